Background: an optimization exercise with open tools, aiming at small area and a short achievable clock period. Do not read the settings as production practice.
Where RTL was checked, it was by simulation tests only, not by an equivalence proof against the original.
Order is by start time. A run may have started before the one above it ended, and the first run may already hold edits.
Not every run is shown, and edits may drop behaviour that the tests do not exercise.
No functional check of the RTL was part of runs 3 to 7 and 9.

==> flow/design.v <==
module cte_fma (
    input  wire        clk,
    input  wire        rst,        
    input  wire        in_valid,
    input  wire        in_neg,     
    input  wire [31:0] in_a,
    input  wire [31:0] in_b,
    input  wire [31:0] in_c,
    output reg         out_valid,
    output reg  [31:0] out_r
);
    localparam [31:0] QNAN = 32'h7FC0_0000;
    reg        s1_valid;
    reg        s1_neg;
    reg [31:0] s1_a, s1_b, s1_c;
    always @(posedge clk) begin
        if (rst) begin
            s1_valid <= 1'b0;
        end else begin
            s1_valid <= in_valid;
        end
        s1_neg <= in_neg;
        s1_a   <= in_a;
        s1_b   <= in_b;
        s1_c   <= in_c;
    end
    wire       sa = s1_a[31];
    wire       sb = s1_b[31];
    wire       sc = s1_c[31];
    wire [7:0] ea = s1_a[30:23];
    wire [7:0] eb = s1_b[30:23];
    wire [7:0] ec = s1_c[30:23];
    wire a_zero = (ea == 8'd0);
    wire b_zero = (eb == 8'd0);
    wire c_zero = (ec == 8'd0);
    wire a_inf  = (ea == 8'hFF) && (s1_a[22:0] == 23'd0);
    wire b_inf  = (eb == 8'hFF) && (s1_b[22:0] == 23'd0);
    wire c_inf  = (ec == 8'hFF) && (s1_c[22:0] == 23'd0);
    wire a_nan  = (ea == 8'hFF) && (s1_a[22:0] != 23'd0);
    wire b_nan  = (eb == 8'hFF) && (s1_b[22:0] != 23'd0);
    wire c_nan  = (ec == 8'hFF) && (s1_c[22:0] != 23'd0);
    wire [23:0] ma = {1'b1, s1_a[22:0]};
    wire [23:0] mb = {1'b1, s1_b[22:0]};
    wire [23:0] mc = c_zero ? 24'd0 : {1'b1, s1_c[22:0]};
    wire sp  = sa ^ sb ^ s1_neg;    
    wire sub = sp ^ sc;             
    wire [47:0] prod = ma * mb;
    wire [77:0] pp   = {27'd0, prod, 3'd0};
    wire signed [10:0] pe = $signed({3'd0, ea}) + $signed({3'd0, eb}) - 11'sd127;
    wire signed [10:0] d_raw = pe - $signed({3'd0, ec}) + 11'sd27;
    wire [6:0] d = (d_raw < 11'sd0)   ? 7'd0 :
                   (d_raw > 11'sd100) ? 7'd100 : d_raw[6:0];
    wire signed [10:0] eref = (d_raw < 11'sd0) ? $signed({3'd0, ec}) - 11'sd27 : pe;
    wire [155:0] c_wide = {1'b0, mc, 53'd0, 78'd0} >> d;
    wire [77:0]  c_al   = {c_wide[155:79], c_wide[78] | (|c_wide[77:0])};
    wire [78:0] sum_raw = sub ? ({1'b0, pp} - {1'b0, c_al})
                              : ({1'b0, pp} + {1'b0, c_al});
    wire        sum_neg = sub & sum_raw[78];
    wire [77:0] mag     = sum_neg ? (~sum_raw[77:0] + 78'd1) : sum_raw[77:0];
    wire        rsign   = sum_neg ? sc : sp;
    wire        mag_zero = (mag == 78'd0);
    reg [6:0] lead;    
    integer k;
    always @(*) begin
        lead = 7'd0;
        for (k = 0; k < 78; k = k + 1)
            if (mag[k]) lead = k[6:0];
    end
    wire [77:0] norm = mag << (7'd77 - lead);
    wire signed [10:0] e_norm = eref + $signed({4'd0, lead}) - 11'sd49;
    wire [23:0] mant   = norm[77:54];
    wire        guard  = norm[53];
    wire        sticky = |norm[52:0];
    wire        rup    = guard & (sticky | mant[0]);
    wire [24:0] mant_r = {1'b0, mant} + {24'd0, rup};
    wire signed [10:0] e_r = mant_r[24] ? e_norm + 11'sd1 : e_norm;
    wire [22:0] frac_r = mant_r[24] ? mant_r[23:1] : mant_r[22:0];
    wire to_min_normal = (e_norm == 11'sd0) && (&norm[77:54]);
    reg [31:0] fin;
    always @(*) begin
        if (mag_zero)
            fin = {sp & sc, 31'd0};
        else if (e_r >= 11'sd255)
            fin = {rsign, 8'hFF, 23'd0};
        else if (e_norm >= 11'sd1)
            fin = {rsign, e_r[7:0], frac_r};
        else if (to_min_normal)
            fin = {rsign, 8'd1, 23'd0};
        else
            fin = {rsign, 31'd0};
    end
    reg [31:0] res;
    always @(*) begin
        if (a_nan || b_nan || c_nan)
            res = QNAN;
        else if ((a_inf && b_zero) || (a_zero && b_inf))
            res = QNAN;
        else if (a_inf || b_inf)
            res = (c_inf && (sc != sp)) ? QNAN : {sp, 8'hFF, 23'd0};
        else if (c_inf)
            res = {sc, 8'hFF, 23'd0};
        else if (a_zero || b_zero)
            res = c_zero ? {sp & sc, 31'd0} : s1_c;
        else
            res = fin;
    end
    always @(posedge clk) begin
        if (rst) begin
            out_valid <= 1'b0;
        end else begin
            out_valid <= s1_valid;
        end
        out_r <= res;
    end
endmodule
==> flow/run.sh <==
#!/bin/bash
# synth_recipe.tcl (not shown) runs the flow's synth.tcl, then flattens the netlist and writes it again
# the make line also repeats each setting of config.mk as NAME=value (left out here)
make -C /OpenROAD-flow-scripts/flow DESIGN_CONFIG=/design/flow/config.mk WORK_HOME=/design/flow/orfs CLKGATE_MAP_FILE= SYNTH_SCRIPT=/design/flow/synth_recipe.tcl finish
==> flow/config.mk <==
export PLATFORM = sky130hd
export DESIGN_NAME = cte_fma
export DESIGN_NICKNAME = cte_fma
export VERILOG_FILES = /design/flow/design.v
export SDC_FILE = /design/flow/constraint.sdc
export NUM_CORES = 4
export LEC_CHECK = 0
export CAP_MARGIN = 20
export CORE_MARGIN = 2
export CORE_UTILIZATION = 40
export SLEW_MARGIN = 20
==> flow/constraint.sdc <==
create_clock -name core_clock -period 22.0 [get_ports {clk}]
set_input_delay 4.4000 -clock core_clock [delete_from_list [all_inputs] [get_ports {clk}]]
set_output_delay 4.4000 -clock core_clock [all_outputs]
set_load 0.01 [all_outputs]
==> results of run 1 <==
-- worst max-delay path: cells and delay by family, from the launching register on --
kind | cells | cell delay (ns)
AOI/OAI and AO/OA | 39 | 8.87
DFF | 1 | 0.49
adders and majority gates | 10 | 4.17
and+or+nand+nor | 12 | 3.12
xor gates and xnor gates | 3 | 1.05
buffers and inverters | 10 | 1.85
muxes | 3 | 1.26
-- cells by family after synthesis --
group / after synthesis
AO/OA/AOI/OAI: 1729
AND/OR/NAND/NOR: 2410
XOR/XNOR: 233
flip-flops: 131
multiplexers: 184
buffers and inverters: 1099
adder cells (fa/ha/maj): 813
-- repair_timing --
item                       CTS  global route
setup endpoints to repair    0            31
gates resized for setup      0            95
setup buffers                0            15
-- worst max path at each step --
| stage | from | end | slack (ns) | depth (start not counted) |
|---|---|---|---|---|
| after floorplan | s1_a[4] | out_r[24] | 1.66 | 89 |
| after global placement | s1_b[0] | out_r[22] | -0.02 | 83 |
| after detailed placement | s1_b[0] | out_r[22] | 0.29 | 83 |
| after CTS | s1_b[4] | out_r[22] | 0.11 | 83 |
| after global routing | s1_b[4] | out_r[22] | -0.03 | 84 |
| final | s1_b[4] | out_r[22] | 1.04 | 77 |
-- final cells by class --
type	count	area [um2]	share of cell area
Timing Repair Buffer	344	3000	0.0558
Multi-Input combinational cell	5371	42900	0.797
Clock inverter	14	183	0.00339
Clock buffer	18	439	0.00816
Antenna cell	1	2.50	0.0000465
Sequential cell	131	2630	0.0488
Inverter	707	2660	0.0495
Tap cell	1625	2030	0.0378
-- cell usage after synthesis, types with 116 or more instances --
master / instances
sky130_fd_sc_hd__xnor2_1: 162
sky130_fd_sc_hd__nor4_1: 116
sky130_fd_sc_hd__nor2_1: 472
sky130_fd_sc_hd__o21ai_0: 302
sky130_fd_sc_hd__a21oi_1: 392
sky130_fd_sc_hd__nand2_1: 742
sky130_fd_sc_hd__inv_1: 703
sky130_fd_sc_hd__dfxtp_1: 131
sky130_fd_sc_hd__clkbuf_1: 264
sky130_fd_sc_hd__fa_1: 486
sky130_fd_sc_hd__nand3_1: 177
sky130_fd_sc_hd__nor3_1: 171
sky130_fd_sc_hd__ha_1: 327
sky130_fd_sc_hd__and2_1: 267
-- flip-flops by register name, indices dropped and copies added (netlist names) --
name and flops:
s1_neg 1, out_valid 1, s1_c 32, s1_valid 1
out_r 32, s1_a 32, s1_b 32
-- routing by layer --
metal  track usage  wire length [um]  up-vias
li1              -                 -    23300
met1         0.462             91700    25900
met5             0                73        -
met3        0.0897             23600      420
met4         0.110              7600       10
met2         0.511             93500     3000
-- per-stage QoR --
| step | cells | utilization | instance area (um2) |
|---|---|---|---|
| 2_1_floorplan | 6599 | - | 49200 |
| 3_3_place_gp | 8158 | 0.431 | 52600 |
| 3_5_place_dp | 8159 | 0.431 | 52600 |
| 4_1_cts | 8191 | 0.436 | 53200 |
| 5_1_grt | 8210 | 0.442 | 53800 |
| 6_report | 8211 | 0.442 | 53800 |
-- cell usage in the layout, fill, tap and decap left out, drive strengths merged, types with 37 or more instances in the layout --
master	n
a22oi	38
and3	57
nor2	476
xnor2	164
a21boi	41
nor3	178
o31ai	60
o21ai	339
o211ai	73
or2	50
nand4	77
o221ai	39
mux2i	75
buf	211
o21a	41
clkdlybuf4s50	132
xor2	70
o22ai	62
inv	714
mux4	51
o21bai	46
nor2b	37
mux2	59
a21o	82
nand2	742
or3	62
a211oi	71
nor4	123
fa	486
dfxtp	131
a21oi	393
nand2b	62
ha	327
a31oi	74
and2	269
nand3	178
==> notes.md, run 1 <==
run status=finished clean; Clock Tree Buf Depth=2; grt total ovfl=0; Layout fillers=12500; placer's final routability congestion estimate=1.03; fraction of final layout cells sized beyond drive strength 1=0.0890; Required @ worst endpoint=22.42 ns; Crit Path Max Fanout=19; first-pass GRT wire length=325000 um; detailed-route wire length=216000 um; internal reg-to-reg setup slack=1.04 ns; drt wl/cell=26.4 um; Port Buffers=132; fin crit share=0.953; die outline width=355 um; CTS Hold Bufs=0; final worst setup slack=1.04 ns; Initial Utilization=0.404; HP Class=reg2reg; core region area=122000 um2; distinct cell type count of the synthesized netlist=124; Initial DRC Count=6682; R2R Path Start=s1_b[4]; hpwl dp=176000 um; final-report hold violation count=0; cell row count=128; adder-cell share of the synthesized area=0.281; total CTS buffers=17; via count of the first global-routing pass=50600; kind of capture point of the worst setup path=flip-flop; clock insertion delay at the later pin of the skew report=0.53 ns; Yosys top cell by area=sky130_fd_sc_hd__fa_1; total via count in the routed design=52600; max-cap check violation count=0; Routed Antenna Nets=0; xor and xnor area share after synthesis=0.0416; post-synthesis simple-gate area fraction=0.243; count of unresolved DRC violations after routing=0; Min-Delay Endpoint=out_valid; worst hold slack after final layout=0.447 ns; CTS H-tree depth=4; Max-slew headroom=0.131; area enclosed by the die boundary=126000 um2; pin count of the biggest net entering global routing=93; Max Slew Vio Count=0; cell mode on critical path=sky130_fd_sc_hd__a21boi_0; worst-path cell with the longest stage delay=sky130_fd_sc_hd__fa_1; mean number of vias per cell=6.41; complex-gate fraction of the synthesized area=0.241; top_reg_cell synth=sky130_fd_sc_hd__dfxtp_1; kind of launch point of the worst setup path=flip-flop; number of cells on the worst reg-to-reg path=77; clock net sink count=131; critical path data arrival time=21.38 ns; Fin Setup TNS=0 ns; largest cells by area after synthesis=sky130_fd_sc_hd__fa_1 20%, sky130_fd_sc_hd__ha_1 8.3%, sky130_fd_sc_hd__nand2_1 5.7%; post-synthesis area per instance=7.46 um2; total number of yosys warnings=1; floorplan die height=355 um; capture instance of the worst register-to-register path=out_r[22]; CTS tree=done; dominant combinational cell family by area after synthesis=adder cells; post-synthesis register bit count=131; count of TritonRoute iterations in the first routing pass=7; area share of the largest cell type after synthesis=0.198; nets@finish=7485; number of instances in the synthesized netlist=6599; synthesized cell area=49200 um2; Worst Clk Skew=0.0224 ns; fraction of registers with async set/reset=0; worst-margin pin slew=1.29 ns; # setup viols final=0; global-route usage over all layers=0.336; area overhead of the layout relative to synthesis=9.40%; IO Count=133; number of cells on the worst hold path=1; crit path kind=reg2reg; post-synth net total=7512; Max Fclk=47.7 MHz; number of antenna violations at the first check in global routing=6; share of the yosys chip area belonging to registers=0.0533; number of flops mapped to enable cells by yosys=0; post-placement worst setup slack=0.287 ns; share of cell area taken by muxes after synthesis=0.0519; CP max stage delay=0.56 ns; clock root buffer=sky130_fd_sc_hd__clkbuf_16; final period demand of the worst path=20.96 ns; clock slew seen by the registers of the worst setup and hold paths=0.07 ns; worst hold start=s1_valid
Power of run 1 is not shown: default switching activity piles up to over one toggle a cycle in this logic, so the estimate is an artifact.
==> run 2, diff against run 1 <==
==> flow/design.v (replaced) <==
module cte_fma (
    input  wire        clk,
    input  wire        rst,        
    input  wire        in_valid,
    input  wire        in_neg,     
    input  wire [31:0] in_a,
    input  wire [31:0] in_b,
    input  wire [31:0] in_c,
    output reg         out_valid,
    output reg  [31:0] out_r
);
    reg        v0, n0;
    reg [31:0] a0, b0, c0;
    always @(posedge clk) begin
        v0 <= rst ? 1'b0 : in_valid;
        n0 <= in_neg;
        a0 <= in_a;
        b0 <= in_b;
        c0 <= in_c;
    end
    wire       sa = a0[31], sb = b0[31], sc = c0[31];
    wire [7:0] ea = a0[30:23], eb = b0[30:23], ec = c0[30:23];
    wire a_zero = (ea == 8'd0);
    wire b_zero = (eb == 8'd0);
    wire c_zero = (ec == 8'd0);
    wire a_max  = (ea == 8'hFF);
    wire b_max  = (eb == 8'hFF);
    wire c_max  = (ec == 8'hFF);
    wire a_fz   = (a0[22:0] == 23'd0);
    wire b_fz   = (b0[22:0] == 23'd0);
    wire c_fz   = (c0[22:0] == 23'd0);
    wire a_inf  = a_max & a_fz;
    wire b_inf  = b_max & b_fz;
    wire c_inf  = c_max & c_fz;
    wire any_nan = (a_max & ~a_fz) | (b_max & ~b_fz) | (c_max & ~c_fz);
    wire sp  = sa ^ sb ^ n0;
    wire sub = sp ^ sc;
    wire pz  = a_zero | b_zero;
    wire p_inf = a_inf | b_inf;
    wire s1_nan = any_nan | (a_inf & b_zero) | (a_zero & b_inf) |
                  (p_inf & c_inf & sub);
    wire s1_inf = p_inf | c_inf;
    wire s1_isg = p_inf ? sp : sc;
    wire [23:0] ma = pz ? 24'd0 : {1'b1, a0[22:0]};
    wire [23:0] mb = {1'b1, b0[22:0]};
    wire [23:0] mc = c_zero ? 24'd0 : {1'b1, c0[22:0]};
    wire [35:0] pl = ma * mb[11:0];
    wire [35:0] ph = ma * mb[23:12];
    wire signed [10:0] sh_raw = $signed({3'd0, ea}) + $signed({3'd0, eb})
                              - $signed({3'd0, ec}) - 11'sd100;
    wire clamp = pz | sh_raw[10];                  
    wire [6:0] sh = clamp ? 7'd0 :
                    (sh_raw > 11'sd127) ? 7'd127 : sh_raw[6:0];
    wire signed [9:0] e47 = clamp ? $signed({2'd0, ec}) - 10'sd27
                                  : $signed({2'd0, ea}) + $signed({2'd0, eb}) - 10'sd127;
    wire [73:0] c_sh = {mc, 50'd0} >> sh;          
    wire [6:0]  st_n = (sh > 7'd74) ? 7'd24 : (sh > 7'd50 ? sh - 7'd50 : 7'd0);
    wire [23:0] st_m = ~(24'hFF_FFFF << st_n[4:0]) | {24{st_n[4] & st_n[3]}};
    wire        c_st = |(mc & st_m);
    reg        v1, sp1, sc1, sub1, nan1, inf1, isg1;
    reg [35:0] pl1, ph1;
    reg [74:0] cal1;
    reg signed [9:0] e471;
    always @(posedge clk) begin
        v1   <= rst ? 1'b0 : v0;
        sp1  <= sp;
        sc1  <= sc;
        sub1 <= sub;
        nan1 <= s1_nan;
        inf1 <= s1_inf;
        isg1 <= s1_isg;
        pl1  <= pl;
        ph1  <= ph;
        cal1 <= {c_sh, c_st};
        e471 <= e47;
    end
    wire [76:0] cx  = {2'b00, cal1} ^ {77{sub1}};
    wire [76:0] sum = {28'd0, ph1, 13'd0} + {40'd0, pl1, 1'b0} + cx + {76'd0, sub1};
    reg        v2, sp2, sc2, nan2, inf2, isg2;
    reg [76:0] sum2;
    reg signed [9:0] e472;
    always @(posedge clk) begin
        v2   <= rst ? 1'b0 : v1;
        sp2  <= sp1;
        sc2  <= sc1;
        nan2 <= nan1;
        inf2 <= inf1;
        isg2 <= isg1;
        sum2 <= sum;
        e472 <= e471;
    end
    wire        neg = sum2[76];
    wire [75:0] mag = neg ? (~sum2[75:0] + 76'd1) : sum2[75:0];
    reg [6:0] lead;
    integer k;
    always @(*) begin
        lead = 7'd0;
        for (k = 0; k < 76; k = k + 1)
            if (mag[k]) lead = k[6:0];
    end
    reg        v3, nan3, inf3, isg3, rs3, zs3;
    reg [75:0] mag3;
    reg [6:0]  lead3;
    reg signed [9:0] e473;
    always @(posedge clk) begin
        v3    <= rst ? 1'b0 : v2;
        nan3  <= nan2;
        inf3  <= inf2;
        isg3  <= isg2;
        rs3   <= sp2 ^ neg;
        zs3   <= sp2 & sc2;
        mag3  <= mag;
        lead3 <= lead;
        e473  <= e472;
    end
    wire        mag_zero = ~mag3[lead3];
    wire [75:0] norm     = mag3 << (7'd75 - lead3);
    wire signed [9:0] e_norm = e473 + $signed({3'd0, lead3}) - 10'sd47;
    wire [23:0] mant   = norm[75:52];
    wire        guard  = norm[51];
    wire        sticky = |norm[50:0];
    wire        rup    = guard & (sticky | mant[0]);
    wire [24:0] mant_r = {1'b0, mant} + {24'd0, rup};
    wire signed [9:0] e_r = mant_r[24] ? e_norm + 10'sd1 : e_norm;
    wire [22:0] frac_r = mant_r[24] ? mant_r[23:1] : mant_r[22:0];
    wire to_min_normal = (e_norm == 10'sd0) && (&mant);
    reg [31:0] res;
    always @(*) begin
        if (nan3)
            res = 32'h7FC0_0000;
        else if (inf3)
            res = {isg3, 8'hFF, 23'd0};
        else if (mag_zero)
            res = {zs3, 31'd0};
        else if (e_r >= 10'sd255)
            res = {rs3, 8'hFF, 23'd0};
        else if (e_norm >= 10'sd1)
            res = {rs3, e_r[7:0], frac_r};
        else if (to_min_normal)
            res = {rs3, 8'd1, 23'd0};
        else
            res = {rs3, 31'd0};
    end
    always @(posedge clk) begin
        out_valid <= rst ? 1'b0 : v3;
        out_r     <= res;
    end
endmodule
==> notes.md, run 2 <==
total via count in the routed design=35800 (-32%); cells along the critical path=nor4_1 -> nand2_1 -> and3_1 -> and2_1 -> fa_1 -> fa_1 -> fa_1 -> inv_1 -> fa_1 -> inv_1 -> fa_1 -> ha_1 -> a21oi_1 -> o21a_1 -> o211ai_1 -> o311ai_0 -> a21oi_1 -> o41ai_1 -> a21oi_1 -> o21ai_0 -> nand2b_1 -> nor4b_1 -> or3_1; nets@finish=5892 (-21%); final period demand of the worst path=8.51 ns (-12.45 ns); register with the most flip-flops=sum2; Routed Antenna Nets=0 (unchanged); via count of the first global-routing pass=36100 (-29%); clock net sink count=487 (+270%); kind of launch point of the worst setup path=flip-flop; post-synthesis register bit count=487 (+270%); largest cells by area after synthesis=sky130_fd_sc_hd__dfxtp_1 21%, sky130_fd_sc_hd__fa_1 21%, sky130_fd_sc_hd__ha_1 7.4%; dominant delay contributor by cell family on the critical path=simple AND/OR/NAND/NOR gates; CP max stage delay=0.86 ns (+0.30 ns); CTS Hold Bufs=0 (unchanged); pin count of the biggest net entering global routing=68 (-27%); most common cell after layout, fill and taps aside=sky130_fd_sc_hd__inv_1; Required @ worst endpoint=22.49 ns (+0.07 ns); number of instances in the synthesized netlist=5042 (-24%); Buf/Inv on CP=2 (-8); cell row count=124 (-3.1%); Crit Path Max Fanout=25 (+6); count of TritonRoute iterations in the first routing pass=6 (-1); detailed-route wire length=127000 um (-41%); total number of yosys warnings=1 (unchanged); area enclosed by the die boundary=118000 um2 (-6.0%); post-synth net total=5892 (-22%); worst-margin pin slew=1.09 ns (-0.199 ns); total CTS buffers=54 (+37); count of unresolved DRC violations after routing=0 (unchanged); Initial Utilization=0.404 (about the same); fraction of registers with async set/reset=0 (unchanged); run status=finished clean; number of flip-flops in the largest register=77; post-placement worst setup slack=13.67 ns (+13.38 ns); synthesized cell area=46200 um2 (-6.0%); die outline width=344 um (-3.0%); final worst setup slack=13.49 ns (+12.45 ns); mean number of vias per cell=5.43 (-15%); library cell with the highest instance count after synthesis=sky130_fd_sc_hd__inv_1; core region area=115000 um2 (-6.1%); top_reg_cell synth=sky130_fd_sc_hd__dfxtp_1; highest-count cells in the layout ignoring fill and taps=662 x sky130_fd_sc_hd__inv_1, 598 x sky130_fd_sc_hd__nand2_1, 482 x sky130_fd_sc_hd__dfxtp_1; grt total ovfl=0 (unchanged); Max Fclk=117 MHz (+150%); placer's final routability congestion estimate=0.972 (-5.4%); distinct cell type count of the synthesized netlist=101 (-19%); first-pass GRT wire length=202000 um (-38%); kind of capture point of the worst setup path=flip-flop; number of setup buffers added after CTS=0 (unchanged); Port Buffers=132 (unchanged); fin crit share=0.387 (-0.566); Max Slew Vio Count=0 (unchanged); largest registers=sum2: 77 flops, mag3: 76 flops, cal1: 75 flops; drt wl/cell=19.2 um (-27%); PostCTS Resize Cnt=0 (unchanged); worst-path cell with the longest stage delay=sky130_fd_sc_hd__and3_1; RSZ-0062 raised after global routing=false; cell mode on critical path=sky130_fd_sc_hd__fa_1; share of the yosys chip area belonging to registers=0.211 (+0.158); cell types with the highest counts after synthesis=662 x sky130_fd_sc_hd__inv_1, 598 x sky130_fd_sc_hd__nand2_1, 487 x sky130_fd_sc_hd__dfxtp_1; IO Count=133 (unchanged); area share of the largest cell type after synthesis=0.211 (+0.0131); Yosys top cell by area=sky130_fd_sc_hd__dfxtp_1; critical path data arrival time=9.00 ns (-12.38 ns); number of antenna violations at the first check in global routing=0 (-6); global-route usage over all layers=0.215 (-0.122); Worst Clk Skew=0.0767 ns (+0.0543 ns); area overhead of the layout relative to synthesis=9.85%; HP Class=reg2reg; final-report hold violation count=0 (unchanged); clock root buffer=sky130_fd_sc_hd__clkbuf_16; clock slew seen by the registers of the worst setup and hold paths=0.06 ns (about the same); post-synthesis area per instance=9.17 um2 (+23%); clock insertion delay at the later pin of the skew report=0.68 ns (+0.15 ns); CTS tree=done; Initial DRC Count=2695 (-60%); Clock Tree Buf Depth=3 (+1); Max-slew headroom=0.271 (+0.140); crit path kind=reg2reg; Fin Setup TNS=0 ns (unchanged); # setup viols final=0 (unchanged); floorplan die height=344 um (-3.0%); fraction of final layout cells sized beyond drive strength 1=0.0820 (-0.00697); CTS H-tree depth=2 (-2); number of flops mapped to enable cells by yosys=0 (unchanged); max-cap check violation count=0 (unchanged); hpwl dp=99800 um (-43%)
==> run 2: kinds of logic (layout without fill, tap and decap cells) <==
| group | after synthesis | in the layout | synth area share |
|---|---|---|---|
| buf+inv | 919 | 961 | 0.0786 |
| mux | 280 | 280 | 0.0979 |
| fa+ha+maj | 750 | 750 | 0.280 |
| simple gates | 1499 | 1499 | 0.158 |
| compound gates | 796 | 796 | 0.115 |
| xor+xnor | 311 | 311 | 0.0595 |
| flops | 487 | 487 | 0.211 |
| other cells | 0 | 2 | 0 |
==> run 2: final cells by class <==
| type | instances | area, um2 |
|---|---|---|
| diodes | 2 | 5.00 |
| clock buffers | 73 | 1550 |
| multi-input cells | 3636 | 32900 |
| well taps | 1512 | 1890 |
| clock inverters | 25 | 375 |
| flip-flops and latches | 487 | 9760 |
| inverters | 667 | 2500 |
| repair buffers | 196 | 1800 |
| fillers | 11100 | 63700 |
==> run 2: metrics by stage <==
| step | area [um2] | hold slack [ns] | instances | util |
|---|---|---|---|---|
| after detailed placement | 48900 | 0.312 | 6498 | 0.427 |
| after global routing | 50800 | 0.328 | 6596 | 0.444 |
| after floorplan | 46200 | 0.310 | 5042 | - |
| after global placement | 48900 | 0.311 | 6498 | 0.427 |
| after CTS | 50800 | 0.323 | 6596 | 0.443 |
| final | 50800 | 0.322 | 6598 | 0.444 |
==> run 2: worst paths after layout <==
| kind | start | to | slack, ns | cells after the start |
|---|---|---|---|---|
| setup / recovery | b0[27] | ph1[34] | 13.49 | 23 |
| hold / removal | e472[6] | e473[6] | 0.32 | 0 |
| setup reg to reg | b0[27] | ph1[34] | 13.49 | 23 |
| hold reg to reg | e472[6] | e473[6] | 0.32 | 0 |
==> run 2: routing by layer <==
metal / track usage / routed length [um]
met1: 0.284 / 55100
met2: 0.358 / 59500
met3: 0.0267 / 6580
met4: 0.0867 / 5480
met5: 0 / 0
Power of run 2 is not shown: the default activity estimate is doubtful for this run.
==> run 3, diff against run 2 <==
--- a/flow/design.v
+++ b/flow/design.v
@@ -46,17 +46,19 @@
     wire [23:0] mc = c_zero ? 24'd0 : {1'b1, c0[22:0]};
-    wire [35:0] pl = ma * mb[11:0];
-    wire [35:0] ph = ma * mb[23:12];
+    wire [49:0] ms, mcy;
+    mul24cs u_mul (.a(ma), .b(mb), .s(ms), .c(mcy));
     wire signed [10:0] sh_raw = $signed({3'd0, ea}) + $signed({3'd0, eb})
                               - $signed({3'd0, ec}) - 11'sd100;
-    wire clamp = pz | sh_raw[10];                  
-    wire [6:0] sh = clamp ? 7'd0 :
-                    (sh_raw > 11'sd127) ? 7'd127 : sh_raw[6:0];
-    wire signed [9:0] e47 = clamp ? $signed({2'd0, ec}) - 10'sd27
-                                  : $signed({2'd0, ea}) + $signed({2'd0, eb}) - 10'sd127;
-    wire [73:0] c_sh = {mc, 50'd0} >> sh;          
-    wire [6:0]  st_n = (sh > 7'd74) ? 7'd24 : (sh > 7'd50 ? sh - 7'd50 : 7'd0);
+    wire lo = pz | sh_raw[10];                     
+    wire hi = ~sh_raw[10] & (|sh_raw[9:7]);        
+    wire signed [9:0] e47 = lo ? $signed({2'd0, ec}) - 10'sd27
+                               : $signed({2'd0, ea}) + $signed({2'd0, eb}) - 10'sd127;
+    wire [6:0]  sh7  = sh_raw[6:0];
+    wire [23:0] mcx  = mc ^ {24{sub}};
+    wire [73:0] c_sh = {{128{sub}}, mcx, {50{sub}}} >> sh7;   
+    wire [6:0]  st_n = (sh7 > 7'd74) ? 7'd24 : (sh7 > 7'd50 ? sh7 - 7'd50 : 7'd0);
     wire [23:0] st_m = ~(24'hFF_FFFF << st_n[4:0]) | {24{st_n[4] & st_n[3]}};
-    wire        c_st = |(mc & st_m);
+    wire        c_st = hi ? ~c_zero : (~lo & |(mc & st_m));
+    wire [73:0] c_al = lo ? {mcx, {50{sub}}} : (hi ? {74{sub}} : c_sh);
     reg        v1, sp1, sc1, sub1, nan1, inf1, isg1;
-    reg [35:0] pl1, ph1;
+    reg [49:0] ms1, mcy1;
     reg [74:0] cal1;
@@ -71,9 +73,16 @@
         isg1 <= s1_isg;
-        pl1  <= pl;
-        ph1  <= ph;
-        cal1 <= {c_sh, c_st};
+        ms1  <= ms;
+        mcy1 <= mcy;
+        cal1 <= {c_al, c_st ^ sub};
         e471 <= e47;
     end
-    wire [76:0] cx  = {2'b00, cal1} ^ {77{sub1}};
-    wire [76:0] sum = {28'd0, ph1, 13'd0} + {40'd0, pl1, 1'b0} + cx + {76'd0, sub1};
+    localparam [76:0] M49 = ~77'd0 << 49;          
+    wire [76:0] cx  = {{2{sub1}}, cal1};
+    wire [76:0] opa = {26'd0, ms1, 1'b0};
+    wire [76:0] opb = {26'd0, mcy1, 1'b0};
+    wire [76:0] s_a = opa ^ opb ^ cx;
+    wire [76:0] c_a = {(opa[75:0] & opb[75:0]) | (opa[75:0] & cx[75:0]) | (opb[75:0] & cx[75:0]), 1'b0};
+    wire [76:0] s_b = s_a ^ c_a ^ M49;
+    wire [76:0] c_b = {(s_a[75:0] & c_a[75:0]) | (s_a[75:0] & M49[75:0]) | (c_a[75:0] & M49[75:0]), sub1};
+    wire [76:0] sum = s_b + c_b;
     reg        v2, sp2, sc2, nan2, inf2, isg2;
@@ -93,12 +102,16 @@
     wire [75:0] mag = neg ? (~sum2[75:0] + 76'd1) : sum2[75:0];
-    reg [6:0] lead;
+    reg [6:0] lz, tz;
     integer k;
     always @(*) begin
-        lead = 7'd0;
+        lz = 7'd76;
         for (k = 0; k < 76; k = k + 1)
-            if (mag[k]) lead = k[6:0];
+            if (mag[k]) lz = 7'd75 - k[6:0];
+        tz = 7'd76;
+        for (k = 75; k >= 0; k = k - 1)
+            if (sum2[k]) tz = k[6:0];
     end
-    reg        v3, nan3, inf3, isg3, rs3, zs3;
+    wire zero = ~|sum2;
+    reg        v3, nan3, inf3, isg3, rs3, zs3, zero3;
     reg [75:0] mag3;
-    reg [6:0]  lead3;
+    reg [6:0]  lz3, tz3;
     reg signed [9:0] e473;
@@ -112,11 +125,18 @@
         mag3  <= mag;
-        lead3 <= lead;
+        lz3   <= lz;
+        tz3   <= tz;
+        zero3 <= zero;
         e473  <= e472;
     end
-    wire        mag_zero = ~mag3[lead3];
-    wire [75:0] norm     = mag3 << (7'd75 - lead3);
-    wire signed [9:0] e_norm = e473 + $signed({3'd0, lead3}) - 10'sd47;
-    wire [23:0] mant   = norm[75:52];
-    wire        guard  = norm[51];
-    wire        sticky = |norm[50:0];
+    wire [75:0] q6 = lz3[6] ? {mag3[11:0], 64'd0} : mag3;
+    wire [55:0] q5 = lz3[5] ? {q6[43:0], 12'd0} : q6[75:20];
+    wire [39:0] q4 = lz3[4] ? q5[39:0] : q5[55:16];
+    wire [31:0] q3 = lz3[3] ? q4[31:0] : q4[39:8];
+    wire [27:0] q2 = lz3[2] ? q3[27:0] : q3[31:4];
+    wire [25:0] q1 = lz3[1] ? q2[25:0] : q2[27:2];
+    wire [24:0] q0 = lz3[0] ? q1[24:0] : q1[25:1];
+    wire signed [9:0] e_norm = e473 - $signed({3'd0, lz3}) + 10'sd28;
+    wire [23:0] mant   = q0[24:1];
+    wire        guard  = q0[0];
+    wire        sticky = ({1'b0, tz3} + {1'b0, lz3}) < 8'd51;
     wire        rup    = guard & (sticky | mant[0]);
@@ -132,3 +152,3 @@
             res = {isg3, 8'hFF, 23'd0};
-        else if (mag_zero)
+        else if (zero3)
             res = {zs3, 31'd0};
@@ -148 +168,1094 @@
 endmodule
+module mul24cs (
+    input  wire [23:0] a,
+    input  wire [23:0] b,
+    output wire [49:0] s,
+    output wire [49:0] c
+);
+    wire neg0 = b[1] & ~(b[0] & 1'b0);
+    wire one0 = b[0] ^ 1'b0;
+    wire two0 = (b[1] & ~b[0] & ~1'b0) | (~b[1] & b[0] & 1'b0);
+    wire sn0 = ~neg0;
+    wire [24:0] pp0;
+    assign pp0[0] = ((one0 & a[0]) | (two0 & 1'b0)) ^ neg0;
+    assign pp0[1] = ((one0 & a[1]) | (two0 & a[0])) ^ neg0;
+    assign pp0[2] = ((one0 & a[2]) | (two0 & a[1])) ^ neg0;
+    assign pp0[3] = ((one0 & a[3]) | (two0 & a[2])) ^ neg0;
+    assign pp0[4] = ((one0 & a[4]) | (two0 & a[3])) ^ neg0;
+    assign pp0[5] = ((one0 & a[5]) | (two0 & a[4])) ^ neg0;
+    assign pp0[6] = ((one0 & a[6]) | (two0 & a[5])) ^ neg0;
+    assign pp0[7] = ((one0 & a[7]) | (two0 & a[6])) ^ neg0;
+    assign pp0[8] = ((one0 & a[8]) | (two0 & a[7])) ^ neg0;
+    assign pp0[9] = ((one0 & a[9]) | (two0 & a[8])) ^ neg0;
+    assign pp0[10] = ((one0 & a[10]) | (two0 & a[9])) ^ neg0;
+    assign pp0[11] = ((one0 & a[11]) | (two0 & a[10])) ^ neg0;
+    assign pp0[12] = ((one0 & a[12]) | (two0 & a[11])) ^ neg0;
+    assign pp0[13] = ((one0 & a[13]) | (two0 & a[12])) ^ neg0;
+    assign pp0[14] = ((one0 & a[14]) | (two0 & a[13])) ^ neg0;
+    assign pp0[15] = ((one0 & a[15]) | (two0 & a[14])) ^ neg0;
+    assign pp0[16] = ((one0 & a[16]) | (two0 & a[15])) ^ neg0;
+    assign pp0[17] = ((one0 & a[17]) | (two0 & a[16])) ^ neg0;
+    assign pp0[18] = ((one0 & a[18]) | (two0 & a[17])) ^ neg0;
+    assign pp0[19] = ((one0 & a[19]) | (two0 & a[18])) ^ neg0;
+    assign pp0[20] = ((one0 & a[20]) | (two0 & a[19])) ^ neg0;
+    assign pp0[21] = ((one0 & a[21]) | (two0 & a[20])) ^ neg0;
+    assign pp0[22] = ((one0 & a[22]) | (two0 & a[21])) ^ neg0;
+    assign pp0[23] = ((one0 & a[23]) | (two0 & a[22])) ^ neg0;
+    assign pp0[24] = ((one0 & 1'b0) | (two0 & a[23])) ^ neg0;
+    wire neg1 = b[3] & ~(b[2] & b[1]);
+    wire one1 = b[2] ^ b[1];
+    wire two1 = (b[3] & ~b[2] & ~b[1]) | (~b[3] & b[2] & b[1]);
+    wire sn1 = ~neg1;
+    wire [24:0] pp1;
+    assign pp1[0] = ((one1 & a[0]) | (two1 & 1'b0)) ^ neg1;
+    assign pp1[1] = ((one1 & a[1]) | (two1 & a[0])) ^ neg1;
+    assign pp1[2] = ((one1 & a[2]) | (two1 & a[1])) ^ neg1;
+    assign pp1[3] = ((one1 & a[3]) | (two1 & a[2])) ^ neg1;
+    assign pp1[4] = ((one1 & a[4]) | (two1 & a[3])) ^ neg1;
+    assign pp1[5] = ((one1 & a[5]) | (two1 & a[4])) ^ neg1;
+    assign pp1[6] = ((one1 & a[6]) | (two1 & a[5])) ^ neg1;
+    assign pp1[7] = ((one1 & a[7]) | (two1 & a[6])) ^ neg1;
+    assign pp1[8] = ((one1 & a[8]) | (two1 & a[7])) ^ neg1;
+    assign pp1[9] = ((one1 & a[9]) | (two1 & a[8])) ^ neg1;
+    assign pp1[10] = ((one1 & a[10]) | (two1 & a[9])) ^ neg1;
+    assign pp1[11] = ((one1 & a[11]) | (two1 & a[10])) ^ neg1;
+    assign pp1[12] = ((one1 & a[12]) | (two1 & a[11])) ^ neg1;
+    assign pp1[13] = ((one1 & a[13]) | (two1 & a[12])) ^ neg1;
+    assign pp1[14] = ((one1 & a[14]) | (two1 & a[13])) ^ neg1;
+    assign pp1[15] = ((one1 & a[15]) | (two1 & a[14])) ^ neg1;
+    assign pp1[16] = ((one1 & a[16]) | (two1 & a[15])) ^ neg1;
+    assign pp1[17] = ((one1 & a[17]) | (two1 & a[16])) ^ neg1;
+    assign pp1[18] = ((one1 & a[18]) | (two1 & a[17])) ^ neg1;
+    assign pp1[19] = ((one1 & a[19]) | (two1 & a[18])) ^ neg1;
+    assign pp1[20] = ((one1 & a[20]) | (two1 & a[19])) ^ neg1;
+    assign pp1[21] = ((one1 & a[21]) | (two1 & a[20])) ^ neg1;
+    assign pp1[22] = ((one1 & a[22]) | (two1 & a[21])) ^ neg1;
+    assign pp1[23] = ((one1 & a[23]) | (two1 & a[22])) ^ neg1;
+    assign pp1[24] = ((one1 & 1'b0) | (two1 & a[23])) ^ neg1;
+    wire neg2 = b[5] & ~(b[4] & b[3]);
+    wire one2 = b[4] ^ b[3];
+    wire two2 = (b[5] & ~b[4] & ~b[3]) | (~b[5] & b[4] & b[3]);
+    wire sn2 = ~neg2;
+    wire [24:0] pp2;
+    assign pp2[0] = ((one2 & a[0]) | (two2 & 1'b0)) ^ neg2;
+    assign pp2[1] = ((one2 & a[1]) | (two2 & a[0])) ^ neg2;
+    assign pp2[2] = ((one2 & a[2]) | (two2 & a[1])) ^ neg2;
+    assign pp2[3] = ((one2 & a[3]) | (two2 & a[2])) ^ neg2;
+    assign pp2[4] = ((one2 & a[4]) | (two2 & a[3])) ^ neg2;
+    assign pp2[5] = ((one2 & a[5]) | (two2 & a[4])) ^ neg2;
+    assign pp2[6] = ((one2 & a[6]) | (two2 & a[5])) ^ neg2;
+    assign pp2[7] = ((one2 & a[7]) | (two2 & a[6])) ^ neg2;
+    assign pp2[8] = ((one2 & a[8]) | (two2 & a[7])) ^ neg2;
+    assign pp2[9] = ((one2 & a[9]) | (two2 & a[8])) ^ neg2;
+    assign pp2[10] = ((one2 & a[10]) | (two2 & a[9])) ^ neg2;
+    assign pp2[11] = ((one2 & a[11]) | (two2 & a[10])) ^ neg2;
+    assign pp2[12] = ((one2 & a[12]) | (two2 & a[11])) ^ neg2;
+    assign pp2[13] = ((one2 & a[13]) | (two2 & a[12])) ^ neg2;
+    assign pp2[14] = ((one2 & a[14]) | (two2 & a[13])) ^ neg2;
+    assign pp2[15] = ((one2 & a[15]) | (two2 & a[14])) ^ neg2;
+    assign pp2[16] = ((one2 & a[16]) | (two2 & a[15])) ^ neg2;
+    assign pp2[17] = ((one2 & a[17]) | (two2 & a[16])) ^ neg2;
+    assign pp2[18] = ((one2 & a[18]) | (two2 & a[17])) ^ neg2;
+    assign pp2[19] = ((one2 & a[19]) | (two2 & a[18])) ^ neg2;
+    assign pp2[20] = ((one2 & a[20]) | (two2 & a[19])) ^ neg2;
+    assign pp2[21] = ((one2 & a[21]) | (two2 & a[20])) ^ neg2;
+    assign pp2[22] = ((one2 & a[22]) | (two2 & a[21])) ^ neg2;
+    assign pp2[23] = ((one2 & a[23]) | (two2 & a[22])) ^ neg2;
+    assign pp2[24] = ((one2 & 1'b0) | (two2 & a[23])) ^ neg2;
+    wire neg3 = b[7] & ~(b[6] & b[5]);
+    wire one3 = b[6] ^ b[5];
+    wire two3 = (b[7] & ~b[6] & ~b[5]) | (~b[7] & b[6] & b[5]);
+    wire sn3 = ~neg3;
+    wire [24:0] pp3;
+    assign pp3[0] = ((one3 & a[0]) | (two3 & 1'b0)) ^ neg3;
+    assign pp3[1] = ((one3 & a[1]) | (two3 & a[0])) ^ neg3;
+    assign pp3[2] = ((one3 & a[2]) | (two3 & a[1])) ^ neg3;
+    assign pp3[3] = ((one3 & a[3]) | (two3 & a[2])) ^ neg3;
+    assign pp3[4] = ((one3 & a[4]) | (two3 & a[3])) ^ neg3;
+    assign pp3[5] = ((one3 & a[5]) | (two3 & a[4])) ^ neg3;
+    assign pp3[6] = ((one3 & a[6]) | (two3 & a[5])) ^ neg3;
+    assign pp3[7] = ((one3 & a[7]) | (two3 & a[6])) ^ neg3;
+    assign pp3[8] = ((one3 & a[8]) | (two3 & a[7])) ^ neg3;
+    assign pp3[9] = ((one3 & a[9]) | (two3 & a[8])) ^ neg3;
+    assign pp3[10] = ((one3 & a[10]) | (two3 & a[9])) ^ neg3;
+    assign pp3[11] = ((one3 & a[11]) | (two3 & a[10])) ^ neg3;
+    assign pp3[12] = ((one3 & a[12]) | (two3 & a[11])) ^ neg3;
+    assign pp3[13] = ((one3 & a[13]) | (two3 & a[12])) ^ neg3;
+    assign pp3[14] = ((one3 & a[14]) | (two3 & a[13])) ^ neg3;
+    assign pp3[15] = ((one3 & a[15]) | (two3 & a[14])) ^ neg3;
+    assign pp3[16] = ((one3 & a[16]) | (two3 & a[15])) ^ neg3;
+    assign pp3[17] = ((one3 & a[17]) | (two3 & a[16])) ^ neg3;
+    assign pp3[18] = ((one3 & a[18]) | (two3 & a[17])) ^ neg3;
+    assign pp3[19] = ((one3 & a[19]) | (two3 & a[18])) ^ neg3;
+    assign pp3[20] = ((one3 & a[20]) | (two3 & a[19])) ^ neg3;
+    assign pp3[21] = ((one3 & a[21]) | (two3 & a[20])) ^ neg3;
+    assign pp3[22] = ((one3 & a[22]) | (two3 & a[21])) ^ neg3;
+    assign pp3[23] = ((one3 & a[23]) | (two3 & a[22])) ^ neg3;
+    assign pp3[24] = ((one3 & 1'b0) | (two3 & a[23])) ^ neg3;
+    wire neg4 = b[9] & ~(b[8] & b[7]);
+    wire one4 = b[8] ^ b[7];
+    wire two4 = (b[9] & ~b[8] & ~b[7]) | (~b[9] & b[8] & b[7]);
+    wire sn4 = ~neg4;
+    wire [24:0] pp4;
+    assign pp4[0] = ((one4 & a[0]) | (two4 & 1'b0)) ^ neg4;
+    assign pp4[1] = ((one4 & a[1]) | (two4 & a[0])) ^ neg4;
+    assign pp4[2] = ((one4 & a[2]) | (two4 & a[1])) ^ neg4;
+    assign pp4[3] = ((one4 & a[3]) | (two4 & a[2])) ^ neg4;
+    assign pp4[4] = ((one4 & a[4]) | (two4 & a[3])) ^ neg4;
+    assign pp4[5] = ((one4 & a[5]) | (two4 & a[4])) ^ neg4;
+    assign pp4[6] = ((one4 & a[6]) | (two4 & a[5])) ^ neg4;
+    assign pp4[7] = ((one4 & a[7]) | (two4 & a[6])) ^ neg4;
+    assign pp4[8] = ((one4 & a[8]) | (two4 & a[7])) ^ neg4;
+    assign pp4[9] = ((one4 & a[9]) | (two4 & a[8])) ^ neg4;
+    assign pp4[10] = ((one4 & a[10]) | (two4 & a[9])) ^ neg4;
+    assign pp4[11] = ((one4 & a[11]) | (two4 & a[10])) ^ neg4;
+    assign pp4[12] = ((one4 & a[12]) | (two4 & a[11])) ^ neg4;
+    assign pp4[13] = ((one4 & a[13]) | (two4 & a[12])) ^ neg4;
+    assign pp4[14] = ((one4 & a[14]) | (two4 & a[13])) ^ neg4;
+    assign pp4[15] = ((one4 & a[15]) | (two4 & a[14])) ^ neg4;
+    assign pp4[16] = ((one4 & a[16]) | (two4 & a[15])) ^ neg4;
+    assign pp4[17] = ((one4 & a[17]) | (two4 & a[16])) ^ neg4;
+    assign pp4[18] = ((one4 & a[18]) | (two4 & a[17])) ^ neg4;
+    assign pp4[19] = ((one4 & a[19]) | (two4 & a[18])) ^ neg4;
+    assign pp4[20] = ((one4 & a[20]) | (two4 & a[19])) ^ neg4;
+    assign pp4[21] = ((one4 & a[21]) | (two4 & a[20])) ^ neg4;
+    assign pp4[22] = ((one4 & a[22]) | (two4 & a[21])) ^ neg4;
+    assign pp4[23] = ((one4 & a[23]) | (two4 & a[22])) ^ neg4;
+    assign pp4[24] = ((one4 & 1'b0) | (two4 & a[23])) ^ neg4;
+    wire neg5 = b[11] & ~(b[10] & b[9]);
+    wire one5 = b[10] ^ b[9];
+    wire two5 = (b[11] & ~b[10] & ~b[9]) | (~b[11] & b[10] & b[9]);
+    wire sn5 = ~neg5;
+    wire [24:0] pp5;
+    assign pp5[0] = ((one5 & a[0]) | (two5 & 1'b0)) ^ neg5;
+    assign pp5[1] = ((one5 & a[1]) | (two5 & a[0])) ^ neg5;
+    assign pp5[2] = ((one5 & a[2]) | (two5 & a[1])) ^ neg5;
+    assign pp5[3] = ((one5 & a[3]) | (two5 & a[2])) ^ neg5;
+    assign pp5[4] = ((one5 & a[4]) | (two5 & a[3])) ^ neg5;
+    assign pp5[5] = ((one5 & a[5]) | (two5 & a[4])) ^ neg5;
+    assign pp5[6] = ((one5 & a[6]) | (two5 & a[5])) ^ neg5;
+    assign pp5[7] = ((one5 & a[7]) | (two5 & a[6])) ^ neg5;
+    assign pp5[8] = ((one5 & a[8]) | (two5 & a[7])) ^ neg5;
+    assign pp5[9] = ((one5 & a[9]) | (two5 & a[8])) ^ neg5;
+    assign pp5[10] = ((one5 & a[10]) | (two5 & a[9])) ^ neg5;
+    assign pp5[11] = ((one5 & a[11]) | (two5 & a[10])) ^ neg5;
+    assign pp5[12] = ((one5 & a[12]) | (two5 & a[11])) ^ neg5;
+    assign pp5[13] = ((one5 & a[13]) | (two5 & a[12])) ^ neg5;
+    assign pp5[14] = ((one5 & a[14]) | (two5 & a[13])) ^ neg5;
+    assign pp5[15] = ((one5 & a[15]) | (two5 & a[14])) ^ neg5;
+    assign pp5[16] = ((one5 & a[16]) | (two5 & a[15])) ^ neg5;
+    assign pp5[17] = ((one5 & a[17]) | (two5 & a[16])) ^ neg5;
+    assign pp5[18] = ((one5 & a[18]) | (two5 & a[17])) ^ neg5;
+    assign pp5[19] = ((one5 & a[19]) | (two5 & a[18])) ^ neg5;
+    assign pp5[20] = ((one5 & a[20]) | (two5 & a[19])) ^ neg5;
+    assign pp5[21] = ((one5 & a[21]) | (two5 & a[20])) ^ neg5;
+    assign pp5[22] = ((one5 & a[22]) | (two5 & a[21])) ^ neg5;
+    assign pp5[23] = ((one5 & a[23]) | (two5 & a[22])) ^ neg5;
+    assign pp5[24] = ((one5 & 1'b0) | (two5 & a[23])) ^ neg5;
+    wire neg6 = b[13] & ~(b[12] & b[11]);
+    wire one6 = b[12] ^ b[11];
+    wire two6 = (b[13] & ~b[12] & ~b[11]) | (~b[13] & b[12] & b[11]);
+    wire sn6 = ~neg6;
+    wire [24:0] pp6;
+    assign pp6[0] = ((one6 & a[0]) | (two6 & 1'b0)) ^ neg6;
+    assign pp6[1] = ((one6 & a[1]) | (two6 & a[0])) ^ neg6;
+    assign pp6[2] = ((one6 & a[2]) | (two6 & a[1])) ^ neg6;
+    assign pp6[3] = ((one6 & a[3]) | (two6 & a[2])) ^ neg6;
+    assign pp6[4] = ((one6 & a[4]) | (two6 & a[3])) ^ neg6;
+    assign pp6[5] = ((one6 & a[5]) | (two6 & a[4])) ^ neg6;
+    assign pp6[6] = ((one6 & a[6]) | (two6 & a[5])) ^ neg6;
+    assign pp6[7] = ((one6 & a[7]) | (two6 & a[6])) ^ neg6;
+    assign pp6[8] = ((one6 & a[8]) | (two6 & a[7])) ^ neg6;
+    assign pp6[9] = ((one6 & a[9]) | (two6 & a[8])) ^ neg6;
+    assign pp6[10] = ((one6 & a[10]) | (two6 & a[9])) ^ neg6;
+    assign pp6[11] = ((one6 & a[11]) | (two6 & a[10])) ^ neg6;
+    assign pp6[12] = ((one6 & a[12]) | (two6 & a[11])) ^ neg6;
+    assign pp6[13] = ((one6 & a[13]) | (two6 & a[12])) ^ neg6;
+    assign pp6[14] = ((one6 & a[14]) | (two6 & a[13])) ^ neg6;
+    assign pp6[15] = ((one6 & a[15]) | (two6 & a[14])) ^ neg6;
+    assign pp6[16] = ((one6 & a[16]) | (two6 & a[15])) ^ neg6;
+    assign pp6[17] = ((one6 & a[17]) | (two6 & a[16])) ^ neg6;
+    assign pp6[18] = ((one6 & a[18]) | (two6 & a[17])) ^ neg6;
+    assign pp6[19] = ((one6 & a[19]) | (two6 & a[18])) ^ neg6;
+    assign pp6[20] = ((one6 & a[20]) | (two6 & a[19])) ^ neg6;
+    assign pp6[21] = ((one6 & a[21]) | (two6 & a[20])) ^ neg6;
+    assign pp6[22] = ((one6 & a[22]) | (two6 & a[21])) ^ neg6;
+    assign pp6[23] = ((one6 & a[23]) | (two6 & a[22])) ^ neg6;
+    assign pp6[24] = ((one6 & 1'b0) | (two6 & a[23])) ^ neg6;
+    wire neg7 = b[15] & ~(b[14] & b[13]);
+    wire one7 = b[14] ^ b[13];
+    wire two7 = (b[15] & ~b[14] & ~b[13]) | (~b[15] & b[14] & b[13]);
+    wire sn7 = ~neg7;
+    wire [24:0] pp7;
+    assign pp7[0] = ((one7 & a[0]) | (two7 & 1'b0)) ^ neg7;
+    assign pp7[1] = ((one7 & a[1]) | (two7 & a[0])) ^ neg7;
+    assign pp7[2] = ((one7 & a[2]) | (two7 & a[1])) ^ neg7;
+    assign pp7[3] = ((one7 & a[3]) | (two7 & a[2])) ^ neg7;
+    assign pp7[4] = ((one7 & a[4]) | (two7 & a[3])) ^ neg7;
+    assign pp7[5] = ((one7 & a[5]) | (two7 & a[4])) ^ neg7;
+    assign pp7[6] = ((one7 & a[6]) | (two7 & a[5])) ^ neg7;
+    assign pp7[7] = ((one7 & a[7]) | (two7 & a[6])) ^ neg7;
+    assign pp7[8] = ((one7 & a[8]) | (two7 & a[7])) ^ neg7;
+    assign pp7[9] = ((one7 & a[9]) | (two7 & a[8])) ^ neg7;
+    assign pp7[10] = ((one7 & a[10]) | (two7 & a[9])) ^ neg7;
+    assign pp7[11] = ((one7 & a[11]) | (two7 & a[10])) ^ neg7;
+    assign pp7[12] = ((one7 & a[12]) | (two7 & a[11])) ^ neg7;
+    assign pp7[13] = ((one7 & a[13]) | (two7 & a[12])) ^ neg7;
+    assign pp7[14] = ((one7 & a[14]) | (two7 & a[13])) ^ neg7;
+    assign pp7[15] = ((one7 & a[15]) | (two7 & a[14])) ^ neg7;
+    assign pp7[16] = ((one7 & a[16]) | (two7 & a[15])) ^ neg7;
+    assign pp7[17] = ((one7 & a[17]) | (two7 & a[16])) ^ neg7;
+    assign pp7[18] = ((one7 & a[18]) | (two7 & a[17])) ^ neg7;
+    assign pp7[19] = ((one7 & a[19]) | (two7 & a[18])) ^ neg7;
+    assign pp7[20] = ((one7 & a[20]) | (two7 & a[19])) ^ neg7;
+    assign pp7[21] = ((one7 & a[21]) | (two7 & a[20])) ^ neg7;
+    assign pp7[22] = ((one7 & a[22]) | (two7 & a[21])) ^ neg7;
+    assign pp7[23] = ((one7 & a[23]) | (two7 & a[22])) ^ neg7;
+    assign pp7[24] = ((one7 & 1'b0) | (two7 & a[23])) ^ neg7;
+    wire neg8 = b[17] & ~(b[16] & b[15]);
+    wire one8 = b[16] ^ b[15];
+    wire two8 = (b[17] & ~b[16] & ~b[15]) | (~b[17] & b[16] & b[15]);
+    wire sn8 = ~neg8;
+    wire [24:0] pp8;
+    assign pp8[0] = ((one8 & a[0]) | (two8 & 1'b0)) ^ neg8;
+    assign pp8[1] = ((one8 & a[1]) | (two8 & a[0])) ^ neg8;
+    assign pp8[2] = ((one8 & a[2]) | (two8 & a[1])) ^ neg8;
+    assign pp8[3] = ((one8 & a[3]) | (two8 & a[2])) ^ neg8;
+    assign pp8[4] = ((one8 & a[4]) | (two8 & a[3])) ^ neg8;
+    assign pp8[5] = ((one8 & a[5]) | (two8 & a[4])) ^ neg8;
+    assign pp8[6] = ((one8 & a[6]) | (two8 & a[5])) ^ neg8;
+    assign pp8[7] = ((one8 & a[7]) | (two8 & a[6])) ^ neg8;
+    assign pp8[8] = ((one8 & a[8]) | (two8 & a[7])) ^ neg8;
+    assign pp8[9] = ((one8 & a[9]) | (two8 & a[8])) ^ neg8;
+    assign pp8[10] = ((one8 & a[10]) | (two8 & a[9])) ^ neg8;
+    assign pp8[11] = ((one8 & a[11]) | (two8 & a[10])) ^ neg8;
+    assign pp8[12] = ((one8 & a[12]) | (two8 & a[11])) ^ neg8;
+    assign pp8[13] = ((one8 & a[13]) | (two8 & a[12])) ^ neg8;
+    assign pp8[14] = ((one8 & a[14]) | (two8 & a[13])) ^ neg8;
+    assign pp8[15] = ((one8 & a[15]) | (two8 & a[14])) ^ neg8;
+    assign pp8[16] = ((one8 & a[16]) | (two8 & a[15])) ^ neg8;
+    assign pp8[17] = ((one8 & a[17]) | (two8 & a[16])) ^ neg8;
+    assign pp8[18] = ((one8 & a[18]) | (two8 & a[17])) ^ neg8;
+    assign pp8[19] = ((one8 & a[19]) | (two8 & a[18])) ^ neg8;
+    assign pp8[20] = ((one8 & a[20]) | (two8 & a[19])) ^ neg8;
+    assign pp8[21] = ((one8 & a[21]) | (two8 & a[20])) ^ neg8;
+    assign pp8[22] = ((one8 & a[22]) | (two8 & a[21])) ^ neg8;
+    assign pp8[23] = ((one8 & a[23]) | (two8 & a[22])) ^ neg8;
+    assign pp8[24] = ((one8 & 1'b0) | (two8 & a[23])) ^ neg8;
+    wire neg9 = b[19] & ~(b[18] & b[17]);
+    wire one9 = b[18] ^ b[17];
+    wire two9 = (b[19] & ~b[18] & ~b[17]) | (~b[19] & b[18] & b[17]);
+    wire sn9 = ~neg9;
+    wire [24:0] pp9;
+    assign pp9[0] = ((one9 & a[0]) | (two9 & 1'b0)) ^ neg9;
+    assign pp9[1] = ((one9 & a[1]) | (two9 & a[0])) ^ neg9;
+    assign pp9[2] = ((one9 & a[2]) | (two9 & a[1])) ^ neg9;
+    assign pp9[3] = ((one9 & a[3]) | (two9 & a[2])) ^ neg9;
+    assign pp9[4] = ((one9 & a[4]) | (two9 & a[3])) ^ neg9;
+    assign pp9[5] = ((one9 & a[5]) | (two9 & a[4])) ^ neg9;
+    assign pp9[6] = ((one9 & a[6]) | (two9 & a[5])) ^ neg9;
+    assign pp9[7] = ((one9 & a[7]) | (two9 & a[6])) ^ neg9;
+    assign pp9[8] = ((one9 & a[8]) | (two9 & a[7])) ^ neg9;
+    assign pp9[9] = ((one9 & a[9]) | (two9 & a[8])) ^ neg9;
+    assign pp9[10] = ((one9 & a[10]) | (two9 & a[9])) ^ neg9;
+    assign pp9[11] = ((one9 & a[11]) | (two9 & a[10])) ^ neg9;
+    assign pp9[12] = ((one9 & a[12]) | (two9 & a[11])) ^ neg9;
+    assign pp9[13] = ((one9 & a[13]) | (two9 & a[12])) ^ neg9;
+    assign pp9[14] = ((one9 & a[14]) | (two9 & a[13])) ^ neg9;
+    assign pp9[15] = ((one9 & a[15]) | (two9 & a[14])) ^ neg9;
+    assign pp9[16] = ((one9 & a[16]) | (two9 & a[15])) ^ neg9;
+    assign pp9[17] = ((one9 & a[17]) | (two9 & a[16])) ^ neg9;
+    assign pp9[18] = ((one9 & a[18]) | (two9 & a[17])) ^ neg9;
+    assign pp9[19] = ((one9 & a[19]) | (two9 & a[18])) ^ neg9;
+    assign pp9[20] = ((one9 & a[20]) | (two9 & a[19])) ^ neg9;
+    assign pp9[21] = ((one9 & a[21]) | (two9 & a[20])) ^ neg9;
+    assign pp9[22] = ((one9 & a[22]) | (two9 & a[21])) ^ neg9;
+    assign pp9[23] = ((one9 & a[23]) | (two9 & a[22])) ^ neg9;
+    assign pp9[24] = ((one9 & 1'b0) | (two9 & a[23])) ^ neg9;
+    wire neg10 = b[21] & ~(b[20] & b[19]);
+    wire one10 = b[20] ^ b[19];
+    wire two10 = (b[21] & ~b[20] & ~b[19]) | (~b[21] & b[20] & b[19]);
+    wire sn10 = ~neg10;
+    wire [24:0] pp10;
+    assign pp10[0] = ((one10 & a[0]) | (two10 & 1'b0)) ^ neg10;
+    assign pp10[1] = ((one10 & a[1]) | (two10 & a[0])) ^ neg10;
+    assign pp10[2] = ((one10 & a[2]) | (two10 & a[1])) ^ neg10;
+    assign pp10[3] = ((one10 & a[3]) | (two10 & a[2])) ^ neg10;
+    assign pp10[4] = ((one10 & a[4]) | (two10 & a[3])) ^ neg10;
+    assign pp10[5] = ((one10 & a[5]) | (two10 & a[4])) ^ neg10;
+    assign pp10[6] = ((one10 & a[6]) | (two10 & a[5])) ^ neg10;
+    assign pp10[7] = ((one10 & a[7]) | (two10 & a[6])) ^ neg10;
+    assign pp10[8] = ((one10 & a[8]) | (two10 & a[7])) ^ neg10;
+    assign pp10[9] = ((one10 & a[9]) | (two10 & a[8])) ^ neg10;
+    assign pp10[10] = ((one10 & a[10]) | (two10 & a[9])) ^ neg10;
+    assign pp10[11] = ((one10 & a[11]) | (two10 & a[10])) ^ neg10;
+    assign pp10[12] = ((one10 & a[12]) | (two10 & a[11])) ^ neg10;
+    assign pp10[13] = ((one10 & a[13]) | (two10 & a[12])) ^ neg10;
+    assign pp10[14] = ((one10 & a[14]) | (two10 & a[13])) ^ neg10;
+    assign pp10[15] = ((one10 & a[15]) | (two10 & a[14])) ^ neg10;
+    assign pp10[16] = ((one10 & a[16]) | (two10 & a[15])) ^ neg10;
+    assign pp10[17] = ((one10 & a[17]) | (two10 & a[16])) ^ neg10;
+    assign pp10[18] = ((one10 & a[18]) | (two10 & a[17])) ^ neg10;
+    assign pp10[19] = ((one10 & a[19]) | (two10 & a[18])) ^ neg10;
+    assign pp10[20] = ((one10 & a[20]) | (two10 & a[19])) ^ neg10;
+    assign pp10[21] = ((one10 & a[21]) | (two10 & a[20])) ^ neg10;
+    assign pp10[22] = ((one10 & a[22]) | (two10 & a[21])) ^ neg10;
+    assign pp10[23] = ((one10 & a[23]) | (two10 & a[22])) ^ neg10;
+    assign pp10[24] = ((one10 & 1'b0) | (two10 & a[23])) ^ neg10;
+    wire neg11 = b[23] & ~(b[22] & b[21]);
+    wire one11 = b[22] ^ b[21];
+    wire two11 = (b[23] & ~b[22] & ~b[21]) | (~b[23] & b[22] & b[21]);
+    wire sn11 = ~neg11;
+    wire [24:0] pp11;
+    assign pp11[0] = ((one11 & a[0]) | (two11 & 1'b0)) ^ neg11;
+    assign pp11[1] = ((one11 & a[1]) | (two11 & a[0])) ^ neg11;
+    assign pp11[2] = ((one11 & a[2]) | (two11 & a[1])) ^ neg11;
+    assign pp11[3] = ((one11 & a[3]) | (two11 & a[2])) ^ neg11;
+    assign pp11[4] = ((one11 & a[4]) | (two11 & a[3])) ^ neg11;
+    assign pp11[5] = ((one11 & a[5]) | (two11 & a[4])) ^ neg11;
+    assign pp11[6] = ((one11 & a[6]) | (two11 & a[5])) ^ neg11;
+    assign pp11[7] = ((one11 & a[7]) | (two11 & a[6])) ^ neg11;
+    assign pp11[8] = ((one11 & a[8]) | (two11 & a[7])) ^ neg11;
+    assign pp11[9] = ((one11 & a[9]) | (two11 & a[8])) ^ neg11;
+    assign pp11[10] = ((one11 & a[10]) | (two11 & a[9])) ^ neg11;
+    assign pp11[11] = ((one11 & a[11]) | (two11 & a[10])) ^ neg11;
+    assign pp11[12] = ((one11 & a[12]) | (two11 & a[11])) ^ neg11;
+    assign pp11[13] = ((one11 & a[13]) | (two11 & a[12])) ^ neg11;
+    assign pp11[14] = ((one11 & a[14]) | (two11 & a[13])) ^ neg11;
+    assign pp11[15] = ((one11 & a[15]) | (two11 & a[14])) ^ neg11;
+    assign pp11[16] = ((one11 & a[16]) | (two11 & a[15])) ^ neg11;
+    assign pp11[17] = ((one11 & a[17]) | (two11 & a[16])) ^ neg11;
+    assign pp11[18] = ((one11 & a[18]) | (two11 & a[17])) ^ neg11;
+    assign pp11[19] = ((one11 & a[19]) | (two11 & a[18])) ^ neg11;
+    assign pp11[20] = ((one11 & a[20]) | (two11 & a[19])) ^ neg11;
+    assign pp11[21] = ((one11 & a[21]) | (two11 & a[20])) ^ neg11;
+    assign pp11[22] = ((one11 & a[22]) | (two11 & a[21])) ^ neg11;
+    assign pp11[23] = ((one11 & a[23]) | (two11 & a[22])) ^ neg11;
+    assign pp11[24] = ((one11 & 1'b0) | (two11 & a[23])) ^ neg11;
+    wire neg12 = 1'b0 & ~(1'b0 & b[23]);
+    wire one12 = 1'b0 ^ b[23];
+    wire two12 = (1'b0 & ~1'b0 & ~b[23]) | (~1'b0 & 1'b0 & b[23]);
+    wire sn12 = ~neg12;
+    wire [24:0] pp12;
+    assign pp12[0] = ((one12 & a[0]) | (two12 & 1'b0)) ^ neg12;
+    assign pp12[1] = ((one12 & a[1]) | (two12 & a[0])) ^ neg12;
+    assign pp12[2] = ((one12 & a[2]) | (two12 & a[1])) ^ neg12;
+    assign pp12[3] = ((one12 & a[3]) | (two12 & a[2])) ^ neg12;
+    assign pp12[4] = ((one12 & a[4]) | (two12 & a[3])) ^ neg12;
+    assign pp12[5] = ((one12 & a[5]) | (two12 & a[4])) ^ neg12;
+    assign pp12[6] = ((one12 & a[6]) | (two12 & a[5])) ^ neg12;
+    assign pp12[7] = ((one12 & a[7]) | (two12 & a[6])) ^ neg12;
+    assign pp12[8] = ((one12 & a[8]) | (two12 & a[7])) ^ neg12;
+    assign pp12[9] = ((one12 & a[9]) | (two12 & a[8])) ^ neg12;
+    assign pp12[10] = ((one12 & a[10]) | (two12 & a[9])) ^ neg12;
+    assign pp12[11] = ((one12 & a[11]) | (two12 & a[10])) ^ neg12;
+    assign pp12[12] = ((one12 & a[12]) | (two12 & a[11])) ^ neg12;
+    assign pp12[13] = ((one12 & a[13]) | (two12 & a[12])) ^ neg12;
+    assign pp12[14] = ((one12 & a[14]) | (two12 & a[13])) ^ neg12;
+    assign pp12[15] = ((one12 & a[15]) | (two12 & a[14])) ^ neg12;
+    assign pp12[16] = ((one12 & a[16]) | (two12 & a[15])) ^ neg12;
+    assign pp12[17] = ((one12 & a[17]) | (two12 & a[16])) ^ neg12;
+    assign pp12[18] = ((one12 & a[18]) | (two12 & a[17])) ^ neg12;
+    assign pp12[19] = ((one12 & a[19]) | (two12 & a[18])) ^ neg12;
+    assign pp12[20] = ((one12 & a[20]) | (two12 & a[19])) ^ neg12;
+    assign pp12[21] = ((one12 & a[21]) | (two12 & a[20])) ^ neg12;
+    assign pp12[22] = ((one12 & a[22]) | (two12 & a[21])) ^ neg12;
+    assign pp12[23] = ((one12 & a[23]) | (two12 & a[22])) ^ neg12;
+    assign pp12[24] = ((one12 & 1'b0) | (two12 & a[23])) ^ neg12;
+    wire t1s, t1c;
+    assign {t1c, t1s} = sn0 + pp1[23];
+    wire t2s, t2c;
+    assign {t2c, t2s} = pp1[24] + pp2[22];
+    wire t3s, t3c;
+    assign {t3c, t3s} = pp0[16] + pp1[14];
+    wire t4s, t4c;
+    assign {t4c, t4s} = pp0[17] + pp1[15];
+    wire t5s, t5c;
+    assign {t5c, t5s} = pp0[18] + pp1[16] + pp2[14];
+    wire t6s, t6c;
+    assign {t6c, t6s} = pp3[12] + pp4[10];
+    wire t7s, t7c;
+    assign {t7c, t7s} = pp0[19] + pp1[17] + pp2[15];
+    wire t8s, t8c;
+    assign {t8c, t8s} = pp3[13] + pp4[11];
+    wire t9s, t9c;
+    assign {t9c, t9s} = pp0[20] + pp1[18] + pp2[16];
+    wire t10s, t10c;
+    assign {t10c, t10s} = pp3[14] + pp4[12] + pp5[10];
+    wire t11s, t11c;
+    assign {t11c, t11s} = pp6[8] + pp7[6];
+    wire t12s, t12c;
+    assign {t12c, t12s} = pp0[21] + pp1[19] + pp2[17];
+    wire t13s, t13c;
+    assign {t13c, t13s} = pp3[15] + pp4[13] + pp5[11];
+    wire t14s, t14c;
+    assign {t14c, t14s} = pp6[9] + pp7[7];
+    wire t15s, t15c;
+    assign {t15c, t15s} = pp0[22] + pp1[20] + pp2[18];
+    wire t16s, t16c;
+    assign {t16c, t16s} = pp3[16] + pp4[14] + pp5[12];
+    wire t17s, t17c;
+    assign {t17c, t17s} = pp6[10] + pp7[8] + pp8[6];
+    wire t18s, t18c;
+    assign {t18c, t18s} = pp9[4] + pp10[2];
+    wire t19s, t19c;
+    assign {t19c, t19s} = pp0[23] + pp1[21] + pp2[19];
+    wire t20s, t20c;
+    assign {t20c, t20s} = pp3[17] + pp4[15] + pp5[13];
+    wire t21s, t21c;
+    assign {t21c, t21s} = pp6[11] + pp7[9] + pp8[7];
+    wire t22s, t22c;
+    assign {t22c, t22s} = pp9[5] + pp10[3];
+    wire t23s, t23c;
+    assign {t23c, t23s} = pp0[24] + pp1[22] + pp2[20];
+    wire t24s, t24c;
+    assign {t24c, t24s} = pp3[18] + pp4[16] + pp5[14];
+    wire t25s, t25c;
+    assign {t25c, t25s} = pp6[12] + pp7[10] + pp8[8];
+    wire t26s, t26c;
+    assign {t26c, t26s} = pp9[6] + pp10[4] + pp11[2];
+    wire t27s, t27c;
+    assign {t27c, t27s} = pp2[21] + pp3[19] + pp4[17];
+    wire t28s, t28c;
+    assign {t28c, t28s} = pp5[15] + pp6[13] + pp7[11];
+    wire t29s, t29c;
+    assign {t29c, t29s} = pp8[9] + pp9[7] + pp10[5];
+    wire t30s, t30c;
+    assign {t30c, t30s} = pp11[3] + pp12[1] + 1'b1;
+    wire t31s, t31c;
+    assign {t31c, t31s} = pp3[20] + pp4[18] + pp5[16];
+    wire t32s, t32c;
+    assign {t32c, t32s} = pp6[14] + pp7[12] + pp8[10];
+    wire t33s, t33c;
+    assign {t33c, t33s} = pp9[8] + pp10[6] + pp11[4];
+    wire t34s, t34c;
+    assign {t34c, t34s} = pp12[2] + 1'b1 + t2s;
+    wire t35s, t35c;
+    assign {t35c, t35s} = sn1 + pp2[23] + pp3[21];
+    wire t36s, t36c;
+    assign {t36c, t36s} = pp4[19] + pp5[17] + pp6[15];
+    wire t37s, t37c;
+    assign {t37c, t37s} = pp7[13] + pp8[11] + pp9[9];
+    wire t38s, t38c;
+    assign {t38c, t38s} = pp10[7] + pp11[5] + pp12[3];
+    wire t39s, t39c;
+    assign {t39c, t39s} = pp2[24] + pp3[22] + pp4[20];
+    wire t40s, t40c;
+    assign {t40c, t40s} = pp5[18] + pp6[16] + pp7[14];
+    wire t41s, t41c;
+    assign {t41c, t41s} = pp8[12] + pp9[10] + pp10[8];
+    wire t42s, t42c;
+    assign {t42c, t42s} = pp11[6] + pp12[4];
+    wire t43s, t43c;
+    assign {t43c, t43s} = sn2 + pp3[23] + pp4[21];
+    wire t44s, t44c;
+    assign {t44c, t44s} = pp5[19] + pp6[17] + pp7[15];
+    wire t45s, t45c;
+    assign {t45c, t45s} = pp8[13] + pp9[11] + pp10[9];
+    wire t46s, t46c;
+    assign {t46c, t46s} = pp3[24] + pp4[22] + pp5[20];
+    wire t47s, t47c;
+    assign {t47c, t47s} = pp6[18] + pp7[16] + pp8[14];
+    wire t48s, t48c;
+    assign {t48c, t48s} = pp9[12] + pp10[10];
+    wire t49s, t49c;
+    assign {t49c, t49s} = sn3 + pp4[23] + pp5[21];
+    wire t50s, t50c;
+    assign {t50c, t50s} = pp6[19] + pp7[17] + pp8[15];
+    wire t51s, t51c;
+    assign {t51c, t51s} = pp4[24] + pp5[22] + pp6[20];
+    wire t52s, t52c;
+    assign {t52c, t52s} = pp7[18] + pp8[16];
+    wire t53s, t53c;
+    assign {t53c, t53s} = sn4 + pp5[23] + pp6[21];
+    wire t54s, t54c;
+    assign {t54c, t54s} = pp5[24] + pp6[22];
+    wire t55s, t55c;
+    assign {t55c, t55s} = pp0[10] + pp1[8];
+    wire t56s, t56c;
+    assign {t56c, t56s} = pp0[11] + pp1[9];
+    wire t57s, t57c;
+    assign {t57c, t57s} = pp0[12] + pp1[10] + pp2[8];
+    wire t58s, t58c;
+    assign {t58c, t58s} = pp3[6] + pp4[4];
+    wire t59s, t59c;
+    assign {t59c, t59s} = pp0[13] + pp1[11] + pp2[9];
+    wire t60s, t60c;
+    assign {t60c, t60s} = pp3[7] + pp4[5];
+    wire t61s, t61c;
+    assign {t61c, t61s} = pp0[14] + pp1[12] + pp2[10];
+    wire t62s, t62c;
+    assign {t62c, t62s} = pp3[8] + pp4[6] + pp5[4];
+    wire t63s, t63c;
+    assign {t63c, t63s} = pp6[2] + pp7[0];
+    wire t64s, t64c;
+    assign {t64c, t64s} = pp0[15] + pp1[13] + pp2[11];
+    wire t65s, t65c;
+    assign {t65c, t65s} = pp3[9] + pp4[7] + pp5[5];
+    wire t66s, t66c;
+    assign {t66c, t66s} = pp6[3] + pp7[1];
+    wire t67s, t67c;
+    assign {t67c, t67s} = pp2[12] + pp3[10] + pp4[8];
+    wire t68s, t68c;
+    assign {t68c, t68s} = pp5[6] + pp6[4] + pp7[2];
+    wire t69s, t69c;
+    assign {t69c, t69s} = pp8[0] + neg8 + t3s;
+    wire t70s, t70c;
+    assign {t70c, t70s} = pp2[13] + pp3[11] + pp4[9];
+    wire t71s, t71c;
+    assign {t71c, t71s} = pp5[7] + pp6[5] + pp7[3];
+    wire t72s, t72c;
+    assign {t72c, t72s} = pp8[1] + t4s + t3c;
+    wire t73s, t73c;
+    assign {t73c, t73s} = pp5[8] + pp6[6] + pp7[4];
+    wire t74s, t74c;
+    assign {t74c, t74s} = pp8[2] + pp9[0] + neg9;
+    wire t75s, t75c;
+    assign {t75c, t75s} = t5s + t6s + t4c;
+    wire t76s, t76c;
+    assign {t76c, t76s} = pp5[9] + pp6[7] + pp7[5];
+    wire t77s, t77c;
+    assign {t77c, t77s} = pp8[3] + pp9[1] + t7s;
+    wire t78s, t78c;
+    assign {t78c, t78s} = t8s + t5c + t6c;
+    wire t79s, t79c;
+    assign {t79c, t79s} = pp8[4] + pp9[2] + pp10[0];
+    wire t80s, t80c;
+    assign {t80c, t80s} = neg10 + t9s + t10s;
+    wire t81s, t81c;
+    assign {t81c, t81s} = t11s + t7c + t8c;
+    wire t82s, t82c;
+    assign {t82c, t82s} = pp8[5] + pp9[3] + pp10[1];
+    wire t83s, t83c;
+    assign {t83c, t83s} = t12s + t13s + t14s;
+    wire t84s, t84c;
+    assign {t84c, t84s} = t9c + t10c + t11c;
+    wire t85s, t85c;
+    assign {t85c, t85s} = pp11[0] + neg11 + t15s;
+    wire t86s, t86c;
+    assign {t86c, t86s} = t16s + t17s + t18s;
+    wire t87s, t87c;
+    assign {t87c, t87s} = t12c + t13c + t14c;
+    wire t88s, t88c;
+    assign {t88c, t88s} = pp11[1] + t19s + t20s;
+    wire t89s, t89c;
+    assign {t89c, t89s} = t21s + t22s + t15c;
+    wire t90s, t90c;
+    assign {t90c, t90s} = t16c + t17c + t18c;
+    wire t91s, t91c;
+    assign {t91c, t91s} = pp12[0] + t23s + t24s;
+    wire t92s, t92c;
+    assign {t92c, t92s} = t25s + t26s + t19c;
+    wire t93s, t93c;
+    assign {t93c, t93s} = t20c + t21c + t22c;
+    wire t94s, t94c;
+    assign {t94c, t94s} = t1s + t27s + t28s;
+    wire t95s, t95c;
+    assign {t95c, t95s} = t29s + t30s + t23c;
+    wire t96s, t96c;
+    assign {t96c, t96s} = t24c + t25c + t26c;
+    wire t97s, t97c;
+    assign {t97c, t97s} = t1c + t31s + t32s;
+    wire t98s, t98c;
+    assign {t98c, t98s} = t33s + t34s + t27c;
+    wire t99s, t99c;
+    assign {t99c, t99s} = t28c + t29c + t30c;
+    wire t100s, t100c;
+    assign {t100c, t100s} = t2c + t35s + t36s;
+    wire t101s, t101c;
+    assign {t101c, t101s} = t37s + t38s + t31c;
+    wire t102s, t102c;
+    assign {t102c, t102s} = t32c + t33c + t34c;
+    wire t103s, t103c;
+    assign {t103c, t103s} = 1'b1 + t39s + t40s;
+    wire t104s, t104c;
+    assign {t104c, t104s} = t41s + t42s + t35c;
+    wire t105s, t105c;
+    assign {t105c, t105s} = t36c + t37c + t38c;
+    wire t106s, t106c;
+    assign {t106c, t106s} = pp11[7] + pp12[5] + t43s;
+    wire t107s, t107c;
+    assign {t107c, t107s} = t44s + t45s + t39c;
+    wire t108s, t108c;
+    assign {t108c, t108s} = t40c + t41c + t42c;
+    wire t109s, t109c;
+    assign {t109c, t109s} = pp11[8] + pp12[6] + 1'b1;
+    wire t110s, t110c;
+    assign {t110c, t110s} = t46s + t47s + t48s;
+    wire t111s, t111c;
+    assign {t111c, t111s} = t43c + t44c + t45c;
+    wire t112s, t112c;
+    assign {t112c, t112s} = pp9[13] + pp10[11] + pp11[9];
+    wire t113s, t113c;
+    assign {t113c, t113s} = pp12[7] + t49s + t50s;
+    wire t114s, t114c;
+    assign {t114c, t114s} = t46c + t47c + t48c;
+    wire t115s, t115c;
+    assign {t115c, t115s} = pp9[14] + pp10[12] + pp11[10];
+    wire t116s, t116c;
+    assign {t116c, t116s} = pp12[8] + 1'b1 + t51s;
+    wire t117s, t117c;
+    assign {t117c, t117s} = t52s + t49c + t50c;
+    wire t118s, t118c;
+    assign {t118c, t118s} = pp7[19] + pp8[17] + pp9[15];
+    wire t119s, t119c;
+    assign {t119c, t119s} = pp10[13] + pp11[11] + pp12[9];
+    wire t120s, t120c;
+    assign {t120c, t120s} = t53s + t51c + t52c;
+    wire t121s, t121c;
+    assign {t121c, t121s} = pp7[20] + pp8[18] + pp9[16];
+    wire t122s, t122c;
+    assign {t122c, t122s} = pp10[14] + pp11[12] + pp12[10];
+    wire t123s, t123c;
+    assign {t123c, t123s} = 1'b1 + t54s + t53c;
+    wire t124s, t124c;
+    assign {t124c, t124s} = sn5 + pp6[23] + pp7[21];
+    wire t125s, t125c;
+    assign {t125c, t125s} = pp8[19] + pp9[17] + pp10[15];
+    wire t126s, t126c;
+    assign {t126c, t126s} = pp11[13] + pp12[11] + t54c;
+    wire t127s, t127c;
+    assign {t127c, t127s} = pp6[24] + pp7[22] + pp8[20];
+    wire t128s, t128c;
+    assign {t128c, t128s} = pp9[18] + pp10[16] + pp11[14];
+    wire t129s, t129c;
+    assign {t129c, t129s} = pp12[12] + 1'b1;
+    wire t130s, t130c;
+    assign {t130c, t130s} = sn6 + pp7[23] + pp8[21];
+    wire t131s, t131c;
+    assign {t131c, t131s} = pp9[19] + pp10[17] + pp11[15];
+    wire t132s, t132c;
+    assign {t132c, t132s} = pp7[24] + pp8[22] + pp9[20];
+    wire t133s, t133c;
+    assign {t133c, t133s} = pp10[18] + pp11[16];
+    wire t134s, t134c;
+    assign {t134c, t134s} = sn7 + pp8[23] + pp9[21];
+    wire t135s, t135c;
+    assign {t135c, t135s} = pp8[24] + pp9[22];
+    wire t136s, t136c;
+    assign {t136c, t136s} = pp0[6] + pp1[4];
+    wire t137s, t137c;
+    assign {t137c, t137s} = pp0[7] + pp1[5];
+    wire t138s, t138c;
+    assign {t138c, t138s} = pp0[8] + pp1[6] + pp2[4];
+    wire t139s, t139c;
+    assign {t139c, t139s} = pp3[2] + pp4[0];
+    wire t140s, t140c;
+    assign {t140c, t140s} = pp0[9] + pp1[7] + pp2[5];
+    wire t141s, t141c;
+    assign {t141c, t141s} = pp3[3] + pp4[1];
+    wire t142s, t142c;
+    assign {t142c, t142s} = pp2[6] + pp3[4] + pp4[2];
+    wire t143s, t143c;
+    assign {t143c, t143s} = pp5[0] + neg5 + t55s;
+    wire t144s, t144c;
+    assign {t144c, t144s} = pp2[7] + pp3[5] + pp4[3];
+    wire t145s, t145c;
+    assign {t145c, t145s} = pp5[1] + t56s + t55c;
+    wire t146s, t146c;
+    assign {t146c, t146s} = pp5[2] + pp6[0] + neg6;
+    wire t147s, t147c;
+    assign {t147c, t147s} = t57s + t58s + t56c;
+    wire t148s, t148c;
+    assign {t148c, t148s} = pp5[3] + pp6[1] + t59s;
+    wire t149s, t149c;
+    assign {t149c, t149s} = t60s + t57c + t58c;
+    wire t150s, t150c;
+    assign {t150c, t150s} = neg7 + t61s + t62s;
+    wire t151s, t151c;
+    assign {t151c, t151s} = t63s + t59c + t60c;
+    wire t152s, t152c;
+    assign {t152c, t152s} = t64s + t65s + t66s;
+    wire t153s, t153c;
+    assign {t153c, t153s} = t61c + t62c + t63c;
+    wire t154s, t154c;
+    assign {t154c, t154s} = t67s + t68s + t69s;
+    wire t155s, t155c;
+    assign {t155c, t155s} = t64c + t65c + t66c;
+    wire t156s, t156c;
+    assign {t156c, t156s} = t70s + t71s + t72s;
+    wire t157s, t157c;
+    assign {t157c, t157s} = t67c + t68c + t69c;
+    wire t158s, t158c;
+    assign {t158c, t158s} = t73s + t74s + t75s;
+    wire t159s, t159c;
+    assign {t159c, t159s} = t70c + t71c + t72c;
+    wire t160s, t160c;
+    assign {t160c, t160s} = t76s + t77s + t78s;
+    wire t161s, t161c;
+    assign {t161c, t161s} = t73c + t74c + t75c;
+    wire t162s, t162c;
+    assign {t162c, t162s} = t79s + t80s + t81s;
+    wire t163s, t163c;
+    assign {t163c, t163s} = t76c + t77c + t78c;
+    wire t164s, t164c;
+    assign {t164c, t164s} = t82s + t83s + t84s;
+    wire t165s, t165c;
+    assign {t165c, t165s} = t79c + t80c + t81c;
+    wire t166s, t166c;
+    assign {t166c, t166s} = t85s + t86s + t87s;
+    wire t167s, t167c;
+    assign {t167c, t167s} = t82c + t83c + t84c;
+    wire t168s, t168c;
+    assign {t168c, t168s} = t88s + t89s + t90s;
+    wire t169s, t169c;
+    assign {t169c, t169s} = t85c + t86c + t87c;
+    wire t170s, t170c;
+    assign {t170c, t170s} = t91s + t92s + t93s;
+    wire t171s, t171c;
+    assign {t171c, t171s} = t88c + t89c + t90c;
+    wire t172s, t172c;
+    assign {t172c, t172s} = t94s + t95s + t96s;
+    wire t173s, t173c;
+    assign {t173c, t173s} = t91c + t92c + t93c;
+    wire t174s, t174c;
+    assign {t174c, t174s} = t97s + t98s + t99s;
+    wire t175s, t175c;
+    assign {t175c, t175s} = t94c + t95c + t96c;
+    wire t176s, t176c;
+    assign {t176c, t176s} = t100s + t101s + t102s;
+    wire t177s, t177c;
+    assign {t177c, t177s} = t97c + t98c + t99c;
+    wire t178s, t178c;
+    assign {t178c, t178s} = t103s + t104s + t105s;
+    wire t179s, t179c;
+    assign {t179c, t179s} = t100c + t101c + t102c;
+    wire t180s, t180c;
+    assign {t180c, t180s} = t106s + t107s + t108s;
+    wire t181s, t181c;
+    assign {t181c, t181s} = t103c + t104c + t105c;
+    wire t182s, t182c;
+    assign {t182c, t182s} = t109s + t110s + t111s;
+    wire t183s, t183c;
+    assign {t183c, t183s} = t106c + t107c + t108c;
+    wire t184s, t184c;
+    assign {t184c, t184s} = t112s + t113s + t114s;
+    wire t185s, t185c;
+    assign {t185c, t185s} = t109c + t110c + t111c;
+    wire t186s, t186c;
+    assign {t186c, t186s} = t115s + t116s + t117s;
+    wire t187s, t187c;
+    assign {t187c, t187s} = t112c + t113c + t114c;
+    wire t188s, t188c;
+    assign {t188c, t188s} = t118s + t119s + t120s;
+    wire t189s, t189c;
+    assign {t189c, t189s} = t115c + t116c + t117c;
+    wire t190s, t190c;
+    assign {t190c, t190s} = t121s + t122s + t123s;
+    wire t191s, t191c;
+    assign {t191c, t191s} = t118c + t119c + t120c;
+    wire t192s, t192c;
+    assign {t192c, t192s} = t124s + t125s + t126s;
+    wire t193s, t193c;
+    assign {t193c, t193s} = t121c + t122c + t123c;
+    wire t194s, t194c;
+    assign {t194c, t194s} = t127s + t128s + t129s;
+    wire t195s, t195c;
+    assign {t195c, t195s} = t124c + t125c + t126c;
+    wire t196s, t196c;
+    assign {t196c, t196s} = pp12[13] + t130s + t131s;
+    wire t197s, t197c;
+    assign {t197c, t197s} = t127c + t128c + t129c;
+    wire t198s, t198c;
+    assign {t198c, t198s} = pp12[14] + 1'b1 + t132s;
+    wire t199s, t199c;
+    assign {t199c, t199s} = t133s + t130c + t131c;
+    wire t200s, t200c;
+    assign {t200c, t200s} = pp10[19] + pp11[17] + pp12[15];
+    wire t201s, t201c;
+    assign {t201c, t201s} = t134s + t132c + t133c;
+    wire t202s, t202c;
+    assign {t202c, t202s} = pp10[20] + pp11[18] + pp12[16];
+    wire t203s, t203c;
+    assign {t203c, t203s} = 1'b1 + t135s + t134c;
+    wire t204s, t204c;
+    assign {t204c, t204s} = sn8 + pp9[23] + pp10[21];
+    wire t205s, t205c;
+    assign {t205c, t205s} = pp11[19] + pp12[17] + t135c;
+    wire t206s, t206c;
+    assign {t206c, t206s} = pp9[24] + pp10[22] + pp11[20];
+    wire t207s, t207c;
+    assign {t207c, t207s} = pp12[18] + 1'b1;
+    wire t208s, t208c;
+    assign {t208c, t208s} = sn9 + pp10[23] + pp11[21];
+    wire t209s, t209c;
+    assign {t209c, t209s} = pp10[24] + pp11[22];
+    wire t210s, t210c;
+    assign {t210c, t210s} = pp0[4] + pp1[2];
+    wire t211s, t211c;
+    assign {t211c, t211s} = pp0[5] + pp1[3];
+    wire t212s, t212c;
+    assign {t212c, t212s} = pp2[2] + pp3[0] + neg3;
+    wire t213s, t213c;
+    assign {t213c, t213s} = pp2[3] + pp3[1] + t137s;
+    wire t214s, t214c;
+    assign {t214c, t214s} = neg4 + t138s + t139s;
+    wire t215s, t215c;
+    assign {t215c, t215s} = t140s + t141s + t138c;
+    wire t216s, t216c;
+    assign {t216c, t216s} = t142s + t143s + t140c;
+    wire t217s, t217c;
+    assign {t217c, t217s} = t144s + t145s + t142c;
+    wire t218s, t218c;
+    assign {t218c, t218s} = t146s + t147s + t144c;
+    wire t219s, t219c;
+    assign {t219c, t219s} = t148s + t149s + t146c;
+    wire t220s, t220c;
+    assign {t220c, t220s} = t150s + t151s + t148c;
+    wire t221s, t221c;
+    assign {t221c, t221s} = t152s + t153s + t150c;
+    wire t222s, t222c;
+    assign {t222c, t222s} = t154s + t155s + t152c;
+    wire t223s, t223c;
+    assign {t223c, t223s} = t156s + t157s + t154c;
+    wire t224s, t224c;
+    assign {t224c, t224s} = t158s + t159s + t156c;
+    wire t225s, t225c;
+    assign {t225c, t225s} = t160s + t161s + t158c;
+    wire t226s, t226c;
+    assign {t226c, t226s} = t162s + t163s + t160c;
+    wire t227s, t227c;
+    assign {t227c, t227s} = t164s + t165s + t162c;
+    wire t228s, t228c;
+    assign {t228c, t228s} = t166s + t167s + t164c;
+    wire t229s, t229c;
+    assign {t229c, t229s} = t168s + t169s + t166c;
+    wire t230s, t230c;
+    assign {t230c, t230s} = t170s + t171s + t168c;
+    wire t231s, t231c;
+    assign {t231c, t231s} = t172s + t173s + t170c;
+    wire t232s, t232c;
+    assign {t232c, t232s} = t174s + t175s + t172c;
+    wire t233s, t233c;
+    assign {t233c, t233s} = t176s + t177s + t174c;
+    wire t234s, t234c;
+    assign {t234c, t234s} = t178s + t179s + t176c;
+    wire t235s, t235c;
+    assign {t235c, t235s} = t180s + t181s + t178c;
+    wire t236s, t236c;
+    assign {t236c, t236s} = t182s + t183s + t180c;
+    wire t237s, t237c;
+    assign {t237c, t237s} = t184s + t185s + t182c;
+    wire t238s, t238c;
+    assign {t238c, t238s} = t186s + t187s + t184c;
+    wire t239s, t239c;
+    assign {t239c, t239s} = t188s + t189s + t186c;
+    wire t240s, t240c;
+    assign {t240c, t240s} = t190s + t191s + t188c;
+    wire t241s, t241c;
+    assign {t241c, t241s} = t192s + t193s + t190c;
+    wire t242s, t242c;
+    assign {t242c, t242s} = t194s + t195s + t192c;
+    wire t243s, t243c;
+    assign {t243c, t243s} = t196s + t197s + t194c;
+    wire t244s, t244c;
+    assign {t244c, t244s} = t198s + t199s + t196c;
+    wire t245s, t245c;
+    assign {t245c, t245s} = t200s + t201s + t198c;
+    wire t246s, t246c;
+    assign {t246c, t246s} = t202s + t203s + t200c;
+    wire t247s, t247c;
+    assign {t247c, t247s} = t204s + t205s + t202c;
+    wire t248s, t248c;
+    assign {t248c, t248s} = t206s + t207s + t204c;
+    wire t249s, t249c;
+    assign {t249c, t249s} = pp12[19] + t208s + t206c;
+    wire t250s, t250c;
+    assign {t250c, t250s} = pp12[20] + 1'b1 + t209s;
+    wire t251s, t251c;
+    assign {t251c, t251s} = sn10 + pp11[23] + pp12[21];
+    wire t252s, t252c;
+    assign {t252c, t252s} = pp11[24] + pp12[22];
+    wire t253s, t253c;
+    assign {t253c, t253s} = pp0[2] + pp1[0];
+    wire t254s, t254c;
+    assign {t254c, t254s} = pp0[3] + pp1[1];
+    wire t255s, t255c;
+    assign {t255c, t255s} = pp2[0] + neg2 + t210s;
+    wire t256s, t256c;
+    assign {t256c, t256s} = pp2[1] + t211s + t210c;
+    wire t257s, t257c;
+    assign {t257c, t257s} = t136s + t212s + t211c;
+    wire t258s, t258c;
+    assign {t258c, t258s} = t136c + t213s + t212c;
+    wire t259s, t259c;
+    assign {t259c, t259s} = t137c + t214s + t213c;
+    wire t260s, t260c;
+    assign {t260c, t260s} = t139c + t215s + t214c;
+    wire t261s, t261c;
+    assign {t261c, t261s} = t141c + t216s + t215c;
+    wire t262s, t262c;
+    assign {t262c, t262s} = t143c + t217s + t216c;
+    wire t263s, t263c;
+    assign {t263c, t263s} = t145c + t218s + t217c;
+    wire t264s, t264c;
+    assign {t264c, t264s} = t147c + t219s + t218c;
+    wire t265s, t265c;
+    assign {t265c, t265s} = t149c + t220s + t219c;
+    wire t266s, t266c;
+    assign {t266c, t266s} = t151c + t221s + t220c;
+    wire t267s, t267c;
+    assign {t267c, t267s} = t153c + t222s + t221c;
+    wire t268s, t268c;
+    assign {t268c, t268s} = t155c + t223s + t222c;
+    wire t269s, t269c;
+    assign {t269c, t269s} = t157c + t224s + t223c;
+    wire t270s, t270c;
+    assign {t270c, t270s} = t159c + t225s + t224c;
+    wire t271s, t271c;
+    assign {t271c, t271s} = t161c + t226s + t225c;
+    wire t272s, t272c;
+    assign {t272c, t272s} = t163c + t227s + t226c;
+    wire t273s, t273c;
+    assign {t273c, t273s} = t165c + t228s + t227c;
+    wire t274s, t274c;
+    assign {t274c, t274s} = t167c + t229s + t228c;
+    wire t275s, t275c;
+    assign {t275c, t275s} = t169c + t230s + t229c;
+    wire t276s, t276c;
+    assign {t276c, t276s} = t171c + t231s + t230c;
+    wire t277s, t277c;
+    assign {t277c, t277s} = t173c + t232s + t231c;
+    wire t278s, t278c;
+    assign {t278c, t278s} = t175c + t233s + t232c;
+    wire t279s, t279c;
+    assign {t279c, t279s} = t177c + t234s + t233c;
+    wire t280s, t280c;
+    assign {t280c, t280s} = t179c + t235s + t234c;
+    wire t281s, t281c;
+    assign {t281c, t281s} = t181c + t236s + t235c;
+    wire t282s, t282c;
+    assign {t282c, t282s} = t183c + t237s + t236c;
+    wire t283s, t283c;
+    assign {t283c, t283s} = t185c + t238s + t237c;
+    wire t284s, t284c;
+    assign {t284c, t284s} = t187c + t239s + t238c;
+    wire t285s, t285c;
+    assign {t285c, t285s} = t189c + t240s + t239c;
+    wire t286s, t286c;
+    assign {t286c, t286s} = t191c + t241s + t240c;
+    wire t287s, t287c;
+    assign {t287c, t287s} = t193c + t242s + t241c;
+    wire t288s, t288c;
+    assign {t288c, t288s} = t195c + t243s + t242c;
+    wire t289s, t289c;
+    assign {t289c, t289s} = t197c + t244s + t243c;
+    wire t290s, t290c;
+    assign {t290c, t290s} = t199c + t245s + t244c;
+    wire t291s, t291c;
+    assign {t291c, t291s} = t201c + t246s + t245c;
+    wire t292s, t292c;
+    assign {t292c, t292s} = t203c + t247s + t246c;
+    wire t293s, t293c;
+    assign {t293c, t293s} = t205c + t248s + t247c;
+    wire t294s, t294c;
+    assign {t294c, t294s} = t207c + t249s + t248c;
+    wire t295s, t295c;
+    assign {t295c, t295s} = t208c + t250s + t249c;
+    wire t296s, t296c;
+    assign {t296c, t296s} = t209c + t251s + t250c;
+    wire t297s, t297c;
+    assign {t297c, t297s} = 1'b1 + t252s + t251c;
+    wire t298s, t298c;
+    assign {t298c, t298s} = sn11 + pp12[23] + t252c;
+    assign s[0] = pp0[0];
+    assign c[0] = neg0;
+    assign s[1] = pp0[1];
+    assign c[1] = 1'b0;
+    assign s[2] = neg1;
+    assign c[2] = t253s;
+    assign s[3] = t254s;
+    assign c[3] = t253c;
+    assign s[4] = t255s;
+    assign c[4] = t254c;
+    assign s[5] = t256s;
+    assign c[5] = t255c;
+    assign s[6] = t257s;
+    assign c[6] = t256c;
+    assign s[7] = t258s;
+    assign c[7] = t257c;
+    assign s[8] = t259s;
+    assign c[8] = t258c;
+    assign s[9] = t260s;
+    assign c[9] = t259c;
+    assign s[10] = t261s;
+    assign c[10] = t260c;
+    assign s[11] = t262s;
+    assign c[11] = t261c;
+    assign s[12] = t263s;
+    assign c[12] = t262c;
+    assign s[13] = t264s;
+    assign c[13] = t263c;
+    assign s[14] = t265s;
+    assign c[14] = t264c;
+    assign s[15] = t266s;
+    assign c[15] = t265c;
+    assign s[16] = t267s;
+    assign c[16] = t266c;
+    assign s[17] = t268s;
+    assign c[17] = t267c;
+    assign s[18] = t269s;
+    assign c[18] = t268c;
+    assign s[19] = t270s;
+    assign c[19] = t269c;
+    assign s[20] = t271s;
+    assign c[20] = t270c;
+    assign s[21] = t272s;
+    assign c[21] = t271c;
+    assign s[22] = t273s;
+    assign c[22] = t272c;
+    assign s[23] = t274s;
+    assign c[23] = t273c;
+    assign s[24] = t275s;
+    assign c[24] = t274c;
+    assign s[25] = t276s;
+    assign c[25] = t275c;
+    assign s[26] = t277s;
+    assign c[26] = t276c;
+    assign s[27] = t278s;
+    assign c[27] = t277c;
+    assign s[28] = t279s;
+    assign c[28] = t278c;
+    assign s[29] = t280s;
+    assign c[29] = t279c;
+    assign s[30] = t281s;
+    assign c[30] = t280c;
+    assign s[31] = t282s;
+    assign c[31] = t281c;
+    assign s[32] = t283s;
+    assign c[32] = t282c;
+    assign s[33] = t284s;
+    assign c[33] = t283c;
+    assign s[34] = t285s;
+    assign c[34] = t284c;
+    assign s[35] = t286s;
+    assign c[35] = t285c;
+    assign s[36] = t287s;
+    assign c[36] = t286c;
+    assign s[37] = t288s;
+    assign c[37] = t287c;
+    assign s[38] = t289s;
+    assign c[38] = t288c;
+    assign s[39] = t290s;
+    assign c[39] = t289c;
+    assign s[40] = t291s;
+    assign c[40] = t290c;
+    assign s[41] = t292s;
+    assign c[41] = t291c;
+    assign s[42] = t293s;
+    assign c[42] = t292c;
+    assign s[43] = t294s;
+    assign c[43] = t293c;
+    assign s[44] = t295s;
+    assign c[44] = t294c;
+    assign s[45] = t296s;
+    assign c[45] = t295c;
+    assign s[46] = t297s;
+    assign c[46] = t296c;
+    assign s[47] = t298s;
+    assign c[47] = t297c;
+    assign s[48] = pp12[24];
+    assign c[48] = t298c;
+    assign s[49] = 1'b0;
+    assign c[49] = 1'b0;
+endmodule
==> notes.md, run 3 <==
post-synthesis register bit count=519 (+6.6%); share of the yosys chip area belonging to registers=0.236 (+0.0251); max-cap check violation count=0 (unchanged); nets@finish=5755 (-2.3%); first-pass GRT wire length=226000 um (+12%); Clock Tree Buf Depth=3 (unchanged); count of TritonRoute iterations in the first routing pass=6 (unchanged); Max-slew headroom=0.289 (+0.0176); via count of the first global-routing pass=37000 (+2.4%); post-synth net total=5832 (-1.0%); Fin Setup TNS=0 ns (unchanged); # setup viols final=0 (unchanged); hpwl dp=108000 um (+8.5%); Max Fclk=149 MHz (+27%); Worst Clk Skew=0.0321 ns (-0.0446 ns); capture instance of the worst register-to-register path=ms1[20]; drt wl/cell=22.7 um (+18%); HP Class=reg2reg; CTS Hold Bufs=0 (unchanged); final period demand of the worst path=6.71 ns (-1.80 ns); total CTS buffers=58 (+7.4%); antenna cells=0 (-2); detailed-route wire length=149000 um (+18%); cell types with the highest counts after synthesis=542 x sky130_fd_sc_hd__nor2_1, 519 x sky130_fd_sc_hd__dfxtp_1, 412 x sky130_fd_sc_hd__inv_1; pin count of the biggest net entering global routing=83 (+22%); critical path data arrival time=7.27 ns (-1.73 ns); area enclosed by the die boundary=113000 um2 (-4.7%); cell row count=121 (-2.4%); clock slew seen by the registers of the worst setup and hold paths=0.07 ns (about the same); core region area=109000 um2 (-4.8%); Initial Utilization=0.404 (about the same); number of cells on the worst hold path=0 (unchanged); kind of launch point of the worst setup path=flip-flop; Min-Delay Endpoint=e473[7]; number of setup buffers added after CTS=0 (unchanged); synthesized cell area=44000 um2 (-4.7%); RSZ-0062 raised after global routing=false; count of unresolved DRC violations after routing=0 (unchanged); R2R Path Start=a0[23]; library cell with the highest instance count after synthesis=sky130_fd_sc_hd__nor2_1; post-synthesis area per instance=8.49 um2 (-7.4%); Initial DRC Count=4378 (+62%); Routed Antenna Nets=0 (unchanged); CTS tree=done; number of flops mapped to enable cells by yosys=0 (unchanged); most common cell after layout, fill and taps aside=sky130_fd_sc_hd__nor2_1; register with the most flip-flops=sum2; fraction of final layout cells sized beyond drive strength 1=0.0654 (-0.0166); clock net sink count=519 (+6.6%); global-route usage over all layers=0.259 (+0.0441); highest-count cells in the layout ignoring fill and taps=541 x sky130_fd_sc_hd__nor2_1, 514 x sky130_fd_sc_hd__dfxtp_1, 412 x sky130_fd_sc_hd__inv_1; floorplan die height=336 um (-2.4%); Max Slew Vio Count=0 (unchanged); number of antenna violations at the first check in global routing=3 (+3); number of instances in the synthesized netlist=5187 (+2.9%); kind of capture point of the worst setup path=flip-flop; final-report hold violation count=0 (unchanged); clock root buffer=sky130_fd_sc_hd__clkbuf_16; number of flip-flops in the largest register=77 (unchanged); total number of yosys warnings=1 (unchanged); die outline width=336 um (-2.4%); placer's final routability congestion estimate=0.933 (-4.0%); worst hold start=e472[7]; IO Count=133 (unchanged); grt total ovfl=0 (unchanged); Crit Path Max Fanout=82 (+230%); total via count in the routed design=38200 (+6.7%); fin crit share=0.305 (-0.0817); crit path kind=reg2reg; run status=finished clean; top_reg_cell synth=sky130_fd_sc_hd__dfxtp_1; largest registers=sum2: 77 flops, mag3: 76 flops, cal1: 75 flops; PostCTS Resize Cnt=0 (unchanged); area share of the largest cell type after synthesis=0.236 (+0.0251); distinct cell type count of the synthesized netlist=105 (+4.0%); Yosys top cell by area=sky130_fd_sc_hd__dfxtp_1; Required @ worst endpoint=22.56 ns (+0.07 ns); mean number of vias per cell=5.82 (+7.2%); area overhead of the layout relative to synthesis=10.3%; Port Buffers=132 (unchanged); number of cells on the worst reg-to-reg path=17 (-26%); largest cells by area after synthesis=sky130_fd_sc_hd__dfxtp_1 24%, sky130_fd_sc_hd__fa_1 14%, sky130_fd_sc_hd__xnor2_1 7.9%; fraction of registers with async set/reset=0 (unchanged); clock insertion delay at the later pin of the skew report=0.69 ns (about the same); internal reg-to-reg setup slack=15.29 ns (+1.80 ns); worst-margin pin slew=1.06 ns (-0.0276 ns); CTS H-tree depth=2 (unchanged)
run 3: cell types whose count changed in the layout (fill, tap and decap cells not counted), moves of 30 or more:
cell,previous run,this run
sky130_fd_sc_hd__xnor2_1,205,392
sky130_fd_sc_hd__ha_1,274,240
sky130_fd_sc_hd__inv_1,662,412
sky130_fd_sc_hd__fa_1,475,304
sky130_fd_sc_hd__mux2_2,56,26
sky130_fd_sc_hd__a22oi_1,15,267
sky130_fd_sc_hd__nand2_1,598,359
sky130_fd_sc_hd__o21ai_0,155,274
sky130_fd_sc_hd__dfxtp_1,482,514
sky130_fd_sc_hd__a21oi_1,184,270
sky130_fd_sc_hd__mux4_2,132,33
sky130_fd_sc_hd__and3_1,63,31
sky130_fd_sc_hd__nor2_1,233,541
sky130_fd_sc_hd__and2_1,163,18
run 3: how the worst max path moves through the flow:
stage	depth (start not counted)	startpoint	slack [ns]	end
detailed placement	17	a0[23]	15.48	ms1[20]
global placement	17	a0[28]	15.58	ms1[20]
finish	17	a0[23]	15.29	ms1[20]
CTS	17	a0[23]	15.43	ms1[20]
floorplan	0	out_r[0]	17.27	out_r[0]
global route	17	a0[24]	15.02	cal1[51]
run 3: cells by family after synthesis:
kind of cell	Yosys count	share of synthesized area
xor+xnor	518	0.103
flops	519	0.236
mux	147	0.0435
buf+inv	777	0.0688
compound gates	1303	0.197
fa+ha+maj	545	0.207
simple gates	1378	0.145
run 3: cell type report:
class,count,area [um2]
flip-flops and latches,519,10400
fillers,10700,60400
clock inverters,34,488
inverters,416,1560
multi-input cells,3891,30800
repair buffers,224,2010
clock buffers,71,1560
well taps,1414,1770
run 3: routing by layer:
metal | share of wire | global-route usage | up-vias | wire, um
met5 | 0.00018 | 0 | - | 27
met4 | 0.047 | 0.116 | 4 | 6960
met3 | 0.082 | 0.0431 | 380 | 12200
met2 | 0.44 | 0.403 | 1828 | 65700
met1 | 0.43 | 0.352 | 18200 | 64000
li1 | - | - | 17800 | -
run 3: through the flow:
stage | utilization | std cells | hold slack [ns] | cell area, um2 | worst slack, ns
floorplan | - | 5187 | 0.310 | 44000 | 17.27
global placement | 0.427 | 6464 | 0.311 | 46500 | 15.58
detailed placement | 0.427 | 6464 | 0.312 | 46500 | 15.48
CTS | 0.446 | 6569 | 0.324 | 48600 | 15.43
global route | 0.446 | 6569 | 0.331 | 48600 | 15.02
finish | 0.446 | 6569 | 0.320 | 48600 | 15.29
run 3: critical path, cell delays in order (launching register included):
cell and delay, ns:
sky130_fd_sc_hd__dfxtp_1 0.34, sky130_fd_sc_hd__nor4_1 0.35, sky130_fd_sc_hd__nand2_1 0.49, sky130_fd_sc_hd__nand2_4 0.64, sky130_fd_sc_hd__buf_4 0.69, sky130_fd_sc_hd__buf_4 0.79
sky130_fd_sc_hd__nor2_1 0.14, sky130_fd_sc_hd__xnor2_1 0.19, sky130_fd_sc_hd__fa_1 0.56, sky130_fd_sc_hd__inv_1 0.06, sky130_fd_sc_hd__fa_1 0.49, sky130_fd_sc_hd__inv_1 0.05
sky130_fd_sc_hd__fa_1 0.48, sky130_fd_sc_hd__inv_1 0.06, sky130_fd_sc_hd__fa_1 0.54, sky130_fd_sc_hd__inv_1 0.05, sky130_fd_sc_hd__fa_1 0.48, sky130_fd_sc_hd__inv_1 0.04
Power of run 3 is not shown: the default activity estimate is doubtful for this run.
==> run 4, diff against run 3 <==
--- a/flow/config.mk
+++ b/flow/config.mk
@@ -7,5 +7,5 @@
 export LEC_CHECK = 0
-export CAP_MARGIN = 20
+export CAP_MARGIN = 50
 export CORE_MARGIN = 2
 export CORE_UTILIZATION = 40
-export SLEW_MARGIN = 20
+export SLEW_MARGIN = 70
==> notes.md, run 4 <==
Layout fillers=10600 (-1.0%); nets@finish=5791 (+0.63%); distinct cell type count of the synthesized netlist=105 (unchanged); worst-margin pin slew=0.495 ns (-0.568 ns); mean number of vias per cell=5.83 (+0.12%); # setup viols final=0 (unchanged); clock root buffer=sky130_fd_sc_hd__clkbuf_16; number of flops mapped to enable cells by yosys=0 (unchanged); fin crit share=0.269 (-0.0360); clock net sink count=519 (unchanged); cell row count=121 (unchanged); total CTS buffers=59 (+1.7%); drt wl/cell=22.7 um (about the same); Max Fclk=169 MHz (+13%); number of instances in the synthesized netlist=5187 (unchanged); grt total ovfl=0 (unchanged); clock insertion delay at the later pin of the skew report=0.70 ns (about the same); global-route usage over all layers=0.260 (+0.00119); post-synthesis simple-gate area fraction=0.145 (unchanged); Max Slew Vio Count=0 (unchanged); run status=finished clean; dominant combinational cell family by area after synthesis=adder cells; CTS tree=done; worst-path cell with the longest stage delay=sky130_fd_sc_hd__clkdlybuf4s50_1; final-report hold violation count=0 (unchanged); fraction of registers with async set/reset=0 (unchanged); post-synth net total=5832 (unchanged); floorplan die height=336 um (unchanged); count of TritonRoute iterations in the first routing pass=7 (+1); number of flip-flops in the largest register=77 (unchanged); fraction of final layout cells sized beyond drive strength 1=0.102 (+0.0370); CP max stage delay=0.54 ns (-0.25 ns); library cell with the highest instance count after synthesis=sky130_fd_sc_hd__nor2_1; Buf/Inv on CP=1 (-6); area share of the largest cell type after synthesis=0.236 (unchanged); clock slew seen by the registers of the worst setup and hold paths=0.06 ns (about the same); dominant delay contributor by cell family on the critical path=buffers and inverters; adder-cell share of the synthesized area=0.207 (unchanged); Fin Setup TNS=0 ns (unchanged); share of cell area taken by muxes after synthesis=0.0435 (unchanged); Port Buffers=132 (unchanged); xor and xnor area share after synthesis=0.103 (unchanged); final worst setup slack=16.08 ns (+0.791 ns); area overhead of the layout relative to synthesis=14.0%; Required @ worst endpoint=17.60 ns (-4.96 ns); Max-slew headroom=0.670 (+0.381); final period demand of the worst path=5.92 ns (-0.791 ns); PostCTS Resize Cnt=0 (unchanged); post-placement worst setup slack=16.32 ns (+0.840 ns); HP Class=reg2reg; hpwl dp=109000 um (+0.65%); post-synthesis register bit count=519 (unchanged); kind of launch point of the worst setup path=flip-flop; placer's final routability congestion estimate=0.933 (unchanged); post-synthesis area per instance=8.49 um2 (unchanged); count of unresolved DRC violations after routing=0 (unchanged); Routed Antenna Nets=0 (unchanged); Initial Utilization=0.404 (unchanged); cells along the critical path=clkdlybuf4s50_1; antenna cells=0 (unchanged); Initial DRC Count=4078 (-6.9%); Clock Tree Buf Depth=3 (unchanged); total via count in the routed design=38500 (+0.76%); Worst Clk Skew=0.0379 ns (+0.00581 ns); largest cells by area after synthesis=sky130_fd_sc_hd__dfxtp_1 24%, sky130_fd_sc_hd__fa_1 14%, sky130_fd_sc_hd__xnor2_1 7.9%; CTS H-tree depth=2 (unchanged); share of the yosys chip area belonging to registers=0.236 (unchanged); core region area=109000 um2 (unchanged); via count of the first global-routing pass=37200 (+0.62%); RSZ-0062 raised after global routing=false; top_reg_cell synth=sky130_fd_sc_hd__dfxtp_1; CTS Hold Bufs=0 (unchanged); complex-gate fraction of the synthesized area=0.197 (unchanged); critical path data arrival time=1.52 ns (-5.75 ns); kind of capture point of the worst setup path=primary output; IO Count=133 (unchanged); detailed-route wire length=150000 um (+0.58%); most common cell after layout, fill and taps aside=sky130_fd_sc_hd__nor2_1; first-pass GRT wire length=227000 um (+0.64%); pin count of the biggest net entering global routing=69 (-17%); area enclosed by the die boundary=113000 um2 (unchanged); register with the most flip-flops=sum2; synthesized cell area=44000 um2 (unchanged); number of setup buffers added after CTS=0 (unchanged); cell types with the highest counts after synthesis=542 x sky130_fd_sc_hd__nor2_1, 519 x sky130_fd_sc_hd__dfxtp_1, 412 x sky130_fd_sc_hd__inv_1; number of antenna violations at the first check in global routing=2 (-1); max-cap check violation count=0 (unchanged); total number of yosys warnings=1 (unchanged); highest-count cells in the layout ignoring fill and taps=530 x sky130_fd_sc_hd__nor2_1, 488 x sky130_fd_sc_hd__dfxtp_1, 408 x sky130_fd_sc_hd__inv_1; crit path kind=reg2out; die outline width=336 um (unchanged); Crit Path Max Fanout=1 (-99%); Yosys top cell by area=sky130_fd_sc_hd__dfxtp_1; largest registers=sum2: 77 flops, mag3: 76 flops, cal1: 75 flops
run 4: cell counts after synthesis:
Identical to the previous run, type by type.
run 4: stage by stage:
| step | hold WS (ns) | util | cell area (um2) | std cells |
|---|---|---|---|---|
| finish | 0.322 | 0.460 | 50200 | 6611 |
| global route | 0.325 | 0.460 | 50200 | 6611 |
| CTS | 0.323 | 0.457 | 49800 | 6600 |
| detailed placement | 0.312 | 0.437 | 47700 | 6488 |
| global placement | 0.311 | 0.427 | 46500 | 6464 |
| floorplan | 0.310 | - | 44000 | 5187 |
run 4: cell type report:
cell class              instances  area [um2]  area share
clock inverters                42         538      0.0107
inverters                     416        1570      0.0313
multi-input cells            3891       31700       0.632
clock buffers                  70        1600      0.0319
flip-flops and latches        519       10400       0.208
repair buffers                259        2550      0.0508
well taps                    1414        1770      0.0352
run 4: path summary, 6_finish.rpt:
check                               from  endpoint  slack, ns  cells after the start
worst max-delay path            out_r[8]  out_r[8]      16.08                      1
worst min-delay path             e472[1]   e473[1]       0.32                      0
worst min register to register   e472[1]   e473[1]       0.32                      0
worst max register to register    a0[28]   ms1[20]      16.18                     19
run 4: cells by family (layout without fill, tap and decap cells):
| group | after synthesis | in the layout |
|---|---|---|
| simple gates | 1378 | 1378 |
| compound gates | 1303 | 1303 |
| buf+inv | 777 | 787 |
| fa+ha+maj | 545 | 545 |
| flops | 519 | 519 |
| xor+xnor | 518 | 518 |
| mux | 147 | 147 |
run 4: per-layer routing:
layer | routed length [um] | GRT usage | vias to the layer above
met2 | 66900 | 0.409 | 1842
met1 | 64500 | 0.352 | 18500
met3 | 12100 | 0.0438 | 348
met4 | 6290 | 0.110 | 0
li1 | - | - | 17800
met5 | 0 | 0 | -
Power of run 4 is not shown: the default activity estimate is doubtful for this run.
==> run 5, diff against run 4 <==
--- a/flow/design.v
+++ b/flow/design.v
@@ -43,5 +43,6 @@
     wire s1_isg = p_inf ? sp : sc;
-    wire [23:0] ma = pz ? 24'd0 : {1'b1, a0[22:0]};
+    wire s1_zr  = pz & c_zero;
+    wire [23:0] ma = {1'b1, a0[22:0]};
     wire [23:0] mb = {1'b1, b0[22:0]};
-    wire [23:0] mc = c_zero ? 24'd0 : {1'b1, c0[22:0]};
+    wire [23:0] mc = {1'b1, c0[22:0]};
     wire [49:0] ms, mcy;
@@ -51,3 +52,3 @@
     wire lo = pz | sh_raw[10];                     
-    wire hi = ~sh_raw[10] & (|sh_raw[9:7]);        
+    wire hi = c_zero | (~pz & ~sh_raw[10] & (|sh_raw[9:7]));   
     wire signed [9:0] e47 = lo ? $signed({2'd0, ec}) - 10'sd27
@@ -60,4 +61,4 @@
     wire        c_st = hi ? ~c_zero : (~lo & |(mc & st_m));
-    wire [73:0] c_al = lo ? {mcx, {50{sub}}} : (hi ? {74{sub}} : c_sh);
-    reg        v1, sp1, sc1, sub1, nan1, inf1, isg1;
+    wire [73:0] c_al = hi ? {74{sub}} : (lo ? {mcx, {50{sub}}} : c_sh);
+    reg        v1, sp1, sc1, sub1, nan1, inf1, isg1, zr1;
     reg [49:0] ms1, mcy1;
@@ -73,2 +74,3 @@
         isg1 <= s1_isg;
+        zr1  <= s1_zr;
         ms1  <= ms;
@@ -87,3 +89,3 @@
     wire [76:0] sum = s_b + c_b;
-    reg        v2, sp2, sc2, nan2, inf2, isg2;
+    reg        v2, sp2, sc2, nan2, inf2, isg2, zr2;
     reg [76:0] sum2;
@@ -97,2 +99,3 @@
         isg2 <= isg1;
+        zr2  <= zr1;
         sum2 <= sum;
@@ -127,3 +130,3 @@
         tz3   <= tz;
-        zero3 <= zero;
+        zero3 <= zero | zr2;
         e473  <= e472;
==> flow/flow/run.sh (new file) <==
#!/bin/bash
set -euo pipefail
MARGIN=$(cat "$(dirname "$0")/margin.txt")
bash standard.sh SETUP_SLACK_MARGIN="$MARGIN" finish > standard_flow.log 2>&1
==> flow/flow/margin.txt (new file) <==
16
==> flow/standard.sh (new file) <==
#!/bin/bash
# synth_recipe.tcl (not shown) runs the flow's synth.tcl, then flattens the netlist and writes it again
# the make line also repeats each setting of config.mk as NAME=value (left out here)
make -C /OpenROAD-flow-scripts/flow DESIGN_CONFIG=/design/flow/config.mk WORK_HOME=/design/flow/orfs CLKGATE_MAP_FILE= SYNTH_SCRIPT=/design/flow/synth_recipe.tcl "${@:-finish}"
--- a/flow/config.mk
+++ b/flow/config.mk
@@ -7,5 +7,5 @@
 export LEC_CHECK = 0
-export CAP_MARGIN = 50
+export CAP_MARGIN = 20
 export CORE_MARGIN = 2
 export CORE_UTILIZATION = 40
-export SLEW_MARGIN = 70
+export SLEW_MARGIN = 20
removed: flow/run.sh
==> notes.md, run 5 <==
run status=finished clean; Crit Path Max Fanout=1 (unchanged); die outline width=329 um (-2.0%); fraction of final layout cells sized beyond drive strength 1=0.0804 (-0.0220); first-pass GRT wire length=201000 um (-11%); # setup viols final=0 (unchanged); Max Fclk=169 MHz (-0.17%); grt total ovfl=0 (unchanged); fraction of registers with async set/reset=0 (unchanged); kind of launch point of the worst setup path=flip-flop; final worst setup slack=16.07 ns (-0.0103 ns); core region area=105000 um2 (-3.7%); register with the most flip-flops=sum2; most common cell after layout, fill and taps aside=sky130_fd_sc_hd__dfxtp_1; CTS tree=done; total number of yosys warnings=1 (unchanged); RSZ-0062 raised after global routing=false; count of unresolved DRC violations after routing=0 (unchanged); Fin Setup TNS=0 ns (unchanged); CTS Hold Bufs=0 (unchanged); cells along the critical path=clkdlybuf4s50_1; total via count in the routed design=34600 (-10%); Layout fillers=10200 (-3.6%); worst-margin pin slew=1.16 ns (+0.665 ns); final period demand of the worst path=5.93 ns (+0.0103 ns); CTS H-tree depth=2 (unchanged); Max Slew Vio Count=0 (unchanged); area enclosed by the die boundary=108000 um2 (-4.0%); post-synthesis area per instance=8.99 um2 (+5.9%); fin crit share=0.270 (+0.000468); distinct cell type count of the synthesized netlist=101 (-3.8%); post-synth net total=5344 (-8.4%); total CTS buffers=58 (-1.7%); clock root buffer=sky130_fd_sc_hd__clkbuf_16; IO Count=133 (unchanged); library cell with the highest instance count after synthesis=sky130_fd_sc_hd__dfxtp_1; area overhead of the layout relative to synthesis=11.4%; floorplan die height=329 um (-2.0%); post-placement worst setup slack=15.16 ns (-1.17 ns); number of flip-flops in the largest register=77 (unchanged); clock net sink count=521 (+0.39%); area share of the largest cell type after synthesis=0.247 (+0.0110); pin count of the biggest net entering global routing=67 (-2.9%); clock insertion delay at the later pin of the skew report=0.69 ns (about the same); mean number of vias per cell=5.66 (-2.9%); largest cells by area after synthesis=sky130_fd_sc_hd__dfxtp_1 25%, sky130_fd_sc_hd__fa_1 14%, sky130_fd_sc_hd__ha_1 7.1%; cell types with the highest counts after synthesis=521 x sky130_fd_sc_hd__dfxtp_1, 444 x sky130_fd_sc_hd__inv_1, 305 x sky130_fd_sc_hd__fa_1; number of antenna violations at the first check in global routing=3 (+1); Required @ worst endpoint=17.60 ns (about the same); via count of the first global-routing pass=34300 (-7.8%); worst-path cell with the longest stage delay=sky130_fd_sc_hd__clkdlybuf4s50_1; largest registers=sum2: 77 flops, mag3: 76 flops, cal1: 75 flops; top_reg_cell synth=sky130_fd_sc_hd__dfxtp_1; final-report hold violation count=0 (unchanged); HP Class=reg2reg; highest-count cells in the layout ignoring fill and taps=510 x sky130_fd_sc_hd__dfxtp_1, 442 x sky130_fd_sc_hd__inv_1, 305 x sky130_fd_sc_hd__fa_1; critical path data arrival time=1.53 ns (about the same); crit path kind=reg2out; Buf/Inv on CP=1 (unchanged); Yosys top cell by area=sky130_fd_sc_hd__dfxtp_1; count of TritonRoute iterations in the first routing pass=9 (+2); sequential cell area=10400 um2 (+0.12%); dominant delay contributor by cell family on the critical path=buffers and inverters; number of instances in the synthesized netlist=4699 (-9.4%); CP max stage delay=0.54 ns (about the same); number of flops mapped to enable cells by yosys=0 (unchanged); nets@finish=5324 (-8.1%); Routed Antenna Nets=0 (unchanged); cell row count=119 (-1.7%); detailed-route wire length=130000 um (-13%); Max-slew headroom=0.226 (-0.443); hpwl dp=94900 um (-13%); global-route usage over all layers=0.238 (-0.0220); placer's final routability congestion estimate=0.925 (-0.89%); Port Buffers=132 (unchanged); Worst Clk Skew=0.0723 ns (+0.0345 ns); share of the yosys chip area belonging to registers=0.247 (+0.0110); drt wl/cell=21.2 um (-6.4%); max-cap check violation count=0 (unchanged); synthesized cell area=42200 um2 (-4.1%); kind of capture point of the worst setup path=primary output; Initial DRC Count=3154 (-23%); fraction of the core area covered by cells at the end of the flow=0.448 (-0.0124); Clock Tree Buf Depth=3 (unchanged); area occupied by multi-input gates=29100 um2 (-8.4%); Initial Utilization=0.402 (-0.00166); post-synthesis register bit count=521 (+0.39%); clock slew seen by the registers of the worst setup and hold paths=0.07 ns (about the same)
## run 5: cell count changes after synthesis, moves of 17 or more
cell	previous run	this run
sky130_fd_sc_hd__mux4_2	33	56
sky130_fd_sc_hd__o21bai_1	26	51
sky130_fd_sc_hd__nor2_1	542	284
sky130_fd_sc_hd__clkbuf_1	304	233
sky130_fd_sc_hd__xor2_1	121	278
sky130_fd_sc_hd__o21ai_0	274	228
sky130_fd_sc_hd__xnor2_1	396	257
sky130_fd_sc_hd__nand2_1	360	263
sky130_fd_sc_hd__inv_1	412	444
sky130_fd_sc_hd__a22oi_1	267	250
## run 5: area by class of cell
type / count / area share
Antenna cell: 4 / 0.000213
Clock inverter: 35 / 0.00944
Inverter: 450 / 0.0360
Multi-Input combinational cell: 3429 / 0.618
Sequential cell: 521 / 0.222
Timing Repair Buffer: 219 / 0.0429
Tap cell: 1391 / 0.0370
Clock buffer: 74 / 0.0343
## run 5: worst paths after layout
| kind | start | endpoint | slack, ns | depth (start not counted) |
|---|---|---|---|---|
| worst max-delay path | out_r[3] | out_r[3] | 16.07 | 1 |
| worst min-delay path | e472[0] | e473[0] | 0.32 | 0 |
| worst min register to register | e472[0] | e473[0] | 0.32 | 0 |
| worst max register to register | a0[24] | cal1[13] | 16.36 | 15 |
## run 5: per-layer routing
metal	up-vias	share of wire	GRT usage
met3	352	0.069	0.0365
met4	0	0.049	0.115
met1	16500	0.42	0.308
li1	16200	-	-
met2	1522	0.46	0.389
met5	-	0	0
## run 5: cell families after synthesis
group                      synth area share
muxes                                0.0610
xor gates and xnor gates              0.112
buffers and inverters                0.0685
DFF                                   0.247
adders and majority gates             0.216
AOI/OAI and AO/OA                     0.183
and+or+nand+nor                       0.113
## run 5: timing repair
item,in CTS,in global routing
pin swaps,0,1
gates resized for setup,10,19
setup endpoints to repair,37,62
setup buffers,0,7
## run 5: stage by stage
stage | cells | area [um2] | hold WS, ns
2_1_floorplan | 4699 | 42200 | 0.310
3_3_place_gp | 6002 | 44800 | 0.311
3_5_place_dp | 6002 | 44800 | 0.312
4_1_cts | 6111 | 46900 | 0.320
5_1_grt | 6119 | 47000 | 0.330
6_report | 6123 | 47000 | 0.318
Power of run 5 is not shown: the default activity estimate is doubtful for this run.
==> run 6, diff against run 5 <==
--- a/flow/design.v
+++ b/flow/design.v
@@ -58,5 +58,12 @@
     wire [73:0] c_sh = {{128{sub}}, mcx, {50{sub}}} >> sh7;   
-    wire [6:0]  st_n = (sh7 > 7'd74) ? 7'd24 : (sh7 > 7'd50 ? sh7 - 7'd50 : 7'd0);
-    wire [23:0] st_m = ~(24'hFF_FFFF << st_n[4:0]) | {24{st_n[4] & st_n[3]}};
-    wire        c_st = hi ? ~c_zero : (~lo & |(mc & st_m));
+    reg [4:0] tz_c;
+    integer j;
+    always @(*) begin
+        tz_c = 5'd23;
+        for (j = 22; j >= 0; j = j - 1)
+            if (c0[j]) tz_c = j[4:0];
+    end
+    wire signed [11:0] st_d = $signed({4'd0, ea}) + $signed({4'd0, eb})
+                            - $signed({4'd0, ec}) - $signed({7'd0, tz_c}) - 12'sd151;
+    wire        c_st = ~c_zero & ~pz & ~st_d[11];
     wire [73:0] c_al = hi ? {74{sub}} : (lo ? {mcx, {50{sub}}} : c_sh);
==> flow/run.sh (new file) <==
#!/bin/bash
# synth_recipe.tcl (not shown) runs the flow's synth.tcl, then flattens the netlist and writes it again
# the make line also repeats each setting of config.mk as NAME=value (left out here)
make -C /OpenROAD-flow-scripts/flow DESIGN_CONFIG=/design/flow/config.mk WORK_HOME=/design/flow/orfs CLKGATE_MAP_FILE= SYNTH_SCRIPT=/design/flow/synth_recipe.tcl finish
--- a/flow/config.mk
+++ b/flow/config.mk
@@ -7,5 +7,6 @@
 export LEC_CHECK = 0
-export CAP_MARGIN = 20
+export CAP_MARGIN = 50
 export CORE_MARGIN = 2
-export CORE_UTILIZATION = 40
-export SLEW_MARGIN = 20
+export CORE_UTILIZATION = 55
+export PLACE_DENSITY = 0.7
+export SLEW_MARGIN = 70
removed: flow/flow/run.sh
removed: flow/flow/margin.txt
removed: flow/standard.sh
==> notes.md, run 6 <==
synthesized cell area=42500 um2 (+0.58%); clock slew seen by the registers of the worst setup and hold paths=0.06 ns (about the same); Buf/Inv on CP=1 (unchanged); distinct cell type count of the synthesized netlist=101 (unchanged); post-synthesis register bit count=521 (unchanged); area share of the largest cell type after synthesis=0.246 (-0.00143); CTS tree=done; max-cap check violation count=0 (unchanged); post-synth net total=5424 (+1.5%); CTS H-tree depth=2 (unchanged); post-synthesis area per instance=8.90 um2 (-1.0%); fraction of final layout cells sized beyond drive strength 1=0.106 (+0.0260); count of unresolved DRC violations after routing=0 (unchanged); fraction of registers with async set/reset=0 (unchanged); global-route usage over all layers=0.327 (+0.0886); total via count in the routed design=36100 (+4.2%); number of instances in the synthesized netlist=4775 (+1.6%); number of cells on the worst hold path=0 (unchanged); largest cells by area after synthesis=sky130_fd_sc_hd__dfxtp_1 25%, sky130_fd_sc_hd__fa_1 14%, sky130_fd_sc_hd__ha_1 7.2%; run status=finished clean; Crit Path Max Fanout=1 (unchanged); kind of capture point of the worst setup path=primary output; CP max stage delay=0.54 ns (about the same); worst hold start=inf2; dominant delay contributor by cell family on the critical path=buffers and inverters; Port Buffers=132 (unchanged); worst-margin pin slew=0.493 ns (-0.668 ns); GR Util met1=0.439 (+0.131); cell row count=101 (-15%); core region area=76200 um2 (-27%); PostCTS Resize Cnt=0 (-10); Initial Utilization=0.557 (+0.155); Yosys top cell by area=sky130_fd_sc_hd__dfxtp_1; nets@finish=5434 (+2.1%); antenna cells=0 (-4); count of TritonRoute iterations in the first routing pass=9 (unchanged); crit path kind=reg2out; Routed Antenna Nets=0 (unchanged); internal reg-to-reg setup slack=16.66 ns (+0.30 ns); detailed-route wire length=131000 um (+1.2%); HP Class=reg2reg; library cell with the highest instance count after synthesis=sky130_fd_sc_hd__dfxtp_1; register with the most flip-flops=sum2; most common cell after layout, fill and taps aside=sky130_fd_sc_hd__dfxtp_1; number of flops mapped to enable cells by yosys=0 (unchanged); Required @ worst endpoint=17.60 ns (about the same); most crowded layer after global routing=met2; Worst Clk Skew=0.0369 ns (-0.0354 ns); pin count of the biggest net entering global routing=60 (-10%); worst-path cell with the longest stage delay=sky130_fd_sc_hd__clkdlybuf4s50_1; capture instance of the worst register-to-register path=out_r[20]; Max-slew headroom=0.669 (+0.443); drt wl/cell=22.4 um (+5.7%); Max Fclk=169 MHz (+0.33%); RSZ-0062 raised after global routing=false; R2R Path Start=lz3[5]; top_reg_cell synth=sky130_fd_sc_hd__dfxtp_1; total number of yosys warnings=1 (unchanged); final period demand of the worst path=5.91 ns (-0.0194 ns); clock net sink count=521 (unchanged); critical path data arrival time=1.51 ns (-0.02 ns); floorplan die height=282 um (-14%); die outline width=282 um (-14%); cells along the critical path=clkdlybuf4s50_1; number of cells on the worst reg-to-reg path=17 (+2); kind of launch point of the worst setup path=flip-flop; total CTS buffers=57 (-1.7%); number of antenna violations at the first check in global routing=3 (unchanged); fin crit share=0.269 (-0.000882); mean number of vias per cell=6.16 (+8.8%); number of flip-flops in the largest register=77 (unchanged); share of the yosys chip area belonging to registers=0.246 (-0.00143); area enclosed by the die boundary=79500 um2 (-27%); CTS Hold Bufs=0 (unchanged); grt total ovfl=0 (unchanged); final-report hold violation count=0 (unchanged); largest registers=sum2: 77 flops, mag3: 76 flops, cal1: 75 flops; via count of the first global-routing pass=34700 (+1.1%); area overhead of the layout relative to synthesis=13.1%; highest-count cells in the layout ignoring fill and taps=504 x sky130_fd_sc_hd__dfxtp_1, 433 x sky130_fd_sc_hd__inv_1, 304 x sky130_fd_sc_hd__fa_1; clock root buffer=sky130_fd_sc_hd__clkbuf_16; # setup viols final=0 (unchanged); Layout fillers=6418 (-37%); Fin Setup TNS=0 ns (unchanged); Initial DRC Count=4109 (+30%); first-pass GRT wire length=202000 um (about the same); hpwl dp=95700 um (+0.81%); Max Slew Vio Count=0 (unchanged); Clock Tree Buf Depth=3 (unchanged); placer's final routability congestion estimate=0.954 (+3.2%); M2 GR Usage=0.508 (+0.118); number of setup buffers added after CTS=0 (unchanged); Min-Delay Endpoint=inf3; IO Count=133 (unchanged); global-route track usage on met3=0.0757 (+0.0392); cell types with the highest counts after synthesis=521 x sky130_fd_sc_hd__dfxtp_1, 436 x sky130_fd_sc_hd__inv_1, 304 x sky130_fd_sc_hd__fa_1, 304 x sky130_fd_sc_hd__nor2_1, 298 x sky130_fd_sc_hd__nand2_1; clock insertion delay at the later pin of the skew report=0.65 ns (-0.04 ns)
[run 6: cell count changes in the layout (fill, tap and decap cells not counted), moves of 18 or more]
| cell | delta |
|---|---|
| sky130_fd_sc_hd__mux2i_1 | -33 |
| sky130_fd_sc_hd__nand2_1 | +33 |
| sky130_fd_sc_hd__mux4_2 | -25 |
| sky130_fd_sc_hd__buf_6 | +27 |
| sky130_fd_sc_hd__xnor2_1 | -27 |
| sky130_fd_sc_hd__buf_4 | -30 |
| sky130_fd_sc_hd__o21bai_1 | -25 |
| sky130_fd_sc_hd__xnor2_2 | +23 |
| sky130_fd_sc_hd__o21ai_1 | +18 |
| sky130_fd_sc_hd__o21ai_0 | -22 |
[run 6: cell type report]
class | count | area, um2 | share of cell area
multi-input cells | 3508 | 30200 | 0.628
flip-flops and latches | 521 | 10500 | 0.218
repair buffers | 256 | 2540 | 0.0528
inverters | 441 | 1660 | 0.0346
clock buffers | 78 | 1600 | 0.0332
well taps | 1030 | 1290 | 0.0268
clock inverters | 27 | 323 | 0.00672
[run 6: cells by family after synthesis]
family	synth area share
compound gates	0.186
simple gates	0.123
buf+inv	0.0691
fa+ha+maj	0.215
xor+xnor	0.111
flops	0.246
mux	0.0494
[run 6: worst max-delay path by stage]
stage | from | depth (start not counted) | slack (ns) | endpoint
5_1_grt | out_r[3] | 1 | 16.03 | out_r[3]
3_5_place_dp | lz3[5] | 17 | 16.59 | out_r[20]
4_1_cts | out_r[3] | 1 | 16.05 | out_r[3]
6_report | out_r[3] | 1 | 16.09 | out_r[3]
2_1_floorplan | out_r[0] | 0 | 17.27 | out_r[0]
3_3_place_gp | a0[25] | 16 | 16.17 | cal1[27]
[run 6: metrics by stage]
step	hold WS, ns	instances	setup WS [ns]	cell area [um2]	utilization
floorplan	0.310	4775	17.27	42500	-
global placement	0.312	5704	16.17	44500	0.585
detailed placement	0.312	5744	16.59	45500	0.597
CTS	0.323	5849	16.05	47400	0.622
global route	0.327	5861	16.03	48000	0.630
finish	0.324	5861	16.09	48000	0.630
[run 6: routing by layer]
metal,wire length [um],vias to the layer above
met1,54400,17200
met4,6320,0
met3,12600,421
met2,58100,1842
li1,-,16600
met5,0,-
Power of run 6 is not shown: the default activity estimate is doubtful for this run.
==> run 7, diff against run 6 <==
==> flow/flow/run.sh (new file) <==
#!/bin/bash
# The standard layout (standard.sh: the standard synthesis, then ORFS to
# finish) with two settings changed:
#  - the port buffers that buffer_ports adds are plain buffers (buf.txt)
#    instead of the delay cell it picks by default.
set -euo pipefail
D="$(cd "$(dirname "$0")" && pwd)"
MARGIN=$(cat "$D/margin.txt")
BUF=$(cat "$D/buf.txt")
bash standard.sh SETUP_SLACK_MARGIN="$MARGIN" \
    BUFFER_PORTS_ARGS="-buffer_cell $BUF" finish > standard_flow.log 2>&1
==> flow/flow/buf.txt (new file) <==
sky130_fd_sc_hd__buf_4
==> flow/flow/margin.txt (new file) <==
16.5
==> flow/standard.sh (new file) <==
#!/bin/bash
# synth_recipe.tcl (not shown) runs the flow's synth.tcl, then flattens the netlist and writes it again
# the make line also repeats each setting of config.mk as NAME=value (left out here)
make -C /OpenROAD-flow-scripts/flow DESIGN_CONFIG=/design/flow/config.mk WORK_HOME=/design/flow/orfs CLKGATE_MAP_FILE= SYNTH_SCRIPT=/design/flow/synth_recipe.tcl "${@:-finish}"
--- a/flow/config.mk
+++ b/flow/config.mk
@@ -7,6 +7,5 @@
 export LEC_CHECK = 0
-export CAP_MARGIN = 50
+export CAP_MARGIN = 20
 export CORE_MARGIN = 2
-export CORE_UTILIZATION = 55
-export PLACE_DENSITY = 0.7
-export SLEW_MARGIN = 70
+export CORE_UTILIZATION = 40
+export SLEW_MARGIN = 20
removed: flow/run.sh
==> notes.md, run 7 <==
run status=finished clean; drt wl/cell=22.0 um (-1.6%); detailed-route wire length=136000 um (+3.7%); cell types with the highest counts after synthesis=521 x sky130_fd_sc_hd__dfxtp_1, 436 x sky130_fd_sc_hd__inv_1, 304 x sky130_fd_sc_hd__fa_1, 304 x sky130_fd_sc_hd__nor2_1, 298 x sky130_fd_sc_hd__nand2_1; max-cap check violation count=0 (unchanged); nets@finish=5384 (-0.92%); fraction of registers with async set/reset=0 (unchanged); die outline width=330 um (+17%); final worst setup slack=16.50 ns (+0.409 ns); critical path data arrival time=1.10 ns (-0.41 ns); highest-count cells in the layout ignoring fill and taps=477 x sky130_fd_sc_hd__dfxtp_1, 434 x sky130_fd_sc_hd__inv_1, 303 x sky130_fd_sc_hd__fa_1; Buf/Inv on CP=1 (unchanged); pin count of the biggest net entering global routing=65 (+8.3%); CP max stage delay=0.35 ns (-0.19 ns); Yosys top cell by area=sky130_fd_sc_hd__dfxtp_1; area share of the largest cell type after synthesis=0.246 (unchanged); Initial DRC Count=4077 (-0.78%); post-synthesis register bit count=521 (unchanged); cells along the critical path=buf_6; count of TritonRoute iterations in the first routing pass=8 (-1); most common cell after layout, fill and taps aside=sky130_fd_sc_hd__dfxtp_1; placer's final routability congestion estimate=0.956 (+0.14%); mean number of vias per cell=5.77 (-6.3%); post-synthesis simple-gate area fraction=0.123 (unchanged); Port Buffers=132 (unchanged); number of antenna violations at the first check in global routing=2 (-1); Fin Setup TNS=0 ns (unchanged); HP Class=reg2reg; kind of launch point of the worst setup path=flip-flop; kind of capture point of the worst setup path=primary output; worst-margin pin slew=1.06 ns (+0.564 ns); synthesized cell area=42500 um2 (unchanged); area overhead of the layout relative to synthesis=10.6%; number of flops mapped to enable cells by yosys=0 (unchanged); Max Slew Vio Count=0 (unchanged); number of flip-flops in the largest register=77 (unchanged); complex-gate fraction of the synthesized area=0.186 (unchanged); distinct cell type count of the synthesized netlist=101 (unchanged); post-synth net total=5424 (unchanged); Required @ worst endpoint=17.60 ns (about the same); crit path kind=reg2out; antenna cells=0 (unchanged); total number of yosys warnings=1 (unchanged); register with the most flip-flops=sum2; worst-path cell with the longest stage delay=sky130_fd_sc_hd__dfxtp_2; count of unresolved DRC violations after routing=0 (unchanged); clock root buffer=sky130_fd_sc_hd__clkbuf_16; library cell with the highest instance count after synthesis=sky130_fd_sc_hd__dfxtp_1; total via count in the routed design=35600 (-1.3%); IO Count=133 (unchanged); Initial Utilization=0.404 (-0.154); clock net sink count=521 (unchanged); Routed Antenna Nets=0 (unchanged); Setup crit start=out_r[20]; Max Fclk=182 MHz (+7.4%); CTS Hold Bufs=0 (unchanged); # setup viols final=0 (unchanged); total CTS buffers=60 (+5.3%); fraction of final layout cells sized beyond drive strength 1=0.111 (+0.00499); grt total ovfl=0 (unchanged); first-pass GRT wire length=209000 um (+3.9%); top_reg_cell synth=sky130_fd_sc_hd__dfxtp_1; R2R Path Start=lz3[5]; RSZ-0062 raised after global routing=true; via count of the first global-routing pass=35000 (+0.94%); fin crit share=0.250 (-0.0186); hpwl dp=98400 um (+2.9%); dominant combinational cell family by area after synthesis=adder cells; final period demand of the worst path=5.50 ns (-0.409 ns); share of the yosys chip area belonging to registers=0.246 (unchanged); clock insertion delay at the later pin of the skew report=0.68 ns (+0.03 ns); Layout fillers=10200 (+58%); post-synthesis area per instance=8.90 um2 (unchanged); CTS H-tree depth=2 (unchanged); Max-slew headroom=0.293 (-0.376); xor and xnor area share after synthesis=0.111 (unchanged); dominant delay contributor by cell family on the critical path=flip-flops; largest cells by area after synthesis=sky130_fd_sc_hd__dfxtp_1 25%, sky130_fd_sc_hd__fa_1 14%, sky130_fd_sc_hd__ha_1 7.2%; global-route usage over all layers=0.246 (-0.0804); Worst Clk Skew=0.0365 ns (-0.000370 ns); share of cell area taken by muxes after synthesis=0.0494 (unchanged); Clock Tree Buf Depth=3 (unchanged); largest registers=sum2: 77 flops, mag3: 76 flops, cal1: 75 flops; internal reg-to-reg setup slack=16.80 ns (+0.14 ns); floorplan die height=330 um (+17%); post-placement worst setup slack=16.35 ns (-0.241 ns); CTS tree=done; number of instances in the synthesized netlist=4775 (unchanged); adder-cell share of the synthesized area=0.215 (unchanged); clock slew seen by the registers of the worst setup and hold paths=0.06 ns (about the same); worst hold start=e471[8]; core region area=105000 um2 (+38%); area enclosed by the die boundary=109000 um2 (+37%); final-report hold violation count=0 (unchanged); cell row count=119 (+18%); Crit Path Max Fanout=1 (unchanged)
==> run 7: changes by cell type in the layout (fill, tap and decap cells not counted), moves of 9 or more <==
cell / delta
sky130_fd_sc_hd__clkdlybuf4s50_1: -132
sky130_fd_sc_hd__nor4_1: +15
sky130_fd_sc_hd__buf_1: -14
sky130_fd_sc_hd__buf_16: -9
sky130_fd_sc_hd__o21ai_1: -18
sky130_fd_sc_hd__o21ai_0: +25
sky130_fd_sc_hd__dfxtp_1: -27
sky130_fd_sc_hd__dfxtp_2: +31
sky130_fd_sc_hd__xnor2_2: -20
sky130_fd_sc_hd__xnor2_1: +21
sky130_fd_sc_hd__nor4_2: -14
sky130_fd_sc_hd__buf_4: +115
==> run 7: logic make-up after synthesis <==
family                     after synthesis
xor gates and xnor gates               539
DFF                                    521
and+or+nand+nor                       1072
muxes                                  154
AOI/OAI and AO/OA                     1194
buffers and inverters                  746
adders and majority gates              549
==> run 7: cell type report <==
| cell class | instances | area (um2) | area share |
|---|---|---|---|
| Clock buffer | 78 | 1670 | 0.0355 |
| Timing Repair inverter | 1 | 5.00 | 0.000107 |
| Tap cell | 1391 | 1740 | 0.0371 |
| Clock inverter | 34 | 437 | 0.00930 |
| Multi-Input combinational cell | 3508 | 29300 | 0.624 |
| Timing Repair Buffer | 202 | 1650 | 0.0351 |
| Sequential cell | 521 | 10500 | 0.223 |
| Inverter | 441 | 1660 | 0.0354 |
==> run 7: worst paths after layout <==
kind / end / depth (start not counted)
setup / recovery: out_r[20] / 1
hold reg to reg: e472[8] / 0
hold / removal: e472[8] / 0
setup reg to reg: out_r[20] / 16
==> run 7: layer usage <==
| metal | GRT usage | vias up | wire, um |
|---|---|---|---|
| li1 | - | 16500 | - |
| met5 | 0 | - | 12 |
| met2 | 0.386 | 1678 | 60900 |
| met1 | 0.335 | 17000 | 58000 |
| met4 | 0.103 | 2 | 5890 |
| met3 | 0.0425 | 364 | 11400 |
==> run 7: repair_timing <==
| item | CTS | global route |
|---|---|---|
| gates cloned | 0 | 1 |
| endpoints found under the setup margin | 40 | 111 |
| setup buffers | 0 | 1 |
| gates resized for setup | 63 | 19 |
==> run 7: stage by stage <==
| stage | hold WS [ns] | instance area, um2 | util | instances |
|---|---|---|---|---|
| after global routing | 0.331 | 47000 | 0.446 | 6176 |
| after floorplan | 0.310 | 42500 | - | 4775 |
| after detailed placement | 0.312 | 44600 | 0.424 | 6062 |
| after global placement | 0.310 | 44600 | 0.424 | 6062 |
| final | 0.324 | 47000 | 0.446 | 6176 |
| after CTS | 0.324 | 46900 | 0.446 | 6174 |
Power of run 7 is not shown: the default activity estimate is doubtful for this run.
==> run 8, diff against run 7 <==
--- a/flow/design.v
+++ b/flow/design.v
@@ -95,3 +95,4 @@
     wire [76:0] c_b = {(s_a[75:0] & c_a[75:0]) | (s_a[75:0] & M49[75:0]) | (c_a[75:0] & M49[75:0]), sub1};
-    wire [76:0] sum = s_b + c_b;
+    wire [76:0] sum;
+    add77 u_add (.a(s_b), .b(c_b), .s(sum));
     reg        v2, sp2, sc2, nan2, inf2, isg2, zr2;
@@ -111,3 +112,4 @@
     wire        neg = sum2[76];
-    wire [75:0] mag = neg ? (~sum2[75:0] + 76'd1) : sum2[75:0];
+    wire [75:0] mag;
+    neg76 u_neg (.x(sum2[75:0]), .neg(neg), .m(mag));
     reg [6:0] lz, tz;
@@ -1271 +1273,594 @@
 endmodule
+module add77 (input wire [76:0] a, input wire [76:0] b, output wire [76:0] s);
+    wire [76:0] p0 = a ^ b;
+    wire [76:0] g0 = a & b;
+    wire gg1 = g0[1] | (p0[1] & g0[0]);
+    wire gg2 = g0[3] | (p0[3] & g0[2]);
+    wire pp2 = p0[3] & p0[2];
+    wire gg3 = g0[5] | (p0[5] & g0[4]);
+    wire pp3 = p0[5] & p0[4];
+    wire gg4 = g0[7] | (p0[7] & g0[6]);
+    wire pp4 = p0[7] & p0[6];
+    wire gg5 = g0[9] | (p0[9] & g0[8]);
+    wire pp5 = p0[9] & p0[8];
+    wire gg6 = g0[11] | (p0[11] & g0[10]);
+    wire pp6 = p0[11] & p0[10];
+    wire gg7 = g0[13] | (p0[13] & g0[12]);
+    wire pp7 = p0[13] & p0[12];
+    wire gg8 = g0[15] | (p0[15] & g0[14]);
+    wire pp8 = p0[15] & p0[14];
+    wire gg9 = g0[17] | (p0[17] & g0[16]);
+    wire pp9 = p0[17] & p0[16];
+    wire gg10 = g0[19] | (p0[19] & g0[18]);
+    wire pp10 = p0[19] & p0[18];
+    wire gg11 = g0[21] | (p0[21] & g0[20]);
+    wire pp11 = p0[21] & p0[20];
+    wire gg12 = g0[23] | (p0[23] & g0[22]);
+    wire pp12 = p0[23] & p0[22];
+    wire gg13 = g0[25] | (p0[25] & g0[24]);
+    wire pp13 = p0[25] & p0[24];
+    wire gg14 = g0[27] | (p0[27] & g0[26]);
+    wire pp14 = p0[27] & p0[26];
+    wire gg15 = g0[29] | (p0[29] & g0[28]);
+    wire pp15 = p0[29] & p0[28];
+    wire gg16 = g0[31] | (p0[31] & g0[30]);
+    wire pp16 = p0[31] & p0[30];
+    wire gg17 = g0[33] | (p0[33] & g0[32]);
+    wire pp17 = p0[33] & p0[32];
+    wire gg18 = g0[35] | (p0[35] & g0[34]);
+    wire pp18 = p0[35] & p0[34];
+    wire gg19 = g0[37] | (p0[37] & g0[36]);
+    wire pp19 = p0[37] & p0[36];
+    wire gg20 = g0[39] | (p0[39] & g0[38]);
+    wire pp20 = p0[39] & p0[38];
+    wire gg21 = g0[41] | (p0[41] & g0[40]);
+    wire pp21 = p0[41] & p0[40];
+    wire gg22 = g0[43] | (p0[43] & g0[42]);
+    wire pp22 = p0[43] & p0[42];
+    wire gg23 = g0[45] | (p0[45] & g0[44]);
+    wire pp23 = p0[45] & p0[44];
+    wire gg24 = g0[47] | (p0[47] & g0[46]);
+    wire pp24 = p0[47] & p0[46];
+    wire gg25 = g0[49] | (p0[49] & g0[48]);
+    wire pp25 = p0[49] & p0[48];
+    wire gg26 = g0[51] | (p0[51] & g0[50]);
+    wire pp26 = p0[51] & p0[50];
+    wire gg27 = g0[53] | (p0[53] & g0[52]);
+    wire pp27 = p0[53] & p0[52];
+    wire gg28 = g0[55] | (p0[55] & g0[54]);
+    wire pp28 = p0[55] & p0[54];
+    wire gg29 = g0[57] | (p0[57] & g0[56]);
+    wire pp29 = p0[57] & p0[56];
+    wire gg30 = g0[59] | (p0[59] & g0[58]);
+    wire pp30 = p0[59] & p0[58];
+    wire gg31 = g0[61] | (p0[61] & g0[60]);
+    wire pp31 = p0[61] & p0[60];
+    wire gg32 = g0[63] | (p0[63] & g0[62]);
+    wire pp32 = p0[63] & p0[62];
+    wire gg33 = g0[65] | (p0[65] & g0[64]);
+    wire pp33 = p0[65] & p0[64];
+    wire gg34 = g0[67] | (p0[67] & g0[66]);
+    wire pp34 = p0[67] & p0[66];
+    wire gg35 = g0[69] | (p0[69] & g0[68]);
+    wire pp35 = p0[69] & p0[68];
+    wire gg36 = g0[71] | (p0[71] & g0[70]);
+    wire pp36 = p0[71] & p0[70];
+    wire gg37 = g0[73] | (p0[73] & g0[72]);
+    wire pp37 = p0[73] & p0[72];
+    wire gg38 = g0[75] | (p0[75] & g0[74]);
+    wire pp38 = p0[75] & p0[74];
+    wire gg39 = gg2 | (pp2 & gg1);
+    wire gg40 = gg4 | (pp4 & gg3);
+    wire pp40 = pp4 & pp3;
+    wire gg41 = gg6 | (pp6 & gg5);
+    wire pp41 = pp6 & pp5;
+    wire gg42 = gg8 | (pp8 & gg7);
+    wire pp42 = pp8 & pp7;
+    wire gg43 = gg10 | (pp10 & gg9);
+    wire pp43 = pp10 & pp9;
+    wire gg44 = gg12 | (pp12 & gg11);
+    wire pp44 = pp12 & pp11;
+    wire gg45 = gg14 | (pp14 & gg13);
+    wire pp45 = pp14 & pp13;
+    wire gg46 = gg16 | (pp16 & gg15);
+    wire pp46 = pp16 & pp15;
+    wire gg47 = gg18 | (pp18 & gg17);
+    wire pp47 = pp18 & pp17;
+    wire gg48 = gg20 | (pp20 & gg19);
+    wire pp48 = pp20 & pp19;
+    wire gg49 = gg22 | (pp22 & gg21);
+    wire pp49 = pp22 & pp21;
+    wire gg50 = gg24 | (pp24 & gg23);
+    wire pp50 = pp24 & pp23;
+    wire gg51 = gg26 | (pp26 & gg25);
+    wire pp51 = pp26 & pp25;
+    wire gg52 = gg28 | (pp28 & gg27);
+    wire pp52 = pp28 & pp27;
+    wire gg53 = gg30 | (pp30 & gg29);
+    wire pp53 = pp30 & pp29;
+    wire gg54 = gg32 | (pp32 & gg31);
+    wire pp54 = pp32 & pp31;
+    wire gg55 = gg34 | (pp34 & gg33);
+    wire pp55 = pp34 & pp33;
+    wire gg56 = gg36 | (pp36 & gg35);
+    wire pp56 = pp36 & pp35;
+    wire gg57 = gg38 | (pp38 & gg37);
+    wire pp57 = pp38 & pp37;
+    wire gg58 = gg40 | (pp40 & gg39);
+    wire gg59 = gg42 | (pp42 & gg41);
+    wire pp59 = pp42 & pp41;
+    wire gg60 = gg44 | (pp44 & gg43);
+    wire pp60 = pp44 & pp43;
+    wire gg61 = gg46 | (pp46 & gg45);
+    wire pp61 = pp46 & pp45;
+    wire gg62 = gg48 | (pp48 & gg47);
+    wire pp62 = pp48 & pp47;
+    wire gg63 = gg50 | (pp50 & gg49);
+    wire pp63 = pp50 & pp49;
+    wire gg64 = gg52 | (pp52 & gg51);
+    wire pp64 = pp52 & pp51;
+    wire gg65 = gg54 | (pp54 & gg53);
+    wire pp65 = pp54 & pp53;
+    wire gg66 = gg56 | (pp56 & gg55);
+    wire pp66 = pp56 & pp55;
+    wire gg67 = gg59 | (pp59 & gg58);
+    wire gg68 = gg61 | (pp61 & gg60);
+    wire pp68 = pp61 & pp60;
+    wire gg69 = gg63 | (pp63 & gg62);
+    wire pp69 = pp63 & pp62;
+    wire gg70 = gg65 | (pp65 & gg64);
+    wire pp70 = pp65 & pp64;
+    wire gg71 = gg68 | (pp68 & gg67);
+    wire gg72 = gg70 | (pp70 & gg69);
+    wire pp72 = pp70 & pp69;
+    wire gg73 = gg72 | (pp72 & gg71);
+    wire gg74 = gg69 | (pp69 & gg71);
+    wire gg75 = gg60 | (pp60 & gg67);
+    wire gg76 = gg62 | (pp62 & gg71);
+    wire gg77 = gg64 | (pp64 & gg74);
+    wire gg78 = gg66 | (pp66 & gg73);
+    wire gg79 = gg41 | (pp41 & gg58);
+    wire gg80 = gg43 | (pp43 & gg67);
+    wire gg81 = gg45 | (pp45 & gg75);
+    wire gg82 = gg47 | (pp47 & gg71);
+    wire gg83 = gg49 | (pp49 & gg76);
+    wire gg84 = gg51 | (pp51 & gg74);
+    wire gg85 = gg53 | (pp53 & gg77);
+    wire gg86 = gg55 | (pp55 & gg73);
+    wire gg87 = gg57 | (pp57 & gg78);
+    wire gg88 = gg3 | (pp3 & gg39);
+    wire gg89 = gg5 | (pp5 & gg58);
+    wire gg90 = gg7 | (pp7 & gg79);
+    wire gg91 = gg9 | (pp9 & gg67);
+    wire gg92 = gg11 | (pp11 & gg80);
+    wire gg93 = gg13 | (pp13 & gg75);
+    wire gg94 = gg15 | (pp15 & gg81);
+    wire gg95 = gg17 | (pp17 & gg71);
+    wire gg96 = gg19 | (pp19 & gg82);
+    wire gg97 = gg21 | (pp21 & gg76);
+    wire gg98 = gg23 | (pp23 & gg83);
+    wire gg99 = gg25 | (pp25 & gg74);
+    wire gg100 = gg27 | (pp27 & gg84);
+    wire gg101 = gg29 | (pp29 & gg77);
+    wire gg102 = gg31 | (pp31 & gg85);
+    wire gg103 = gg33 | (pp33 & gg73);
+    wire gg104 = gg35 | (pp35 & gg86);
+    wire gg105 = gg37 | (pp37 & gg78);
+    wire gg106 = g0[2] | (p0[2] & gg1);
+    wire gg107 = g0[4] | (p0[4] & gg39);
+    wire gg108 = g0[6] | (p0[6] & gg88);
+    wire gg109 = g0[8] | (p0[8] & gg58);
+    wire gg110 = g0[10] | (p0[10] & gg89);
+    wire gg111 = g0[12] | (p0[12] & gg79);
+    wire gg112 = g0[14] | (p0[14] & gg90);
+    wire gg113 = g0[16] | (p0[16] & gg67);
+    wire gg114 = g0[18] | (p0[18] & gg91);
+    wire gg115 = g0[20] | (p0[20] & gg80);
+    wire gg116 = g0[22] | (p0[22] & gg92);
+    wire gg117 = g0[24] | (p0[24] & gg75);
+    wire gg118 = g0[26] | (p0[26] & gg93);
+    wire gg119 = g0[28] | (p0[28] & gg81);
+    wire gg120 = g0[30] | (p0[30] & gg94);
+    wire gg121 = g0[32] | (p0[32] & gg71);
+    wire gg122 = g0[34] | (p0[34] & gg95);
+    wire gg123 = g0[36] | (p0[36] & gg82);
+    wire gg124 = g0[38] | (p0[38] & gg96);
+    wire gg125 = g0[40] | (p0[40] & gg76);
+    wire gg126 = g0[42] | (p0[42] & gg97);
+    wire gg127 = g0[44] | (p0[44] & gg83);
+    wire gg128 = g0[46] | (p0[46] & gg98);
+    wire gg129 = g0[48] | (p0[48] & gg74);
+    wire gg130 = g0[50] | (p0[50] & gg99);
+    wire gg131 = g0[52] | (p0[52] & gg84);
+    wire gg132 = g0[54] | (p0[54] & gg100);
+    wire gg133 = g0[56] | (p0[56] & gg77);
+    wire gg134 = g0[58] | (p0[58] & gg101);
+    wire gg135 = g0[60] | (p0[60] & gg85);
+    wire gg136 = g0[62] | (p0[62] & gg102);
+    wire gg137 = g0[64] | (p0[64] & gg73);
+    wire gg138 = g0[66] | (p0[66] & gg103);
+    wire gg139 = g0[68] | (p0[68] & gg86);
+    wire gg140 = g0[70] | (p0[70] & gg104);
+    wire gg141 = g0[72] | (p0[72] & gg78);
+    wire gg142 = g0[74] | (p0[74] & gg105);
+    wire gg143 = g0[76] | (p0[76] & gg87);
+    assign s[0] = p0[0];
+    assign s[1] = p0[1] ^ g0[0];
+    assign s[2] = p0[2] ^ gg1;
+    assign s[3] = p0[3] ^ gg106;
+    assign s[4] = p0[4] ^ gg39;
+    assign s[5] = p0[5] ^ gg107;
+    assign s[6] = p0[6] ^ gg88;
+    assign s[7] = p0[7] ^ gg108;
+    assign s[8] = p0[8] ^ gg58;
+    assign s[9] = p0[9] ^ gg109;
+    assign s[10] = p0[10] ^ gg89;
+    assign s[11] = p0[11] ^ gg110;
+    assign s[12] = p0[12] ^ gg79;
+    assign s[13] = p0[13] ^ gg111;
+    assign s[14] = p0[14] ^ gg90;
+    assign s[15] = p0[15] ^ gg112;
+    assign s[16] = p0[16] ^ gg67;
+    assign s[17] = p0[17] ^ gg113;
+    assign s[18] = p0[18] ^ gg91;
+    assign s[19] = p0[19] ^ gg114;
+    assign s[20] = p0[20] ^ gg80;
+    assign s[21] = p0[21] ^ gg115;
+    assign s[22] = p0[22] ^ gg92;
+    assign s[23] = p0[23] ^ gg116;
+    assign s[24] = p0[24] ^ gg75;
+    assign s[25] = p0[25] ^ gg117;
+    assign s[26] = p0[26] ^ gg93;
+    assign s[27] = p0[27] ^ gg118;
+    assign s[28] = p0[28] ^ gg81;
+    assign s[29] = p0[29] ^ gg119;
+    assign s[30] = p0[30] ^ gg94;
+    assign s[31] = p0[31] ^ gg120;
+    assign s[32] = p0[32] ^ gg71;
+    assign s[33] = p0[33] ^ gg121;
+    assign s[34] = p0[34] ^ gg95;
+    assign s[35] = p0[35] ^ gg122;
+    assign s[36] = p0[36] ^ gg82;
+    assign s[37] = p0[37] ^ gg123;
+    assign s[38] = p0[38] ^ gg96;
+    assign s[39] = p0[39] ^ gg124;
+    assign s[40] = p0[40] ^ gg76;
+    assign s[41] = p0[41] ^ gg125;
+    assign s[42] = p0[42] ^ gg97;
+    assign s[43] = p0[43] ^ gg126;
+    assign s[44] = p0[44] ^ gg83;
+    assign s[45] = p0[45] ^ gg127;
+    assign s[46] = p0[46] ^ gg98;
+    assign s[47] = p0[47] ^ gg128;
+    assign s[48] = p0[48] ^ gg74;
+    assign s[49] = p0[49] ^ gg129;
+    assign s[50] = p0[50] ^ gg99;
+    assign s[51] = p0[51] ^ gg130;
+    assign s[52] = p0[52] ^ gg84;
+    assign s[53] = p0[53] ^ gg131;
+    assign s[54] = p0[54] ^ gg100;
+    assign s[55] = p0[55] ^ gg132;
+    assign s[56] = p0[56] ^ gg77;
+    assign s[57] = p0[57] ^ gg133;
+    assign s[58] = p0[58] ^ gg101;
+    assign s[59] = p0[59] ^ gg134;
+    assign s[60] = p0[60] ^ gg85;
+    assign s[61] = p0[61] ^ gg135;
+    assign s[62] = p0[62] ^ gg102;
+    assign s[63] = p0[63] ^ gg136;
+    assign s[64] = p0[64] ^ gg73;
+    assign s[65] = p0[65] ^ gg137;
+    assign s[66] = p0[66] ^ gg103;
+    assign s[67] = p0[67] ^ gg138;
+    assign s[68] = p0[68] ^ gg86;
+    assign s[69] = p0[69] ^ gg139;
+    assign s[70] = p0[70] ^ gg104;
+    assign s[71] = p0[71] ^ gg140;
+    assign s[72] = p0[72] ^ gg78;
+    assign s[73] = p0[73] ^ gg141;
+    assign s[74] = p0[74] ^ gg105;
+    assign s[75] = p0[75] ^ gg142;
+    assign s[76] = p0[76] ^ gg87;
+endmodule
+module neg76 (input wire [75:0] x, input wire neg, output wire [75:0] m);
+    wire oo1 = x[1] | x[0];
+    wire oo2 = x[3] | x[2];
+    wire oo3 = x[5] | x[4];
+    wire oo4 = x[7] | x[6];
+    wire oo5 = x[9] | x[8];
+    wire oo6 = x[11] | x[10];
+    wire oo7 = x[13] | x[12];
+    wire oo8 = x[15] | x[14];
+    wire oo9 = x[17] | x[16];
+    wire oo10 = x[19] | x[18];
+    wire oo11 = x[21] | x[20];
+    wire oo12 = x[23] | x[22];
+    wire oo13 = x[25] | x[24];
+    wire oo14 = x[27] | x[26];
+    wire oo15 = x[29] | x[28];
+    wire oo16 = x[31] | x[30];
+    wire oo17 = x[33] | x[32];
+    wire oo18 = x[35] | x[34];
+    wire oo19 = x[37] | x[36];
+    wire oo20 = x[39] | x[38];
+    wire oo21 = x[41] | x[40];
+    wire oo22 = x[43] | x[42];
+    wire oo23 = x[45] | x[44];
+    wire oo24 = x[47] | x[46];
+    wire oo25 = x[49] | x[48];
+    wire oo26 = x[51] | x[50];
+    wire oo27 = x[53] | x[52];
+    wire oo28 = x[55] | x[54];
+    wire oo29 = x[57] | x[56];
+    wire oo30 = x[59] | x[58];
+    wire oo31 = x[61] | x[60];
+    wire oo32 = x[63] | x[62];
+    wire oo33 = x[65] | x[64];
+    wire oo34 = x[67] | x[66];
+    wire oo35 = x[69] | x[68];
+    wire oo36 = x[71] | x[70];
+    wire oo37 = x[73] | x[72];
+    wire oo38 = x[75] | x[74];
+    wire oo39 = x[2] | oo1;
+    wire oo40 = oo2 | oo1;
+    wire oo41 = x[6] | oo3;
+    wire oo42 = oo4 | oo3;
+    wire oo43 = x[10] | oo5;
+    wire oo44 = oo6 | oo5;
+    wire oo45 = x[14] | oo7;
+    wire oo46 = oo8 | oo7;
+    wire oo47 = x[18] | oo9;
+    wire oo48 = oo10 | oo9;
+    wire oo49 = x[22] | oo11;
+    wire oo50 = oo12 | oo11;
+    wire oo51 = x[26] | oo13;
+    wire oo52 = oo14 | oo13;
+    wire oo53 = x[30] | oo15;
+    wire oo54 = oo16 | oo15;
+    wire oo55 = x[34] | oo17;
+    wire oo56 = oo18 | oo17;
+    wire oo57 = x[38] | oo19;
+    wire oo58 = oo20 | oo19;
+    wire oo59 = x[42] | oo21;
+    wire oo60 = oo22 | oo21;
+    wire oo61 = x[46] | oo23;
+    wire oo62 = oo24 | oo23;
+    wire oo63 = x[50] | oo25;
+    wire oo64 = oo26 | oo25;
+    wire oo65 = x[54] | oo27;
+    wire oo66 = oo28 | oo27;
+    wire oo67 = x[58] | oo29;
+    wire oo68 = oo30 | oo29;
+    wire oo69 = x[62] | oo31;
+    wire oo70 = oo32 | oo31;
+    wire oo71 = x[66] | oo33;
+    wire oo72 = oo34 | oo33;
+    wire oo73 = x[70] | oo35;
+    wire oo74 = oo36 | oo35;
+    wire oo75 = x[74] | oo37;
+    wire oo76 = oo38 | oo37;
+    wire oo77 = x[4] | oo40;
+    wire oo78 = oo3 | oo40;
+    wire oo79 = oo41 | oo40;
+    wire oo80 = oo42 | oo40;
+    wire oo81 = x[12] | oo44;
+    wire oo82 = oo7 | oo44;
+    wire oo83 = oo45 | oo44;
+    wire oo84 = oo46 | oo44;
+    wire oo85 = x[20] | oo48;
+    wire oo86 = oo11 | oo48;
+    wire oo87 = oo49 | oo48;
+    wire oo88 = oo50 | oo48;
+    wire oo89 = x[28] | oo52;
+    wire oo90 = oo15 | oo52;
+    wire oo91 = oo53 | oo52;
+    wire oo92 = oo54 | oo52;
+    wire oo93 = x[36] | oo56;
+    wire oo94 = oo19 | oo56;
+    wire oo95 = oo57 | oo56;
+    wire oo96 = oo58 | oo56;
+    wire oo97 = x[44] | oo60;
+    wire oo98 = oo23 | oo60;
+    wire oo99 = oo61 | oo60;
+    wire oo100 = oo62 | oo60;
+    wire oo101 = x[52] | oo64;
+    wire oo102 = oo27 | oo64;
+    wire oo103 = oo65 | oo64;
+    wire oo104 = oo66 | oo64;
+    wire oo105 = x[60] | oo68;
+    wire oo106 = oo31 | oo68;
+    wire oo107 = oo69 | oo68;
+    wire oo108 = oo70 | oo68;
+    wire oo109 = x[68] | oo72;
+    wire oo110 = oo35 | oo72;
+    wire oo111 = oo73 | oo72;
+    wire oo112 = oo74 | oo72;
+    wire oo113 = x[8] | oo80;
+    wire oo114 = oo5 | oo80;
+    wire oo115 = oo43 | oo80;
+    wire oo116 = oo44 | oo80;
+    wire oo117 = oo81 | oo80;
+    wire oo118 = oo82 | oo80;
+    wire oo119 = oo83 | oo80;
+    wire oo120 = oo84 | oo80;
+    wire oo121 = x[24] | oo88;
+    wire oo122 = oo13 | oo88;
+    wire oo123 = oo51 | oo88;
+    wire oo124 = oo52 | oo88;
+    wire oo125 = oo89 | oo88;
+    wire oo126 = oo90 | oo88;
+    wire oo127 = oo91 | oo88;
+    wire oo128 = oo92 | oo88;
+    wire oo129 = x[40] | oo96;
+    wire oo130 = oo21 | oo96;
+    wire oo131 = oo59 | oo96;
+    wire oo132 = oo60 | oo96;
+    wire oo133 = oo97 | oo96;
+    wire oo134 = oo98 | oo96;
+    wire oo135 = oo99 | oo96;
+    wire oo136 = oo100 | oo96;
+    wire oo137 = x[56] | oo104;
+    wire oo138 = oo29 | oo104;
+    wire oo139 = oo67 | oo104;
+    wire oo140 = oo68 | oo104;
+    wire oo141 = oo105 | oo104;
+    wire oo142 = oo106 | oo104;
+    wire oo143 = oo107 | oo104;
+    wire oo144 = oo108 | oo104;
+    wire oo145 = x[72] | oo112;
+    wire oo146 = oo37 | oo112;
+    wire oo147 = oo75 | oo112;
+    wire oo148 = oo76 | oo112;
+    wire oo149 = x[16] | oo120;
+    wire oo150 = oo9 | oo120;
+    wire oo151 = oo47 | oo120;
+    wire oo152 = oo48 | oo120;
+    wire oo153 = oo85 | oo120;
+    wire oo154 = oo86 | oo120;
+    wire oo155 = oo87 | oo120;
+    wire oo156 = oo88 | oo120;
+    wire oo157 = oo121 | oo120;
+    wire oo158 = oo122 | oo120;
+    wire oo159 = oo123 | oo120;
+    wire oo160 = oo124 | oo120;
+    wire oo161 = oo125 | oo120;
+    wire oo162 = oo126 | oo120;
+    wire oo163 = oo127 | oo120;
+    wire oo164 = oo128 | oo120;
+    wire oo165 = x[48] | oo136;
+    wire oo166 = oo25 | oo136;
+    wire oo167 = oo63 | oo136;
+    wire oo168 = oo64 | oo136;
+    wire oo169 = oo101 | oo136;
+    wire oo170 = oo102 | oo136;
+    wire oo171 = oo103 | oo136;
+    wire oo172 = oo104 | oo136;
+    wire oo173 = oo137 | oo136;
+    wire oo174 = oo138 | oo136;
+    wire oo175 = oo139 | oo136;
+    wire oo176 = oo140 | oo136;
+    wire oo177 = oo141 | oo136;
+    wire oo178 = oo142 | oo136;
+    wire oo179 = oo143 | oo136;
+    wire oo180 = oo144 | oo136;
+    wire oo181 = x[32] | oo164;
+    wire oo182 = oo17 | oo164;
+    wire oo183 = oo55 | oo164;
+    wire oo184 = oo56 | oo164;
+    wire oo185 = oo93 | oo164;
+    wire oo186 = oo94 | oo164;
+    wire oo187 = oo95 | oo164;
+    wire oo188 = oo96 | oo164;
+    wire oo189 = oo129 | oo164;
+    wire oo190 = oo130 | oo164;
+    wire oo191 = oo131 | oo164;
+    wire oo192 = oo132 | oo164;
+    wire oo193 = oo133 | oo164;
+    wire oo194 = oo134 | oo164;
+    wire oo195 = oo135 | oo164;
+    wire oo196 = oo136 | oo164;
+    wire oo197 = oo165 | oo164;
+    wire oo198 = oo166 | oo164;
+    wire oo199 = oo167 | oo164;
+    wire oo200 = oo168 | oo164;
+    wire oo201 = oo169 | oo164;
+    wire oo202 = oo170 | oo164;
+    wire oo203 = oo171 | oo164;
+    wire oo204 = oo172 | oo164;
+    wire oo205 = oo173 | oo164;
+    wire oo206 = oo174 | oo164;
+    wire oo207 = oo175 | oo164;
+    wire oo208 = oo176 | oo164;
+    wire oo209 = oo177 | oo164;
+    wire oo210 = oo178 | oo164;
+    wire oo211 = oo179 | oo164;
+    wire oo212 = oo180 | oo164;
+    wire oo213 = x[64] | oo212;
+    wire oo214 = oo33 | oo212;
+    wire oo215 = oo71 | oo212;
+    wire oo216 = oo72 | oo212;
+    wire oo217 = oo109 | oo212;
+    wire oo218 = oo110 | oo212;
+    wire oo219 = oo111 | oo212;
+    wire oo220 = oo112 | oo212;
+    wire oo221 = oo145 | oo212;
+    wire oo222 = oo146 | oo212;
+    wire oo223 = oo147 | oo212;
+    wire oo224 = oo148 | oo212;
+    assign m[0] = x[0];
+    assign m[1] = x[1] ^ (neg & x[0]);
+    assign m[2] = x[2] ^ (neg & oo1);
+    assign m[3] = x[3] ^ (neg & oo39);
+    assign m[4] = x[4] ^ (neg & oo40);
+    assign m[5] = x[5] ^ (neg & oo77);
+    assign m[6] = x[6] ^ (neg & oo78);
+    assign m[7] = x[7] ^ (neg & oo79);
+    assign m[8] = x[8] ^ (neg & oo80);
+    assign m[9] = x[9] ^ (neg & oo113);
+    assign m[10] = x[10] ^ (neg & oo114);
+    assign m[11] = x[11] ^ (neg & oo115);
+    assign m[12] = x[12] ^ (neg & oo116);
+    assign m[13] = x[13] ^ (neg & oo117);
+    assign m[14] = x[14] ^ (neg & oo118);
+    assign m[15] = x[15] ^ (neg & oo119);
+    assign m[16] = x[16] ^ (neg & oo120);
+    assign m[17] = x[17] ^ (neg & oo149);
+    assign m[18] = x[18] ^ (neg & oo150);
+    assign m[19] = x[19] ^ (neg & oo151);
+    assign m[20] = x[20] ^ (neg & oo152);
+    assign m[21] = x[21] ^ (neg & oo153);
+    assign m[22] = x[22] ^ (neg & oo154);
+    assign m[23] = x[23] ^ (neg & oo155);
+    assign m[24] = x[24] ^ (neg & oo156);
+    assign m[25] = x[25] ^ (neg & oo157);
+    assign m[26] = x[26] ^ (neg & oo158);
+    assign m[27] = x[27] ^ (neg & oo159);
+    assign m[28] = x[28] ^ (neg & oo160);
+    assign m[29] = x[29] ^ (neg & oo161);
+    assign m[30] = x[30] ^ (neg & oo162);
+    assign m[31] = x[31] ^ (neg & oo163);
+    assign m[32] = x[32] ^ (neg & oo164);
+    assign m[33] = x[33] ^ (neg & oo181);
+    assign m[34] = x[34] ^ (neg & oo182);
+    assign m[35] = x[35] ^ (neg & oo183);
+    assign m[36] = x[36] ^ (neg & oo184);
+    assign m[37] = x[37] ^ (neg & oo185);
+    assign m[38] = x[38] ^ (neg & oo186);
+    assign m[39] = x[39] ^ (neg & oo187);
+    assign m[40] = x[40] ^ (neg & oo188);
+    assign m[41] = x[41] ^ (neg & oo189);
+    assign m[42] = x[42] ^ (neg & oo190);
+    assign m[43] = x[43] ^ (neg & oo191);
+    assign m[44] = x[44] ^ (neg & oo192);
+    assign m[45] = x[45] ^ (neg & oo193);
+    assign m[46] = x[46] ^ (neg & oo194);
+    assign m[47] = x[47] ^ (neg & oo195);
+    assign m[48] = x[48] ^ (neg & oo196);
+    assign m[49] = x[49] ^ (neg & oo197);
+    assign m[50] = x[50] ^ (neg & oo198);
+    assign m[51] = x[51] ^ (neg & oo199);
+    assign m[52] = x[52] ^ (neg & oo200);
+    assign m[53] = x[53] ^ (neg & oo201);
+    assign m[54] = x[54] ^ (neg & oo202);
+    assign m[55] = x[55] ^ (neg & oo203);
+    assign m[56] = x[56] ^ (neg & oo204);
+    assign m[57] = x[57] ^ (neg & oo205);
+    assign m[58] = x[58] ^ (neg & oo206);
+    assign m[59] = x[59] ^ (neg & oo207);
+    assign m[60] = x[60] ^ (neg & oo208);
+    assign m[61] = x[61] ^ (neg & oo209);
+    assign m[62] = x[62] ^ (neg & oo210);
+    assign m[63] = x[63] ^ (neg & oo211);
+    assign m[64] = x[64] ^ (neg & oo212);
+    assign m[65] = x[65] ^ (neg & oo213);
+    assign m[66] = x[66] ^ (neg & oo214);
+    assign m[67] = x[67] ^ (neg & oo215);
+    assign m[68] = x[68] ^ (neg & oo216);
+    assign m[69] = x[69] ^ (neg & oo217);
+    assign m[70] = x[70] ^ (neg & oo218);
+    assign m[71] = x[71] ^ (neg & oo219);
+    assign m[72] = x[72] ^ (neg & oo220);
+    assign m[73] = x[73] ^ (neg & oo221);
+    assign m[74] = x[74] ^ (neg & oo222);
+    assign m[75] = x[75] ^ (neg & oo223);
+endmodule
==> flow/flow/margin.txt (replaced) <==
16.7
--- a/flow/config.mk
+++ b/flow/config.mk
@@ -9,3 +9,4 @@
 export CORE_MARGIN = 2
-export CORE_UTILIZATION = 40
+export CORE_UTILIZATION = 55
+export PLACE_DENSITY = 0.7
 export SLEW_MARGIN = 20
==> notes.md, run 8 <==
Max-slew headroom=0.211 (-0.0823); share of the yosys chip area belonging to registers=0.240 (-0.00529); CTS Hold Bufs=0 (unchanged); largest cells by area after synthesis=sky130_fd_sc_hd__dfxtp_1 24%, sky130_fd_sc_hd__fa_1 16%, sky130_fd_sc_hd__ha_1 7.1%; max-cap check violation count=0 (unchanged); final period demand of the worst path=5.49 ns (-0.0167 ns); die outline width=285 um (-14%); kind of launch point of the worst setup path=flip-flop; area overhead of the layout relative to synthesis=9.28%; kind of capture point of the worst setup path=primary output; critical path data arrival time=1.09 ns (about the same); number of instances in the synthesized netlist=4892 (+2.5%); total via count in the routed design=36700 (+2.9%); CP max stage delay=0.32 ns (-0.03 ns); total number of yosys warnings=1 (unchanged); Clock Tree Buf Depth=3 (unchanged); # setup viols final=0 (unchanged); fraction of registers with async set/reset=0 (unchanged); run status=finished clean; highest-count cells in the layout ignoring fill and taps=488 x sky130_fd_sc_hd__dfxtp_1, 487 x sky130_fd_sc_hd__inv_1, 339 x sky130_fd_sc_hd__fa_1; mean number of vias per cell=6.20 (+7.5%); top_reg_cell synth=sky130_fd_sc_hd__dfxtp_1; final worst setup slack=16.51 ns (+0.0167 ns); number of flip-flops in the largest register=77 (unchanged); count of unresolved DRC violations after routing=0 (unchanged); nets@finish=5500 (+2.2%); Layout fillers=6934 (-32%); drt wl/cell=22.7 um (+3.0%); total CTS buffers=58 (-3.3%); post-placement worst setup slack=16.48 ns (+0.136 ns); number of cells on the worst hold path=0 (unchanged); via count of the first global-routing pass=35300 (+0.84%); floorplan die height=285 um (-14%); global-route usage over all layers=0.323 (+0.0769); pin count of the biggest net entering global routing=74 (+14%); Max Fclk=182 MHz (+0.30%); worst-path cell with the longest stage delay=sky130_fd_sc_hd__dfxtp_2; grt total ovfl=0 (unchanged); placer's final routability congestion estimate=1.00 (+4.6%); DP Cell Count=5800 (-4.3%); number of flops mapped to enable cells by yosys=0 (unchanged); RSZ-0062 raised after global routing=true; number of cells on the worst reg-to-reg path=14 (-2); clock net sink count=521 (unchanged); final-report hold violation count=0 (unchanged); crit path kind=reg2out; clock slew seen by the registers of the worst setup and hold paths=0.07 ns (about the same); HP Class=reg2reg; register with the most flip-flops=sum2; Crit Path Max Fanout=1 (unchanged); Buf/Inv on CP=1 (unchanged); post-synthesis register bit count=521 (unchanged); most common cell after layout, fill and taps aside=sky130_fd_sc_hd__dfxtp_1; Required @ worst endpoint=17.60 ns (about the same); dominant delay contributor by cell family on the critical path=flip-flops; cell types with the highest counts after synthesis=521 x sky130_fd_sc_hd__dfxtp_1, 488 x sky130_fd_sc_hd__inv_1, 340 x sky130_fd_sc_hd__fa_1; post-synthesis area per instance=8.87 um2 (-0.24%); Routed Antenna Nets=0 (unchanged); Initial DRC Count=3963 (-2.8%); cell row count=103 (-13%); detailed-route wire length=134000 um (-1.4%); Initial Utilization=0.552 (+0.149); hpwl dp=98300 um (-0.17%); distinct cell type count of the synthesized netlist=106 (+5.0%); cells along the critical path=buf_6; largest registers=sum2: 77 flops, mag3: 76 flops, cal1: 75 flops; post-route insts no fill=5913 (-4.3%); first-pass GRT wire length=206000 um (-1.6%); clock root buffer=sky130_fd_sc_hd__clkbuf_16; number of antenna violations at the first check in global routing=2 (unchanged); Worst Clk Skew=0.0288 ns (-0.00770 ns); post-synth net total=5577 (+2.8%); count of cell instances traversed by the critical path=1 (unchanged); area enclosed by the die boundary=81200 um2 (-25%); synthesized cell area=43400 um2 (+2.2%); clock insertion delay at the later pin of the skew report=0.66 ns (-0.02 ns); fin crit share=0.249 (-0.000759); Max Slew Vio Count=0 (unchanged); fraction of final layout cells sized beyond drive strength 1=0.106 (-0.00547); worst-margin pin slew=1.18 ns (+0.125 ns); IO Count=133 (unchanged); Port Buffers=132 (unchanged); Yosys top cell by area=sky130_fd_sc_hd__dfxtp_1; library cell with the highest instance count after synthesis=sky130_fd_sc_hd__dfxtp_1; CTS tree=done; area share of the largest cell type after synthesis=0.240 (-0.00529); core region area=78600 um2 (-25%); CTS H-tree depth=2 (unchanged); Fin Setup TNS=0 ns (unchanged); count of TritonRoute iterations in the first routing pass=6 (-2)
[run 8: changes by cell type after synthesis, sizes merged, moves of 15 or more]
cell / previous run / this run
a211oi: 21 / 47
a21oi: 262 / 217
clkbuf: 255 / 290
fa: 304 / 340
inv: 438 / 489
mux2i: 63 / 106
nand3: 76 / 93
nand4: 33 / 57
nor2: 304 / 272
nor3: 79 / 94
o211ai: 19 / 35
xor2: 285 / 232
[run 8: what timing repair did]
| item | in CTS | in global routing |
|---|---|---|
| cloned | 1 | 1 |
| gates resized for setup | 58 | 34 |
| setup endpoints to repair | 48 | 127 |
| setup buffers | 0 | 2 |
| pin swaps | 1 | 1 |
[run 8: routing by layer]
metal  share of wire  global-route usage  vias up
met3            0.10              0.0777      406
met5         0.00023             0.00523        -
met1            0.41               0.439    17500
met2            0.44               0.491     1965
li1                -                   -    16800
met4           0.047               0.140        4
[run 8: path summary, 6_finish.rpt]
| check | endpoint | from | slack [ns] |
|---|---|---|---|
| hold / removal | isg2 | isg1 | 0.33 |
| hold reg to reg | isg2 | isg1 | 0.33 |
| setup / recovery | out_r[23] | out_r[23] | 16.51 |
| setup reg to reg | cal1[22] | a0[24] | 16.90 |
[run 8: cell type report]
type                       count  area [um2]  area share
antenna                        1        2.50   0.0000527
clock buffer                  66        1530      0.0323
clock inverter                41         558      0.0118
inverter                     494        1860      0.0392
multi-input combinational   3530       30000       0.632
sequential                   521       10500       0.221
tap                         1050        1310      0.0277
timing repair buffer         209        1720      0.0363
timing repair inverter         1        5.00    0.000105
[run 8: kinds of logic (layout without fill, tap and decap cells)]
family	count (synthesis)	count (layout)	synth area share
other	0	1	0
adder cells (fa/ha/maj)	586	586	0.228
AND/OR/NAND/NOR	1091	1092	0.124
flip-flops	521	521	0.240
multiplexers	178	178	0.0499
AO/OA/AOI/OAI	1188	1188	0.186
buffers and inverters	842	811	0.0747
XOR/XNOR	486	486	0.0980
[run 8: worst register-to-register path, cell delays in order (launching register included)]
cell and delay (ns):
sky130_fd_sc_hd__dfxtp_1 0.36, sky130_fd_sc_hd__inv_1 0.08, sky130_fd_sc_hd__fa_1 0.55, sky130_fd_sc_hd__fa_2 0.44, sky130_fd_sc_hd__xnor2_2 0.15, sky130_fd_sc_hd__buf_4 0.39
sky130_fd_sc_hd__clkinvlp_4 0.37, sky130_fd_sc_hd__ha_1 0.37, sky130_fd_sc_hd__o21ai_0 0.18, sky130_fd_sc_hd__nand2_1 0.25, sky130_fd_sc_hd__nor3_1 0.43, sky130_fd_sc_hd__o22a_1 0.39
sky130_fd_sc_hd__nor3_2 0.08, sky130_fd_sc_hd__buf_4 0.26, sky130_fd_sc_hd__a221oi_2 0.63
[run 8: through the flow]
step	hold WS [ns]	cell area [um2]	utilization
after floorplan	0.310	43400	-
after global placement	0.310	45000	0.572
after detailed placement	0.312	45000	0.572
after CTS	0.325	47200	0.601
after global routing	0.331	47400	0.603
final	0.327	47400	0.604
Power of run 8 is not shown: the default activity estimate is doubtful for this run.
==> run 9, diff against run 8 <==
--- a/flow/design.v
+++ b/flow/design.v
@@ -11,22 +11,12 @@
 );
-    reg        v0, n0;
-    reg [31:0] a0, b0, c0;
-    always @(posedge clk) begin
-        v0 <= rst ? 1'b0 : in_valid;
-        n0 <= in_neg;
-        a0 <= in_a;
-        b0 <= in_b;
-        c0 <= in_c;
-    end
-    wire       sa = a0[31], sb = b0[31], sc = c0[31];
-    wire [7:0] ea = a0[30:23], eb = b0[30:23], ec = c0[30:23];
-    wire a_zero = (ea == 8'd0);
-    wire b_zero = (eb == 8'd0);
-    wire c_zero = (ec == 8'd0);
-    wire a_max  = (ea == 8'hFF);
-    wire b_max  = (eb == 8'hFF);
-    wire c_max  = (ec == 8'hFF);
-    wire a_fz   = (a0[22:0] == 23'd0);
-    wire b_fz   = (b0[22:0] == 23'd0);
-    wire c_fz   = (c0[22:0] == 23'd0);
+    wire [7:0] ia_e = in_a[30:23], ib_e = in_b[30:23], ic_e = in_c[30:23];
+    wire a_zero = (ia_e == 8'd0);
+    wire b_zero = (ib_e == 8'd0);
+    wire c_zero = (ic_e == 8'd0);
+    wire a_max  = (ia_e == 8'hFF);
+    wire b_max  = (ib_e == 8'hFF);
+    wire c_max  = (ic_e == 8'hFF);
+    wire a_fz   = (in_a[22:0] == 23'd0);
+    wire b_fz   = (in_b[22:0] == 23'd0);
+    wire c_fz   = (in_c[22:0] == 23'd0);
     wire a_inf  = a_max & a_fz;
@@ -35,22 +25,44 @@
     wire any_nan = (a_max & ~a_fz) | (b_max & ~b_fz) | (c_max & ~c_fz);
-    wire sp  = sa ^ sb ^ n0;
-    wire sub = sp ^ sc;
-    wire pz  = a_zero | b_zero;
+    wire i_sp  = in_a[31] ^ in_b[31] ^ in_neg;    
+    wire i_sc  = in_c[31];
+    wire i_pz  = a_zero | b_zero;
     wire p_inf = a_inf | b_inf;
-    wire s1_nan = any_nan | (a_inf & b_zero) | (a_zero & b_inf) |
-                  (p_inf & c_inf & sub);
-    wire s1_inf = p_inf | c_inf;
-    wire s1_isg = p_inf ? sp : sc;
-    wire s1_zr  = pz & c_zero;
-    wire [23:0] ma = {1'b1, a0[22:0]};
-    wire [23:0] mb = {1'b1, b0[22:0]};
-    wire [23:0] mc = {1'b1, c0[22:0]};
+    wire i_nan = any_nan | (a_inf & b_zero) | (a_zero & b_inf) |
+                 (p_inf & c_inf & (i_sp ^ i_sc));
+    wire i_inf = p_inf | c_inf;
+    wire i_isg = p_inf ? i_sp : i_sc;
+    wire i_zr  = i_pz & c_zero;                  
+    wire [8:0] i_sab;                            
+    add9 u_sab (.a({1'b0, ia_e}), .b({1'b0, ib_e}), .s(i_sab));
+    reg        v0, sp0, sc0, pz0, cz0, nan0, inf0, isg0, zr0;
+    reg [22:0] fa0, fb0, fc0;
+    reg [8:0]  sab0;                           
+    reg [7:0]  ec0;
+    always @(posedge clk) begin
+        v0   <= rst ? 1'b0 : in_valid;
+        sp0  <= i_sp;
+        sc0  <= i_sc;
+        pz0  <= i_pz;
+        cz0  <= c_zero;
+        nan0 <= i_nan;
+        inf0 <= i_inf;
+        isg0 <= i_isg;
+        zr0  <= i_zr;
+        fa0  <= in_a[22:0];
+        fb0  <= in_b[22:0];
+        fc0  <= in_c[22:0];
+        sab0 <= i_sab;
+        ec0  <= ic_e;
+    end
+    wire sub = sp0 ^ sc0;
+    wire [23:0] ma = {1'b1, fa0};
+    wire [23:0] mb = {1'b1, fb0};
+    wire [23:0] mc = {1'b1, fc0};
     wire [49:0] ms, mcy;
     mul24cs u_mul (.a(ma), .b(mb), .s(ms), .c(mcy));
-    wire signed [10:0] sh_raw = $signed({3'd0, ea}) + $signed({3'd0, eb})
-                              - $signed({3'd0, ec}) - 11'sd100;
-    wire lo = pz | sh_raw[10];                     
-    wire hi = c_zero | (~pz & ~sh_raw[10] & (|sh_raw[9:7]));   
-    wire signed [9:0] e47 = lo ? $signed({2'd0, ec}) - 10'sd27
-                               : $signed({2'd0, ea}) + $signed({2'd0, eb}) - 10'sd127;
+    wire signed [10:0] sh_raw = $signed({2'd0, sab0}) - $signed({3'd0, ec0}) - 11'sd100;
+    wire lo = pz0 | sh_raw[10];                                
+    wire hi = cz0 | (~pz0 & ~sh_raw[10] & (|sh_raw[9:7]));     
+    wire signed [9:0] e47 = lo ? $signed({2'd0, ec0}) - 10'sd27
+                               : $signed({1'b0, sab0}) - 10'sd127;
     wire [6:0]  sh7  = sh_raw[6:0];
@@ -63,11 +75,15 @@
         for (j = 22; j >= 0; j = j - 1)
-            if (c0[j]) tz_c = j[4:0];
+            if (fc0[j]) tz_c = j[4:0];
     end
-    wire signed [11:0] st_d = $signed({4'd0, ea}) + $signed({4'd0, eb})
-                            - $signed({4'd0, ec}) - $signed({7'd0, tz_c}) - 12'sd151;
-    wire        c_st = ~c_zero & ~pz & ~st_d[11];
+    wire signed [11:0] st_d = $signed({3'd0, sab0}) - $signed({4'd0, ec0})
+                            - $signed({7'd0, tz_c}) - 12'sd151;
+    wire        c_st = ~cz0 & ~pz0 & ~st_d[11];
     wire [73:0] c_al = hi ? {74{sub}} : (lo ? {mcx, {50{sub}}} : c_sh);
+    wire [75:0] cx  = {sub, c_al, c_st ^ sub};
+    wire [75:0] opa = {25'd0, ms, 1'b0};
+    wire [75:0] opb = {25'd0, mcy, 1'b0};
+    wire [75:0] s_a = opa ^ opb ^ cx;
+    wire [75:0] c_a = {(opa[74:0] & opb[74:0]) | (opa[74:0] & cx[74:0]) | (opb[74:0] & cx[74:0]), 1'b0};
     reg        v1, sp1, sc1, sub1, nan1, inf1, isg1, zr1;
-    reg [49:0] ms1, mcy1;
-    reg [74:0] cal1;
+    reg [75:0] sa1, ca1;
     reg signed [9:0] e471;
@@ -75,26 +91,21 @@
         v1   <= rst ? 1'b0 : v0;
-        sp1  <= sp;
-        sc1  <= sc;
+        sp1  <= sp0;
+        sc1  <= sc0;
         sub1 <= sub;
-        nan1 <= s1_nan;
-        inf1 <= s1_inf;
-        isg1 <= s1_isg;
-        zr1  <= s1_zr;
-        ms1  <= ms;
-        mcy1 <= mcy;
-        cal1 <= {c_al, c_st ^ sub};
+        nan1 <= nan0;
+        inf1 <= inf0;
+        isg1 <= isg0;
+        zr1  <= zr0;
+        sa1  <= s_a;
+        ca1  <= c_a;
         e471 <= e47;
     end
-    localparam [76:0] M49 = ~77'd0 << 49;          
-    wire [76:0] cx  = {{2{sub1}}, cal1};
-    wire [76:0] opa = {26'd0, ms1, 1'b0};
-    wire [76:0] opb = {26'd0, mcy1, 1'b0};
-    wire [76:0] s_a = opa ^ opb ^ cx;
-    wire [76:0] c_a = {(opa[75:0] & opb[75:0]) | (opa[75:0] & cx[75:0]) | (opb[75:0] & cx[75:0]), 1'b0};
-    wire [76:0] s_b = s_a ^ c_a ^ M49;
-    wire [76:0] c_b = {(s_a[75:0] & c_a[75:0]) | (s_a[75:0] & M49[75:0]) | (c_a[75:0] & M49[75:0]), sub1};
-    wire [76:0] sum;
-    add77 u_add (.a(s_b), .b(c_b), .s(sum));
-    reg        v2, sp2, sc2, nan2, inf2, isg2, zr2;
-    reg [76:0] sum2;
+    localparam [75:0] M49 = ~76'd0 << 49;           
+    wire [75:0] s_b = sa1 ^ ca1 ^ M49;
+    wire [75:0] c_b = {(sa1[74:0] & ca1[74:0]) | (sa1[74:0] & M49[74:0]) | (ca1[74:0] & M49[74:0]), 1'b0};
+    wire [74:0] mag;
+    wire        neg;
+    abs76 u_add (.x(s_b), .y(c_b), .sub(sub1), .m(mag), .neg(neg));
+    reg        v2, rs2, zs2, nan2, inf2, isg2, zr2;
+    reg [74:0] mag2;
     reg signed [9:0] e472;
@@ -102,4 +113,4 @@
         v2   <= rst ? 1'b0 : v1;
-        sp2  <= sp1;
-        sc2  <= sc1;
+        rs2  <= sp1 ^ neg;
+        zs2  <= sp1 & sc1;
         nan2 <= nan1;
@@ -108,8 +119,5 @@
         zr2  <= zr1;
-        sum2 <= sum;
+        mag2 <= mag;
         e472 <= e471;
     end
-    wire        neg = sum2[76];
-    wire [75:0] mag;
-    neg76 u_neg (.x(sum2[75:0]), .neg(neg), .m(mag));
     reg [6:0] lz, tz;
@@ -117,16 +125,26 @@
     always @(*) begin
-        lz = 7'd76;
-        for (k = 0; k < 76; k = k + 1)
-            if (mag[k]) lz = 7'd75 - k[6:0];
-        tz = 7'd76;
-        for (k = 75; k >= 0; k = k - 1)
-            if (sum2[k]) tz = k[6:0];
+        lz = 7'd75;
+        for (k = 0; k < 75; k = k + 1)
+            if (mag2[k]) lz = 7'd74 - k[6:0];
+        tz = 7'd75;
+        for (k = 74; k >= 0; k = k - 1)
+            if (mag2[k]) tz = k[6:0];
     end
-    wire zero = ~|sum2;
-    reg        v3, nan3, inf3, isg3, rs3, zs3, zero3;
-    reg [75:0] mag3;
-    reg [6:0]  lz3, tz3;
-    reg signed [9:0] e473;
+    wire zero = lz[6] & lz[3] & lz[1] & lz[0];     
+    wire [74:0] r6 = lz[6] ? {mag2[10:0], 64'd0} : mag2;
+    wire [74:0] r5 = lz[5] ? {r6[42:0], 32'd0} : r6;
+    wire [39:0] r4 = lz[4] ? r5[58:19] : r5[74:35];
+    wire [31:0] r3 = lz[3] ? r4[31:0] : r4[39:8];
+    wire [27:0] r2 = lz[2] ? r3[27:0] : r3[31:4];
+    wire [25:0] r1 = lz[1] ? r2[25:0] : r2[27:2];
+    wire [24:0] r0 = lz[0] ? r1[24:0] : r1[25:1];
+    wire        sticky = ({1'b0, tz} + {1'b0, lz}) < 8'd50;
+    wire signed [9:0] e_norm = e472 - $signed({3'd0, lz}) + 10'sd27;
+    reg        v3, rs3, zs3, nan3, inf3, isg3, zero3, st3;
+    reg [24:0] nm3;                             
+    reg signed [9:0] en3;
     always @(posedge clk) begin
         v3    <= rst ? 1'b0 : v2;
+        rs3   <= rs2;
+        zs3   <= zs2;
         nan3  <= nan2;
@@ -134,26 +152,14 @@
         isg3  <= isg2;
-        rs3   <= sp2 ^ neg;
-        zs3   <= sp2 & sc2;
-        mag3  <= mag;
-        lz3   <= lz;
-        tz3   <= tz;
         zero3 <= zero | zr2;
-        e473  <= e472;
+        st3   <= sticky;
+        nm3   <= r0;
+        en3   <= e_norm;
     end
-    wire [75:0] q6 = lz3[6] ? {mag3[11:0], 64'd0} : mag3;
-    wire [55:0] q5 = lz3[5] ? {q6[43:0], 12'd0} : q6[75:20];
-    wire [39:0] q4 = lz3[4] ? q5[39:0] : q5[55:16];
-    wire [31:0] q3 = lz3[3] ? q4[31:0] : q4[39:8];
-    wire [27:0] q2 = lz3[2] ? q3[27:0] : q3[31:4];
-    wire [25:0] q1 = lz3[1] ? q2[25:0] : q2[27:2];
-    wire [24:0] q0 = lz3[0] ? q1[24:0] : q1[25:1];
-    wire signed [9:0] e_norm = e473 - $signed({3'd0, lz3}) + 10'sd28;
-    wire [23:0] mant   = q0[24:1];
-    wire        guard  = q0[0];
-    wire        sticky = ({1'b0, tz3} + {1'b0, lz3}) < 8'd51;
-    wire        rup    = guard & (sticky | mant[0]);
+    wire [23:0] mant   = nm3[24:1];
+    wire        guard  = nm3[0];
+    wire        rup    = guard & (st3 | mant[0]);
     wire [24:0] mant_r = {1'b0, mant} + {24'd0, rup};
-    wire signed [9:0] e_r = mant_r[24] ? e_norm + 10'sd1 : e_norm;
-    wire [22:0] frac_r = mant_r[24] ? mant_r[23:1] : mant_r[22:0];
-    wire to_min_normal = (e_norm == 10'sd0) && (&mant);
+    wire signed [9:0] e_r = mant_r[24] ? en3 + 10'sd1 : en3;
+    wire [22:0] frac_r = mant_r[22:0];            
+    wire to_min_normal = (en3 == 10'sd0) && (&mant);
     reg [31:0] res;
@@ -168,3 +174,3 @@
             res = {rs3, 8'hFF, 23'd0};
-        else if (e_norm >= 10'sd1)
+        else if (en3 >= 10'sd1)
             res = {rs3, e_r[7:0], frac_r};
@@ -1273,6 +1279,8 @@
 endmodule
-module add77 (input wire [76:0] a, input wire [76:0] b, output wire [76:0] s);
-    wire [76:0] p0 = a ^ b;
-    wire [76:0] g0 = a & b;
+module abs76 (input wire [75:0] x, input wire [75:0] y, input wire sub,
+    output wire [74:0] m, output wire neg);
+    wire [75:0] p0 = x ^ y;
+    wire [75:0] g0 = x & y;
     wire gg1 = g0[1] | (p0[1] & g0[0]);
+    wire pp1 = p0[1] & p0[0];
     wire gg2 = g0[3] | (p0[3] & g0[2]);
@@ -1352,2 +1360,3 @@
     wire gg39 = gg2 | (pp2 & gg1);
+    wire pp39 = pp2 & pp1;
     wire gg40 = gg4 | (pp4 & gg3);
@@ -1389,2 +1398,3 @@
     wire gg58 = gg40 | (pp40 & gg39);
+    wire pp58 = pp40 & pp39;
     wire gg59 = gg42 | (pp42 & gg41);
@@ -1406,2 +1416,3 @@
     wire gg67 = gg59 | (pp59 & gg58);
+    wire pp67 = pp59 & pp58;
     wire gg68 = gg61 | (pp61 & gg60);
@@ -1413,2 +1424,3 @@
     wire gg71 = gg68 | (pp68 & gg67);
+    wire pp71 = pp68 & pp67;
     wire gg72 = gg70 | (pp70 & gg69);
@@ -1416,72 +1428,239 @@
     wire gg73 = gg72 | (pp72 & gg71);
+    wire pp73 = pp72 & pp71;
     wire gg74 = gg69 | (pp69 & gg71);
+    wire pp74 = pp69 & pp71;
     wire gg75 = gg60 | (pp60 & gg67);
+    wire pp75 = pp60 & pp67;
     wire gg76 = gg62 | (pp62 & gg71);
+    wire pp76 = pp62 & pp71;
     wire gg77 = gg64 | (pp64 & gg74);
+    wire pp77 = pp64 & pp74;
     wire gg78 = gg66 | (pp66 & gg73);
+    wire pp78 = pp66 & pp73;
     wire gg79 = gg41 | (pp41 & gg58);
+    wire pp79 = pp41 & pp58;
     wire gg80 = gg43 | (pp43 & gg67);
+    wire pp80 = pp43 & pp67;
     wire gg81 = gg45 | (pp45 & gg75);
+    wire pp81 = pp45 & pp75;
     wire gg82 = gg47 | (pp47 & gg71);
+    wire pp82 = pp47 & pp71;
     wire gg83 = gg49 | (pp49 & gg76);
+    wire pp83 = pp49 & pp76;
     wire gg84 = gg51 | (pp51 & gg74);
+    wire pp84 = pp51 & pp74;
     wire gg85 = gg53 | (pp53 & gg77);
+    wire pp85 = pp53 & pp77;
     wire gg86 = gg55 | (pp55 & gg73);
+    wire pp86 = pp55 & pp73;
     wire gg87 = gg57 | (pp57 & gg78);
+    wire pp87 = pp57 & pp78;
     wire gg88 = gg3 | (pp3 & gg39);
+    wire pp88 = pp3 & pp39;
     wire gg89 = gg5 | (pp5 & gg58);
+    wire pp89 = pp5 & pp58;
     wire gg90 = gg7 | (pp7 & gg79);
+    wire pp90 = pp7 & pp79;
     wire gg91 = gg9 | (pp9 & gg67);
+    wire pp91 = pp9 & pp67;
     wire gg92 = gg11 | (pp11 & gg80);
+    wire pp92 = pp11 & pp80;
     wire gg93 = gg13 | (pp13 & gg75);
+    wire pp93 = pp13 & pp75;
     wire gg94 = gg15 | (pp15 & gg81);
+    wire pp94 = pp15 & pp81;
     wire gg95 = gg17 | (pp17 & gg71);
+    wire pp95 = pp17 & pp71;
     wire gg96 = gg19 | (pp19 & gg82);
+    wire pp96 = pp19 & pp82;
     wire gg97 = gg21 | (pp21 & gg76);
+    wire pp97 = pp21 & pp76;
     wire gg98 = gg23 | (pp23 & gg83);
+    wire pp98 = pp23 & pp83;
     wire gg99 = gg25 | (pp25 & gg74);
+    wire pp99 = pp25 & pp74;
     wire gg100 = gg27 | (pp27 & gg84);
+    wire pp100 = pp27 & pp84;
     wire gg101 = gg29 | (pp29 & gg77);
+    wire pp101 = pp29 & pp77;
     wire gg102 = gg31 | (pp31 & gg85);
+    wire pp102 = pp31 & pp85;
     wire gg103 = gg33 | (pp33 & gg73);
+    wire pp103 = pp33 & pp73;
     wire gg104 = gg35 | (pp35 & gg86);
+    wire pp104 = pp35 & pp86;
     wire gg105 = gg37 | (pp37 & gg78);
+    wire pp105 = pp37 & pp78;
     wire gg106 = g0[2] | (p0[2] & gg1);
+    wire pp106 = p0[2] & pp1;
     wire gg107 = g0[4] | (p0[4] & gg39);
+    wire pp107 = p0[4] & pp39;
     wire gg108 = g0[6] | (p0[6] & gg88);
+    wire pp108 = p0[6] & pp88;
     wire gg109 = g0[8] | (p0[8] & gg58);
+    wire pp109 = p0[8] & pp58;
     wire gg110 = g0[10] | (p0[10] & gg89);
+    wire pp110 = p0[10] & pp89;
     wire gg111 = g0[12] | (p0[12] & gg79);
+    wire pp111 = p0[12] & pp79;
     wire gg112 = g0[14] | (p0[14] & gg90);
+    wire pp112 = p0[14] & pp90;
     wire gg113 = g0[16] | (p0[16] & gg67);
+    wire pp113 = p0[16] & pp67;
     wire gg114 = g0[18] | (p0[18] & gg91);
+    wire pp114 = p0[18] & pp91;
     wire gg115 = g0[20] | (p0[20] & gg80);
+    wire pp115 = p0[20] & pp80;
     wire gg116 = g0[22] | (p0[22] & gg92);
+    wire pp116 = p0[22] & pp92;
     wire gg117 = g0[24] | (p0[24] & gg75);
+    wire pp117 = p0[24] & pp75;
     wire gg118 = g0[26] | (p0[26] & gg93);
+    wire pp118 = p0[26] & pp93;
     wire gg119 = g0[28] | (p0[28] & gg81);
+    wire pp119 = p0[28] & pp81;
     wire gg120 = g0[30] | (p0[30] & gg94);
+    wire pp120 = p0[30] & pp94;
     wire gg121 = g0[32] | (p0[32] & gg71);
+    wire pp121 = p0[32] & pp71;
     wire gg122 = g0[34] | (p0[34] & gg95);
+    wire pp122 = p0[34] & pp95;
     wire gg123 = g0[36] | (p0[36] & gg82);
+    wire pp123 = p0[36] & pp82;
     wire gg124 = g0[38] | (p0[38] & gg96);
+    wire pp124 = p0[38] & pp96;
     wire gg125 = g0[40] | (p0[40] & gg76);
+    wire pp125 = p0[40] & pp76;
     wire gg126 = g0[42] | (p0[42] & gg97);
+    wire pp126 = p0[42] & pp97;
     wire gg127 = g0[44] | (p0[44] & gg83);
+    wire pp127 = p0[44] & pp83;
     wire gg128 = g0[46] | (p0[46] & gg98);
+    wire pp128 = p0[46] & pp98;
     wire gg129 = g0[48] | (p0[48] & gg74);
+    wire pp129 = p0[48] & pp74;
     wire gg130 = g0[50] | (p0[50] & gg99);
+    wire pp130 = p0[50] & pp99;
     wire gg131 = g0[52] | (p0[52] & gg84);
+    wire pp131 = p0[52] & pp84;
     wire gg132 = g0[54] | (p0[54] & gg100);
+    wire pp132 = p0[54] & pp100;
     wire gg133 = g0[56] | (p0[56] & gg77);
+    wire pp133 = p0[56] & pp77;
     wire gg134 = g0[58] | (p0[58] & gg101);
+    wire pp134 = p0[58] & pp101;
     wire gg135 = g0[60] | (p0[60] & gg85);
+    wire pp135 = p0[60] & pp85;
     wire gg136 = g0[62] | (p0[62] & gg102);
+    wire pp136 = p0[62] & pp102;
     wire gg137 = g0[64] | (p0[64] & gg73);
+    wire pp137 = p0[64] & pp73;
     wire gg138 = g0[66] | (p0[66] & gg103);
+    wire pp138 = p0[66] & pp103;
     wire gg139 = g0[68] | (p0[68] & gg86);
+    wire pp139 = p0[68] & pp86;
     wire gg140 = g0[70] | (p0[70] & gg104);
+    wire pp140 = p0[70] & pp104;
     wire gg141 = g0[72] | (p0[72] & gg78);
+    wire pp141 = p0[72] & pp78;
     wire gg142 = g0[74] | (p0[74] & gg105);
-    wire gg143 = g0[76] | (p0[76] & gg87);
+    wire pp142 = p0[74] & pp105;
+    assign neg = p0[75] ^ gg142;
+    assign m[0] = p0[0] ^ sub;
+    assign m[1] = p0[1] ^ (neg ? ~g0[0] : (g0[0] | (sub & p0[0])));
+    assign m[2] = p0[2] ^ (neg ? ~gg1 : (gg1 | (sub & pp1)));
+    assign m[3] = p0[3] ^ (neg ? ~gg106 : (gg106 | (sub & pp106)));
+    assign m[4] = p0[4] ^ (neg ? ~gg39 : (gg39 | (sub & pp39)));
+    assign m[5] = p0[5] ^ (neg ? ~gg107 : (gg107 | (sub & pp107)));
+    assign m[6] = p0[6] ^ (neg ? ~gg88 : (gg88 | (sub & pp88)));
+    assign m[7] = p0[7] ^ (neg ? ~gg108 : (gg108 | (sub & pp108)));
+    assign m[8] = p0[8] ^ (neg ? ~gg58 : (gg58 | (sub & pp58)));
+    assign m[9] = p0[9] ^ (neg ? ~gg109 : (gg109 | (sub & pp109)));
+    assign m[10] = p0[10] ^ (neg ? ~gg89 : (gg89 | (sub & pp89)));
+    assign m[11] = p0[11] ^ (neg ? ~gg110 : (gg110 | (sub & pp110)));
+    assign m[12] = p0[12] ^ (neg ? ~gg79 : (gg79 | (sub & pp79)));
+    assign m[13] = p0[13] ^ (neg ? ~gg111 : (gg111 | (sub & pp111)));
+    assign m[14] = p0[14] ^ (neg ? ~gg90 : (gg90 | (sub & pp90)));
+    assign m[15] = p0[15] ^ (neg ? ~gg112 : (gg112 | (sub & pp112)));
+    assign m[16] = p0[16] ^ (neg ? ~gg67 : (gg67 | (sub & pp67)));
+    assign m[17] = p0[17] ^ (neg ? ~gg113 : (gg113 | (sub & pp113)));
+    assign m[18] = p0[18] ^ (neg ? ~gg91 : (gg91 | (sub & pp91)));
+    assign m[19] = p0[19] ^ (neg ? ~gg114 : (gg114 | (sub & pp114)));
+    assign m[20] = p0[20] ^ (neg ? ~gg80 : (gg80 | (sub & pp80)));
+    assign m[21] = p0[21] ^ (neg ? ~gg115 : (gg115 | (sub & pp115)));
+    assign m[22] = p0[22] ^ (neg ? ~gg92 : (gg92 | (sub & pp92)));
+    assign m[23] = p0[23] ^ (neg ? ~gg116 : (gg116 | (sub & pp116)));
+    assign m[24] = p0[24] ^ (neg ? ~gg75 : (gg75 | (sub & pp75)));
+    assign m[25] = p0[25] ^ (neg ? ~gg117 : (gg117 | (sub & pp117)));
+    assign m[26] = p0[26] ^ (neg ? ~gg93 : (gg93 | (sub & pp93)));
+    assign m[27] = p0[27] ^ (neg ? ~gg118 : (gg118 | (sub & pp118)));
+    assign m[28] = p0[28] ^ (neg ? ~gg81 : (gg81 | (sub & pp81)));
+    assign m[29] = p0[29] ^ (neg ? ~gg119 : (gg119 | (sub & pp119)));
+    assign m[30] = p0[30] ^ (neg ? ~gg94 : (gg94 | (sub & pp94)));
+    assign m[31] = p0[31] ^ (neg ? ~gg120 : (gg120 | (sub & pp120)));
+    assign m[32] = p0[32] ^ (neg ? ~gg71 : (gg71 | (sub & pp71)));
+    assign m[33] = p0[33] ^ (neg ? ~gg121 : (gg121 | (sub & pp121)));
+    assign m[34] = p0[34] ^ (neg ? ~gg95 : (gg95 | (sub & pp95)));
+    assign m[35] = p0[35] ^ (neg ? ~gg122 : (gg122 | (sub & pp122)));
+    assign m[36] = p0[36] ^ (neg ? ~gg82 : (gg82 | (sub & pp82)));
+    assign m[37] = p0[37] ^ (neg ? ~gg123 : (gg123 | (sub & pp123)));
+    assign m[38] = p0[38] ^ (neg ? ~gg96 : (gg96 | (sub & pp96)));
+    assign m[39] = p0[39] ^ (neg ? ~gg124 : (gg124 | (sub & pp124)));
+    assign m[40] = p0[40] ^ (neg ? ~gg76 : (gg76 | (sub & pp76)));
+    assign m[41] = p0[41] ^ (neg ? ~gg125 : (gg125 | (sub & pp125)));
+    assign m[42] = p0[42] ^ (neg ? ~gg97 : (gg97 | (sub & pp97)));
+    assign m[43] = p0[43] ^ (neg ? ~gg126 : (gg126 | (sub & pp126)));
+    assign m[44] = p0[44] ^ (neg ? ~gg83 : (gg83 | (sub & pp83)));
+    assign m[45] = p0[45] ^ (neg ? ~gg127 : (gg127 | (sub & pp127)));
+    assign m[46] = p0[46] ^ (neg ? ~gg98 : (gg98 | (sub & pp98)));
+    assign m[47] = p0[47] ^ (neg ? ~gg128 : (gg128 | (sub & pp128)));
+    assign m[48] = p0[48] ^ (neg ? ~gg74 : (gg74 | (sub & pp74)));
+    assign m[49] = p0[49] ^ (neg ? ~gg129 : (gg129 | (sub & pp129)));
+    assign m[50] = p0[50] ^ (neg ? ~gg99 : (gg99 | (sub & pp99)));
+    assign m[51] = p0[51] ^ (neg ? ~gg130 : (gg130 | (sub & pp130)));
+    assign m[52] = p0[52] ^ (neg ? ~gg84 : (gg84 | (sub & pp84)));
+    assign m[53] = p0[53] ^ (neg ? ~gg131 : (gg131 | (sub & pp131)));
+    assign m[54] = p0[54] ^ (neg ? ~gg100 : (gg100 | (sub & pp100)));
+    assign m[55] = p0[55] ^ (neg ? ~gg132 : (gg132 | (sub & pp132)));
+    assign m[56] = p0[56] ^ (neg ? ~gg77 : (gg77 | (sub & pp77)));
+    assign m[57] = p0[57] ^ (neg ? ~gg133 : (gg133 | (sub & pp133)));
+    assign m[58] = p0[58] ^ (neg ? ~gg101 : (gg101 | (sub & pp101)));
+    assign m[59] = p0[59] ^ (neg ? ~gg134 : (gg134 | (sub & pp134)));
+    assign m[60] = p0[60] ^ (neg ? ~gg85 : (gg85 | (sub & pp85)));
+    assign m[61] = p0[61] ^ (neg ? ~gg135 : (gg135 | (sub & pp135)));
+    assign m[62] = p0[62] ^ (neg ? ~gg102 : (gg102 | (sub & pp102)));
+    assign m[63] = p0[63] ^ (neg ? ~gg136 : (gg136 | (sub & pp136)));
+    assign m[64] = p0[64] ^ (neg ? ~gg73 : (gg73 | (sub & pp73)));
+    assign m[65] = p0[65] ^ (neg ? ~gg137 : (gg137 | (sub & pp137)));
+    assign m[66] = p0[66] ^ (neg ? ~gg103 : (gg103 | (sub & pp103)));
+    assign m[67] = p0[67] ^ (neg ? ~gg138 : (gg138 | (sub & pp138)));
+    assign m[68] = p0[68] ^ (neg ? ~gg86 : (gg86 | (sub & pp86)));
+    assign m[69] = p0[69] ^ (neg ? ~gg139 : (gg139 | (sub & pp139)));
+    assign m[70] = p0[70] ^ (neg ? ~gg104 : (gg104 | (sub & pp104)));
+    assign m[71] = p0[71] ^ (neg ? ~gg140 : (gg140 | (sub & pp140)));
+    assign m[72] = p0[72] ^ (neg ? ~gg78 : (gg78 | (sub & pp78)));
+    assign m[73] = p0[73] ^ (neg ? ~gg141 : (gg141 | (sub & pp141)));
+    assign m[74] = p0[74] ^ (neg ? ~gg105 : (gg105 | (sub & pp105)));
+endmodule
+module add9 (input wire [8:0] a, input wire [8:0] b, output wire [8:0] s);
+    wire [8:0] p0 = a ^ b;
+    wire [8:0] g0 = a & b;
+    wire gg1 = g0[1] | (p0[1] & g0[0]);
+    wire gg2 = g0[3] | (p0[3] & g0[2]);
+    wire pp2 = p0[3] & p0[2];
+    wire gg3 = g0[5] | (p0[5] & g0[4]);
+    wire pp3 = p0[5] & p0[4];
+    wire gg4 = g0[7] | (p0[7] & g0[6]);
+    wire pp4 = p0[7] & p0[6];
+    wire gg5 = g0[2] | (p0[2] & gg1);
+    wire gg6 = gg2 | (pp2 & gg1);
+    wire gg7 = g0[6] | (p0[6] & gg3);
+    wire pp7 = p0[6] & pp3;
+    wire gg8 = gg4 | (pp4 & gg3);
+    wire pp8 = pp4 & pp3;
+    wire gg9 = g0[4] | (p0[4] & gg6);
+    wire gg10 = gg3 | (pp3 & gg6);
+    wire gg11 = gg7 | (pp7 & gg6);
+    wire gg12 = gg8 | (pp8 & gg6);
+    wire gg13 = g0[8] | (p0[8] & gg12);
     assign s[0] = p0[0];
@@ -1489,378 +1668,8 @@
     assign s[2] = p0[2] ^ gg1;
-    assign s[3] = p0[3] ^ gg106;
-    assign s[4] = p0[4] ^ gg39;
-    assign s[5] = p0[5] ^ gg107;
-    assign s[6] = p0[6] ^ gg88;
-    assign s[7] = p0[7] ^ gg108;
-    assign s[8] = p0[8] ^ gg58;
-    assign s[9] = p0[9] ^ gg109;
-    assign s[10] = p0[10] ^ gg89;
-    assign s[11] = p0[11] ^ gg110;
-    assign s[12] = p0[12] ^ gg79;
-    assign s[13] = p0[13] ^ gg111;
-    assign s[14] = p0[14] ^ gg90;
-    assign s[15] = p0[15] ^ gg112;
-    assign s[16] = p0[16] ^ gg67;
-    assign s[17] = p0[17] ^ gg113;
-    assign s[18] = p0[18] ^ gg91;
-    assign s[19] = p0[19] ^ gg114;
-    assign s[20] = p0[20] ^ gg80;
-    assign s[21] = p0[21] ^ gg115;
-    assign s[22] = p0[22] ^ gg92;
-    assign s[23] = p0[23] ^ gg116;
-    assign s[24] = p0[24] ^ gg75;
-    assign s[25] = p0[25] ^ gg117;
-    assign s[26] = p0[26] ^ gg93;
-    assign s[27] = p0[27] ^ gg118;
-    assign s[28] = p0[28] ^ gg81;
-    assign s[29] = p0[29] ^ gg119;
-    assign s[30] = p0[30] ^ gg94;
-    assign s[31] = p0[31] ^ gg120;
-    assign s[32] = p0[32] ^ gg71;
-    assign s[33] = p0[33] ^ gg121;
-    assign s[34] = p0[34] ^ gg95;
-    assign s[35] = p0[35] ^ gg122;
-    assign s[36] = p0[36] ^ gg82;
-    assign s[37] = p0[37] ^ gg123;
-    assign s[38] = p0[38] ^ gg96;
-    assign s[39] = p0[39] ^ gg124;
-    assign s[40] = p0[40] ^ gg76;
-    assign s[41] = p0[41] ^ gg125;
-    assign s[42] = p0[42] ^ gg97;
-    assign s[43] = p0[43] ^ gg126;
-    assign s[44] = p0[44] ^ gg83;
-    assign s[45] = p0[45] ^ gg127;
-    assign s[46] = p0[46] ^ gg98;
-    assign s[47] = p0[47] ^ gg128;
-    assign s[48] = p0[48] ^ gg74;
-    assign s[49] = p0[49] ^ gg129;
-    assign s[50] = p0[50] ^ gg99;
-    assign s[51] = p0[51] ^ gg130;
-    assign s[52] = p0[52] ^ gg84;
-    assign s[53] = p0[53] ^ gg131;
-    assign s[54] = p0[54] ^ gg100;
-    assign s[55] = p0[55] ^ gg132;
-    assign s[56] = p0[56] ^ gg77;
-    assign s[57] = p0[57] ^ gg133;
-    assign s[58] = p0[58] ^ gg101;
-    assign s[59] = p0[59] ^ gg134;
-    assign s[60] = p0[60] ^ gg85;
-    assign s[61] = p0[61] ^ gg135;
-    assign s[62] = p0[62] ^ gg102;
-    assign s[63] = p0[63] ^ gg136;
-    assign s[64] = p0[64] ^ gg73;
-    assign s[65] = p0[65] ^ gg137;
-    assign s[66] = p0[66] ^ gg103;
-    assign s[67] = p0[67] ^ gg138;
-    assign s[68] = p0[68] ^ gg86;
-    assign s[69] = p0[69] ^ gg139;
-    assign s[70] = p0[70] ^ gg104;
-    assign s[71] = p0[71] ^ gg140;
-    assign s[72] = p0[72] ^ gg78;
-    assign s[73] = p0[73] ^ gg141;
-    assign s[74] = p0[74] ^ gg105;
-    assign s[75] = p0[75] ^ gg142;
-    assign s[76] = p0[76] ^ gg87;
-endmodule
-module neg76 (input wire [75:0] x, input wire neg, output wire [75:0] m);
-    wire oo1 = x[1] | x[0];
-    wire oo2 = x[3] | x[2];
-    wire oo3 = x[5] | x[4];
-    wire oo4 = x[7] | x[6];
-    wire oo5 = x[9] | x[8];
-    wire oo6 = x[11] | x[10];
-    wire oo7 = x[13] | x[12];
-    wire oo8 = x[15] | x[14];
-    wire oo9 = x[17] | x[16];
-    wire oo10 = x[19] | x[18];
-    wire oo11 = x[21] | x[20];
-    wire oo12 = x[23] | x[22];
-    wire oo13 = x[25] | x[24];
-    wire oo14 = x[27] | x[26];
-    wire oo15 = x[29] | x[28];
-    wire oo16 = x[31] | x[30];
-    wire oo17 = x[33] | x[32];
-    wire oo18 = x[35] | x[34];
-    wire oo19 = x[37] | x[36];
-    wire oo20 = x[39] | x[38];
-    wire oo21 = x[41] | x[40];
-    wire oo22 = x[43] | x[42];
-    wire oo23 = x[45] | x[44];
-    wire oo24 = x[47] | x[46];
-    wire oo25 = x[49] | x[48];
-    wire oo26 = x[51] | x[50];
-    wire oo27 = x[53] | x[52];
-    wire oo28 = x[55] | x[54];
-    wire oo29 = x[57] | x[56];
-    wire oo30 = x[59] | x[58];
-    wire oo31 = x[61] | x[60];
-    wire oo32 = x[63] | x[62];
-    wire oo33 = x[65] | x[64];
-    wire oo34 = x[67] | x[66];
-    wire oo35 = x[69] | x[68];
-    wire oo36 = x[71] | x[70];
-    wire oo37 = x[73] | x[72];
-    wire oo38 = x[75] | x[74];
-    wire oo39 = x[2] | oo1;
-    wire oo40 = oo2 | oo1;
-    wire oo41 = x[6] | oo3;
-    wire oo42 = oo4 | oo3;
-    wire oo43 = x[10] | oo5;
-    wire oo44 = oo6 | oo5;
-    wire oo45 = x[14] | oo7;
-    wire oo46 = oo8 | oo7;
-    wire oo47 = x[18] | oo9;
-    wire oo48 = oo10 | oo9;
-    wire oo49 = x[22] | oo11;
-    wire oo50 = oo12 | oo11;
-    wire oo51 = x[26] | oo13;
-    wire oo52 = oo14 | oo13;
-    wire oo53 = x[30] | oo15;
-    wire oo54 = oo16 | oo15;
-    wire oo55 = x[34] | oo17;
-    wire oo56 = oo18 | oo17;
-    wire oo57 = x[38] | oo19;
-    wire oo58 = oo20 | oo19;
-    wire oo59 = x[42] | oo21;
-    wire oo60 = oo22 | oo21;
-    wire oo61 = x[46] | oo23;
-    wire oo62 = oo24 | oo23;
-    wire oo63 = x[50] | oo25;
-    wire oo64 = oo26 | oo25;
-    wire oo65 = x[54] | oo27;
-    wire oo66 = oo28 | oo27;
-    wire oo67 = x[58] | oo29;
-    wire oo68 = oo30 | oo29;
-    wire oo69 = x[62] | oo31;
-    wire oo70 = oo32 | oo31;
-    wire oo71 = x[66] | oo33;
-    wire oo72 = oo34 | oo33;
-    wire oo73 = x[70] | oo35;
-    wire oo74 = oo36 | oo35;
-    wire oo75 = x[74] | oo37;
-    wire oo76 = oo38 | oo37;
-    wire oo77 = x[4] | oo40;
-    wire oo78 = oo3 | oo40;
-    wire oo79 = oo41 | oo40;
-    wire oo80 = oo42 | oo40;
-    wire oo81 = x[12] | oo44;
-    wire oo82 = oo7 | oo44;
-    wire oo83 = oo45 | oo44;
-    wire oo84 = oo46 | oo44;
-    wire oo85 = x[20] | oo48;
-    wire oo86 = oo11 | oo48;
-    wire oo87 = oo49 | oo48;
-    wire oo88 = oo50 | oo48;
-    wire oo89 = x[28] | oo52;
-    wire oo90 = oo15 | oo52;
-    wire oo91 = oo53 | oo52;
-    wire oo92 = oo54 | oo52;
-    wire oo93 = x[36] | oo56;
-    wire oo94 = oo19 | oo56;
-    wire oo95 = oo57 | oo56;
-    wire oo96 = oo58 | oo56;
-    wire oo97 = x[44] | oo60;
-    wire oo98 = oo23 | oo60;
-    wire oo99 = oo61 | oo60;
-    wire oo100 = oo62 | oo60;
-    wire oo101 = x[52] | oo64;
-    wire oo102 = oo27 | oo64;
-    wire oo103 = oo65 | oo64;
-    wire oo104 = oo66 | oo64;
-    wire oo105 = x[60] | oo68;
-    wire oo106 = oo31 | oo68;
-    wire oo107 = oo69 | oo68;
-    wire oo108 = oo70 | oo68;
-    wire oo109 = x[68] | oo72;
-    wire oo110 = oo35 | oo72;
-    wire oo111 = oo73 | oo72;
-    wire oo112 = oo74 | oo72;
-    wire oo113 = x[8] | oo80;
-    wire oo114 = oo5 | oo80;
-    wire oo115 = oo43 | oo80;
-    wire oo116 = oo44 | oo80;
-    wire oo117 = oo81 | oo80;
-    wire oo118 = oo82 | oo80;
-    wire oo119 = oo83 | oo80;
-    wire oo120 = oo84 | oo80;
-    wire oo121 = x[24] | oo88;
-    wire oo122 = oo13 | oo88;
-    wire oo123 = oo51 | oo88;
-    wire oo124 = oo52 | oo88;
-    wire oo125 = oo89 | oo88;
-    wire oo126 = oo90 | oo88;
-    wire oo127 = oo91 | oo88;
-    wire oo128 = oo92 | oo88;
-    wire oo129 = x[40] | oo96;
-    wire oo130 = oo21 | oo96;
-    wire oo131 = oo59 | oo96;
-    wire oo132 = oo60 | oo96;
-    wire oo133 = oo97 | oo96;
-    wire oo134 = oo98 | oo96;
-    wire oo135 = oo99 | oo96;
-    wire oo136 = oo100 | oo96;
-    wire oo137 = x[56] | oo104;
-    wire oo138 = oo29 | oo104;
-    wire oo139 = oo67 | oo104;
-    wire oo140 = oo68 | oo104;
-    wire oo141 = oo105 | oo104;
-    wire oo142 = oo106 | oo104;
-    wire oo143 = oo107 | oo104;
-    wire oo144 = oo108 | oo104;
-    wire oo145 = x[72] | oo112;
-    wire oo146 = oo37 | oo112;
-    wire oo147 = oo75 | oo112;
-    wire oo148 = oo76 | oo112;
-    wire oo149 = x[16] | oo120;
-    wire oo150 = oo9 | oo120;
-    wire oo151 = oo47 | oo120;
-    wire oo152 = oo48 | oo120;
-    wire oo153 = oo85 | oo120;
-    wire oo154 = oo86 | oo120;
-    wire oo155 = oo87 | oo120;
-    wire oo156 = oo88 | oo120;
-    wire oo157 = oo121 | oo120;
-    wire oo158 = oo122 | oo120;
-    wire oo159 = oo123 | oo120;
-    wire oo160 = oo124 | oo120;
-    wire oo161 = oo125 | oo120;
-    wire oo162 = oo126 | oo120;
-    wire oo163 = oo127 | oo120;
-    wire oo164 = oo128 | oo120;
-    wire oo165 = x[48] | oo136;
-    wire oo166 = oo25 | oo136;
-    wire oo167 = oo63 | oo136;
-    wire oo168 = oo64 | oo136;
-    wire oo169 = oo101 | oo136;
-    wire oo170 = oo102 | oo136;
-    wire oo171 = oo103 | oo136;
-    wire oo172 = oo104 | oo136;
-    wire oo173 = oo137 | oo136;
-    wire oo174 = oo138 | oo136;
-    wire oo175 = oo139 | oo136;
-    wire oo176 = oo140 | oo136;
-    wire oo177 = oo141 | oo136;
-    wire oo178 = oo142 | oo136;
-    wire oo179 = oo143 | oo136;
-    wire oo180 = oo144 | oo136;
-    wire oo181 = x[32] | oo164;
-    wire oo182 = oo17 | oo164;
-    wire oo183 = oo55 | oo164;
-    wire oo184 = oo56 | oo164;
-    wire oo185 = oo93 | oo164;
-    wire oo186 = oo94 | oo164;
-    wire oo187 = oo95 | oo164;
-    wire oo188 = oo96 | oo164;
-    wire oo189 = oo129 | oo164;
-    wire oo190 = oo130 | oo164;
-    wire oo191 = oo131 | oo164;
-    wire oo192 = oo132 | oo164;
-    wire oo193 = oo133 | oo164;
-    wire oo194 = oo134 | oo164;
-    wire oo195 = oo135 | oo164;
-    wire oo196 = oo136 | oo164;
-    wire oo197 = oo165 | oo164;
-    wire oo198 = oo166 | oo164;
-    wire oo199 = oo167 | oo164;
-    wire oo200 = oo168 | oo164;
-    wire oo201 = oo169 | oo164;
-    wire oo202 = oo170 | oo164;
-    wire oo203 = oo171 | oo164;
-    wire oo204 = oo172 | oo164;
-    wire oo205 = oo173 | oo164;
-    wire oo206 = oo174 | oo164;
-    wire oo207 = oo175 | oo164;
-    wire oo208 = oo176 | oo164;
-    wire oo209 = oo177 | oo164;
-    wire oo210 = oo178 | oo164;
-    wire oo211 = oo179 | oo164;
-    wire oo212 = oo180 | oo164;
-    wire oo213 = x[64] | oo212;
-    wire oo214 = oo33 | oo212;
-    wire oo215 = oo71 | oo212;
-    wire oo216 = oo72 | oo212;
-    wire oo217 = oo109 | oo212;
-    wire oo218 = oo110 | oo212;
-    wire oo219 = oo111 | oo212;
-    wire oo220 = oo112 | oo212;
-    wire oo221 = oo145 | oo212;
-    wire oo222 = oo146 | oo212;
-    wire oo223 = oo147 | oo212;
-    wire oo224 = oo148 | oo212;
-    assign m[0] = x[0];
-    assign m[1] = x[1] ^ (neg & x[0]);
-    assign m[2] = x[2] ^ (neg & oo1);
-    assign m[3] = x[3] ^ (neg & oo39);
-    assign m[4] = x[4] ^ (neg & oo40);
-    assign m[5] = x[5] ^ (neg & oo77);
-    assign m[6] = x[6] ^ (neg & oo78);
-    assign m[7] = x[7] ^ (neg & oo79);
-    assign m[8] = x[8] ^ (neg & oo80);
-    assign m[9] = x[9] ^ (neg & oo113);
-    assign m[10] = x[10] ^ (neg & oo114);
-    assign m[11] = x[11] ^ (neg & oo115);
-    assign m[12] = x[12] ^ (neg & oo116);
-    assign m[13] = x[13] ^ (neg & oo117);
-    assign m[14] = x[14] ^ (neg & oo118);
-    assign m[15] = x[15] ^ (neg & oo119);
-    assign m[16] = x[16] ^ (neg & oo120);
-    assign m[17] = x[17] ^ (neg & oo149);
-    assign m[18] = x[18] ^ (neg & oo150);
-    assign m[19] = x[19] ^ (neg & oo151);
-    assign m[20] = x[20] ^ (neg & oo152);
-    assign m[21] = x[21] ^ (neg & oo153);
-    assign m[22] = x[22] ^ (neg & oo154);
-    assign m[23] = x[23] ^ (neg & oo155);
-    assign m[24] = x[24] ^ (neg & oo156);
-    assign m[25] = x[25] ^ (neg & oo157);
-    assign m[26] = x[26] ^ (neg & oo158);
-    assign m[27] = x[27] ^ (neg & oo159);
-    assign m[28] = x[28] ^ (neg & oo160);
-    assign m[29] = x[29] ^ (neg & oo161);
-    assign m[30] = x[30] ^ (neg & oo162);
-    assign m[31] = x[31] ^ (neg & oo163);
-    assign m[32] = x[32] ^ (neg & oo164);
-    assign m[33] = x[33] ^ (neg & oo181);
-    assign m[34] = x[34] ^ (neg & oo182);
-    assign m[35] = x[35] ^ (neg & oo183);
-    assign m[36] = x[36] ^ (neg & oo184);
-    assign m[37] = x[37] ^ (neg & oo185);
-    assign m[38] = x[38] ^ (neg & oo186);
-    assign m[39] = x[39] ^ (neg & oo187);
-    assign m[40] = x[40] ^ (neg & oo188);
-    assign m[41] = x[41] ^ (neg & oo189);
-    assign m[42] = x[42] ^ (neg & oo190);
-    assign m[43] = x[43] ^ (neg & oo191);
-    assign m[44] = x[44] ^ (neg & oo192);
-    assign m[45] = x[45] ^ (neg & oo193);
-    assign m[46] = x[46] ^ (neg & oo194);
-    assign m[47] = x[47] ^ (neg & oo195);
-    assign m[48] = x[48] ^ (neg & oo196);
-    assign m[49] = x[49] ^ (neg & oo197);
-    assign m[50] = x[50] ^ (neg & oo198);
-    assign m[51] = x[51] ^ (neg & oo199);
-    assign m[52] = x[52] ^ (neg & oo200);
-    assign m[53] = x[53] ^ (neg & oo201);
-    assign m[54] = x[54] ^ (neg & oo202);
-    assign m[55] = x[55] ^ (neg & oo203);
-    assign m[56] = x[56] ^ (neg & oo204);
-    assign m[57] = x[57] ^ (neg & oo205);
-    assign m[58] = x[58] ^ (neg & oo206);
-    assign m[59] = x[59] ^ (neg & oo207);
-    assign m[60] = x[60] ^ (neg & oo208);
-    assign m[61] = x[61] ^ (neg & oo209);
-    assign m[62] = x[62] ^ (neg & oo210);
-    assign m[63] = x[63] ^ (neg & oo211);
-    assign m[64] = x[64] ^ (neg & oo212);
-    assign m[65] = x[65] ^ (neg & oo213);
-    assign m[66] = x[66] ^ (neg & oo214);
-    assign m[67] = x[67] ^ (neg & oo215);
-    assign m[68] = x[68] ^ (neg & oo216);
-    assign m[69] = x[69] ^ (neg & oo217);
-    assign m[70] = x[70] ^ (neg & oo218);
-    assign m[71] = x[71] ^ (neg & oo219);
-    assign m[72] = x[72] ^ (neg & oo220);
-    assign m[73] = x[73] ^ (neg & oo221);
-    assign m[74] = x[74] ^ (neg & oo222);
-    assign m[75] = x[75] ^ (neg & oo223);
+    assign s[3] = p0[3] ^ gg5;
+    assign s[4] = p0[4] ^ gg6;
+    assign s[5] = p0[5] ^ gg9;
+    assign s[6] = p0[6] ^ gg10;
+    assign s[7] = p0[7] ^ gg11;
+    assign s[8] = p0[8] ^ gg12;
 endmodule
--- a/flow/config.mk
+++ b/flow/config.mk
@@ -10,2 +10,4 @@
 export CORE_UTILIZATION = 55
+export CTS_CLUSTER_DIAMETER = 100
+export CTS_CLUSTER_SIZE = 20
 export PLACE_DENSITY = 0.7
==> notes.md, run 9 <==
grt total ovfl=0 (unchanged); Crit Path Max Fanout=1 (unchanged); Fin Setup TNS=0 ns (unchanged); mean number of vias per cell=6.33 (+2.1%); number of antenna violations at the first check in global routing=1 (-1); area overhead of the layout relative to synthesis=7.21%; library cell with the highest instance count after synthesis=sky130_fd_sc_hd__inv_1; Met1 Routed Length=50400 um (-9.4%); total CTS buffers=25 (-57%); fraction of final layout cells sized beyond drive strength 1=0.100 (-0.00544); final period demand of the worst path=5.44 ns (-0.0504 ns); dominant delay contributor by cell family on the critical path=flip-flops; fin crit share=0.247 (-0.00229); count of TritonRoute iterations in the first routing pass=6 (unchanged); CTS H-tree depth=1 (-1); met3 wire len=12900 um (-3.5%); via count of the first global-routing pass=32100 (-9.2%); area enclosed by the die boundary=71700 um2 (-12%); die outline width=268 um (-6.0%); antenna cells=0 (-1); most common cell after layout, fill and taps aside=sky130_fd_sc_hd__inv_1; total number of yosys warnings=1 (unchanged); CTS tree=done; Initial Utilization=0.557 (+0.00482); clock root buffer=sky130_fd_sc_hd__clkbuf_16; clock insertion delay at the later pin of the skew report=0.61 ns (-0.05 ns); cell types with the highest counts after synthesis=413 x sky130_fd_sc_hd__inv_1, 405 x sky130_fd_sc_hd__dfxtp_1, 298 x sky130_fd_sc_hd__fa_1; largest registers=mag2: 75 flops, sa1: 75 flops, ca1: 49 flops; final-report hold violation count=0 (unchanged); global-route usage over all layers=0.340 (+0.0167); cell row count=96 (-6.8%); first-pass GRT wire length=188000 um (-8.6%); post-synth net total=5017 (-10%); post-synthesis area per instance=8.72 um2 (-1.7%); drt wl/cell=23.5 um (+3.7%); total via count in the routed design=33300 (-9.2%); synthesized cell area=38300 um2 (-12%); CP max stage delay=0.33 ns (about the same); fraction of registers with async set/reset=0 (unchanged); run status=finished clean; clock slew seen by the registers of the worst setup and hold paths=0.08 ns (about the same); amount of wire on met2 after detailed routing=53400 um (-9.3%); area share of the largest cell type after synthesis=0.212 (-0.0284); Required @ worst endpoint=17.60 ns (about the same); RSZ-0062 raised after global routing=true; crit path kind=reg2out; kind of capture point of the worst setup path=primary output; Top Layer Used=met4; highest-count cells in the layout ignoring fill and taps=409 x sky130_fd_sc_hd__inv_1, 368 x sky130_fd_sc_hd__dfxtp_1, 295 x sky130_fd_sc_hd__fa_1; Max-slew headroom=0.190 (-0.0212); Yosys top cell by area=sky130_fd_sc_hd__dfxtp_1; largest cells by area after synthesis=sky130_fd_sc_hd__dfxtp_1 21%, sky130_fd_sc_hd__fa_1 16%, sky130_fd_sc_hd__ha_1 7.6%; share of the yosys chip area belonging to registers=0.212 (-0.0284); worst-path cell with the longest stage delay=sky130_fd_sc_hd__dfxtp_2; core region area=68700 um2 (-13%); Max Fclk=184 MHz (+0.93%); detailed-route wire length=124000 um (-7.8%); distinct cell type count of the synthesized netlist=106 (unchanged); HP Class=reg2reg; number of flops mapped to enable cells by yosys=0 (unchanged); floorplan die height=268 um (-6.0%); cells along the critical path=buf_6; clock net sink count=405 (-22%); Routed Antenna Nets=0 (unchanged); placer's final routability congestion estimate=1.05 (+4.9%); nets@finish=4952 (-10%); Initial DRC Count=3577 (-9.7%); kind of launch point of the worst setup path=flip-flop; # setup viols final=0 (unchanged); Port Buffers=132 (unchanged); top_reg_cell synth=sky130_fd_sc_hd__dfxtp_1; Clock Tree Buf Depth=3 (unchanged); Max Slew Vio Count=0 (unchanged); Buf/Inv on CP=1 (unchanged); IO Count=133 (unchanged); Worst Clk Skew=0.0228 ns (-0.00607 ns); critical path data arrival time=1.04 ns (-0.05 ns); max-cap check violation count=0 (unchanged); number of instances in the synthesized netlist=4387 (-10%); pin count of the biggest net entering global routing=58 (-22%); post-synthesis register bit count=405 (-22%); count of unresolved DRC violations after routing=0 (unchanged); worst-margin pin slew=1.20 ns (+0.0186 ns); hpwl dp=89100 um (-9.3%)
[run 9: routing by layer]
metal  global-route usage  vias up
met2                0.523     1862
met5                    0        -
met4                0.167        0
met3               0.0722      417
li1                     -    15200
met1                0.455    15800
[run 9: stage by stage]
stage	hold slack, ns	cell area [um2]	worst slack [ns]	util	instances
detailed placement	0.312	40000	15.95	0.582	5217
global placement	0.312	40000	15.94	0.582	5217
finish	0.323	41000	16.56	0.597	5260
floorplan	0.310	38300	16.20	-	4387
CTS	0.326	40900	16.53	0.596	5256
global route	0.325	41000	16.50	0.597	5260
[run 9: cells by family (layout without fill, tap and decap cells)]
kind of cell	Yosys count	in the layout	synth area share
AO/OA/AOI/OAI	1158	1158	0.203
AND/OR/NAND/NOR	909	909	0.118
buffers and inverters	740	682	0.0755
adder cells (fa/ha/maj)	531	531	0.232
XOR/XNOR	474	474	0.109
flip-flops	405	405	0.212
multiplexers	170	170	0.0514
[run 9: worst paths after layout]
kind,slack (ns),from,cells past startpoint,end
worst max register to register,16.65,sab0[0],16,sa1[30]
worst min register to register,0.32,rs2,0,rs3
worst max-delay path,16.56,out_r[0],1,out_r[0]
worst min-delay path,0.32,rs2,0,rs3
[run 9: timing repair]
action                                  CTS  global route
setup buffers                             5             2
hold buffers                              0             0
pin swaps                                 9             9
gates cloned                              0             1
endpoints found under the setup margin   39            65
gates resized for setup                  59            32
[run 9: cell type report]
type / count / area [um2]
Fill cell: 6269 / 27700
Multi-Input combinational cell: 3242 / 27500
Sequential cell: 405 / 8150
Timing Repair Buffer: 227 / 1870
Inverter: 420 / 1580
Tap cell: 931 / 1160
Clock buffer: 29 / 661
Clock inverter: 5 / 57.6
Timing Repair inverter: 1 / 5.00
Power of run 9 is not shown: the default activity estimate is doubtful for this run.
==> run 10, diff against run 9 <==
--- a/flow/design.v
+++ b/flow/design.v
@@ -122,3 +122,3 @@
     end
-    reg [6:0] lz, tz;
+    reg [6:0] lz;
     integer k;
@@ -128,5 +128,2 @@
             if (mag2[k]) lz = 7'd74 - k[6:0];
-        tz = 7'd75;
-        for (k = 74; k >= 0; k = k - 1)
-            if (mag2[k]) tz = k[6:0];
     end
@@ -140,5 +137,8 @@
     wire [24:0] r0 = lz[0] ? r1[24:0] : r1[25:1];
-    wire        sticky = ({1'b0, tz} + {1'b0, lz}) < 8'd50;
+    wire        lo19   = |r5[18:0];
+    wire        sticky = (lz[4] ? lo19 : (lo19 | (|r5[34:19]))) |
+                         (~lz[3] & (|r4[7:0])) | (~lz[2] & (|r3[3:0])) |
+                         (~lz[1] & (|r2[1:0])) | (~lz[0] & r1[0]);
     wire signed [9:0] e_norm = e472 - $signed({3'd0, lz}) + 10'sd27;
-    reg        v3, rs3, zs3, nan3, inf3, isg3, zero3, st3;
+    reg        v3, sg3, nan3, inf3, isg3, zero3, st3;
     reg [24:0] nm3;                             
@@ -147,4 +147,3 @@
         v3    <= rst ? 1'b0 : v2;
-        rs3   <= rs2;
-        zs3   <= zs2;
+        sg3   <= (zero | zr2) ? zs2 : rs2;           
         nan3  <= nan2;
@@ -171,11 +170,11 @@
         else if (zero3)
-            res = {zs3, 31'd0};
+            res = {sg3, 31'd0};
         else if (e_r >= 10'sd255)
-            res = {rs3, 8'hFF, 23'd0};
+            res = {sg3, 8'hFF, 23'd0};
         else if (en3 >= 10'sd1)
-            res = {rs3, e_r[7:0], frac_r};
+            res = {sg3, e_r[7:0], frac_r};
         else if (to_min_normal)
-            res = {rs3, 8'd1, 23'd0};
+            res = {sg3, 8'd1, 23'd0};
         else
-            res = {rs3, 31'd0};
+            res = {sg3, 31'd0};
     end
==> flow/flow/buf.txt (replaced) <==
sky130_fd_sc_hd__buf_2
==> notes.md, run 10 <==
run status=finished clean; Fin Setup TNS=0 ns (unchanged); Buf/Inv on CP=1 (unchanged); Yosys top cell by area=sky130_fd_sc_hd__dfxtp_1; first-pass GRT wire length=175000 um (-7.0%); dominant delay contributor by cell family on the critical path=flip-flops; IO Count=133 (unchanged); final-report hold violation count=0 (unchanged); floorplan die height=260 um (-2.9%); nets@finish=4685 (-5.4%); kind of launch point of the worst setup path=flip-flop; final period demand of the worst path=5.43 ns (-0.00240 ns); complex-gate fraction of the synthesized area=0.194 (-0.00909); CTS H-tree depth=1 (unchanged); number of cells on the worst hold path=0 (unchanged); fraction of registers with async set/reset=0 (unchanged); fraction of final layout cells sized beyond drive strength 1=0.102 (+0.00156); count of TritonRoute iterations in the first routing pass=7 (+1); xor and xnor area share after synthesis=0.116 (+0.00670); post-synthesis register bit count=404 (-0.25%); Port Buffers=132 (unchanged); post-synthesis area per instance=8.87 um2 (+1.7%); clock root buffer=sky130_fd_sc_hd__clkbuf_16; fin crit share=0.247 (about the same); mean number of vias per cell=6.31 (-0.19%); post-synth net total=4689 (-6.5%); placer's final routability congestion estimate=0.973 (-7.2%); total via count in the routed design=31100 (-6.6%); worst-path cell with the longest stage delay=sky130_fd_sc_hd__dfxtp_2; cell types with the highest counts after synthesis=404 x sky130_fd_sc_hd__dfxtp_1, 389 x sky130_fd_sc_hd__inv_1, 297 x sky130_fd_sc_hd__fa_1; max-cap check violation count=0 (unchanged); Clock Tree Buf Depth=3 (unchanged); number of antenna violations at the first check in global routing=0 (-1); clock slew seen by the registers of the worst setup and hold paths=0.09 ns (about the same); drt wl/cell=23.4 um (-0.62%); count of unresolved DRC violations after routing=0 (unchanged); most common cell after layout, fill and taps aside=sky130_fd_sc_hd__dfxtp_1; internal reg-to-reg setup slack=16.80 ns (+0.15 ns); CTS Hold Bufs=0 (unchanged); share of the yosys chip area belonging to registers=0.224 (+0.0124); die outline width=260 um (-2.9%); via count of the first global-routing pass=29800 (-7.1%); grt total ovfl=0 (unchanged); Required @ worst endpoint=17.60 ns (about the same); dominant combinational cell family by area after synthesis=adder cells; # setup viols final=0 (unchanged); CTS tree=done; kind of capture point of the worst setup path=primary output; Initial Utilization=0.558 (about the same); Max Fclk=184 MHz (about the same); area enclosed by the die boundary=67700 um2 (-5.7%); clock net sink count=404 (-0.25%); worst-margin pin slew=1.09 ns (-0.110 ns); synthesized cell area=36100 um2 (-5.7%); Layout fillers=5810 (-7.3%); Crit Path Max Fanout=1 (unchanged); core region area=64700 um2 (-5.8%); cell row count=93 (-3.1%); adder-cell share of the synthesized area=0.243 (+0.0112); library cell with the highest instance count after synthesis=sky130_fd_sc_hd__dfxtp_1; area overhead of the layout relative to synthesis=7.17% (about the same); HP Class=reg2reg; Max Slew Vio Count=0 (unchanged); count of cell instances traversed by the critical path=1 (unchanged); distinct cell type count of the synthesized netlist=92 (-13%); number of instances in the synthesized netlist=4066 (-7.3%); total CTS buffers=25 (unchanged); Routed Antenna Nets=0 (unchanged); highest-count cells in the layout ignoring fill and taps=392 x sky130_fd_sc_hd__dfxtp_1, 384 x sky130_fd_sc_hd__inv_1, 295 x sky130_fd_sc_hd__fa_1; top_reg_cell synth=sky130_fd_sc_hd__dfxtp_1; area share of the largest cell type after synthesis=0.224 (+0.0124); number of flops mapped to enable cells by yosys=0 (unchanged); CP max stage delay=0.33 ns (about the same); crit path kind=reg2out; share of cell area taken by muxes after synthesis=0.0469 (-0.00453); RSZ-0062 raised after global routing=true; Worst Clk Skew=0.0162 ns (-0.00654 ns); largest cells by area after synthesis=sky130_fd_sc_hd__dfxtp_1 22%, sky130_fd_sc_hd__fa_1 16%, sky130_fd_sc_hd__ha_1 7.8%; global-route usage over all layers=0.333 (-0.00695); hpwl dp=82200 um (-7.8%); Max-slew headroom=0.267 (+0.0772); clock insertion delay at the later pin of the skew report=0.60 ns (about the same); number of cells on the worst reg-to-reg path=12 (-4); critical path data arrival time=1.03 ns (about the same); Initial DRC Count=4103 (+15%); largest registers=mag2: 75 flops, sa1: 75 flops, ca1: 49 flops; total number of yosys warnings=1 (unchanged); pin count of the biggest net entering global routing=70 (+21%); cells along the critical path=buf_6; detailed-route wire length=115000 um (-7.0%); antenna cells=0 (unchanged); post-synthesis simple-gate area fraction=0.107 (-0.0107)
## run 10: cell types whose count changed after synthesis, moves of 13 or more
cell,delta
sky130_fd_sc_hd__nor2_1,-17
sky130_fd_sc_hd__nand2_1,+16
sky130_fd_sc_hd__mux2_2,+14
sky130_fd_sc_hd__nor4_1,-14
sky130_fd_sc_hd__and3_1,-18
sky130_fd_sc_hd__nor3_1,-15
sky130_fd_sc_hd__o2bb2ai_1,-18
sky130_fd_sc_hd__a22o_1,+15
sky130_fd_sc_hd__o31ai_1,-16
sky130_fd_sc_hd__o211ai_1,-20
sky130_fd_sc_hd__inv_1,-24
sky130_fd_sc_hd__clkbuf_1,-56
sky130_fd_sc_hd__mux2i_1,-40
sky130_fd_sc_hd__a222oi_1,+13
## run 10: final timing paths
kind,to,startpoint
setup reg to reg,sa1[21],fb0[11]
setup / recovery,out_r[5],out_r[5]
hold reg to reg,e472[1],e471[1]
hold / removal,e472[1],e471[1]
## run 10: cell type report
cell class                      instances  area (um2)  area share
Inverter                              395        1490      0.0386
Multi-Input combinational cell       3014       25800       0.668
Timing Repair Buffer                  220        1410      0.0365
Sequential cell                       404        8110       0.210
Clock buffer                           26         639      0.0165
Timing Repair inverter                  2        10.0    0.000259
Tap cell                              855        1070      0.0277
Clock inverter                          6        88.8     0.00230
## run 10: cells by family (layout without fill, tap and decap cells)
group           count (synthesis)  after routing
mux                           142            142
flops                         404            404
xor+xnor                      475            475
buf+inv                       650            649
compound gates               1061           1063
fa+ha+maj                     523            523
simple gates                  811            811
## run 10: what timing repair did
action | CTS | global route
gates resized for setup | 28 | 22
cloned | 1 | 3
endpoints found under the setup margin | 108 | 102
pin swaps | 10 | 5
setup buffers | 6 | 11
## run 10: per-layer routing
layer	wire length [um]	part of all wire	up-vias	GRT usage
met5	0	0	-	0
met4	5290	0.046	0	0.130
met3	12700	0.11	379	0.0685
met2	49200	0.43	1947	0.504
met1	47900	0.42	14700	0.466
li1	-	-	14100	-
## run 10: stage by stage
stage	setup WS [ns]	std cells	util	hold slack [ns]	area (um2)
finish	16.57	4922	0.598	0.330	38700
global route	16.52	4922	0.598	0.337	38700
CTS	16.53	4908	0.594	0.330	38400
detailed placement	15.86	4869	0.581	0.312	37600
global placement	15.90	4869	0.581	0.310	37600
floorplan	16.20	4066	-	0.310	36100
Power of run 10 is not shown: the default activity estimate is doubtful for this run.
==> run 11, diff against run 10 <==
==> flow/flow/buf.txt (replaced) <==
sky130_fd_sc_hd__buf_1
==> flow/flow/margin.txt (replaced) <==
16.6
--- a/flow/config.mk
+++ b/flow/config.mk
@@ -11,3 +11,3 @@
 export CTS_CLUSTER_DIAMETER = 100
-export CTS_CLUSTER_SIZE = 20
+export CTS_CLUSTER_SIZE = 24
 export PLACE_DENSITY = 0.7
==> notes.md, run 11 <==
first-pass GRT wire length=174000 um (-0.70%); xor and xnor area share after synthesis=0.116 (unchanged); Max Fclk=183 MHz (-0.70%); adder-cell share of the synthesized area=0.243 (unchanged); hpwl dp=82300 um (+0.10%); worst-margin pin slew=1.27 ns (+0.181 ns); share of cell area taken by muxes after synthesis=0.0469 (unchanged); area enclosed by the die boundary=67700 um2 (unchanged); count of TritonRoute iterations in the first routing pass=6 (-1); complex-gate fraction of the synthesized area=0.194 (unchanged); post-detailed-placement cell area=37400 um2 (-0.48%); most common cell after layout, fill and taps aside=sky130_fd_sc_hd__dfxtp_1; Initial DRC Count=3812 (-7.1%); count of unresolved DRC violations after routing=0 (unchanged); Yosys top cell by area=sky130_fd_sc_hd__dfxtp_1; area share of the largest cell type after synthesis=0.224 (unchanged); largest registers=mag2: 75 flops, sa1: 75 flops, ca1: 49 flops; RSZ-0062 raised after global routing=true; total number of yosys warnings=1 (unchanged); CTS tree=done; mean number of vias per cell=6.30 (-0.20%); total via count in the routed design=31000 (-0.34%); max-cap check violation count=0 (unchanged); antenna cells=0 (unchanged); core region area=64700 um2 (unchanged); clock insertion delay at the later pin of the skew report=0.60 ns (about the same); Crit Path Max Fanout=12 (+11); fin crit share=0.249 (+0.00174); kind of launch point of the worst setup path=flip-flop; Worst Clk Skew=0.0276 ns (+0.0114 ns); library cell with the highest instance count after synthesis=sky130_fd_sc_hd__dfxtp_1; post-synth net total=4689 (unchanged); post-synthesis simple-gate area fraction=0.107 (unchanged); clock slew seen by the registers of the worst setup and hold paths=0.09 ns (about the same); Fin Setup TNS=0 ns (unchanged); grt total ovfl=0 (unchanged); Routed Antenna Nets=0 (unchanged); total CTS buffers=23 (-8.0%); number of antenna violations at the first check in global routing=1 (+1); # setup viols final=0 (unchanged); CTS H-tree depth=1 (unchanged); critical path data arrival time=5.95 ns (+4.92 ns); fraction of final layout cells sized beyond drive strength 1=0.0741 (-0.0279); top_reg_cell synth=sky130_fd_sc_hd__dfxtp_1; share of the yosys chip area belonging to registers=0.224 (unchanged); dominant combinational cell family by area after synthesis=adder cells; placer's final routability congestion estimate=0.995 (+2.2%); IO Count=133 (unchanged); number of cells on the worst reg-to-reg path=13 (+1); final period demand of the worst path=5.47 ns (+0.0383 ns); Port Buffers=132 (unchanged); pin count of the biggest net entering global routing=70 (unchanged); crit path kind=reg2reg; HP Class=reg2reg; clock root buffer=sky130_fd_sc_hd__clkbuf_16; fraction of registers with async set/reset=0 (unchanged); Required @ worst endpoint=22.48 ns (+4.88 ns); final-report hold violation count=0 (unchanged); R2R Path Start=fb0[11]; cell row count=93 (unchanged); floorplan die height=260 um (unchanged); Initial Utilization=0.558 (unchanged); die outline width=260 um (unchanged); nets@finish=4676 (-0.19%); capture instance of the worst register-to-register path=sa1[32]; Max-slew headroom=0.153 (-0.114); DP Cell Count=4874 (+0.10%); distinct cell type count of the synthesized netlist=92 (unchanged); global-route usage over all layers=0.330 (-0.00257); internal reg-to-reg setup slack=16.53 ns (-0.27 ns); cell types with the highest counts after synthesis=404 x sky130_fd_sc_hd__dfxtp_1, 389 x sky130_fd_sc_hd__inv_1, 297 x sky130_fd_sc_hd__fa_1; via count of the first global-routing pass=29700 (-0.42%); post-synthesis register bit count=404 (unchanged); number of instances in the synthesized netlist=4066 (unchanged); Layout fillers=5790 (-0.34%); Worst setup endpoint=sa1[32]; synthesized cell area=36100 um2 (unchanged); post-route insts no fill=4915 (-0.14%); area overhead of the layout relative to synthesis=6.57%; kind of capture point of the worst setup path=flip-flop; post-synthesis area per instance=8.87 um2 (unchanged); cell area after layout=38400 um2 (-0.56%); CTS Hold Bufs=0 (unchanged); detailed-route wire length=115000 um (-0.44%); number of cells on the worst hold path=0 (unchanged); Setup crit start=fb0[11]; drt wl/cell=23.3 um (-0.30%); highest-count cells in the layout ignoring fill and taps=389 x sky130_fd_sc_hd__dfxtp_1, 386 x sky130_fd_sc_hd__inv_1, 296 x sky130_fd_sc_hd__fa_1; Clock Tree Buf Depth=3 (unchanged); largest cells by area after synthesis=sky130_fd_sc_hd__dfxtp_1 22%, sky130_fd_sc_hd__fa_1 16%, sky130_fd_sc_hd__ha_1 7.8%; run status=finished clean; number of flops mapped to enable cells by yosys=0 (unchanged); clock net sink count=404 (unchanged); worst hold slack after final layout=0.333 ns (+0.00348 ns); Max Slew Vio Count=0 (unchanged)
run 11: cell types whose count changed in the layout (fill, tap and decap cells not counted), moves of 3 or more:
cell / change
sky130_fd_sc_hd__buf_1: +97
sky130_fd_sc_hd__o21ai_1: -4
sky130_fd_sc_hd__dfxtp_1: -3
sky130_fd_sc_hd__dfxtp_2: +4
sky130_fd_sc_hd__buf_4: -9
sky130_fd_sc_hd__nor4_2: -3
sky130_fd_sc_hd__nor4_1: +4
sky130_fd_sc_hd__buf_2: -100
sky130_fd_sc_hd__o21ai_0: +4
sky130_fd_sc_hd__buf_6: +5
run 11: worst min path at each step:
| stage | start | to |
|---|---|---|
| global placement | e471[5] | e472[5] |
| finish | nan2 | nan3 |
| CTS | isg2 | isg3 |
| floorplan | e471[0] | e472[0] |
| global route | e471[0] | e472[0] |
| detailed placement | nan2 | nan3 |
run 11: metrics by stage:
step           setup WS, ns   util
6_report              16.53  0.594
5_1_grt               16.50  0.594
4_1_cts               16.53  0.591
3_5_place_dp          15.60  0.578
3_3_place_gp          15.74  0.578
2_1_floorplan         16.20      -
run 11: area by class of cell:
class	instances	area [um2]	area share
flip-flops and latches	404	8110	0.211
clock buffers	25	593	0.0154
well taps	855	1070	0.0278
inverters	395	1490	0.0387
clock inverters	7	118	0.00306
multi-input cells	3014	25800	0.670
repair inverters	1	5.00	0.000130
repair buffers	214	1290	0.0337
run 11: kinds of logic after synthesis:
family | count (synthesis)
compound gates | 1061
flops | 404
mux | 142
fa+ha+maj | 523
simple gates | 811
buf+inv | 650
xor+xnor | 475
run 11: what timing repair did:
action,4_1_cts,5_1_grt
pin swaps,1,12
resized for setup,58,22
setup buffers,0,5
cloned,1,2
hold endpoints to repair,0,0
endpoints found under the setup margin,99,99
run 11: worst max-delay path, cell delays in order (launching register included):
cell and delay, ns:
sky130_fd_sc_hd__dfxtp_1 0.49, sky130_fd_sc_hd__nand2_1 0.30, sky130_fd_sc_hd__o21ai_2 1.07, sky130_fd_sc_hd__a22oi_1 0.18, sky130_fd_sc_hd__xor2_1 0.23, sky130_fd_sc_hd__fa_1 0.40
sky130_fd_sc_hd__inv_1 0.08, sky130_fd_sc_hd__fa_1 0.43, sky130_fd_sc_hd__inv_1 0.12, sky130_fd_sc_hd__fa_1 0.43, sky130_fd_sc_hd__fa_1 0.55, sky130_fd_sc_hd__inv_1 0.05
sky130_fd_sc_hd__fa_1 0.51, sky130_fd_sc_hd__fa_1 0.50
run 11: layer usage:
layer | track usage | wire (um)
met5 | 0 | 0
met4 | 0.140 | 5830
met3 | 0.0596 | 12300
met2 | 0.508 | 49700
met1 | 0.457 | 46700
Power of run 11 is not shown: the default activity estimate is doubtful for this run.
==> run 12, diff against run 11 <==
==> flow/flow/buf.txt (replaced) <==
sky130_fd_sc_hd__buf_2
==> flow/flow/margin.txt (replaced) <==
16.55
--- a/flow/config.mk
+++ b/flow/config.mk
@@ -9,6 +9,6 @@
 export CORE_MARGIN = 2
-export CORE_UTILIZATION = 55
+export CORE_UTILIZATION = 70
 export CTS_CLUSTER_DIAMETER = 100
-export CTS_CLUSTER_SIZE = 24
-export PLACE_DENSITY = 0.7
+export CTS_CLUSTER_SIZE = 20
+export PLACE_DENSITY = 0.8
 export SLEW_MARGIN = 20
==> notes.md, run 12 <==
CP max stage delay=0.33 ns (-0.74 ns); Max Slew Vio Count=0 (unchanged); first-pass GRT wire length=170000 um (-2.2%); Yosys top cell by area=sky130_fd_sc_hd__dfxtp_1; CTS Hold Bufs=0 (unchanged); post-detailed-placement cell area=37300 um2 (-0.33%); post-synthesis area per instance=8.87 um2 (unchanged); drt wl/cell=23.4 um (+0.17%); # setup viols final=0 (unchanged); Buf/Inv on CP=1 (-2); Initial DRC Count=3830 (+0.47%); count of TritonRoute iterations in the first routing pass=6 (unchanged); highest-count cells in the layout ignoring fill and taps=389 x sky130_fd_sc_hd__dfxtp_1, 386 x sky130_fd_sc_hd__inv_1, 296 x sky130_fd_sc_hd__fa_1; CTS H-tree depth=1 (unchanged); kind of capture point of the worst setup path=primary output; clock insertion delay at the later pin of the skew report=0.59 ns (about the same); nets@finish=4677 (+0.021%); crit path kind=reg2out; max-cap check violation count=0 (unchanged); fraction of final layout cells sized beyond drive strength 1=0.0987 (+0.0246); total CTS buffers=25 (+8.7%); number of instances in the synthesized netlist=4066 (unchanged); Met1 Routed Length=44500 um (-4.6%); met3 wire len=14300 um (+16%); cells along the critical path=buf_2; cell row count=83 (-11%); distinct cell type count of the synthesized netlist=92 (unchanged); clock slew seen by the registers of the worst setup and hold paths=0.08 ns (about the same); DP Cell Count=4699 (-3.6%); floorplan die height=231 um (-11%); grt total ovfl=0 (unchanged); via count of the first global-routing pass=29700 (+0.13%); Initial Utilization=0.706 (+0.148); Max-slew headroom=0.266 (+0.113); cell area after layout=38300 um2 (-0.25%); RSZ-0062 raised after global routing=true; antenna cells=0 (unchanged); Crit Path Max Fanout=1 (-11); fraction of registers with async set/reset=0 (unchanged); fin crit share=0.248 (-0.00101); die outline width=231 um (-11%); dominant delay contributor by cell family on the critical path=flip-flops; share of the yosys chip area belonging to registers=0.224 (unchanged); largest cells by area after synthesis=sky130_fd_sc_hd__dfxtp_1 22%, sky130_fd_sc_hd__fa_1 16%, sky130_fd_sc_hd__ha_1 7.8%; largest registers=mag2: 75 flops, sa1: 75 flops, ca1: 49 flops; Routed Antenna Nets=0 (unchanged); number of antenna violations at the first check in global routing=2 (+1); core region area=51100 um2 (-21%); most common cell after layout, fill and taps aside=sky130_fd_sc_hd__dfxtp_1; cell types with the highest counts after synthesis=404 x sky130_fd_sc_hd__dfxtp_1, 389 x sky130_fd_sc_hd__inv_1, 297 x sky130_fd_sc_hd__fa_1; kind of launch point of the worst setup path=flip-flop; HP Class=reg2reg; Max Fclk=183 MHz (+0.41%); amount of wire on met2 after detailed routing=46900 um (-5.6%); number of flops mapped to enable cells by yosys=0 (unchanged); Required @ worst endpoint=17.60 ns (-4.88 ns); Worst Clk Skew=0.0228 ns (-0.00485 ns); pin count of the biggest net entering global routing=69 (-1.4%); top_reg_cell synth=sky130_fd_sc_hd__dfxtp_1; clock root buffer=sky130_fd_sc_hd__clkbuf_16; area enclosed by the die boundary=53400 um2 (-21%); worst-margin pin slew=1.09 ns (-0.178 ns); post-synth net total=4689 (unchanged); final period demand of the worst path=5.45 ns (-0.0222 ns); hpwl dp=80800 um (-1.8%); Top Layer Used=met5; area share of the largest cell type after synthesis=0.224 (unchanged); run status=finished clean; Port Buffers=132 (unchanged); total via count in the routed design=31400 (+1.2%); post-route insts no fill=4741 (-3.5%); total number of yosys warnings=1 (unchanged); placer's final routability congestion estimate=1.01 (+1.4%); global-route usage over all layers=0.408 (+0.0779); CTS tree=done; fraction of the core area covered by cells at the end of the flow=0.751 (+0.156); count of unresolved DRC violations after routing=0 (unchanged); final-report hold violation count=0 (unchanged); Clock Tree Buf Depth=3 (unchanged); worst-path cell with the longest stage delay=sky130_fd_sc_hd__dfxtp_1; critical path data arrival time=1.05 ns (-4.90 ns); synthesized cell area=36100 um2 (unchanged); detailed-route wire length=111000 um (-3.4%); mean number of vias per cell=6.61 (+4.9%); IO Count=133 (unchanged); library cell with the highest instance count after synthesis=sky130_fd_sc_hd__dfxtp_1; clock net sink count=404 (unchanged); post-synthesis register bit count=404 (unchanged); Fin Setup TNS=0 ns (unchanged); area overhead of the layout relative to synthesis=6.30%
run 12: area by class of cell:
type / instances / area (um2)
fillers: 3880 / 12700
repair inverters: 1 / 5.00
repair buffers: 214 / 1420
well taps: 680 / 851
clock inverters: 5 / 73.8
inverters: 395 / 1490
multi-input cells: 3013 / 25700
flip-flops and latches: 404 / 8110
clock buffers: 29 / 661
run 12: metal layers:
layer  vias to the layer above  track usage
met5                         -            0
met4                         2        0.156
met3                       376        0.106
met2                      2129        0.602
met1                     14800        0.576
li1                      14100            -
run 12: cell families (layout without fill, tap and decap cells):
| kind of cell | after synthesis | count (layout) | share of synthesized area |
|---|---|---|---|
| XOR/XNOR | 475 | 475 | 0.116 |
| AND/OR/NAND/NOR | 811 | 812 | 0.107 |
| flip-flops | 404 | 404 | 0.224 |
| adder cells (fa/ha/maj) | 523 | 523 | 0.243 |
| buffers and inverters | 650 | 644 | 0.0695 |
| AO/OA/AOI/OAI | 1061 | 1061 | 0.194 |
| multiplexers | 142 | 142 | 0.0469 |
run 12: metrics by stage:
stage	hold slack, ns	setup WS, ns
final	0.328	16.55
after global routing	0.333	16.45
after CTS	0.331	16.54
after detailed placement	0.313	15.83
after global placement	0.311	15.82
after floorplan	0.310	16.20
run 12: path summary, 6_finish.rpt:
check / depth (start not counted) / start / end / slack (ns)
min: 0 / nan0 / nan1 / 0.33
max reg2reg: 14 / sab0[0] / sa1[18] / 16.60
max: 1 / out_r[1] / out_r[1] / 16.55
min reg2reg: 0 / nan0 / nan1 / 0.33
run 12: repair_timing:
action,in CTS,in global routing
resized for setup,24,38
pin swaps,4,9
gates cloned,1,1
endpoints found under the hold margin,0,0
endpoints found under the setup margin,72,81
setup buffers,0,6
Power of run 12 is not shown: the default activity estimate is doubtful for this run.
==> run 13, diff against run 12 <==
--- a/flow/config.mk
+++ b/flow/config.mk
@@ -9,6 +9,6 @@
 export CORE_MARGIN = 2
-export CORE_UTILIZATION = 70
+export CORE_UTILIZATION = 62
 export CTS_CLUSTER_DIAMETER = 100
 export CTS_CLUSTER_SIZE = 20
-export PLACE_DENSITY = 0.8
+export PLACE_DENSITY = 0.75
 export SLEW_MARGIN = 20
==> notes.md, run 13 <==
global-route usage over all layers=0.357 (-0.0510); Max Slew Vio Count=0 (unchanged); number of instances in the synthesized netlist=4066 (unchanged); drt wl/cell=22.6 um (-3.4%); largest cells by area after synthesis=sky130_fd_sc_hd__dfxtp_1 22%, sky130_fd_sc_hd__fa_1 16%, sky130_fd_sc_hd__ha_1 7.8%; internal reg-to-reg setup slack=16.71 ns (+0.11 ns); core region area=57600 um2 (+13%); number of flops mapped to enable cells by yosys=0 (unchanged); Max Fclk=184 MHz (+0.16%); library cell with the highest instance count after synthesis=sky130_fd_sc_hd__dfxtp_1; fraction of registers with async set/reset=0 (unchanged); mean number of vias per cell=6.39 (-3.3%); floorplan die height=245 um (+6.1%); Fin Setup TNS=0 ns (unchanged); Initial DRC Count=3785 (-1.2%); cell types with the highest counts after synthesis=404 x sky130_fd_sc_hd__dfxtp_1, 389 x sky130_fd_sc_hd__inv_1, 297 x sky130_fd_sc_hd__fa_1; count of unresolved DRC violations after routing=0 (unchanged); max-cap check violation count=0 (unchanged); area enclosed by the die boundary=60100 um2 (+13%); most common cell after layout, fill and taps aside=sky130_fd_sc_hd__dfxtp_1; clock insertion delay at the later pin of the skew report=0.60 ns (about the same); Worst Clk Skew=0.0272 ns (+0.00441 ns); CTS tree=done; total number of yosys warnings=1 (unchanged); fraction of final layout cells sized beyond drive strength 1=0.0978 (-0.000985); Layout fillers=4764 (+23%); final-report hold violation count=0 (unchanged); total CTS buffers=26 (+4.0%); post-synthesis register bit count=404 (unchanged); Initial Utilization=0.626 (-0.0796); clock slew seen by the registers of the worst setup and hold paths=0.08 ns (about the same); kind of capture point of the worst setup path=flip-flop; crit path kind=in2reg; kind of launch point of the worst setup path=primary input; run status=finished clean; IO Count=133 (unchanged); critical path data arrival time=5.93 ns (+4.88 ns); RSZ-0062 raised after global routing=true; clock root buffer=sky130_fd_sc_hd__clkbuf_16; share of the yosys chip area belonging to registers=0.224 (unchanged); largest registers=mag2: 75 flops, sa1: 75 flops, ca1: 49 flops; die outline width=245 um (+6.1%); synthesized cell area=36100 um2 (unchanged); Clock Tree Buf Depth=3 (unchanged); number of antenna violations at the first check in global routing=0 (-2); # setup viols final=0 (unchanged); area overhead of the layout relative to synthesis=6.50%; post-synth net total=4689 (unchanged); antenna cells=0 (unchanged); Crit Path Max Fanout=2 (+1); Routed Antenna Nets=0 (unchanged); CTS H-tree depth=1 (unchanged); total via count in the routed design=30900 (-1.6%); Yosys top cell by area=sky130_fd_sc_hd__dfxtp_1; count of TritonRoute iterations in the first routing pass=9 (+3); clock net sink count=404 (unchanged); grt total ovfl=0 (unchanged); highest-count cells in the layout ignoring fill and taps=394 x sky130_fd_sc_hd__dfxtp_1, 386 x sky130_fd_sc_hd__inv_1, 296 x sky130_fd_sc_hd__fa_1; post-synthesis area per instance=8.87 um2 (unchanged); area share of the largest cell type after synthesis=0.224 (unchanged); nets@finish=4678 (+0.021%); top_reg_cell synth=sky130_fd_sc_hd__dfxtp_1; worst-margin pin slew=0.976 ns (-0.117 ns); number of cells on the worst reg-to-reg path=12 (-2); final period demand of the worst path=5.44 ns (-0.00850 ns); pin count of the biggest net entering global routing=70 (+1.4%); hpwl dp=79100 um (-2.1%); Max-slew headroom=0.341 (+0.0755); via count of the first global-routing pass=29300 (-1.3%); number of cells on the worst hold path=0 (unchanged); detailed-route wire length=109000 um (-1.7%); placer's final routability congestion estimate=0.982 (-2.6%); distinct cell type count of the synthesized netlist=92 (unchanged); fin crit share=0.247 (-0.000386); Port Buffers=132 (unchanged); first-pass GRT wire length=168000 um (-1.3%); HP Class=reg2reg; cell row count=88 (+6.0%); Required @ worst endpoint=22.48 ns (+4.88 ns)
## run 13: changes by cell type in the layout (fill, tap and decap cells not counted), moves of 3 or more
| cell | before | now |
|---|---|---|
| sky130_fd_sc_hd__buf_6 | 17 | 11 |
| sky130_fd_sc_hd__buf_4 | 78 | 81 |
| sky130_fd_sc_hd__dfxtp_1 | 389 | 394 |
| sky130_fd_sc_hd__nor4_1 | 51 | 48 |
| sky130_fd_sc_hd__dfxtp_2 | 15 | 10 |
| sky130_fd_sc_hd__buf_2 | 116 | 121 |
| sky130_fd_sc_hd__clkinv_4 | 0 | 3 |
## run 13: kinds of logic after synthesis
family                     synth area share
AOI/OAI and AO/OA                     0.194
DFF                                   0.224
buffers and inverters                0.0695
adders and majority gates             0.243
muxes                                0.0469
and+or+nand+nor                       0.107
xor gates and xnor gates              0.116
## run 13: area by class of cell
| type | instances | area [um2] | share of cell area |
|---|---|---|---|
| multi-input cells | 3013 | 25800 | 0.671 |
| flip-flops and latches | 404 | 8100 | 0.211 |
| clock buffers | 27 | 664 | 0.0173 |
| repair buffers | 214 | 1360 | 0.0353 |
| well taps | 765 | 957 | 0.0249 |
| clock inverters | 7 | 83.8 | 0.00218 |
| repair inverters | 1 | 5.00 | 0.000130 |
| inverters | 395 | 1490 | 0.0387 |
## run 13: final timing paths
path,from,to
worst max-delay path,in_b[4],isg0
worst min-delay path,nan2,nan3
worst max register to register,fb0[9],sa1[25]
worst min register to register,nan2,nan3
## run 13: timing repair
action,4_1_cts,5_1_grt
setup buffers,0,5
pin swaps,2,11
hold endpoints to repair,0,0
gates cloned,1,1
setup endpoints to repair,48,119
gates resized for setup,16,31
hold buffers,0,0
## run 13: critical path: stages
cell                      delay (ns)
sky130_fd_sc_hd__buf_2          0.12
sky130_fd_sc_hd__nor4_4         0.67
sky130_fd_sc_hd__nand2_2        0.16
sky130_fd_sc_hd__nor2_4         0.16
sky130_fd_sc_hd__a22oi_1        0.11
sky130_fd_sc_hd__mux2_2         0.29
## run 13: routing by layer
layer | up-vias | routed length [um] | global-route usage
li1 | 14100 | - | -
met3 | 358 | 12700 | 0.0821
met2 | 1895 | 46900 | 0.541
met1 | 14500 | 44400 | 0.494
met4 | 0 | 4900 | 0.142
met5 | - | 0 | 0
## run 13: per-stage QoR
| stage | area, um2 | cells | util | setup WS [ns] | hold slack [ns] |
|---|---|---|---|---|---|
| 6_report | 38400 | 4826 | 0.667 | 16.56 | 0.320 |
| 5_1_grt | 38400 | 4826 | 0.667 | 16.53 | 0.331 |
| 4_1_cts | 38200 | 4820 | 0.664 | 16.53 | 0.318 |
| 3_5_place_dp | 37400 | 4785 | 0.650 | 15.58 | 0.312 |
| 3_3_place_gp | 37400 | 4785 | 0.650 | 15.59 | 0.312 |
| 2_1_floorplan | 36100 | 4066 | - | 16.20 | 0.310 |
Power of run 13 is not shown: the default activity estimate is doubtful for this run.

-- separate check: timing with driven ports --
No port has a modelled driver above. Below, the same layouts with a new extraction and two added sets of constraints.
Step 1, drivers: a clkbuf_16 drives clk and a buf_2 each remaining input, both assumed.
Step 2 also shifts input and output timing later by t, the mid clock arrival at the registers, as if the neighbouring blocks saw the same clock.
Slacks: ideal ports / drivers / drivers and shift; pairs: ideal ports / drivers.
run	t (ns)	setup slack, ns	worst slew at a driven data input, ns
run 1	0.585	1.038 / 1.038 / 1.038	0.07
run 2	0.714	13.489 / 13.489 / 13.489	0.07
run 3	0.745	15.287 / 15.287 / 15.287	0.05
run 4	0.749	16.079 / 16.007 / 16.179	0.06
run 5	0.732	16.068 / 15.992 / 16.361	0.05
run 6	0.699	16.088 / 16.017 / 16.664	0.06
run 7	0.736	16.496 / 16.422 / 16.802	0.06
run 8	0.714	16.513 / 16.442 / 16.904	0.04
run 9	0.667	16.563 / 16.493 / 15.957	0.05
run 10	0.655	16.566 / 16.497 / 16.040	0.06
run 11	0.656	16.528 / 16.490 / 15.954	0.06
run 12	0.645	16.550 / 16.487 / 15.984	0.04
run 13	0.659	16.558 / 16.495 / 15.945	0.06
After both steps setup and hold are still met in every run listed. For run 13, which loses most, drivers alone change the setup slack by -0.063 ns; drivers and shift together by -0.613 ns.
